This is an optimization exercise on Yosys and OpenROAD, whose aim is small area, a short achievable clock period and few clock cycles per item, not a production implementation. RTL that was checked went through simulation tests only; none was proved equivalent to the original. Runs are listed by start time; runs that overlapped did not see each other's results, and the first one shown may already differ from the original design. Some runs may be left out. An edit can pass the tests and still lose a function that they never use. Only the layout flow was run in runs 1 and 2; the RTL was not checked for function there. No activity file was given, so power comes from the tool's default toggle rates.

## config.mk

```make
export PLATFORM = sky130hd
export DESIGN_NAME = integ4
export DESIGN_NICKNAME = integ4
export VERILOG_FILES = /design/flow/design.v
export SDC_FILE = /design/flow/constraint.sdc
export NUM_CORES = 4
export LEC_CHECK = 0
export CAP_MARGIN = 20
export CORE_MARGIN = 2
export CORE_UTILIZATION = 40
export SLEW_MARGIN = 20
```

## constraint.sdc

```tcl
create_clock -name core_clock -period 22.0 [get_ports {clk}]
set_input_delay 4.4000 -clock core_clock [delete_from_list [all_inputs] [get_ports {clk}]]
set_output_delay 4.4000 -clock core_clock [all_outputs]
set_load 0.01 [all_outputs]
```

## design.v

```verilog
module integ_lane (
    input  wire        clk,
    input  wire [31:0] k,         
    input  wire [31:0] x,         
    output wire        bad_k,     
    input  wire [63:0] q,         
    output wire [63:0] q_next,    
    output reg         bad_x3,    
    output wire        ovf3       
);
    wire [7:0] ek = k[30:23];
    wire [7:0] ex = x[30:23];
    wire       nk = |ek;
    wire       nx = |ex;
    assign bad_k = &ek;
    wire   bad_x = &ex;
    wire [23:0] mk = {nk, k[22:0]};
    wire [23:0] mx = {nx, x[22:0]};
    wire [47:0] prod = mk * mx;
    wire [8:0]        e_sum = {1'b0, ek[7:1], ek[0] | ~nk} + {1'b0, ex[7:1], ex[0] | ~nx};
    wire signed [9:0] t     = $signed({1'b0, e_sum}) - 10'sd219;
    wire              neg   = k[31] ^ x[31];
    wire both_n = nk & nx;
    wire pow2   = ~|k[22:0] & ~|x[22:0];
    wire ovf_a  = both_n & ((t > 10'sd66) | ((t == 10'sd66) & ~(neg & pow2)));
    wire at65   = both_n & (t == 10'sd65);
    wire [6:0] tc = t[9] ? 7'd0 : t[6:0];
    reg [47:0] p2;
    reg [6:0]  t2;
    reg        neg2, ovf_a2, at65_2, bad_x2;
    always @(posedge clk) begin
        p2     <= prod;
        t2     <= tc;
        neg2   <= neg;
        ovf_a2 <= ovf_a;
        at65_2 <= at65;
        bad_x2 <= bad_x;
    end
    wire [113:0] w     = {66'd0, p2} << t2;
    wire [63:0]  ipart = w[112:49];
    wire         guard = w[48];
    reg  [47:0]  below;           
    integer i;
    always @(*)
        for (i = 0; i < 48; i = i + 1)
            below[i] = ({1'b0, t2} + 8'(i)) < 8'd48;
    wire sticky = |(p2 & below);
    wire rnd    = guard & (sticky | ipart[0]);
    wire d_ovf  = ovf_a2 | (at65_2 & p2[47]);
    reg [63:0] b3;
    reg        cin3, neg3, d_ovf3;
    always @(posedge clk) begin
        b3     <= ipart ^ {64{neg2}};
        cin3   <= neg2 ^ rnd;
        neg3   <= neg2;
        d_ovf3 <= d_ovf;
        bad_x3 <= bad_x2;
    end
    assign q_next = q + b3 + {63'd0, cin3};
    wire sum_ovf = (q[63] == neg3) && (q_next[63] != q[63]);
    assign ovf3 = d_ovf3 | sum_ovf;
endmodule
module integ4 (
    input  wire         clk,
    input  wire         rst,         
    input  wire         in_valid,
    output wire         in_ready,
    input  wire         in_rst,      
    input  wire [127:0] in_x,        
    input  wire [127:0] in_gain,     
    input  wire [255:0] in_q0,       
    output reg          out_valid,
    output reg  [1:0]   out_cause,   
    output reg  [1:0]   out_elem,    
    output wire [255:0] out_q        
);
    reg [31:0] gain [0:3];
    reg [63:0] q    [0:3];
    reg         rdy, stall;
    reg [127:0] x1;
    reg [127:0] pgain;
    reg [255:0] pq0;
    reg         v1, v2, v3, r1, r2, r3;
    assign in_ready = rdy;
    wire fire = in_valid & rdy;
    always @(posedge clk) begin
        x1 <= in_x;
        if (rdy) begin
            pgain <= in_gain;
            pq0   <= in_q0;
        end
        r1 <= in_rst;
        r2 <= r1;
        r3 <= r2;
        if (rst) begin
            v1    <= 1'b0;
            v2    <= 1'b0;
            v3    <= 1'b0;
            stall <= 1'b0;
            rdy   <= 1'b1;
        end else begin
            v1    <= fire;
            v2    <= v1;
            v3    <= v2;
            stall <= fire & in_rst;
            rdy   <= ~(fire & in_rst) & ~stall;
        end
    end
    wire [63:0] q_next [0:3];
    wire [3:0]  bad_k, bad_x3, ovf3;
    reg  [3:0]  bad_k2, bad_k3;
    genvar c;
    generate
        for (c = 0; c < 4; c = c + 1) begin : ch
            wire [31:0] k_use = r1 ? pgain[32*c +: 32] : gain[c];
            wire [63:0] q_use = r3 ? pq0[64*c +: 64]   : q[c];
            integ_lane lane (
                .clk    (clk),
                .k      (k_use),
                .x      (x1[32*c +: 32]),
                .bad_k  (bad_k[c]),
                .q      (q_use),
                .q_next (q_next[c]),
                .bad_x3 (bad_x3[c]),
                .ovf3   (ovf3[c])
            );
            assign out_q[64*c +: 64] = q[c];
        end
    endgenerate
    always @(posedge clk) begin
        bad_k2 <= bad_k & {4{r1}};
        bad_k3 <= bad_k2;
    end
    reg [1:0] cause, elem;
    integer i;
    always @(*) begin
        cause = 2'd0;
        elem  = 2'd0;
        if (bad_k3 != 4'd0) begin
            cause = 2'd3;
            for (i = 3; i >= 0; i = i - 1)
                if (bad_k3[i]) elem = i[1:0];
        end else begin
            for (i = 3; i >= 0; i = i - 1) begin
                if (bad_x3[i]) begin
                    cause = 2'd1;
                    elem  = i[1:0];
                end else if (ovf3[i]) begin
                    cause = 2'd2;
                    elem  = i[1:0];
                end
            end
        end
    end
    integer j;
    always @(posedge clk) begin
        out_cause <= cause;
        out_elem  <= elem;
        if (rst) begin
            out_valid <= 1'b0;
            for (j = 0; j < 4; j = j + 1) begin
                gain[j] <= 32'd0;
                q[j]    <= 64'd0;
            end
        end else begin
            out_valid <= v3;
            if (v3 && cause == 2'd0) begin
                for (j = 0; j < 4; j = j + 1) begin
                    q[j] <= q_next[j];
                    if (r3) gain[j] <= pgain[32*j +: 32];
                end
            end
        end
    end
endmodule
```

## run.sh

```bash
#!/bin/bash
# synth_recipe.tcl (not shown) runs the flow's synth.tcl, then flattens the netlist and writes it again
# the make line also repeats each setting of config.mk as NAME=value (left out here)
make -C /OpenROAD-flow-scripts/flow DESIGN_CONFIG=/design/flow/config.mk WORK_HOME=/design/flow/orfs CLKGATE_MAP_FILE= SYNTH_SCRIPT=/design/flow/synth_recipe.tcl finish
```

==> summary.md, run 1 <==
| Metric | Value |
|---|---|
| Antenna Nets Post-Route | 1 |
| Unique cell type count in the Yosys netlist | 100 |
| P_int | 12.96 mW |
| IO Pins | 778 |
| DIE WIDTH | 633.9 um |
| TritonRoute pass-1 iters | 6 |
| Die area | 401,800 um^2 |
| Total track usage | 0.2784 |
| Clock Skew | 0.08764 ns |
| Ys async rst share | 0 |
| Synth Instances | 18,179 |
| Critical Path AT | 10.54 ns |
| Placed cell count | 23,309 |
| SO Faults | antenna rules |
| Final setup TNS | 0 ns |
| Routed len/inst | 24.10 um |
| R2r endpoint | ch[3].lane.p2[43] |
| Hold Buf Count CTS | 0 |
| Largest family of logic cells by synthesized area | adder cells |
| Max-cap violations | 0 |
| Crit share post-route | 0.4413 |
| WL final | 570,800 um |
| Layout cell share with drive strength beyond 1 | 0.06384 |
| DR vias | 132,443 |
| R2R cell count | 31 |
| Sequential fraction of the synthesis area | 0.2040 |
| Clock root cell | clkbuf_16 |
| First-pass GRT wire length | 848,300 um |
| Register share of total power | 0.155 |
| Peak supply drop | 0.2318 mV |
| Compound-Gate Fraction of Synth Area | 0.1250 |
| Remaining global-route overflow | 0 |
| Average cell area after synthesis | 8.730 um^2 |
| Worst Slack Setup Final | 12.29 ns |
| Postcts setup bufs | 0 |
| Resize count post-CTS | 0 |
| Slew Limit Fails | 0 |
| Vias in the first global route | 130,464 |
| Rel. slew slack | 0.2181 |
| Drt drc | 0 |
| Initial Util | 0.4014 |
| FF-to-FF setup slack | 12.29 ns |
| Setup Slack @ Placement | 12.27 ns |
| Clock latency on the worst-skew pair | 0.94 ns |
| Worst Hold End | ch[3].lane.bad_x3 |
| RSZ-0062 raised after global routing | no |
| DP HPWL | 435,400 um |
| Vias/cell | 5.592 |
| Worst slew pin tran | 1.171 ns |
| Final cell count without fillers | 23,685 |
| CP startpoint kind | register |
| Initial antenna violation count | 55 |
| Switching power | 13.21 mW |
| Clock buffer depth | 4 |
| Chip height | 633.9 um |
| Worst setup startpoint | r1 |
| Routability Congestion | 0.9932 |
| H-tree depth | 4 |
| Final Power | 26.17 mW |
| CP dominant cell by count | fa_1 |
| Num rows | 231 |
| Inserted Clock Buffers | 183 |
| Slowest CP cell | or4_1 |
| IO Port Bufs | 777 |
| Tmin final | 9.708 ns |
| CP endpoint kind | register |
| Area grow syn2layout | 11.50% |
| Most frequent cells in the layout | nand2_1, inv_1, fa_1 |
| Clock Sinks | 1,425 |
| Switching Fraction | 0.5047 |
| Achievable Freq | 103.0 MHz |
| Max FO, Critical Path | 118 |
| Synth Register Bits | 1,425 |
| Hold depth | 0 |
| Core Util, Final | 0.4475 |
| Power Density | 147.9 nW/um^2 |
| P_leak | 78.06 nW |
| Final Hold Fails | 0 |
| Status | finished with violations |
| Highest cell delay on the worst timing path | 0.88 ns |
| DRT iter0 DRCs | 12,689 |
| Post-synthesis simple-gate area fraction | 0.1609 |
| EDFF count, synth | 384 |
| Mux cell area share after synthesis | 0.06220 |
| Main synth FF type | dfxtp_1 |
| CTS tree | built |
| Clock power frac | 0.121 |
| Core box area | 395,400 um^2 |
| Comb pwr share | 0.724 |
| Final Setup Violations | 0 |
| Worst min-delay path class | register to register |
| Reg clk slew, reported paths | 0.06 ns |
| Largest net degree at the start of global routing | 141 |
| WP data required | 22.84 ns |
| Commonest non-fill, non-tap cell in the layout | nand2_1 |
| Adder-Cell Fraction of Synth Area | 0.3263 |
| Post-synthesis xor/xnor area fraction | 0.03979 |
| Nets | 21,736 |
| Crit Reg-Reg Startpoint | r1 |
| Kind of critical path | register to register |
| Min-delay src | ch[3].lane.bad_x2 |
| Synthesized area | 158,700 um^2 |
| Warnings from Yosys | 6 |
==> synth_stat cells, types with 28 or more instances <==
cell	number	area [um^2]
nor4_1	79	494.2
nor2_1	894	3356
buf_2	82	410.4
or3_1	38	237.7
clkbuf_1	848	3183
and3_1	53	331.6
a221oi_1	30	262.8
nand2b_1	64	400.4
or2_2	28	175.2
a22oi_1	82	615.6
o211ai_1	48	360.4
xor2_1	259	2268
a21oi_1	1155	5781
buf_1	161	604.3
nor3_1	125	625.6
fa_1	1944	38920
a31oi_1	154	963.4
edfxtp_1	384	11530
dfxtp_1	1041	20840
o31ai_1	36	270.3
nand4_1	114	713.2
o21a_1	75	563.0
and2_1	929	5812
o21bai_1	86	645.6
o22ai_1	197	1232
inv_1	2313	8682
nor2b_1	100	625.6
xnor2_1	462	4046
nand3_1	169	845.8
mux2_2	405	4561
nand2_1	3003	11270
mux2i_1	229	2292
ha_1	1024	12810
a211oi_1	139	1044
o22a_1	29	254.0
mux4_2	134	3018
a21o_1	245	1839
o21ai_0	561	2808
==> through the flow <==
step | cell area, um^2 | hold slack [ns]
2_1_floorplan | 158700 | 0.3096
3_3_place_gp | 170500 | 0.3111
3_5_place_dp | 170500 | 0.3131
4_1_cts | 176800 | 0.3337
5_1_grt | 176900 | 0.3399
6_report | 176900 | 0.3320
==> area by class of cell <==
cell class	count	area, um^2
clock inverter	97	1127
fill	39001	218400
multi-input combinational	13331	113400
tap	5242	6559
antenna	39	97.59
timing repair buffer	990	9423
sequential	1425	32450
inverter	2321	8712
clock buffer	240	5176
==> flip-flops by register name, indices dropped and copies added (netlist names), 28 cells and up <==
signal,count
x1,128
q,256
pgain,128
ch.lane.b3,256
gain,128
ch.lane.t2,28
ch.lane.p2,192
pq0,256
==> kinds of logic after synthesis <==
group | Yosys count
simple gates | 5674
buf+inv | 3423
compound gates | 3194
fa+ha+maj | 2974
flops | 1425
mux | 768
xor+xnor | 721
==> critical path: cells and delay by family, from the launching register on <==
family | cells | cell delay [ns]
fa+ha+maj | 8 | 3.53
compound gates | 8 | 2.00
buf+inv | 6 | 0.77
flops | 1 | 0.51
simple gates | 7 | 2.18
mux | 1 | 0.43
xor+xnor | 1 | 0.15
==> how the worst max path moves through the flow <==
stage / end / slack [ns]
floorplan: in_ready / 8.83
global placement: ch[3].lane.p2[47] / 12.33
detailed placement: ch[3].lane.p2[43] / 12.27
CTS: ch[3].lane.p2[43] / 12.31
global route: ch[3].lane.p2[43] / 11.67
finish: ch[3].lane.p2[43] / 12.29
==> routing by layer <==
layer / GRT usage / share of wire / up-vias
li1: - / - / 59772
met1: 0.3806 / 0.43 / 65530
met2: 0.4315 / 0.44 / 5950
met3: 0.04789 / 0.082 / 1161
met4: 0.1231 / 0.049 / 30
met5: 0 / 0.00036 / -
==> power groups by stage <==
stage          Clock (mW)  Combinational [mW]  Sequential, mW
6_report             3.18                18.9            4.05
3_3_place_gp            0                18.7            4.08
2_1_floorplan           0                13.9            3.69
3_5_place_dp            0                18.7            4.07
4_1_cts              3.26                18.9            4.02
5_1_grt              3.35                21.2            4.06
==> run 2: changes to the inputs <==
==> design.v (replaced) <==
module integ_s1 (
    input  wire [31:0] k,         
    input  wire [31:0] x,         
    output wire [47:0] p,         
    output wire [6:0]  u,         
    output wire        neg,       
    output wire        ovf_a,     
    output wire        at65,      
    output wire        sticky,    
    output wire        bad_k,     
    output wire        bad_x      
);
    wire [7:0] ek = k[30:23];
    wire [7:0] ex = x[30:23];
    wire       nk = |ek;
    wire       nx = |ex;
    assign bad_k = &ek;
    assign bad_x = &ex;
    wire [23:0] mk = {nk, k[22:0]};
    wire [23:0] mx = {nx, x[22:0]};
    wire [47:0] ps, pc;
    integ_mul24 mul (.a(mk), .b(mx), .s(ps), .c(pc));
    assign p = ps + pc;
    wire [8:0]        e_sum = {1'b0, ek[7:1], ek[0] | ~nk} + {1'b0, ex[7:1], ex[0] | ~nx};
    wire signed [9:0] t     = $signed({1'b0, e_sum}) - 10'sd219;
    assign neg = k[31] ^ x[31];
    wire both_n = nk & nx;
    wire pow2   = ~|k[22:0] & ~|x[22:0];
    assign ovf_a = both_n & ((t > 10'sd66) | ((t == 10'sd66) & ~(neg & pow2)));
    assign at65  = both_n & (t == 10'sd65);
    wire [6:0] tc = t[9] ? 7'd0 : t[6:0];
    assign u = 7'd66 - tc;
    reg [4:0] tz_k, tz_x;
    integer i;
    always @(*) begin
        tz_k = 5'd0;
        tz_x = 5'd0;
        for (i = 23; i >= 0; i = i - 1) begin
            if (mk[i]) tz_k = i[4:0];
            if (mx[i]) tz_x = i[4:0];
        end
    end
    wire [6:0] tz_sum = {2'b00, tz_k} + {2'b00, tz_x} + tc;
    assign sticky = (|k[30:0]) & (|x[30:0]) & (tz_sum < 7'd48);
endmodule
module integ_s2 (
    input  wire [47:0] p,         
    input  wire [6:0]  u,         
    input  wire        neg,
    input  wire        ovf_a,
    input  wire        at65,
    input  wire        sticky,
    output wire [63:0] b,         
    output wire        cin,
    output wire        d_ovf      
);
    wire [65:0] y     = {p, 18'd0} >> u;
    wire [63:0] ipart = y[64:1];
    wire        guard = y[0];
    wire        rnd   = guard & (sticky | ipart[0]);
    assign d_ovf = ovf_a | (at65 & p[47]);
    assign b   = ipart ^ {64{neg}};
    assign cin = neg ^ rnd;
endmodule
module integ_s3 (
    input  wire [63:0] q,         
    input  wire [63:0] b,
    input  wire        cin,
    input  wire        neg,       
    input  wire        d_ovf,
    output wire [63:0] q_next,    
    output wire        ovf        
);
    assign q_next = q + b + {63'd0, cin};
    wire sum_ovf = (q[63] == neg) && (q_next[63] != q[63]);
    assign ovf = d_ovf | sum_ovf;
endmodule
module integ_mul24 (
    input  wire [23:0] a,    
    input  wire [23:0] b,    
    output wire [47:0] s,    
    output wire [47:0] c
);
    wire one1;
    wire two2;
    wire pp3;
    wire pp4;
    wire pp5;
    wire pp6;
    wire pp7;
    wire pp8;
    wire pp9;
    wire pp10;
    wire pp11;
    wire pp12;
    wire pp13;
    wire pp14;
    wire pp15;
    wire pp16;
    wire pp17;
    wire pp18;
    wire pp19;
    wire pp20;
    wire pp21;
    wire pp22;
    wire pp23;
    wire pp24;
    wire pp25;
    wire pp26;
    wire pp27;
    wire one28;
    wire two29;
    wire pp30;
    wire pp31;
    wire pp32;
    wire pp33;
    wire pp34;
    wire pp35;
    wire pp36;
    wire pp37;
    wire pp38;
    wire pp39;
    wire pp40;
    wire pp41;
    wire pp42;
    wire pp43;
    wire pp44;
    wire pp45;
    wire pp46;
    wire pp47;
    wire pp48;
    wire pp49;
    wire pp50;
    wire pp51;
    wire pp52;
    wire pp53;
    wire pp54;
    wire ns55;
    wire one56;
    wire two57;
    wire pp58;
    wire pp59;
    wire pp60;
    wire pp61;
    wire pp62;
    wire pp63;
    wire pp64;
    wire pp65;
    wire pp66;
    wire pp67;
    wire pp68;
    wire pp69;
    wire pp70;
    wire pp71;
    wire pp72;
    wire pp73;
    wire pp74;
    wire pp75;
    wire pp76;
    wire pp77;
    wire pp78;
    wire pp79;
    wire pp80;
    wire pp81;
    wire pp82;
    wire ns83;
    wire one84;
    wire two85;
    wire pp86;
    wire pp87;
    wire pp88;
    wire pp89;
    wire pp90;
    wire pp91;
    wire pp92;
    wire pp93;
    wire pp94;
    wire pp95;
    wire pp96;
    wire pp97;
    wire pp98;
    wire pp99;
    wire pp100;
    wire pp101;
    wire pp102;
    wire pp103;
    wire pp104;
    wire pp105;
    wire pp106;
    wire pp107;
    wire pp108;
    wire pp109;
    wire pp110;
    wire ns111;
    wire one112;
    wire two113;
    wire pp114;
    wire pp115;
    wire pp116;
    wire pp117;
    wire pp118;
    wire pp119;
    wire pp120;
    wire pp121;
    wire pp122;
    wire pp123;
    wire pp124;
    wire pp125;
    wire pp126;
    wire pp127;
    wire pp128;
    wire pp129;
    wire pp130;
    wire pp131;
    wire pp132;
    wire pp133;
    wire pp134;
    wire pp135;
    wire pp136;
    wire pp137;
    wire pp138;
    wire ns139;
    wire one140;
    wire two141;
    wire pp142;
    wire pp143;
    wire pp144;
    wire pp145;
    wire pp146;
    wire pp147;
    wire pp148;
    wire pp149;
    wire pp150;
    wire pp151;
    wire pp152;
    wire pp153;
    wire pp154;
    wire pp155;
    wire pp156;
    wire pp157;
    wire pp158;
    wire pp159;
    wire pp160;
    wire pp161;
    wire pp162;
    wire pp163;
    wire pp164;
    wire pp165;
    wire pp166;
    wire ns167;
    wire one168;
    wire two169;
    wire pp170;
    wire pp171;
    wire pp172;
    wire pp173;
    wire pp174;
    wire pp175;
    wire pp176;
    wire pp177;
    wire pp178;
    wire pp179;
    wire pp180;
    wire pp181;
    wire pp182;
    wire pp183;
    wire pp184;
    wire pp185;
    wire pp186;
    wire pp187;
    wire pp188;
    wire pp189;
    wire pp190;
    wire pp191;
    wire pp192;
    wire pp193;
    wire pp194;
    wire ns195;
    wire one196;
    wire two197;
    wire pp198;
    wire pp199;
    wire pp200;
    wire pp201;
    wire pp202;
    wire pp203;
    wire pp204;
    wire pp205;
    wire pp206;
    wire pp207;
    wire pp208;
    wire pp209;
    wire pp210;
    wire pp211;
    wire pp212;
    wire pp213;
    wire pp214;
    wire pp215;
    wire pp216;
    wire pp217;
    wire pp218;
    wire pp219;
    wire pp220;
    wire pp221;
    wire pp222;
    wire ns223;
    wire one224;
    wire two225;
    wire pp226;
    wire pp227;
    wire pp228;
    wire pp229;
    wire pp230;
    wire pp231;
    wire pp232;
    wire pp233;
    wire pp234;
    wire pp235;
    wire pp236;
    wire pp237;
    wire pp238;
    wire pp239;
    wire pp240;
    wire pp241;
    wire pp242;
    wire pp243;
    wire pp244;
    wire pp245;
    wire pp246;
    wire pp247;
    wire pp248;
    wire pp249;
    wire pp250;
    wire ns251;
    wire one252;
    wire two253;
    wire pp254;
    wire pp255;
    wire pp256;
    wire pp257;
    wire pp258;
    wire pp259;
    wire pp260;
    wire pp261;
    wire pp262;
    wire pp263;
    wire pp264;
    wire pp265;
    wire pp266;
    wire pp267;
    wire pp268;
    wire pp269;
    wire pp270;
    wire pp271;
    wire pp272;
    wire pp273;
    wire pp274;
    wire pp275;
    wire pp276;
    wire pp277;
    wire pp278;
    wire ns279;
    wire one280;
    wire two281;
    wire pp282;
    wire pp283;
    wire pp284;
    wire pp285;
    wire pp286;
    wire pp287;
    wire pp288;
    wire pp289;
    wire pp290;
    wire pp291;
    wire pp292;
    wire pp293;
    wire pp294;
    wire pp295;
    wire pp296;
    wire pp297;
    wire pp298;
    wire pp299;
    wire pp300;
    wire pp301;
    wire pp302;
    wire pp303;
    wire pp304;
    wire pp305;
    wire pp306;
    wire ns307;
    wire one308;
    wire two309;
    wire pp310;
    wire pp311;
    wire pp312;
    wire pp313;
    wire pp314;
    wire pp315;
    wire pp316;
    wire pp317;
    wire pp318;
    wire pp319;
    wire pp320;
    wire pp321;
    wire pp322;
    wire pp323;
    wire pp324;
    wire pp325;
    wire pp326;
    wire pp327;
    wire pp328;
    wire pp329;
    wire pp330;
    wire pp331;
    wire pp332;
    wire pp333;
    wire pp334;
    wire ns335;
    wire pp336;
    wire pp337;
    wire pp338;
    wire pp339;
    wire pp340;
    wire pp341;
    wire pp342;
    wire pp343;
    wire pp344;
    wire pp345;
    wire pp346;
    wire pp347;
    wire pp348;
    wire pp349;
    wire pp350;
    wire pp351;
    wire pp352;
    wire pp353;
    wire pp354;
    wire pp355;
    wire pp356;
    wire pp357;
    wire pp358;
    wire pp359;
    wire s360;
    wire c361;
    wire s362;
    wire c363;
    wire s364;
    wire c365;
    wire s366;
    wire c367;
    wire s368;
    wire c369;
    wire s370;
    wire c371;
    wire s372;
    wire c373;
    wire s374;
    wire c375;
    wire s376;
    wire c377;
    wire s378;
    wire c379;
    wire s380;
    wire c381;
    wire s382;
    wire c383;
    wire s384;
    wire c385;
    wire s386;
    wire c387;
    wire s388;
    wire c389;
    wire s390;
    wire c391;
    wire s392;
    wire c393;
    wire s394;
    wire c395;
    wire s396;
    wire c397;
    wire s398;
    wire c399;
    wire s400;
    wire c401;
    wire s402;
    wire c403;
    wire s404;
    wire c405;
    wire s406;
    wire c407;
    wire s408;
    wire c409;
    wire s410;
    wire c411;
    wire s412;
    wire c413;
    wire s414;
    wire c415;
    wire s416;
    wire c417;
    wire s418;
    wire c419;
    wire s420;
    wire c421;
    wire s422;
    wire c423;
    wire s424;
    wire c425;
    wire s426;
    wire c427;
    wire s428;
    wire c429;
    wire s430;
    wire c431;
    wire s432;
    wire c433;
    wire s434;
    wire c435;
    wire s436;
    wire c437;
    wire s438;
    wire c439;
    wire s440;
    wire c441;
    wire s442;
    wire c443;
    wire s444;
    wire c445;
    wire s446;
    wire c447;
    wire s448;
    wire c449;
    wire s450;
    wire c451;
    wire s452;
    wire c453;
    wire s454;
    wire c455;
    wire s456;
    wire c457;
    wire s458;
    wire c459;
    wire s460;
    wire c461;
    wire s462;
    wire c463;
    wire s464;
    wire c465;
    wire s466;
    wire c467;
    wire s468;
    wire c469;
    wire s470;
    wire c471;
    wire s472;
    wire c473;
    wire s474;
    wire c475;
    wire s476;
    wire c477;
    wire s478;
    wire c479;
    wire s480;
    wire c481;
    wire s482;
    wire c483;
    wire s484;
    wire c485;
    wire s486;
    wire c487;
    wire s488;
    wire c489;
    wire s490;
    wire c491;
    wire s492;
    wire c493;
    wire s494;
    wire c495;
    wire s496;
    wire c497;
    wire s498;
    wire c499;
    wire s500;
    wire c501;
    wire s502;
    wire c503;
    wire s504;
    wire c505;
    wire s506;
    wire c507;
    wire s508;
    wire c509;
    wire s510;
    wire c511;
    wire s512;
    wire c513;
    wire s514;
    wire c515;
    wire s516;
    wire c517;
    wire s518;
    wire c519;
    wire s520;
    wire c521;
    wire s522;
    wire c523;
    wire s524;
    wire c525;
    wire s526;
    wire c527;
    wire s528;
    wire c529;
    wire s530;
    wire c531;
    wire s532;
    wire c533;
    wire s534;
    wire c535;
    wire s536;
    wire c537;
    wire s538;
    wire c539;
    wire s540;
    wire c541;
    wire s542;
    wire c543;
    wire s544;
    wire c545;
    wire s546;
    wire c547;
    wire s548;
    wire c549;
    wire s550;
    wire c551;
    wire s552;
    wire c553;
    wire s554;
    wire c555;
    wire s556;
    wire c557;
    wire s558;
    wire c559;
    wire s560;
    wire c561;
    wire s562;
    wire c563;
    wire s564;
    wire c565;
    wire s566;
    wire c567;
    wire s568;
    wire c569;
    wire s570;
    wire c571;
    wire s572;
    wire c573;
    wire s574;
    wire c575;
    wire s576;
    wire c577;
    wire s578;
    wire c579;
    wire s580;
    wire c581;
    wire s582;
    wire c583;
    wire s584;
    wire c585;
    wire s586;
    wire c587;
    wire s588;
    wire c589;
    wire s590;
    wire c591;
    wire s592;
    wire c593;
    wire s594;
    wire c595;
    wire s596;
    wire c597;
    wire s598;
    wire c599;
    wire s600;
    wire c601;
    wire s602;
    wire c603;
    wire s604;
    wire c605;
    wire s606;
    wire c607;
    wire s608;
    wire c609;
    wire s610;
    wire c611;
    wire s612;
    wire c613;
    wire s614;
    wire c615;
    wire s616;
    wire c617;
    wire s618;
    wire c619;
    wire s620;
    wire c621;
    wire s622;
    wire c623;
    wire s624;
    wire c625;
    wire s626;
    wire c627;
    wire s628;
    wire c629;
    wire s630;
    wire c631;
    wire s632;
    wire c633;
    wire s634;
    wire c635;
    wire s636;
    wire c637;
    wire s638;
    wire c639;
    wire s640;
    wire c641;
    wire s642;
    wire c643;
    wire s644;
    wire c645;
    wire s646;
    wire c647;
    wire s648;
    wire c649;
    wire s650;
    wire c651;
    wire s652;
    wire c653;
    wire s654;
    wire c655;
    wire s656;
    wire c657;
    wire s658;
    wire c659;
    wire s660;
    wire c661;
    wire s662;
    wire c663;
    wire s664;
    wire c665;
    wire s666;
    wire c667;
    wire s668;
    wire c669;
    wire s670;
    wire c671;
    wire s672;
    wire c673;
    wire s674;
    wire c675;
    wire s676;
    wire c677;
    wire s678;
    wire c679;
    wire s680;
    wire c681;
    wire s682;
    wire c683;
    wire s684;
    wire c685;
    wire s686;
    wire c687;
    wire s688;
    wire c689;
    wire s690;
    wire c691;
    wire s692;
    wire c693;
    wire s694;
    wire c695;
    wire s696;
    wire c697;
    wire s698;
    wire c699;
    wire s700;
    wire c701;
    wire s702;
    wire c703;
    wire s704;
    wire c705;
    wire s706;
    wire c707;
    wire s708;
    wire c709;
    wire s710;
    wire c711;
    wire s712;
    wire c713;
    wire s714;
    wire c715;
    wire s716;
    wire c717;
    wire s718;
    wire c719;
    wire s720;
    wire c721;
    wire s722;
    wire c723;
    wire s724;
    wire c725;
    wire s726;
    wire c727;
    wire s728;
    wire c729;
    wire s730;
    wire c731;
    wire s732;
    wire c733;
    wire s734;
    wire c735;
    wire s736;
    wire c737;
    wire s738;
    wire c739;
    wire s740;
    wire c741;
    wire s742;
    wire c743;
    wire s744;
    wire c745;
    wire s746;
    wire c747;
    wire s748;
    wire c749;
    wire s750;
    wire c751;
    wire s752;
    wire c753;
    wire s754;
    wire c755;
    wire s756;
    wire c757;
    wire s758;
    wire c759;
    wire s760;
    wire c761;
    wire s762;
    wire c763;
    wire s764;
    wire c765;
    wire s766;
    wire c767;
    wire s768;
    wire c769;
    wire s770;
    wire c771;
    wire s772;
    wire c773;
    wire s774;
    wire c775;
    wire s776;
    wire c777;
    wire s778;
    wire c779;
    wire s780;
    wire c781;
    wire s782;
    wire c783;
    wire s784;
    wire c785;
    wire s786;
    wire c787;
    wire s788;
    wire c789;
    wire s790;
    wire c791;
    wire s792;
    wire c793;
    wire s794;
    wire c795;
    wire s796;
    wire c797;
    wire s798;
    wire c799;
    wire s800;
    wire c801;
    wire s802;
    wire c803;
    wire s804;
    wire c805;
    wire s806;
    wire c807;
    wire s808;
    wire c809;
    wire s810;
    wire c811;
    wire s812;
    wire c813;
    wire s814;
    wire c815;
    wire s816;
    wire c817;
    wire s818;
    wire c819;
    wire s820;
    wire c821;
    wire s822;
    wire c823;
    wire s824;
    wire c825;
    wire s826;
    wire c827;
    wire s828;
    wire c829;
    wire s830;
    wire c831;
    wire s832;
    wire c833;
    wire s834;
    wire c835;
    wire s836;
    wire c837;
    wire s838;
    wire c839;
    wire s840;
    wire c841;
    wire s842;
    wire c843;
    wire s844;
    wire c845;
    wire s846;
    wire c847;
    wire s848;
    wire c849;
    wire s850;
    wire c851;
    wire s852;
    wire c853;
    wire s854;
    wire c855;
    wire s856;
    wire c857;
    wire s858;
    wire c859;
    wire s860;
    wire c861;
    wire s862;
    wire c863;
    wire s864;
    wire c865;
    wire s866;
    wire c867;
    wire s868;
    wire c869;
    wire s870;
    wire c871;
    wire s872;
    wire c873;
    wire s874;
    wire c875;
    wire s876;
    wire c877;
    wire s878;
    wire c879;
    wire s880;
    wire c881;
    wire s882;
    wire c883;
    wire s884;
    wire c885;
    wire s886;
    wire c887;
    wire s888;
    wire c889;
    wire s890;
    wire c891;
    wire s892;
    wire c893;
    wire s894;
    wire c895;
    wire s896;
    wire c897;
    wire s898;
    wire c899;
    wire s900;
    wire c901;
    wire s902;
    wire c903;
    wire s904;
    wire c905;
    wire s906;
    wire c907;
    wire s908;
    wire c909;
    wire s910;
    wire c911;
    wire s912;
    wire c913;
    wire s914;
    wire c915;
    wire s916;
    wire c917;
    wire s918;
    wire c919;
    wire s920;
    wire c921;
    wire s922;
    wire c923;
    wire s924;
    wire c925;
    wire s926;
    wire c927;
    wire s928;
    wire c929;
    wire s930;
    wire c931;
    wire s932;
    wire c933;
    wire s934;
    wire c935;
    wire s936;
    wire c937;
    wire s938;
    wire c939;
    wire s940;
    wire c941;
    wire s942;
    wire c943;
    wire s944;
    wire c945;
    wire s946;
    wire c947;
    wire s948;
    wire c949;
    wire s950;
    wire c951;
    assign one1 = b[0] ^ 1'b0;
    assign two2 = (b[1] & ~b[0] & ~1'b0) | (~b[1] & b[0] & 1'b0);
    assign pp3 = ((one1 & a[0])) ^ b[1];
    integ_bsel upp4 (.one(one1), .two(two2), .neg(b[1]), .a(a[1]), .am(a[0]), .p(pp4));
    integ_bsel upp5 (.one(one1), .two(two2), .neg(b[1]), .a(a[2]), .am(a[1]), .p(pp5));
    integ_bsel upp6 (.one(one1), .two(two2), .neg(b[1]), .a(a[3]), .am(a[2]), .p(pp6));
    integ_bsel upp7 (.one(one1), .two(two2), .neg(b[1]), .a(a[4]), .am(a[3]), .p(pp7));
    integ_bsel upp8 (.one(one1), .two(two2), .neg(b[1]), .a(a[5]), .am(a[4]), .p(pp8));
    integ_bsel upp9 (.one(one1), .two(two2), .neg(b[1]), .a(a[6]), .am(a[5]), .p(pp9));
    integ_bsel upp10 (.one(one1), .two(two2), .neg(b[1]), .a(a[7]), .am(a[6]), .p(pp10));
    integ_bsel upp11 (.one(one1), .two(two2), .neg(b[1]), .a(a[8]), .am(a[7]), .p(pp11));
    integ_bsel upp12 (.one(one1), .two(two2), .neg(b[1]), .a(a[9]), .am(a[8]), .p(pp12));
    integ_bsel upp13 (.one(one1), .two(two2), .neg(b[1]), .a(a[10]), .am(a[9]), .p(pp13));
    integ_bsel upp14 (.one(one1), .two(two2), .neg(b[1]), .a(a[11]), .am(a[10]), .p(pp14));
    integ_bsel upp15 (.one(one1), .two(two2), .neg(b[1]), .a(a[12]), .am(a[11]), .p(pp15));
    integ_bsel upp16 (.one(one1), .two(two2), .neg(b[1]), .a(a[13]), .am(a[12]), .p(pp16));
    integ_bsel upp17 (.one(one1), .two(two2), .neg(b[1]), .a(a[14]), .am(a[13]), .p(pp17));
    integ_bsel upp18 (.one(one1), .two(two2), .neg(b[1]), .a(a[15]), .am(a[14]), .p(pp18));
    integ_bsel upp19 (.one(one1), .two(two2), .neg(b[1]), .a(a[16]), .am(a[15]), .p(pp19));
    integ_bsel upp20 (.one(one1), .two(two2), .neg(b[1]), .a(a[17]), .am(a[16]), .p(pp20));
    integ_bsel upp21 (.one(one1), .two(two2), .neg(b[1]), .a(a[18]), .am(a[17]), .p(pp21));
    integ_bsel upp22 (.one(one1), .two(two2), .neg(b[1]), .a(a[19]), .am(a[18]), .p(pp22));
    integ_bsel upp23 (.one(one1), .two(two2), .neg(b[1]), .a(a[20]), .am(a[19]), .p(pp23));
    integ_bsel upp24 (.one(one1), .two(two2), .neg(b[1]), .a(a[21]), .am(a[20]), .p(pp24));
    integ_bsel upp25 (.one(one1), .two(two2), .neg(b[1]), .a(a[22]), .am(a[21]), .p(pp25));
    integ_bsel upp26 (.one(one1), .two(two2), .neg(b[1]), .a(a[23]), .am(a[22]), .p(pp26));
    assign pp27 = ((two2 & a[23])) ^ b[1];
    assign one28 = b[2] ^ b[1];
    assign two29 = (b[3] & ~b[2] & ~b[1]) | (~b[3] & b[2] & b[1]);
    assign pp30 = ((one28 & a[0])) ^ b[3];
    integ_bsel upp31 (.one(one28), .two(two29), .neg(b[3]), .a(a[1]), .am(a[0]), .p(pp31));
    integ_bsel upp32 (.one(one28), .two(two29), .neg(b[3]), .a(a[2]), .am(a[1]), .p(pp32));
    integ_bsel upp33 (.one(one28), .two(two29), .neg(b[3]), .a(a[3]), .am(a[2]), .p(pp33));
    integ_bsel upp34 (.one(one28), .two(two29), .neg(b[3]), .a(a[4]), .am(a[3]), .p(pp34));
    integ_bsel upp35 (.one(one28), .two(two29), .neg(b[3]), .a(a[5]), .am(a[4]), .p(pp35));
    integ_bsel upp36 (.one(one28), .two(two29), .neg(b[3]), .a(a[6]), .am(a[5]), .p(pp36));
    integ_bsel upp37 (.one(one28), .two(two29), .neg(b[3]), .a(a[7]), .am(a[6]), .p(pp37));
    integ_bsel upp38 (.one(one28), .two(two29), .neg(b[3]), .a(a[8]), .am(a[7]), .p(pp38));
    integ_bsel upp39 (.one(one28), .two(two29), .neg(b[3]), .a(a[9]), .am(a[8]), .p(pp39));
    integ_bsel upp40 (.one(one28), .two(two29), .neg(b[3]), .a(a[10]), .am(a[9]), .p(pp40));
    integ_bsel upp41 (.one(one28), .two(two29), .neg(b[3]), .a(a[11]), .am(a[10]), .p(pp41));
    integ_bsel upp42 (.one(one28), .two(two29), .neg(b[3]), .a(a[12]), .am(a[11]), .p(pp42));
    integ_bsel upp43 (.one(one28), .two(two29), .neg(b[3]), .a(a[13]), .am(a[12]), .p(pp43));
    integ_bsel upp44 (.one(one28), .two(two29), .neg(b[3]), .a(a[14]), .am(a[13]), .p(pp44));
    integ_bsel upp45 (.one(one28), .two(two29), .neg(b[3]), .a(a[15]), .am(a[14]), .p(pp45));
    integ_bsel upp46 (.one(one28), .two(two29), .neg(b[3]), .a(a[16]), .am(a[15]), .p(pp46));
    integ_bsel upp47 (.one(one28), .two(two29), .neg(b[3]), .a(a[17]), .am(a[16]), .p(pp47));
    integ_bsel upp48 (.one(one28), .two(two29), .neg(b[3]), .a(a[18]), .am(a[17]), .p(pp48));
    integ_bsel upp49 (.one(one28), .two(two29), .neg(b[3]), .a(a[19]), .am(a[18]), .p(pp49));
    integ_bsel upp50 (.one(one28), .two(two29), .neg(b[3]), .a(a[20]), .am(a[19]), .p(pp50));
    integ_bsel upp51 (.one(one28), .two(two29), .neg(b[3]), .a(a[21]), .am(a[20]), .p(pp51));
    integ_bsel upp52 (.one(one28), .two(two29), .neg(b[3]), .a(a[22]), .am(a[21]), .p(pp52));
    integ_bsel upp53 (.one(one28), .two(two29), .neg(b[3]), .a(a[23]), .am(a[22]), .p(pp53));
    assign pp54 = ((two29 & a[23])) ^ b[3];
    assign ns55 = ~b[3];
    assign one56 = b[4] ^ b[3];
    assign two57 = (b[5] & ~b[4] & ~b[3]) | (~b[5] & b[4] & b[3]);
    assign pp58 = ((one56 & a[0])) ^ b[5];
    integ_bsel upp59 (.one(one56), .two(two57), .neg(b[5]), .a(a[1]), .am(a[0]), .p(pp59));
    integ_bsel upp60 (.one(one56), .two(two57), .neg(b[5]), .a(a[2]), .am(a[1]), .p(pp60));
    integ_bsel upp61 (.one(one56), .two(two57), .neg(b[5]), .a(a[3]), .am(a[2]), .p(pp61));
    integ_bsel upp62 (.one(one56), .two(two57), .neg(b[5]), .a(a[4]), .am(a[3]), .p(pp62));
    integ_bsel upp63 (.one(one56), .two(two57), .neg(b[5]), .a(a[5]), .am(a[4]), .p(pp63));
    integ_bsel upp64 (.one(one56), .two(two57), .neg(b[5]), .a(a[6]), .am(a[5]), .p(pp64));
    integ_bsel upp65 (.one(one56), .two(two57), .neg(b[5]), .a(a[7]), .am(a[6]), .p(pp65));
    integ_bsel upp66 (.one(one56), .two(two57), .neg(b[5]), .a(a[8]), .am(a[7]), .p(pp66));
    integ_bsel upp67 (.one(one56), .two(two57), .neg(b[5]), .a(a[9]), .am(a[8]), .p(pp67));
    integ_bsel upp68 (.one(one56), .two(two57), .neg(b[5]), .a(a[10]), .am(a[9]), .p(pp68));
    integ_bsel upp69 (.one(one56), .two(two57), .neg(b[5]), .a(a[11]), .am(a[10]), .p(pp69));
    integ_bsel upp70 (.one(one56), .two(two57), .neg(b[5]), .a(a[12]), .am(a[11]), .p(pp70));
    integ_bsel upp71 (.one(one56), .two(two57), .neg(b[5]), .a(a[13]), .am(a[12]), .p(pp71));
    integ_bsel upp72 (.one(one56), .two(two57), .neg(b[5]), .a(a[14]), .am(a[13]), .p(pp72));
    integ_bsel upp73 (.one(one56), .two(two57), .neg(b[5]), .a(a[15]), .am(a[14]), .p(pp73));
    integ_bsel upp74 (.one(one56), .two(two57), .neg(b[5]), .a(a[16]), .am(a[15]), .p(pp74));
    integ_bsel upp75 (.one(one56), .two(two57), .neg(b[5]), .a(a[17]), .am(a[16]), .p(pp75));
    integ_bsel upp76 (.one(one56), .two(two57), .neg(b[5]), .a(a[18]), .am(a[17]), .p(pp76));
    integ_bsel upp77 (.one(one56), .two(two57), .neg(b[5]), .a(a[19]), .am(a[18]), .p(pp77));
    integ_bsel upp78 (.one(one56), .two(two57), .neg(b[5]), .a(a[20]), .am(a[19]), .p(pp78));
    integ_bsel upp79 (.one(one56), .two(two57), .neg(b[5]), .a(a[21]), .am(a[20]), .p(pp79));
    integ_bsel upp80 (.one(one56), .two(two57), .neg(b[5]), .a(a[22]), .am(a[21]), .p(pp80));
    integ_bsel upp81 (.one(one56), .two(two57), .neg(b[5]), .a(a[23]), .am(a[22]), .p(pp81));
    assign pp82 = ((two57 & a[23])) ^ b[5];
    assign ns83 = ~b[5];
    assign one84 = b[6] ^ b[5];
    assign two85 = (b[7] & ~b[6] & ~b[5]) | (~b[7] & b[6] & b[5]);
    assign pp86 = ((one84 & a[0])) ^ b[7];
    integ_bsel upp87 (.one(one84), .two(two85), .neg(b[7]), .a(a[1]), .am(a[0]), .p(pp87));
    integ_bsel upp88 (.one(one84), .two(two85), .neg(b[7]), .a(a[2]), .am(a[1]), .p(pp88));
    integ_bsel upp89 (.one(one84), .two(two85), .neg(b[7]), .a(a[3]), .am(a[2]), .p(pp89));
    integ_bsel upp90 (.one(one84), .two(two85), .neg(b[7]), .a(a[4]), .am(a[3]), .p(pp90));
    integ_bsel upp91 (.one(one84), .two(two85), .neg(b[7]), .a(a[5]), .am(a[4]), .p(pp91));
    integ_bsel upp92 (.one(one84), .two(two85), .neg(b[7]), .a(a[6]), .am(a[5]), .p(pp92));
    integ_bsel upp93 (.one(one84), .two(two85), .neg(b[7]), .a(a[7]), .am(a[6]), .p(pp93));
    integ_bsel upp94 (.one(one84), .two(two85), .neg(b[7]), .a(a[8]), .am(a[7]), .p(pp94));
    integ_bsel upp95 (.one(one84), .two(two85), .neg(b[7]), .a(a[9]), .am(a[8]), .p(pp95));
    integ_bsel upp96 (.one(one84), .two(two85), .neg(b[7]), .a(a[10]), .am(a[9]), .p(pp96));
    integ_bsel upp97 (.one(one84), .two(two85), .neg(b[7]), .a(a[11]), .am(a[10]), .p(pp97));
    integ_bsel upp98 (.one(one84), .two(two85), .neg(b[7]), .a(a[12]), .am(a[11]), .p(pp98));
    integ_bsel upp99 (.one(one84), .two(two85), .neg(b[7]), .a(a[13]), .am(a[12]), .p(pp99));
    integ_bsel upp100 (.one(one84), .two(two85), .neg(b[7]), .a(a[14]), .am(a[13]), .p(pp100));
    integ_bsel upp101 (.one(one84), .two(two85), .neg(b[7]), .a(a[15]), .am(a[14]), .p(pp101));
    integ_bsel upp102 (.one(one84), .two(two85), .neg(b[7]), .a(a[16]), .am(a[15]), .p(pp102));
    integ_bsel upp103 (.one(one84), .two(two85), .neg(b[7]), .a(a[17]), .am(a[16]), .p(pp103));
    integ_bsel upp104 (.one(one84), .two(two85), .neg(b[7]), .a(a[18]), .am(a[17]), .p(pp104));
    integ_bsel upp105 (.one(one84), .two(two85), .neg(b[7]), .a(a[19]), .am(a[18]), .p(pp105));
    integ_bsel upp106 (.one(one84), .two(two85), .neg(b[7]), .a(a[20]), .am(a[19]), .p(pp106));
    integ_bsel upp107 (.one(one84), .two(two85), .neg(b[7]), .a(a[21]), .am(a[20]), .p(pp107));
    integ_bsel upp108 (.one(one84), .two(two85), .neg(b[7]), .a(a[22]), .am(a[21]), .p(pp108));
    integ_bsel upp109 (.one(one84), .two(two85), .neg(b[7]), .a(a[23]), .am(a[22]), .p(pp109));
    assign pp110 = ((two85 & a[23])) ^ b[7];
    assign ns111 = ~b[7];
    assign one112 = b[8] ^ b[7];
    assign two113 = (b[9] & ~b[8] & ~b[7]) | (~b[9] & b[8] & b[7]);
    assign pp114 = ((one112 & a[0])) ^ b[9];
    integ_bsel upp115 (.one(one112), .two(two113), .neg(b[9]), .a(a[1]), .am(a[0]), .p(pp115));
    integ_bsel upp116 (.one(one112), .two(two113), .neg(b[9]), .a(a[2]), .am(a[1]), .p(pp116));
    integ_bsel upp117 (.one(one112), .two(two113), .neg(b[9]), .a(a[3]), .am(a[2]), .p(pp117));
    integ_bsel upp118 (.one(one112), .two(two113), .neg(b[9]), .a(a[4]), .am(a[3]), .p(pp118));
    integ_bsel upp119 (.one(one112), .two(two113), .neg(b[9]), .a(a[5]), .am(a[4]), .p(pp119));
    integ_bsel upp120 (.one(one112), .two(two113), .neg(b[9]), .a(a[6]), .am(a[5]), .p(pp120));
    integ_bsel upp121 (.one(one112), .two(two113), .neg(b[9]), .a(a[7]), .am(a[6]), .p(pp121));
    integ_bsel upp122 (.one(one112), .two(two113), .neg(b[9]), .a(a[8]), .am(a[7]), .p(pp122));
    integ_bsel upp123 (.one(one112), .two(two113), .neg(b[9]), .a(a[9]), .am(a[8]), .p(pp123));
    integ_bsel upp124 (.one(one112), .two(two113), .neg(b[9]), .a(a[10]), .am(a[9]), .p(pp124));
    integ_bsel upp125 (.one(one112), .two(two113), .neg(b[9]), .a(a[11]), .am(a[10]), .p(pp125));
    integ_bsel upp126 (.one(one112), .two(two113), .neg(b[9]), .a(a[12]), .am(a[11]), .p(pp126));
    integ_bsel upp127 (.one(one112), .two(two113), .neg(b[9]), .a(a[13]), .am(a[12]), .p(pp127));
    integ_bsel upp128 (.one(one112), .two(two113), .neg(b[9]), .a(a[14]), .am(a[13]), .p(pp128));
    integ_bsel upp129 (.one(one112), .two(two113), .neg(b[9]), .a(a[15]), .am(a[14]), .p(pp129));
    integ_bsel upp130 (.one(one112), .two(two113), .neg(b[9]), .a(a[16]), .am(a[15]), .p(pp130));
    integ_bsel upp131 (.one(one112), .two(two113), .neg(b[9]), .a(a[17]), .am(a[16]), .p(pp131));
    integ_bsel upp132 (.one(one112), .two(two113), .neg(b[9]), .a(a[18]), .am(a[17]), .p(pp132));
    integ_bsel upp133 (.one(one112), .two(two113), .neg(b[9]), .a(a[19]), .am(a[18]), .p(pp133));
    integ_bsel upp134 (.one(one112), .two(two113), .neg(b[9]), .a(a[20]), .am(a[19]), .p(pp134));
    integ_bsel upp135 (.one(one112), .two(two113), .neg(b[9]), .a(a[21]), .am(a[20]), .p(pp135));
    integ_bsel upp136 (.one(one112), .two(two113), .neg(b[9]), .a(a[22]), .am(a[21]), .p(pp136));
    integ_bsel upp137 (.one(one112), .two(two113), .neg(b[9]), .a(a[23]), .am(a[22]), .p(pp137));
    assign pp138 = ((two113 & a[23])) ^ b[9];
    assign ns139 = ~b[9];
    assign one140 = b[10] ^ b[9];
    assign two141 = (b[11] & ~b[10] & ~b[9]) | (~b[11] & b[10] & b[9]);
    assign pp142 = ((one140 & a[0])) ^ b[11];
    integ_bsel upp143 (.one(one140), .two(two141), .neg(b[11]), .a(a[1]), .am(a[0]), .p(pp143));
    integ_bsel upp144 (.one(one140), .two(two141), .neg(b[11]), .a(a[2]), .am(a[1]), .p(pp144));
    integ_bsel upp145 (.one(one140), .two(two141), .neg(b[11]), .a(a[3]), .am(a[2]), .p(pp145));
    integ_bsel upp146 (.one(one140), .two(two141), .neg(b[11]), .a(a[4]), .am(a[3]), .p(pp146));
    integ_bsel upp147 (.one(one140), .two(two141), .neg(b[11]), .a(a[5]), .am(a[4]), .p(pp147));
    integ_bsel upp148 (.one(one140), .two(two141), .neg(b[11]), .a(a[6]), .am(a[5]), .p(pp148));
    integ_bsel upp149 (.one(one140), .two(two141), .neg(b[11]), .a(a[7]), .am(a[6]), .p(pp149));
    integ_bsel upp150 (.one(one140), .two(two141), .neg(b[11]), .a(a[8]), .am(a[7]), .p(pp150));
    integ_bsel upp151 (.one(one140), .two(two141), .neg(b[11]), .a(a[9]), .am(a[8]), .p(pp151));
    integ_bsel upp152 (.one(one140), .two(two141), .neg(b[11]), .a(a[10]), .am(a[9]), .p(pp152));
    integ_bsel upp153 (.one(one140), .two(two141), .neg(b[11]), .a(a[11]), .am(a[10]), .p(pp153));
    integ_bsel upp154 (.one(one140), .two(two141), .neg(b[11]), .a(a[12]), .am(a[11]), .p(pp154));
    integ_bsel upp155 (.one(one140), .two(two141), .neg(b[11]), .a(a[13]), .am(a[12]), .p(pp155));
    integ_bsel upp156 (.one(one140), .two(two141), .neg(b[11]), .a(a[14]), .am(a[13]), .p(pp156));
    integ_bsel upp157 (.one(one140), .two(two141), .neg(b[11]), .a(a[15]), .am(a[14]), .p(pp157));
    integ_bsel upp158 (.one(one140), .two(two141), .neg(b[11]), .a(a[16]), .am(a[15]), .p(pp158));
    integ_bsel upp159 (.one(one140), .two(two141), .neg(b[11]), .a(a[17]), .am(a[16]), .p(pp159));
    integ_bsel upp160 (.one(one140), .two(two141), .neg(b[11]), .a(a[18]), .am(a[17]), .p(pp160));
    integ_bsel upp161 (.one(one140), .two(two141), .neg(b[11]), .a(a[19]), .am(a[18]), .p(pp161));
    integ_bsel upp162 (.one(one140), .two(two141), .neg(b[11]), .a(a[20]), .am(a[19]), .p(pp162));
    integ_bsel upp163 (.one(one140), .two(two141), .neg(b[11]), .a(a[21]), .am(a[20]), .p(pp163));
    integ_bsel upp164 (.one(one140), .two(two141), .neg(b[11]), .a(a[22]), .am(a[21]), .p(pp164));
    integ_bsel upp165 (.one(one140), .two(two141), .neg(b[11]), .a(a[23]), .am(a[22]), .p(pp165));
    assign pp166 = ((two141 & a[23])) ^ b[11];
    assign ns167 = ~b[11];
    assign one168 = b[12] ^ b[11];
    assign two169 = (b[13] & ~b[12] & ~b[11]) | (~b[13] & b[12] & b[11]);
    assign pp170 = ((one168 & a[0])) ^ b[13];
    integ_bsel upp171 (.one(one168), .two(two169), .neg(b[13]), .a(a[1]), .am(a[0]), .p(pp171));
    integ_bsel upp172 (.one(one168), .two(two169), .neg(b[13]), .a(a[2]), .am(a[1]), .p(pp172));
    integ_bsel upp173 (.one(one168), .two(two169), .neg(b[13]), .a(a[3]), .am(a[2]), .p(pp173));
    integ_bsel upp174 (.one(one168), .two(two169), .neg(b[13]), .a(a[4]), .am(a[3]), .p(pp174));
    integ_bsel upp175 (.one(one168), .two(two169), .neg(b[13]), .a(a[5]), .am(a[4]), .p(pp175));
    integ_bsel upp176 (.one(one168), .two(two169), .neg(b[13]), .a(a[6]), .am(a[5]), .p(pp176));
    integ_bsel upp177 (.one(one168), .two(two169), .neg(b[13]), .a(a[7]), .am(a[6]), .p(pp177));
    integ_bsel upp178 (.one(one168), .two(two169), .neg(b[13]), .a(a[8]), .am(a[7]), .p(pp178));
    integ_bsel upp179 (.one(one168), .two(two169), .neg(b[13]), .a(a[9]), .am(a[8]), .p(pp179));
    integ_bsel upp180 (.one(one168), .two(two169), .neg(b[13]), .a(a[10]), .am(a[9]), .p(pp180));
    integ_bsel upp181 (.one(one168), .two(two169), .neg(b[13]), .a(a[11]), .am(a[10]), .p(pp181));
    integ_bsel upp182 (.one(one168), .two(two169), .neg(b[13]), .a(a[12]), .am(a[11]), .p(pp182));
    integ_bsel upp183 (.one(one168), .two(two169), .neg(b[13]), .a(a[13]), .am(a[12]), .p(pp183));
    integ_bsel upp184 (.one(one168), .two(two169), .neg(b[13]), .a(a[14]), .am(a[13]), .p(pp184));
    integ_bsel upp185 (.one(one168), .two(two169), .neg(b[13]), .a(a[15]), .am(a[14]), .p(pp185));
    integ_bsel upp186 (.one(one168), .two(two169), .neg(b[13]), .a(a[16]), .am(a[15]), .p(pp186));
    integ_bsel upp187 (.one(one168), .two(two169), .neg(b[13]), .a(a[17]), .am(a[16]), .p(pp187));
    integ_bsel upp188 (.one(one168), .two(two169), .neg(b[13]), .a(a[18]), .am(a[17]), .p(pp188));
    integ_bsel upp189 (.one(one168), .two(two169), .neg(b[13]), .a(a[19]), .am(a[18]), .p(pp189));
    integ_bsel upp190 (.one(one168), .two(two169), .neg(b[13]), .a(a[20]), .am(a[19]), .p(pp190));
    integ_bsel upp191 (.one(one168), .two(two169), .neg(b[13]), .a(a[21]), .am(a[20]), .p(pp191));
    integ_bsel upp192 (.one(one168), .two(two169), .neg(b[13]), .a(a[22]), .am(a[21]), .p(pp192));
    integ_bsel upp193 (.one(one168), .two(two169), .neg(b[13]), .a(a[23]), .am(a[22]), .p(pp193));
    assign pp194 = ((two169 & a[23])) ^ b[13];
    assign ns195 = ~b[13];
    assign one196 = b[14] ^ b[13];
    assign two197 = (b[15] & ~b[14] & ~b[13]) | (~b[15] & b[14] & b[13]);
    assign pp198 = ((one196 & a[0])) ^ b[15];
    integ_bsel upp199 (.one(one196), .two(two197), .neg(b[15]), .a(a[1]), .am(a[0]), .p(pp199));
    integ_bsel upp200 (.one(one196), .two(two197), .neg(b[15]), .a(a[2]), .am(a[1]), .p(pp200));
    integ_bsel upp201 (.one(one196), .two(two197), .neg(b[15]), .a(a[3]), .am(a[2]), .p(pp201));
    integ_bsel upp202 (.one(one196), .two(two197), .neg(b[15]), .a(a[4]), .am(a[3]), .p(pp202));
    integ_bsel upp203 (.one(one196), .two(two197), .neg(b[15]), .a(a[5]), .am(a[4]), .p(pp203));
    integ_bsel upp204 (.one(one196), .two(two197), .neg(b[15]), .a(a[6]), .am(a[5]), .p(pp204));
    integ_bsel upp205 (.one(one196), .two(two197), .neg(b[15]), .a(a[7]), .am(a[6]), .p(pp205));
    integ_bsel upp206 (.one(one196), .two(two197), .neg(b[15]), .a(a[8]), .am(a[7]), .p(pp206));
    integ_bsel upp207 (.one(one196), .two(two197), .neg(b[15]), .a(a[9]), .am(a[8]), .p(pp207));
    integ_bsel upp208 (.one(one196), .two(two197), .neg(b[15]), .a(a[10]), .am(a[9]), .p(pp208));
    integ_bsel upp209 (.one(one196), .two(two197), .neg(b[15]), .a(a[11]), .am(a[10]), .p(pp209));
    integ_bsel upp210 (.one(one196), .two(two197), .neg(b[15]), .a(a[12]), .am(a[11]), .p(pp210));
    integ_bsel upp211 (.one(one196), .two(two197), .neg(b[15]), .a(a[13]), .am(a[12]), .p(pp211));
    integ_bsel upp212 (.one(one196), .two(two197), .neg(b[15]), .a(a[14]), .am(a[13]), .p(pp212));
    integ_bsel upp213 (.one(one196), .two(two197), .neg(b[15]), .a(a[15]), .am(a[14]), .p(pp213));
    integ_bsel upp214 (.one(one196), .two(two197), .neg(b[15]), .a(a[16]), .am(a[15]), .p(pp214));
    integ_bsel upp215 (.one(one196), .two(two197), .neg(b[15]), .a(a[17]), .am(a[16]), .p(pp215));
    integ_bsel upp216 (.one(one196), .two(two197), .neg(b[15]), .a(a[18]), .am(a[17]), .p(pp216));
    integ_bsel upp217 (.one(one196), .two(two197), .neg(b[15]), .a(a[19]), .am(a[18]), .p(pp217));
    integ_bsel upp218 (.one(one196), .two(two197), .neg(b[15]), .a(a[20]), .am(a[19]), .p(pp218));
    integ_bsel upp219 (.one(one196), .two(two197), .neg(b[15]), .a(a[21]), .am(a[20]), .p(pp219));
    integ_bsel upp220 (.one(one196), .two(two197), .neg(b[15]), .a(a[22]), .am(a[21]), .p(pp220));
    integ_bsel upp221 (.one(one196), .two(two197), .neg(b[15]), .a(a[23]), .am(a[22]), .p(pp221));
    assign pp222 = ((two197 & a[23])) ^ b[15];
    assign ns223 = ~b[15];
    assign one224 = b[16] ^ b[15];
    assign two225 = (b[17] & ~b[16] & ~b[15]) | (~b[17] & b[16] & b[15]);
    assign pp226 = ((one224 & a[0])) ^ b[17];
    integ_bsel upp227 (.one(one224), .two(two225), .neg(b[17]), .a(a[1]), .am(a[0]), .p(pp227));
    integ_bsel upp228 (.one(one224), .two(two225), .neg(b[17]), .a(a[2]), .am(a[1]), .p(pp228));
    integ_bsel upp229 (.one(one224), .two(two225), .neg(b[17]), .a(a[3]), .am(a[2]), .p(pp229));
    integ_bsel upp230 (.one(one224), .two(two225), .neg(b[17]), .a(a[4]), .am(a[3]), .p(pp230));
    integ_bsel upp231 (.one(one224), .two(two225), .neg(b[17]), .a(a[5]), .am(a[4]), .p(pp231));
    integ_bsel upp232 (.one(one224), .two(two225), .neg(b[17]), .a(a[6]), .am(a[5]), .p(pp232));
    integ_bsel upp233 (.one(one224), .two(two225), .neg(b[17]), .a(a[7]), .am(a[6]), .p(pp233));
    integ_bsel upp234 (.one(one224), .two(two225), .neg(b[17]), .a(a[8]), .am(a[7]), .p(pp234));
    integ_bsel upp235 (.one(one224), .two(two225), .neg(b[17]), .a(a[9]), .am(a[8]), .p(pp235));
    integ_bsel upp236 (.one(one224), .two(two225), .neg(b[17]), .a(a[10]), .am(a[9]), .p(pp236));
    integ_bsel upp237 (.one(one224), .two(two225), .neg(b[17]), .a(a[11]), .am(a[10]), .p(pp237));
    integ_bsel upp238 (.one(one224), .two(two225), .neg(b[17]), .a(a[12]), .am(a[11]), .p(pp238));
    integ_bsel upp239 (.one(one224), .two(two225), .neg(b[17]), .a(a[13]), .am(a[12]), .p(pp239));
    integ_bsel upp240 (.one(one224), .two(two225), .neg(b[17]), .a(a[14]), .am(a[13]), .p(pp240));
    integ_bsel upp241 (.one(one224), .two(two225), .neg(b[17]), .a(a[15]), .am(a[14]), .p(pp241));
    integ_bsel upp242 (.one(one224), .two(two225), .neg(b[17]), .a(a[16]), .am(a[15]), .p(pp242));
    integ_bsel upp243 (.one(one224), .two(two225), .neg(b[17]), .a(a[17]), .am(a[16]), .p(pp243));
    integ_bsel upp244 (.one(one224), .two(two225), .neg(b[17]), .a(a[18]), .am(a[17]), .p(pp244));
    integ_bsel upp245 (.one(one224), .two(two225), .neg(b[17]), .a(a[19]), .am(a[18]), .p(pp245));
    integ_bsel upp246 (.one(one224), .two(two225), .neg(b[17]), .a(a[20]), .am(a[19]), .p(pp246));
    integ_bsel upp247 (.one(one224), .two(two225), .neg(b[17]), .a(a[21]), .am(a[20]), .p(pp247));
    integ_bsel upp248 (.one(one224), .two(two225), .neg(b[17]), .a(a[22]), .am(a[21]), .p(pp248));
    integ_bsel upp249 (.one(one224), .two(two225), .neg(b[17]), .a(a[23]), .am(a[22]), .p(pp249));
    assign pp250 = ((two225 & a[23])) ^ b[17];
    assign ns251 = ~b[17];
    assign one252 = b[18] ^ b[17];
    assign two253 = (b[19] & ~b[18] & ~b[17]) | (~b[19] & b[18] & b[17]);
    assign pp254 = ((one252 & a[0])) ^ b[19];
    integ_bsel upp255 (.one(one252), .two(two253), .neg(b[19]), .a(a[1]), .am(a[0]), .p(pp255));
    integ_bsel upp256 (.one(one252), .two(two253), .neg(b[19]), .a(a[2]), .am(a[1]), .p(pp256));
    integ_bsel upp257 (.one(one252), .two(two253), .neg(b[19]), .a(a[3]), .am(a[2]), .p(pp257));
    integ_bsel upp258 (.one(one252), .two(two253), .neg(b[19]), .a(a[4]), .am(a[3]), .p(pp258));
    integ_bsel upp259 (.one(one252), .two(two253), .neg(b[19]), .a(a[5]), .am(a[4]), .p(pp259));
    integ_bsel upp260 (.one(one252), .two(two253), .neg(b[19]), .a(a[6]), .am(a[5]), .p(pp260));
    integ_bsel upp261 (.one(one252), .two(two253), .neg(b[19]), .a(a[7]), .am(a[6]), .p(pp261));
    integ_bsel upp262 (.one(one252), .two(two253), .neg(b[19]), .a(a[8]), .am(a[7]), .p(pp262));
    integ_bsel upp263 (.one(one252), .two(two253), .neg(b[19]), .a(a[9]), .am(a[8]), .p(pp263));
    integ_bsel upp264 (.one(one252), .two(two253), .neg(b[19]), .a(a[10]), .am(a[9]), .p(pp264));
    integ_bsel upp265 (.one(one252), .two(two253), .neg(b[19]), .a(a[11]), .am(a[10]), .p(pp265));
    integ_bsel upp266 (.one(one252), .two(two253), .neg(b[19]), .a(a[12]), .am(a[11]), .p(pp266));
    integ_bsel upp267 (.one(one252), .two(two253), .neg(b[19]), .a(a[13]), .am(a[12]), .p(pp267));
    integ_bsel upp268 (.one(one252), .two(two253), .neg(b[19]), .a(a[14]), .am(a[13]), .p(pp268));
    integ_bsel upp269 (.one(one252), .two(two253), .neg(b[19]), .a(a[15]), .am(a[14]), .p(pp269));
    integ_bsel upp270 (.one(one252), .two(two253), .neg(b[19]), .a(a[16]), .am(a[15]), .p(pp270));
    integ_bsel upp271 (.one(one252), .two(two253), .neg(b[19]), .a(a[17]), .am(a[16]), .p(pp271));
    integ_bsel upp272 (.one(one252), .two(two253), .neg(b[19]), .a(a[18]), .am(a[17]), .p(pp272));
    integ_bsel upp273 (.one(one252), .two(two253), .neg(b[19]), .a(a[19]), .am(a[18]), .p(pp273));
    integ_bsel upp274 (.one(one252), .two(two253), .neg(b[19]), .a(a[20]), .am(a[19]), .p(pp274));
    integ_bsel upp275 (.one(one252), .two(two253), .neg(b[19]), .a(a[21]), .am(a[20]), .p(pp275));
    integ_bsel upp276 (.one(one252), .two(two253), .neg(b[19]), .a(a[22]), .am(a[21]), .p(pp276));
    integ_bsel upp277 (.one(one252), .two(two253), .neg(b[19]), .a(a[23]), .am(a[22]), .p(pp277));
    assign pp278 = ((two253 & a[23])) ^ b[19];
    assign ns279 = ~b[19];
    assign one280 = b[20] ^ b[19];
    assign two281 = (b[21] & ~b[20] & ~b[19]) | (~b[21] & b[20] & b[19]);
    assign pp282 = ((one280 & a[0])) ^ b[21];
    integ_bsel upp283 (.one(one280), .two(two281), .neg(b[21]), .a(a[1]), .am(a[0]), .p(pp283));
    integ_bsel upp284 (.one(one280), .two(two281), .neg(b[21]), .a(a[2]), .am(a[1]), .p(pp284));
    integ_bsel upp285 (.one(one280), .two(two281), .neg(b[21]), .a(a[3]), .am(a[2]), .p(pp285));
    integ_bsel upp286 (.one(one280), .two(two281), .neg(b[21]), .a(a[4]), .am(a[3]), .p(pp286));
    integ_bsel upp287 (.one(one280), .two(two281), .neg(b[21]), .a(a[5]), .am(a[4]), .p(pp287));
    integ_bsel upp288 (.one(one280), .two(two281), .neg(b[21]), .a(a[6]), .am(a[5]), .p(pp288));
    integ_bsel upp289 (.one(one280), .two(two281), .neg(b[21]), .a(a[7]), .am(a[6]), .p(pp289));
    integ_bsel upp290 (.one(one280), .two(two281), .neg(b[21]), .a(a[8]), .am(a[7]), .p(pp290));
    integ_bsel upp291 (.one(one280), .two(two281), .neg(b[21]), .a(a[9]), .am(a[8]), .p(pp291));
    integ_bsel upp292 (.one(one280), .two(two281), .neg(b[21]), .a(a[10]), .am(a[9]), .p(pp292));
    integ_bsel upp293 (.one(one280), .two(two281), .neg(b[21]), .a(a[11]), .am(a[10]), .p(pp293));
    integ_bsel upp294 (.one(one280), .two(two281), .neg(b[21]), .a(a[12]), .am(a[11]), .p(pp294));
    integ_bsel upp295 (.one(one280), .two(two281), .neg(b[21]), .a(a[13]), .am(a[12]), .p(pp295));
    integ_bsel upp296 (.one(one280), .two(two281), .neg(b[21]), .a(a[14]), .am(a[13]), .p(pp296));
    integ_bsel upp297 (.one(one280), .two(two281), .neg(b[21]), .a(a[15]), .am(a[14]), .p(pp297));
    integ_bsel upp298 (.one(one280), .two(two281), .neg(b[21]), .a(a[16]), .am(a[15]), .p(pp298));
    integ_bsel upp299 (.one(one280), .two(two281), .neg(b[21]), .a(a[17]), .am(a[16]), .p(pp299));
    integ_bsel upp300 (.one(one280), .two(two281), .neg(b[21]), .a(a[18]), .am(a[17]), .p(pp300));
    integ_bsel upp301 (.one(one280), .two(two281), .neg(b[21]), .a(a[19]), .am(a[18]), .p(pp301));
    integ_bsel upp302 (.one(one280), .two(two281), .neg(b[21]), .a(a[20]), .am(a[19]), .p(pp302));
    integ_bsel upp303 (.one(one280), .two(two281), .neg(b[21]), .a(a[21]), .am(a[20]), .p(pp303));
    integ_bsel upp304 (.one(one280), .two(two281), .neg(b[21]), .a(a[22]), .am(a[21]), .p(pp304));
    integ_bsel upp305 (.one(one280), .two(two281), .neg(b[21]), .a(a[23]), .am(a[22]), .p(pp305));
    assign pp306 = ((two281 & a[23])) ^ b[21];
    assign ns307 = ~b[21];
    assign one308 = b[22] ^ b[21];
    assign two309 = (b[23] & ~b[22] & ~b[21]) | (~b[23] & b[22] & b[21]);
    assign pp310 = ((one308 & a[0])) ^ b[23];
    integ_bsel upp311 (.one(one308), .two(two309), .neg(b[23]), .a(a[1]), .am(a[0]), .p(pp311));
    integ_bsel upp312 (.one(one308), .two(two309), .neg(b[23]), .a(a[2]), .am(a[1]), .p(pp312));
    integ_bsel upp313 (.one(one308), .two(two309), .neg(b[23]), .a(a[3]), .am(a[2]), .p(pp313));
    integ_bsel upp314 (.one(one308), .two(two309), .neg(b[23]), .a(a[4]), .am(a[3]), .p(pp314));
    integ_bsel upp315 (.one(one308), .two(two309), .neg(b[23]), .a(a[5]), .am(a[4]), .p(pp315));
    integ_bsel upp316 (.one(one308), .two(two309), .neg(b[23]), .a(a[6]), .am(a[5]), .p(pp316));
    integ_bsel upp317 (.one(one308), .two(two309), .neg(b[23]), .a(a[7]), .am(a[6]), .p(pp317));
    integ_bsel upp318 (.one(one308), .two(two309), .neg(b[23]), .a(a[8]), .am(a[7]), .p(pp318));
    integ_bsel upp319 (.one(one308), .two(two309), .neg(b[23]), .a(a[9]), .am(a[8]), .p(pp319));
    integ_bsel upp320 (.one(one308), .two(two309), .neg(b[23]), .a(a[10]), .am(a[9]), .p(pp320));
    integ_bsel upp321 (.one(one308), .two(two309), .neg(b[23]), .a(a[11]), .am(a[10]), .p(pp321));
    integ_bsel upp322 (.one(one308), .two(two309), .neg(b[23]), .a(a[12]), .am(a[11]), .p(pp322));
    integ_bsel upp323 (.one(one308), .two(two309), .neg(b[23]), .a(a[13]), .am(a[12]), .p(pp323));
    integ_bsel upp324 (.one(one308), .two(two309), .neg(b[23]), .a(a[14]), .am(a[13]), .p(pp324));
    integ_bsel upp325 (.one(one308), .two(two309), .neg(b[23]), .a(a[15]), .am(a[14]), .p(pp325));
    integ_bsel upp326 (.one(one308), .two(two309), .neg(b[23]), .a(a[16]), .am(a[15]), .p(pp326));
    integ_bsel upp327 (.one(one308), .two(two309), .neg(b[23]), .a(a[17]), .am(a[16]), .p(pp327));
    integ_bsel upp328 (.one(one308), .two(two309), .neg(b[23]), .a(a[18]), .am(a[17]), .p(pp328));
    integ_bsel upp329 (.one(one308), .two(two309), .neg(b[23]), .a(a[19]), .am(a[18]), .p(pp329));
    integ_bsel upp330 (.one(one308), .two(two309), .neg(b[23]), .a(a[20]), .am(a[19]), .p(pp330));
    integ_bsel upp331 (.one(one308), .two(two309), .neg(b[23]), .a(a[21]), .am(a[20]), .p(pp331));
    integ_bsel upp332 (.one(one308), .two(two309), .neg(b[23]), .a(a[22]), .am(a[21]), .p(pp332));
    integ_bsel upp333 (.one(one308), .two(two309), .neg(b[23]), .a(a[23]), .am(a[22]), .p(pp333));
    assign pp334 = ((two309 & a[23])) ^ b[23];
    assign ns335 = ~b[23];
    assign pp336 = a[0] & b[23];
    assign pp337 = a[1] & b[23];
    assign pp338 = a[2] & b[23];
    assign pp339 = a[3] & b[23];
    assign pp340 = a[4] & b[23];
    assign pp341 = a[5] & b[23];
    assign pp342 = a[6] & b[23];
    assign pp343 = a[7] & b[23];
    assign pp344 = a[8] & b[23];
    assign pp345 = a[9] & b[23];
    assign pp346 = a[10] & b[23];
    assign pp347 = a[11] & b[23];
    assign pp348 = a[12] & b[23];
    assign pp349 = a[13] & b[23];
    assign pp350 = a[14] & b[23];
    assign pp351 = a[15] & b[23];
    assign pp352 = a[16] & b[23];
    assign pp353 = a[17] & b[23];
    assign pp354 = a[18] & b[23];
    assign pp355 = a[19] & b[23];
    assign pp356 = a[20] & b[23];
    assign pp357 = a[21] & b[23];
    assign pp358 = a[22] & b[23];
    assign pp359 = a[23] & b[23];
    integ_ha us360 (.a(pp19), .b(pp44), .s(s360), .co(c361));
    integ_ha us362 (.a(pp20), .b(pp45), .s(s362), .co(c363));
    integ_fa us364 (.a(pp21), .b(pp46), .c(pp72), .s(s364), .co(c365));
    integ_ha us366 (.a(pp98), .b(pp124), .s(s366), .co(c367));
    integ_fa us368 (.a(pp22), .b(pp47), .c(pp73), .s(s368), .co(c369));
    integ_ha us370 (.a(pp99), .b(pp125), .s(s370), .co(c371));
    integ_fa us372 (.a(pp23), .b(pp48), .c(pp74), .s(s372), .co(c373));
    integ_fa us374 (.a(pp100), .b(pp126), .c(pp152), .s(s374), .co(c375));
    integ_ha us376 (.a(pp178), .b(pp204), .s(s376), .co(c377));
    integ_fa us378 (.a(pp24), .b(pp49), .c(pp75), .s(s378), .co(c379));
    integ_fa us380 (.a(pp101), .b(pp127), .c(pp153), .s(s380), .co(c381));
    integ_ha us382 (.a(pp179), .b(pp205), .s(s382), .co(c383));
    integ_fa us384 (.a(pp25), .b(pp50), .c(pp76), .s(s384), .co(c385));
    integ_fa us386 (.a(pp102), .b(pp128), .c(pp154), .s(s386), .co(c387));
    integ_fa us388 (.a(pp180), .b(pp206), .c(pp232), .s(s388), .co(c389));
    integ_ha us390 (.a(pp258), .b(pp284), .s(s390), .co(c391));
    integ_fa us392 (.a(pp26), .b(pp51), .c(pp77), .s(s392), .co(c393));
    integ_fa us394 (.a(pp103), .b(pp129), .c(pp155), .s(s394), .co(c395));
    integ_fa us396 (.a(pp181), .b(pp207), .c(pp233), .s(s396), .co(c397));
    integ_ha us398 (.a(pp259), .b(pp285), .s(s398), .co(c399));
    integ_fa us400 (.a(pp27), .b(pp52), .c(pp78), .s(s400), .co(c401));
    integ_fa us402 (.a(pp104), .b(pp130), .c(pp156), .s(s402), .co(c403));
    integ_fa us404 (.a(pp182), .b(pp208), .c(pp234), .s(s404), .co(c405));
    integ_fa us406 (.a(pp260), .b(pp286), .c(pp312), .s(s406), .co(c407));
    integ_fa us408 (.a(b[1]), .b(pp53), .c(pp79), .s(s408), .co(c409));
    integ_fa us410 (.a(pp105), .b(pp131), .c(pp157), .s(s410), .co(c411));
    integ_fa us412 (.a(pp183), .b(pp209), .c(pp235), .s(s412), .co(c413));
    integ_fa us414 (.a(pp261), .b(pp287), .c(pp313), .s(s414), .co(c415));
    integ_fa us416 (.a(b[1]), .b(pp54), .c(pp80), .s(s416), .co(c417));
    integ_fa us418 (.a(pp106), .b(pp132), .c(pp158), .s(s418), .co(c419));
    integ_fa us420 (.a(pp184), .b(pp210), .c(pp236), .s(s420), .co(c421));
    integ_fa us422 (.a(pp262), .b(pp288), .c(pp314), .s(s422), .co(c423));
    integ_fa us424 (.a(~b[1]), .b(ns55), .c(pp81), .s(s424), .co(c425));
    integ_fa us426 (.a(pp107), .b(pp133), .c(pp159), .s(s426), .co(c427));
    integ_fa us428 (.a(pp185), .b(pp211), .c(pp237), .s(s428), .co(c429));
    integ_fa us430 (.a(pp263), .b(pp289), .c(pp315), .s(s430), .co(c431));
    integ_fa us432 (.a(pp82), .b(pp108), .c(pp134), .s(s432), .co(c433));
    integ_fa us434 (.a(pp160), .b(pp186), .c(pp212), .s(s434), .co(c435));
    integ_fa us436 (.a(pp238), .b(pp264), .c(pp290), .s(s436), .co(c437));
    integ_ha us438 (.a(pp316), .b(pp340), .s(s438), .co(c439));
    integ_fa us440 (.a(ns83), .b(pp109), .c(pp135), .s(s440), .co(c441));
    integ_fa us442 (.a(pp161), .b(pp187), .c(pp213), .s(s442), .co(c443));
    integ_fa us444 (.a(pp239), .b(pp265), .c(pp291), .s(s444), .co(c445));
    integ_fa us446 (.a(pp110), .b(pp136), .c(pp162), .s(s446), .co(c447));
    integ_fa us448 (.a(pp188), .b(pp214), .c(pp240), .s(s448), .co(c449));
    integ_ha us450 (.a(pp266), .b(pp292), .s(s450), .co(c451));
    integ_fa us452 (.a(ns111), .b(pp137), .c(pp163), .s(s452), .co(c453));
    integ_fa us454 (.a(pp189), .b(pp215), .c(pp241), .s(s454), .co(c455));
    integ_fa us456 (.a(pp138), .b(pp164), .c(pp190), .s(s456), .co(c457));
    integ_ha us458 (.a(pp216), .b(pp242), .s(s458), .co(c459));
    integ_fa us460 (.a(ns139), .b(pp165), .c(pp191), .s(s460), .co(c461));
    integ_ha us462 (.a(pp166), .b(pp192), .s(s462), .co(c463));
    integ_ha us464 (.a(pp13), .b(pp38), .s(s464), .co(c465));
    integ_ha us466 (.a(pp14), .b(pp39), .s(s466), .co(c467));
    integ_fa us468 (.a(pp15), .b(pp40), .c(pp66), .s(s468), .co(c469));
    integ_ha us470 (.a(pp92), .b(pp118), .s(s470), .co(c471));
    integ_fa us472 (.a(pp16), .b(pp41), .c(pp67), .s(s472), .co(c473));
    integ_ha us474 (.a(pp93), .b(pp119), .s(s474), .co(c475));
    integ_fa us476 (.a(pp17), .b(pp42), .c(pp68), .s(s476), .co(c477));
    integ_fa us478 (.a(pp94), .b(pp120), .c(pp146), .s(s478), .co(c479));
    integ_ha us480 (.a(pp172), .b(pp198), .s(s480), .co(c481));
    integ_fa us482 (.a(pp18), .b(pp43), .c(pp69), .s(s482), .co(c483));
    integ_fa us484 (.a(pp95), .b(pp121), .c(pp147), .s(s484), .co(c485));
    integ_ha us486 (.a(pp173), .b(pp199), .s(s486), .co(c487));
    integ_fa us488 (.a(pp70), .b(pp96), .c(pp122), .s(s488), .co(c489));
    integ_fa us490 (.a(pp148), .b(pp174), .c(pp200), .s(s490), .co(c491));
    integ_fa us492 (.a(pp226), .b(b[17]), .c(s360), .s(s492), .co(c493));
    integ_fa us494 (.a(pp71), .b(pp97), .c(pp123), .s(s494), .co(c495));
    integ_fa us496 (.a(pp149), .b(pp175), .c(pp201), .s(s496), .co(c497));
    integ_fa us498 (.a(pp227), .b(c361), .c(s362), .s(s498), .co(c499));
    integ_fa us500 (.a(pp150), .b(pp176), .c(pp202), .s(s500), .co(c501));
    integ_fa us502 (.a(pp228), .b(pp254), .c(b[19]), .s(s502), .co(c503));
    integ_fa us504 (.a(c363), .b(s364), .c(s366), .s(s504), .co(c505));
    integ_fa us506 (.a(pp151), .b(pp177), .c(pp203), .s(s506), .co(c507));
    integ_fa us508 (.a(pp229), .b(pp255), .c(c365), .s(s508), .co(c509));
    integ_fa us510 (.a(c367), .b(s368), .c(s370), .s(s510), .co(c511));
    integ_fa us512 (.a(pp230), .b(pp256), .c(pp282), .s(s512), .co(c513));
    integ_fa us514 (.a(b[21]), .b(c369), .c(c371), .s(s514), .co(c515));
    integ_fa us516 (.a(s372), .b(s374), .c(s376), .s(s516), .co(c517));
    integ_fa us518 (.a(pp231), .b(pp257), .c(pp283), .s(s518), .co(c519));
    integ_fa us520 (.a(c373), .b(c375), .c(c377), .s(s520), .co(c521));
    integ_fa us522 (.a(s378), .b(s380), .c(s382), .s(s522), .co(c523));
    integ_fa us524 (.a(pp310), .b(b[23]), .c(c379), .s(s524), .co(c525));
    integ_fa us526 (.a(c381), .b(c383), .c(s384), .s(s526), .co(c527));
    integ_fa us528 (.a(s386), .b(s388), .c(s390), .s(s528), .co(c529));
    integ_fa us530 (.a(pp311), .b(c385), .c(c387), .s(s530), .co(c531));
    integ_fa us532 (.a(c389), .b(c391), .c(s392), .s(s532), .co(c533));
    integ_fa us534 (.a(s394), .b(s396), .c(s398), .s(s534), .co(c535));
    integ_fa us536 (.a(pp336), .b(c393), .c(c395), .s(s536), .co(c537));
    integ_fa us538 (.a(c397), .b(c399), .c(s400), .s(s538), .co(c539));
    integ_fa us540 (.a(s402), .b(s404), .c(s406), .s(s540), .co(c541));
    integ_fa us542 (.a(pp337), .b(c401), .c(c403), .s(s542), .co(c543));
    integ_fa us544 (.a(c405), .b(c407), .c(s408), .s(s544), .co(c545));
    integ_fa us546 (.a(s410), .b(s412), .c(s414), .s(s546), .co(c547));
    integ_fa us548 (.a(pp338), .b(c409), .c(c411), .s(s548), .co(c549));
    integ_fa us550 (.a(c413), .b(c415), .c(s416), .s(s550), .co(c551));
    integ_fa us552 (.a(s418), .b(s420), .c(s422), .s(s552), .co(c553));
    integ_fa us554 (.a(pp339), .b(c417), .c(c419), .s(s554), .co(c555));
    integ_fa us556 (.a(c421), .b(c423), .c(s424), .s(s556), .co(c557));
    integ_fa us558 (.a(s426), .b(s428), .c(s430), .s(s558), .co(c559));
    integ_fa us560 (.a(1'b1), .b(c425), .c(c427), .s(s560), .co(c561));
    integ_fa us562 (.a(c429), .b(c431), .c(s432), .s(s562), .co(c563));
    integ_fa us564 (.a(s434), .b(s436), .c(s438), .s(s564), .co(c565));
    integ_fa us566 (.a(pp317), .b(pp341), .c(c433), .s(s566), .co(c567));
    integ_fa us568 (.a(c435), .b(c437), .c(c439), .s(s568), .co(c569));
    integ_fa us570 (.a(s440), .b(s442), .c(s444), .s(s570), .co(c571));
    integ_fa us572 (.a(pp318), .b(pp342), .c(1'b1), .s(s572), .co(c573));
    integ_fa us574 (.a(c441), .b(c443), .c(c445), .s(s574), .co(c575));
    integ_fa us576 (.a(s446), .b(s448), .c(s450), .s(s576), .co(c577));
    integ_fa us578 (.a(pp267), .b(pp293), .c(pp319), .s(s578), .co(c579));
    integ_fa us580 (.a(pp343), .b(c447), .c(c449), .s(s580), .co(c581));
    integ_fa us582 (.a(c451), .b(s452), .c(s454), .s(s582), .co(c583));
    integ_fa us584 (.a(pp268), .b(pp294), .c(pp320), .s(s584), .co(c585));
    integ_fa us586 (.a(pp344), .b(1'b1), .c(c453), .s(s586), .co(c587));
    integ_fa us588 (.a(c455), .b(s456), .c(s458), .s(s588), .co(c589));
    integ_fa us590 (.a(pp217), .b(pp243), .c(pp269), .s(s590), .co(c591));
    integ_fa us592 (.a(pp295), .b(pp321), .c(pp345), .s(s592), .co(c593));
    integ_fa us594 (.a(c457), .b(c459), .c(s460), .s(s594), .co(c595));
    integ_fa us596 (.a(pp218), .b(pp244), .c(pp270), .s(s596), .co(c597));
    integ_fa us598 (.a(pp296), .b(pp322), .c(pp346), .s(s598), .co(c599));
    integ_fa us600 (.a(1'b1), .b(c461), .c(s462), .s(s600), .co(c601));
    integ_fa us602 (.a(ns167), .b(pp193), .c(pp219), .s(s602), .co(c603));
    integ_fa us604 (.a(pp245), .b(pp271), .c(pp297), .s(s604), .co(c605));
    integ_fa us606 (.a(pp323), .b(pp347), .c(c463), .s(s606), .co(c607));
    integ_fa us608 (.a(pp194), .b(pp220), .c(pp246), .s(s608), .co(c609));
    integ_fa us610 (.a(pp272), .b(pp298), .c(pp324), .s(s610), .co(c611));
    integ_ha us612 (.a(pp348), .b(1'b1), .s(s612), .co(c613));
    integ_fa us614 (.a(ns195), .b(pp221), .c(pp247), .s(s614), .co(c615));
    integ_fa us616 (.a(pp273), .b(pp299), .c(pp325), .s(s616), .co(c617));
    integ_fa us618 (.a(pp222), .b(pp248), .c(pp274), .s(s618), .co(c619));
    integ_ha us620 (.a(pp300), .b(pp326), .s(s620), .co(c621));
    integ_fa us622 (.a(ns223), .b(pp249), .c(pp275), .s(s622), .co(c623));
    integ_ha us624 (.a(pp250), .b(pp276), .s(s624), .co(c625));
    integ_ha us626 (.a(pp9), .b(pp34), .s(s626), .co(c627));
    integ_ha us628 (.a(pp10), .b(pp35), .s(s628), .co(c629));
    integ_fa us630 (.a(pp11), .b(pp36), .c(pp62), .s(s630), .co(c631));
    integ_ha us632 (.a(pp88), .b(pp114), .s(s632), .co(c633));
    integ_fa us634 (.a(pp12), .b(pp37), .c(pp63), .s(s634), .co(c635));
    integ_ha us636 (.a(pp89), .b(pp115), .s(s636), .co(c637));
    integ_fa us638 (.a(pp64), .b(pp90), .c(pp116), .s(s638), .co(c639));
    integ_fa us640 (.a(pp142), .b(b[11]), .c(s464), .s(s640), .co(c641));
    integ_fa us642 (.a(pp65), .b(pp91), .c(pp117), .s(s642), .co(c643));
    integ_fa us644 (.a(pp143), .b(c465), .c(s466), .s(s644), .co(c645));
    integ_fa us646 (.a(pp144), .b(pp170), .c(b[13]), .s(s646), .co(c647));
    integ_fa us648 (.a(c467), .b(s468), .c(s470), .s(s648), .co(c649));
    integ_fa us650 (.a(pp145), .b(pp171), .c(c469), .s(s650), .co(c651));
    integ_fa us652 (.a(c471), .b(s472), .c(s474), .s(s652), .co(c653));
    integ_fa us654 (.a(b[15]), .b(c473), .c(c475), .s(s654), .co(c655));
    integ_fa us656 (.a(s476), .b(s478), .c(s480), .s(s656), .co(c657));
    integ_fa us658 (.a(c477), .b(c479), .c(c481), .s(s658), .co(c659));
    integ_fa us660 (.a(s482), .b(s484), .c(s486), .s(s660), .co(c661));
    integ_fa us662 (.a(c483), .b(c485), .c(c487), .s(s662), .co(c663));
    integ_fa us664 (.a(s488), .b(s490), .c(s492), .s(s664), .co(c665));
    integ_fa us666 (.a(c489), .b(c491), .c(c493), .s(s666), .co(c667));
    integ_fa us668 (.a(s494), .b(s496), .c(s498), .s(s668), .co(c669));
    integ_fa us670 (.a(c495), .b(c497), .c(c499), .s(s670), .co(c671));
    integ_fa us672 (.a(s500), .b(s502), .c(s504), .s(s672), .co(c673));
    integ_fa us674 (.a(c501), .b(c503), .c(c505), .s(s674), .co(c675));
    integ_fa us676 (.a(s506), .b(s508), .c(s510), .s(s676), .co(c677));
    integ_fa us678 (.a(c507), .b(c509), .c(c511), .s(s678), .co(c679));
    integ_fa us680 (.a(s512), .b(s514), .c(s516), .s(s680), .co(c681));
    integ_fa us682 (.a(c513), .b(c515), .c(c517), .s(s682), .co(c683));
    integ_fa us684 (.a(s518), .b(s520), .c(s522), .s(s684), .co(c685));
    integ_fa us686 (.a(c519), .b(c521), .c(c523), .s(s686), .co(c687));
    integ_fa us688 (.a(s524), .b(s526), .c(s528), .s(s688), .co(c689));
    integ_fa us690 (.a(c525), .b(c527), .c(c529), .s(s690), .co(c691));
    integ_fa us692 (.a(s530), .b(s532), .c(s534), .s(s692), .co(c693));
    integ_fa us694 (.a(c531), .b(c533), .c(c535), .s(s694), .co(c695));
    integ_fa us696 (.a(s536), .b(s538), .c(s540), .s(s696), .co(c697));
    integ_fa us698 (.a(c537), .b(c539), .c(c541), .s(s698), .co(c699));
    integ_fa us700 (.a(s542), .b(s544), .c(s546), .s(s700), .co(c701));
    integ_fa us702 (.a(c543), .b(c545), .c(c547), .s(s702), .co(c703));
    integ_fa us704 (.a(s548), .b(s550), .c(s552), .s(s704), .co(c705));
    integ_fa us706 (.a(c549), .b(c551), .c(c553), .s(s706), .co(c707));
    integ_fa us708 (.a(s554), .b(s556), .c(s558), .s(s708), .co(c709));
    integ_fa us710 (.a(c555), .b(c557), .c(c559), .s(s710), .co(c711));
    integ_fa us712 (.a(s560), .b(s562), .c(s564), .s(s712), .co(c713));
    integ_fa us714 (.a(c561), .b(c563), .c(c565), .s(s714), .co(c715));
    integ_fa us716 (.a(s566), .b(s568), .c(s570), .s(s716), .co(c717));
    integ_fa us718 (.a(c567), .b(c569), .c(c571), .s(s718), .co(c719));
    integ_fa us720 (.a(s572), .b(s574), .c(s576), .s(s720), .co(c721));
    integ_fa us722 (.a(c573), .b(c575), .c(c577), .s(s722), .co(c723));
    integ_fa us724 (.a(s578), .b(s580), .c(s582), .s(s724), .co(c725));
    integ_fa us726 (.a(c579), .b(c581), .c(c583), .s(s726), .co(c727));
    integ_fa us728 (.a(s584), .b(s586), .c(s588), .s(s728), .co(c729));
    integ_fa us730 (.a(c585), .b(c587), .c(c589), .s(s730), .co(c731));
    integ_fa us732 (.a(s590), .b(s592), .c(s594), .s(s732), .co(c733));
    integ_fa us734 (.a(c591), .b(c593), .c(c595), .s(s734), .co(c735));
    integ_fa us736 (.a(s596), .b(s598), .c(s600), .s(s736), .co(c737));
    integ_fa us738 (.a(c597), .b(c599), .c(c601), .s(s738), .co(c739));
    integ_fa us740 (.a(s602), .b(s604), .c(s606), .s(s740), .co(c741));
    integ_fa us742 (.a(c603), .b(c605), .c(c607), .s(s742), .co(c743));
    integ_fa us744 (.a(s608), .b(s610), .c(s612), .s(s744), .co(c745));
    integ_fa us746 (.a(pp349), .b(c609), .c(c611), .s(s746), .co(c747));
    integ_fa us748 (.a(c613), .b(s614), .c(s616), .s(s748), .co(c749));
    integ_fa us750 (.a(pp350), .b(1'b1), .c(c615), .s(s750), .co(c751));
    integ_fa us752 (.a(c617), .b(s618), .c(s620), .s(s752), .co(c753));
    integ_fa us754 (.a(pp301), .b(pp327), .c(pp351), .s(s754), .co(c755));
    integ_fa us756 (.a(c619), .b(c621), .c(s622), .s(s756), .co(c757));
    integ_fa us758 (.a(pp302), .b(pp328), .c(pp352), .s(s758), .co(c759));
    integ_fa us760 (.a(1'b1), .b(c623), .c(s624), .s(s760), .co(c761));
    integ_fa us762 (.a(ns251), .b(pp277), .c(pp303), .s(s762), .co(c763));
    integ_fa us764 (.a(pp329), .b(pp353), .c(c625), .s(s764), .co(c765));
    integ_fa us766 (.a(pp278), .b(pp304), .c(pp330), .s(s766), .co(c767));
    integ_ha us768 (.a(pp354), .b(1'b1), .s(s768), .co(c769));
    integ_fa us770 (.a(ns279), .b(pp305), .c(pp331), .s(s770), .co(c771));
    integ_ha us772 (.a(pp306), .b(pp332), .s(s772), .co(c773));
    integ_ha us774 (.a(pp7), .b(pp32), .s(s774), .co(c775));
    integ_ha us776 (.a(pp8), .b(pp33), .s(s776), .co(c777));
    integ_fa us778 (.a(pp60), .b(pp86), .c(b[7]), .s(s778), .co(c779));
    integ_fa us780 (.a(pp61), .b(pp87), .c(c627), .s(s780), .co(c781));
    integ_fa us782 (.a(b[9]), .b(c629), .c(s630), .s(s782), .co(c783));
    integ_fa us784 (.a(c631), .b(c633), .c(s634), .s(s784), .co(c785));
    integ_fa us786 (.a(c635), .b(c637), .c(s638), .s(s786), .co(c787));
    integ_fa us788 (.a(c639), .b(c641), .c(s642), .s(s788), .co(c789));
    integ_fa us790 (.a(c643), .b(c645), .c(s646), .s(s790), .co(c791));
    integ_fa us792 (.a(c647), .b(c649), .c(s650), .s(s792), .co(c793));
    integ_fa us794 (.a(c651), .b(c653), .c(s654), .s(s794), .co(c795));
    integ_fa us796 (.a(c655), .b(c657), .c(s658), .s(s796), .co(c797));
    integ_fa us798 (.a(c659), .b(c661), .c(s662), .s(s798), .co(c799));
    integ_fa us800 (.a(c663), .b(c665), .c(s666), .s(s800), .co(c801));
    integ_fa us802 (.a(c667), .b(c669), .c(s670), .s(s802), .co(c803));
    integ_fa us804 (.a(c671), .b(c673), .c(s674), .s(s804), .co(c805));
    integ_fa us806 (.a(c675), .b(c677), .c(s678), .s(s806), .co(c807));
    integ_fa us808 (.a(c679), .b(c681), .c(s682), .s(s808), .co(c809));
    integ_fa us810 (.a(c683), .b(c685), .c(s686), .s(s810), .co(c811));
    integ_fa us812 (.a(c687), .b(c689), .c(s690), .s(s812), .co(c813));
    integ_fa us814 (.a(c691), .b(c693), .c(s694), .s(s814), .co(c815));
    integ_fa us816 (.a(c695), .b(c697), .c(s698), .s(s816), .co(c817));
    integ_fa us818 (.a(c699), .b(c701), .c(s702), .s(s818), .co(c819));
    integ_fa us820 (.a(c703), .b(c705), .c(s706), .s(s820), .co(c821));
    integ_fa us822 (.a(c707), .b(c709), .c(s710), .s(s822), .co(c823));
    integ_fa us824 (.a(c711), .b(c713), .c(s714), .s(s824), .co(c825));
    integ_fa us826 (.a(c715), .b(c717), .c(s718), .s(s826), .co(c827));
    integ_fa us828 (.a(c719), .b(c721), .c(s722), .s(s828), .co(c829));
    integ_fa us830 (.a(c723), .b(c725), .c(s726), .s(s830), .co(c831));
    integ_fa us832 (.a(c727), .b(c729), .c(s730), .s(s832), .co(c833));
    integ_fa us834 (.a(c731), .b(c733), .c(s734), .s(s834), .co(c835));
    integ_fa us836 (.a(c735), .b(c737), .c(s738), .s(s836), .co(c837));
    integ_fa us838 (.a(c739), .b(c741), .c(s742), .s(s838), .co(c839));
    integ_fa us840 (.a(c743), .b(c745), .c(s746), .s(s840), .co(c841));
    integ_fa us842 (.a(c747), .b(c749), .c(s750), .s(s842), .co(c843));
    integ_fa us844 (.a(c751), .b(c753), .c(s754), .s(s844), .co(c845));
    integ_fa us846 (.a(c755), .b(c757), .c(s758), .s(s846), .co(c847));
    integ_fa us848 (.a(c759), .b(c761), .c(s762), .s(s848), .co(c849));
    integ_fa us850 (.a(c763), .b(c765), .c(s766), .s(s850), .co(c851));
    integ_fa us852 (.a(pp355), .b(c767), .c(c769), .s(s852), .co(c853));
    integ_fa us854 (.a(pp356), .b(1'b1), .c(c771), .s(s854), .co(c855));
    integ_fa us856 (.a(ns307), .b(pp333), .c(pp357), .s(s856), .co(c857));
    integ_ha us858 (.a(pp334), .b(pp358), .s(s858), .co(c859));
    integ_ha us860 (.a(pp5), .b(pp30), .s(s860), .co(c861));
    integ_ha us862 (.a(pp6), .b(pp31), .s(s862), .co(c863));
    integ_fa us864 (.a(pp58), .b(b[5]), .c(s774), .s(s864), .co(c865));
    integ_fa us866 (.a(pp59), .b(c775), .c(s776), .s(s866), .co(c867));
    integ_fa us868 (.a(s626), .b(c777), .c(s778), .s(s868), .co(c869));
    integ_fa us870 (.a(s628), .b(c779), .c(s780), .s(s870), .co(c871));
    integ_fa us872 (.a(s632), .b(c781), .c(s782), .s(s872), .co(c873));
    integ_fa us874 (.a(s636), .b(c783), .c(s784), .s(s874), .co(c875));
    integ_fa us876 (.a(s640), .b(c785), .c(s786), .s(s876), .co(c877));
    integ_fa us878 (.a(s644), .b(c787), .c(s788), .s(s878), .co(c879));
    integ_fa us880 (.a(s648), .b(c789), .c(s790), .s(s880), .co(c881));
    integ_fa us882 (.a(s652), .b(c791), .c(s792), .s(s882), .co(c883));
    integ_fa us884 (.a(s656), .b(c793), .c(s794), .s(s884), .co(c885));
    integ_fa us886 (.a(s660), .b(c795), .c(s796), .s(s886), .co(c887));
    integ_fa us888 (.a(s664), .b(c797), .c(s798), .s(s888), .co(c889));
    integ_fa us890 (.a(s668), .b(c799), .c(s800), .s(s890), .co(c891));
    integ_fa us892 (.a(s672), .b(c801), .c(s802), .s(s892), .co(c893));
    integ_fa us894 (.a(s676), .b(c803), .c(s804), .s(s894), .co(c895));
    integ_fa us896 (.a(s680), .b(c805), .c(s806), .s(s896), .co(c897));
    integ_fa us898 (.a(s684), .b(c807), .c(s808), .s(s898), .co(c899));
    integ_fa us900 (.a(s688), .b(c809), .c(s810), .s(s900), .co(c901));
    integ_fa us902 (.a(s692), .b(c811), .c(s812), .s(s902), .co(c903));
    integ_fa us904 (.a(s696), .b(c813), .c(s814), .s(s904), .co(c905));
    integ_fa us906 (.a(s700), .b(c815), .c(s816), .s(s906), .co(c907));
    integ_fa us908 (.a(s704), .b(c817), .c(s818), .s(s908), .co(c909));
    integ_fa us910 (.a(s708), .b(c819), .c(s820), .s(s910), .co(c911));
    integ_fa us912 (.a(s712), .b(c821), .c(s822), .s(s912), .co(c913));
    integ_fa us914 (.a(s716), .b(c823), .c(s824), .s(s914), .co(c915));
    integ_fa us916 (.a(s720), .b(c825), .c(s826), .s(s916), .co(c917));
    integ_fa us918 (.a(s724), .b(c827), .c(s828), .s(s918), .co(c919));
    integ_fa us920 (.a(s728), .b(c829), .c(s830), .s(s920), .co(c921));
    integ_fa us922 (.a(s732), .b(c831), .c(s832), .s(s922), .co(c923));
    integ_fa us924 (.a(s736), .b(c833), .c(s834), .s(s924), .co(c925));
    integ_fa us926 (.a(s740), .b(c835), .c(s836), .s(s926), .co(c927));
    integ_fa us928 (.a(s744), .b(c837), .c(s838), .s(s928), .co(c929));
    integ_fa us930 (.a(s748), .b(c839), .c(s840), .s(s930), .co(c931));
    integ_fa us932 (.a(s752), .b(c841), .c(s842), .s(s932), .co(c933));
    integ_fa us934 (.a(s756), .b(c843), .c(s844), .s(s934), .co(c935));
    integ_fa us936 (.a(s760), .b(c845), .c(s846), .s(s936), .co(c937));
    integ_fa us938 (.a(s764), .b(c847), .c(s848), .s(s938), .co(c939));
    integ_fa us940 (.a(s768), .b(c849), .c(s850), .s(s940), .co(c941));
    integ_fa us942 (.a(s770), .b(c851), .c(s852), .s(s942), .co(c943));
    integ_fa us944 (.a(s772), .b(c853), .c(s854), .s(s944), .co(c945));
    integ_fa us946 (.a(c773), .b(c855), .c(s856), .s(s946), .co(c947));
    integ_fa us948 (.a(1'b1), .b(c857), .c(s858), .s(s948), .co(c949));
    integ_fa us950 (.a(ns335), .b(pp359), .c(c859), .s(s950), .co(c951));
    assign s = {c949, c947, c945, c943, c941, c939, c937, c935, c933, c931, c929, c927, c925, c923, c921, c919, c917, c915, c913, c911, c909, c907, c905, c903, c901, c899, c897, c895, c893, c891, c889, c887, c885, c883, c881, c879, c877, c875, c873, c871, c869, c867, c865, c863, c861, b[3], pp4, pp3};
    assign c = {s950, s948, s946, s944, s942, s940, s938, s936, s934, s932, s930, s928, s926, s924, s922, s920, s918, s916, s914, s912, s910, s908, s906, s904, s902, s900, s898, s896, s894, s892, s890, s888, s886, s884, s882, s880, s878, s876, s874, s872, s870, s868, s866, s864, s862, s860, 1'b0, b[1]};
endmodule
module integ_fa (input wire a, b, c, output wire s, co);
    assign s = a ^ b ^ c;
    assign co = (a & b) | (c & (a ^ b));
endmodule
module integ_ha (input wire a, b, output wire s, co);
    assign s = a ^ b;
    assign co = a & b;
endmodule
module integ_bsel (input wire one, two, neg, a, am, output wire p);
    assign p = ((one & a) | (two & am)) ^ neg;
endmodule
module integ4 (
    input  wire         clk,
    input  wire         rst,         
    input  wire         in_valid,
    output wire         in_ready,
    input  wire         in_rst,      
    input  wire [127:0] in_x,        
    input  wire [127:0] in_gain,     
    input  wire [255:0] in_q0,       
    output reg          out_valid,
    output reg  [1:0]   out_cause,   
    output reg  [1:0]   out_elem,    
    output wire [255:0] out_q        
);
    reg [127:0] gain;                
    reg [255:0] q;                   
    assign out_q = q;
    reg         rdy, stall;
    reg [127:0] x1;
    reg [127:0] pgain;
    reg [255:0] pq0;
    reg         v1, v2, v3, r1, r2, r3;
    assign in_ready = rdy;
    wire fire = in_valid & rdy;
    always @(posedge clk) begin
        x1 <= in_x;
        if (rdy) begin
            pgain <= in_gain;
            pq0   <= in_q0;
        end
        r1 <= in_rst;
        r2 <= r1;
        r3 <= r2;
        if (rst) begin
            v1    <= 1'b0;
            v2    <= 1'b0;
            v3    <= 1'b0;
            stall <= 1'b0;
            rdy   <= 1'b1;
        end else begin
            v1    <= fire;
            v2    <= v1;
            v3    <= v2;
            stall <= fire & in_rst;
            rdy   <= ~(fire & in_rst) & ~stall;
        end
    end
    reg [191:0] p2;                  
    reg [27:0]  u2;                  
    reg [3:0]   neg2, ovf_a2, at65_2, bad_x2, sticky2, bad_k2;
    reg [255:0] b3;                  
    reg [3:0]   cin3, neg3, d_ovf3, bad_x3, bad_k3;
    wire [191:0] p1;
    wire [27:0]  u1;
    wire [3:0]   neg1, ovf_a1, at65_1, bad_x1, sticky1, bad_k1;
    wire [255:0] b2;
    wire [3:0]   cin2, d_ovf2;
    wire [255:0] q_next;
    wire [3:0]   ovf3;
    genvar c;
    generate
        for (c = 0; c < 4; c = c + 1) begin : ch
            integ_s1 s1 (
                .k      (r1 ? pgain[32*c +: 32] : gain[32*c +: 32]),
                .x      (x1[32*c +: 32]),
                .p      (p1[48*c +: 48]),
                .u      (u1[7*c +: 7]),
                .neg    (neg1[c]),
                .ovf_a  (ovf_a1[c]),
                .at65   (at65_1[c]),
                .sticky (sticky1[c]),
                .bad_k  (bad_k1[c]),
                .bad_x  (bad_x1[c])
            );
            integ_s2 s2 (
                .p      (p2[48*c +: 48]),
                .u      (u2[7*c +: 7]),
                .neg    (neg2[c]),
                .ovf_a  (ovf_a2[c]),
                .at65   (at65_2[c]),
                .sticky (sticky2[c]),
                .b      (b2[64*c +: 64]),
                .cin    (cin2[c]),
                .d_ovf  (d_ovf2[c])
            );
            integ_s3 s3 (
                .q      (r3 ? pq0[64*c +: 64] : q[64*c +: 64]),
                .b      (b3[64*c +: 64]),
                .cin    (cin3[c]),
                .neg    (neg3[c]),
                .d_ovf  (d_ovf3[c]),
                .q_next (q_next[64*c +: 64]),
                .ovf    (ovf3[c])
            );
        end
    endgenerate
    always @(posedge clk) begin
        p2      <= p1;
        u2      <= u1;
        neg2    <= neg1;
        ovf_a2  <= ovf_a1;
        at65_2  <= at65_1;
        sticky2 <= sticky1;
        bad_x2  <= bad_x1;
        bad_k2  <= bad_k1 & {4{r1}};
        b3      <= b2;
        cin3    <= cin2;
        neg3    <= neg2;
        d_ovf3  <= d_ovf2;
        bad_x3  <= bad_x2;
        bad_k3  <= bad_k2;
    end
    reg [1:0] cause, elem;
    integer i;
    always @(*) begin
        cause = 2'd0;
        elem  = 2'd0;
        if (bad_k3 != 4'd0) begin
            cause = 2'd3;
            for (i = 3; i >= 0; i = i - 1)
                if (bad_k3[i]) elem = i[1:0];
        end else begin
            for (i = 3; i >= 0; i = i - 1) begin
                if (bad_x3[i]) begin
                    cause = 2'd1;
                    elem  = i[1:0];
                end else if (ovf3[i]) begin
                    cause = 2'd2;
                    elem  = i[1:0];
                end
            end
        end
    end
    always @(posedge clk) begin
        out_cause <= cause;
        out_elem  <= elem;
        if (rst) begin
            out_valid <= 1'b0;
            gain      <= 128'd0;
            q         <= 256'd0;
        end else begin
            out_valid <= v3;
            if (v3 && cause == 2'd0) begin
                q <= q_next;
                if (r3) gain <= pgain;
            end
        end
    end
endmodule
--- a/config.mk
+++ b/config.mk
@@ -10,2 +10,3 @@
 export CORE_UTILIZATION = 40
 export SLEW_MARGIN = 20
+export SYNTH_HIERARCHICAL = 1
==> run 2 against run 1 <==
Effect of this change:
- now clean on timing, DRC and antenna
- via count shrank 9.8%
- synthesized cell count shrank 21%
- global-route usage grew 0.90 points
- first-iteration DRC count shrank 7.9%
- cell area shrank 7.7%
- cell count shrank 17%
- sequential share of layout area grew 1.6 points
- register-to-register slack is essentially flat
- core utilization grew 0.22 points
- critical path type unchanged
- highest routed layer unchanged
==> summary.md, run 2 <==
| Metric | Value |
|---|---|
| Status | no timing/DRC/antenna violations |
| Nets | 16,916 (-22%) |
| Worst setup startpoint | r3 |
| DRT iter0 DRCs | 11,690 (-7.9%) |
| Unique cell type count in the Yosys netlist | 96 (-4.0%) |
| Crit-path cells | buf_4 -> mux2_2 -> ha_1 -> a21oi_1 -> o21ai_0 -> a211oi_1 -> a2111oi_0 -> buf_4 -> o211ai_1 -> a21oi_1 -> o21ai_1 -> xnor2_1 -> a21o_1 -> nor4_2 -> o21a_4 -> and4_4 -> buf_4 -> buf_4 -> mux2i_1 |
| Most frequent cells in the layout | xnor2_1, a22oi_2, fa_1 |
| IO Port Bufs | 777 (unchanged) |
| R2r endpoint | gain[7] |
| WL final | 548,300 um (-3.9%) |
| First-pass GRT wire length | 809,200 um (-4.6%) |
| Average cell area after synthesis | 10.16 um^2 (+16%) |
| DIE WIDTH | 608.5 um (-4.0%) |
| DP HPWL | 397,400 um (-8.7%) |
| Ys async rst share | 0 (unchanged) |
| Chip height | 608.5 um (-4.0%) |
| Max FO, Critical Path | 79 (-33%) |
| Resize count post-CTS | 0 (unchanged) |
| Hold Buf Count CTS | 0 (unchanged) |
| Clock Sinks | 1,429 (+0.28%) |
| Max-cap violations | 0 (unchanged) |
| Worst slew pin tran | 1.148 ns (-0.02302 ns) |
| Drt drc | 0 (unchanged) |
| Final Hold Fails | 0 (unchanged) |
| Commonest cells in the netlist | xnor2_1, a22oi_2, fa_1, dfxtp_1, nand2_1 |
| Routed len/inst | 27.93 um (+16%) |
| Final Setup Violations | 0 (unchanged) |
| Remaining global-route overflow | 0 (unchanged) |
| H-tree depth | 4 (unchanged) |
| Crit Reg-Reg Startpoint | r3 |
| Layout cell share with drive strength beyond 1 | 0.1815 (+0.1177) |
| Clock latency on the worst-skew pair | 0.94 ns (about the same) |
| EDFF count, synth | 384 (unchanged) |
| Num rows | 221 (-4.3%) |
| Vias in the first global route | 119,145 (-8.7%) |
| Reg clk slew, reported paths | 0.06 ns (about the same) |
| Critical Path AT | 10.51 ns (-0.03 ns) |
| TritonRoute pass-1 iters | 6 (unchanged) |
| Final setup TNS | 0 ns (unchanged) |
| Synthesized area | 146,200 um^2 (-7.9%) |
| Vias/cell | 6.084 (+8.8%) |
| Most common cell in the netlist | xnor2_1 |
| WP data required | 22.81 ns (-0.03 ns) |
| Core box area | 363,100 um^2 (-8.2%) |
| Synth Instances | 14,390 (-21%) |
| Initial antenna violation count | 39 (-29%) |
| Routability Congestion | 1.009 (+1.6%) |
| Slowest CP cell | dfxtp_4 |
| CTS tree | built |
| RSZ-0062 raised after global routing | no |
| CP endpoint kind | register |
| Rel. slew slack | 0.2345 (+0.01642) |
| Total track usage | 0.2874 (+0.009044) |
| Antenna Nets Post-Route | 0 (-1) |
| Clock buffer depth | 4 (unchanged) |
| IO Pins | 778 (unchanged) |
| DR vias | 119,422 (-9.8%) |
| Die area | 370,300 um^2 (-7.9%) |
| Post-synth top area cell | fa_1 |
| Clock Skew | 0.09643 ns (+0.008782 ns) |
| Tmin final | 9.705 ns (-0.003000 ns) |
| CP dominant cell by count | buf_4 |
| Setup crit end | gain[7] |
| Crit share post-route | 0.4411 (about the same) |
| Commonest non-fill, non-tap cell in the layout | xnor2_1 |
| Area grow syn2layout | 11.72% |
| CP startpoint kind | register |
| Worst min-delay path class | register to register |
| Warnings from Yosys | 8 (+2) |
| Ranking of synthesized cells by area | fa_1, dfxtp_1, xnor2_1, a22oi_2, edfxtp_1 |
| Synth Register Bits | 1,429 (+0.28%) |
| Highest cell delay on the worst timing path | 0.97 ns (+0.09 ns) |
| Largest net degree at the start of global routing | 194 (+38%) |
| Inserted Clock Buffers | 179 (-2.2%) |
| Kind of critical path | register to register |
| R2R cell count | 19 (-39%) |
| Main synth FF type | dfxtp_1 |
| Sequential fraction of the synthesis area | 0.2220 (+0.01805) |
| Slew Limit Fails | 0 (unchanged) |
| Postcts setup bufs | 0 (unchanged) |
| Synth top area share | 0.1496 (-0.09566) |
| Biggest regs | b3 x256, pq0 x256, q x256 |
| FF-to-FF setup slack | 12.30 ns (about the same) |
| Achievable Freq | 103.0 MHz (about the same) |
| Clock root cell | clkbuf_16 |
| Initial Util | 0.4026 (+0.001202) |
-- run 2: cell count changes in the layout (fill, tap and decap cells not counted), moves of 95 or more --
| cell | delta |
|---|---|
| nand2_1 | -2076 |
| inv_1 | -1996 |
| xnor2_1 | +1192 |
| a22oi_2 | +1104 |
| fa_1 | -852 |
| and2_1 | -775 |
| ha_1 | -376 |
| nor2_1 | -290 |
| nand4_1 | +286 |
| a21oi_1 | -245 |
| buf_4 | +104 |
| mux2_2 | +97 |
| mux2i_1 | +95 |
-- run 2: logic make-up (layout without fill, tap and decap cells) --
group	Yosys count	count (layout)	synth area share
compound gates	3921	3921	0.2149
simple gates	2960	2960	0.09849
mux	1068	1068	0.09677
other cells	8	67	0.0002055
xor+xnor	1884	1884	0.1129
fa+ha+maj	1740	1740	0.2050
flops	1429	1429	0.2220
buf+inv	1380	1766	0.04974
-- run 2: layout make-up --
type,count,area [um^2]
Clock inverter,91,1061
Antenna cell,23,57.56
Fill cell,34620,199800
Inverter,338,1276
Multi-Input combinational cell,11617,107100
Sequential cell,1429,32540
Clock buffer,242,4992
Timing Repair Buffer,1095,10230
Tap cell,4794,5998
-- run 2: through the flow --
| step | hold slack (ns) | cells | instance area (um^2) | utilization | worst slack, ns |
|---|---|---|---|---|---|
| 2_1_floorplan | 0.3096 | 14426 | 146300 | - | 8.831 |
| 3_3_place_gp | 0.3113 | 19272 | 157100 | 0.4328 | 12.52 |
| 3_5_place_dp | 0.3118 | 19272 | 157100 | 0.4328 | 12.37 |
| 4_1_cts | 0.3214 | 19605 | 163200 | 0.4495 | 12.30 |
| 6_report | 0.3241 | 19629 | 163300 | 0.4498 | 12.30 |
| 5_1_grt | 0.3328 | 19618 | 163300 | 0.4497 | 11.86 |
-- run 2: how the worst min path moves through the flow --
stage / from / slack (ns) / end / cells past startpoint
CTS: bad_k2[0] / 0.32 / bad_k3[0] / 0
global route: r2 / 0.33 / r3 / 0
detailed placement: r2 / 0.31 / r3 / 0
finish: r2 / 0.32 / r3 / 0
floorplan: bad_k2[0] / 0.31 / bad_k3[0] / 0
global placement: bad_k2[3] / 0.31 / bad_k3[3] / 0
-- run 2: critical path, delay by kind of cell (launching register included) --
family | cells | cell delay [ns]
multiplexers | 2 | 0.70
XOR/XNOR | 1 | 0.22
adder cells (fa/ha/maj) | 1 | 0.46
flip-flops | 1 | 0.97
AO/OA/AOI/OAI | 9 | 2.99
buffers and inverters | 4 | 2.69
AND/OR/NAND/NOR | 2 | 1.32
-- run 2: per-module statistics from Yosys (local to each module, per instance) --
| module | area (um^2) | times used | cells inside | flops+latches |
|---|---|---|---|---|
| integ_s1 | 3874 | 4 | 562 | 0 |
| integ_mul24 | 1657 | 4 | 254 | 0 |
| integ_bsel | 21.27 | 1104 | 2 | 0 |
| integ_s3 | 3760 | 4 | 566 | 0 |
| integ_s2 | 4531 | 4 | 553 | 0 |
| integ4 | 44660 | 1 | 3258 | 1429 |
| integ_fa | 20.02 | 1056 | 1 | 0 |
| integ_ha | 12.51 | 128 | 1 | 0 |
-- run 2: metal layers --
layer  global-route usage  share of wire
met1               0.3802           0.42
met2               0.4419           0.44
met3              0.05236          0.080
met4               0.1613          0.064
met5                    0        0.00020
Power of run 2 is not shown: the default activity estimate is doubtful for this run.
==> run 3: changes to the inputs <==
--- a/design.v
+++ b/design.v
@@ -1,5 +1,7 @@
 module integ_s1 (
     input  wire [31:0] k,         
+    input  wire        k_h,       
     input  wire [31:0] x,         
+    input  wire        x_h,       
     output wire [47:0] p,         
     output wire [6:0]  u,         
@@ -13,6 +15,6 @@
     wire [7:0] ek = k[30:23];
     wire [7:0] ex = x[30:23];
-    wire       nk = |ek;
-    wire       nx = |ex;
+    wire       nk = k_h;
+    wire       nx = x_h;
     assign bad_k = &ek;
     assign bad_x = &ex;
@@ -63,4 +65,13 @@
     assign cin = neg ^ rnd;
 endmodule
+module integ_commit (
+    input  wire       v,
+    input  wire [3:0] bad_k,      
+    input  wire [3:0] bad_x,
+    input  wire [3:0] ovf,
+    output wire       commit
+);
+    assign commit = v & ~|(bad_k | bad_x | ovf);
+endmodule
 module integ_s3 (
     input  wire [63:0] q,         
@@ -1717,34 +1728,59 @@
 );
     reg [127:0] gain;                
+    reg [3:0]   gain_h;
     reg [255:0] q;                   
     assign out_q = q;
-    reg         rdy, stall;
-    reg [127:0] x1;
-    reg [127:0] pgain;
+    reg         rdy, rst_q;
+    reg [127:0] x1, k1;
+    reg [3:0]   x1_h, k1_h;
     reg [255:0] pq0;
-    reg         v1, v2, v3, r1, r2, r3;
+    reg         v1, v2, r1, r2;
     assign in_ready = rdy;
     wire fire = in_valid & rdy;
+    wire [3:0]   commit;             
+    reg  [127:0] gain_d;
+    reg  [3:0]   gain_h_d;
+    integer j;
+    always @(*) begin
+        for (j = 0; j < 4; j = j + 1) begin
+            if (rst_q) begin
+                gain_d[32*j +: 32] = 32'd0;
+                gain_h_d[j]        = 1'b0;
+            end else if (commit[j] && r2) begin
+                gain_d[32*j +: 32] = k1[32*j +: 32];
+                gain_h_d[j]        = k1_h[j];
+            end else begin
+                gain_d[32*j +: 32] = gain[32*j +: 32];
+                gain_h_d[j]        = gain_h[j];
+            end
+        end
+    end
+    reg [3:0] in_gain_h, in_x_h;
+    always @(*)
+        for (j = 0; j < 4; j = j + 1) begin
+            in_gain_h[j] = |in_gain[32*j+23 +: 8];
+            in_x_h[j]    = |in_x[32*j+23 +: 8];
+        end
     always @(posedge clk) begin
-        x1 <= in_x;
+        x1   <= in_x;
+        x1_h <= in_x_h;
         if (rdy) begin
-            pgain <= in_gain;
-            pq0   <= in_q0;
+            k1   <= in_rst ? in_gain : gain_d;
+            k1_h <= in_rst ? in_gain_h : gain_h_d;
+            pq0  <= in_q0;
         end
-        r1 <= in_rst;
-        r2 <= r1;
-        r3 <= r2;
+        r1     <= in_rst;
+        r2     <= r1;
+        rst_q  <= rst;
+        gain   <= gain_d;
+        gain_h <= gain_h_d;
         if (rst) begin
-            v1    <= 1'b0;
-            v2    <= 1'b0;
-            v3    <= 1'b0;
-            stall <= 1'b0;
-            rdy   <= 1'b1;
+            v1  <= 1'b0;
+            v2  <= 1'b0;
+            rdy <= 1'b1;
         end else begin
-            v1    <= fire;
-            v2    <= v1;
-            v3    <= v2;
-            stall <= fire & in_rst;
-            rdy   <= ~(fire & in_rst) & ~stall;
+            v1  <= fire;
+            v2  <= v1;
+            rdy <= ~(fire & in_rst);
         end
     end
@@ -1752,6 +1788,4 @@
     reg [27:0]  u2;                  
     reg [3:0]   neg2, ovf_a2, at65_2, bad_x2, sticky2, bad_k2;
-    reg [255:0] b3;                  
-    reg [3:0]   cin3, neg3, d_ovf3, bad_x3, bad_k3;
     wire [191:0] p1;
     wire [27:0]  u1;
@@ -1760,11 +1794,13 @@
     wire [3:0]   cin2, d_ovf2;
     wire [255:0] q_next;
-    wire [3:0]   ovf3;
+    wire [3:0]   ovf2;
     genvar c;
     generate
         for (c = 0; c < 4; c = c + 1) begin : ch
             integ_s1 s1 (
-                .k      (r1 ? pgain[32*c +: 32] : gain[32*c +: 32]),
+                .k      (k1[32*c +: 32]),
+                .k_h    (k1_h[c]),
                 .x      (x1[32*c +: 32]),
+                .x_h    (x1_h[c]),
                 .p      (p1[48*c +: 48]),
                 .u      (u1[7*c +: 7]),
@@ -1788,11 +1824,18 @@
             );
             integ_s3 s3 (
-                .q      (r3 ? pq0[64*c +: 64] : q[64*c +: 64]),
-                .b      (b3[64*c +: 64]),
-                .cin    (cin3[c]),
-                .neg    (neg3[c]),
-                .d_ovf  (d_ovf3[c]),
+                .q      (r2 ? pq0[64*c +: 64] : q[64*c +: 64]),
+                .b      (b2[64*c +: 64]),
+                .cin    (cin2[c]),
+                .neg    (neg2[c]),
+                .d_ovf  (d_ovf2[c]),
                 .q_next (q_next[64*c +: 64]),
-                .ovf    (ovf3[c])
+                .ovf    (ovf2[c])
+            );
+            integ_commit cm (
+                .v      (v2),
+                .bad_k  (bad_k2),
+                .bad_x  (bad_x2),
+                .ovf    (ovf2),
+                .commit (commit[c])
             );
         end
@@ -1807,10 +1850,4 @@
         bad_x2  <= bad_x1;
         bad_k2  <= bad_k1 & {4{r1}};
-        b3      <= b2;
-        cin3    <= cin2;
-        neg3    <= neg2;
-        d_ovf3  <= d_ovf2;
-        bad_x3  <= bad_x2;
-        bad_k3  <= bad_k2;
     end
     reg [1:0] cause, elem;
@@ -1819,14 +1856,14 @@
         cause = 2'd0;
         elem  = 2'd0;
-        if (bad_k3 != 4'd0) begin
+        if (bad_k2 != 4'd0) begin
             cause = 2'd3;
             for (i = 3; i >= 0; i = i - 1)
-                if (bad_k3[i]) elem = i[1:0];
+                if (bad_k2[i]) elem = i[1:0];
         end else begin
             for (i = 3; i >= 0; i = i - 1) begin
-                if (bad_x3[i]) begin
+                if (bad_x2[i]) begin
                     cause = 2'd1;
                     elem  = i[1:0];
-                end else if (ovf3[i]) begin
+                end else if (ovf2[i]) begin
                     cause = 2'd2;
                     elem  = i[1:0];
@@ -1838,15 +1875,10 @@
         out_cause <= cause;
         out_elem  <= elem;
-        if (rst) begin
-            out_valid <= 1'b0;
-            gain      <= 128'd0;
-            q         <= 256'd0;
-        end else begin
-            out_valid <= v3;
-            if (v3 && cause == 2'd0) begin
-                q <= q_next;
-                if (r3) gain <= pgain;
-            end
-        end
+        out_valid <= v2 & ~rst;
+        for (j = 0; j < 4; j = j + 1)
+            if (rst_q)
+                q[64*j +: 64] <= 64'd0;
+            else if (commit[j])
+                q[64*j +: 64] <= q_next[64*j +: 64];
     end
 endmodule
==> flow/run.sh (new file) <==
#!/bin/bash
# Own layout flow: the standard flow (standard.sh), with the synthesis run
# first exactly as standard.sh makes it, then the layout steps with
#  - port buffers of a real buffer cell (buf_4) instead of the flow's default,
#  - timing repair that aims for slack beyond the clock period's, so the
#    resizer works on the paths that set the achieved period.
# Each tool's output goes to a log of its own in this folder; ORFS's own step
# logs stay under orfs/logs.
set -euo pipefail
bash standard.sh synth > flow_synth.log 2>&1
export BUFFER_PORTS_ARGS="-buffer_cell sky130_fd_sc_hd__buf_4"
export SETUP_SLACK_MARGIN=16.5
bash standard.sh > flow_layout.log 2>&1
==> standard.sh (new file) <==
#!/bin/bash
# synth_recipe.tcl (not shown) runs the flow's synth.tcl, then flattens the netlist and writes it again
# the make line also repeats each setting of config.mk as NAME=value (left out here)
make -C /OpenROAD-flow-scripts/flow DESIGN_CONFIG=/design/flow/config.mk WORK_HOME=/design/flow/orfs CLKGATE_MAP_FILE= SYNTH_SCRIPT=/design/flow/synth_recipe.tcl "${@:-finish}"
--- a/config.mk
+++ b/config.mk
@@ -8,5 +8,9 @@
 export CAP_MARGIN = 20
 export CORE_MARGIN = 2
-export CORE_UTILIZATION = 40
+export CORE_UTILIZATION = 55
+export CTS_CLUSTER_DIAMETER = 60
+export CTS_CLUSTER_SIZE = 30
+export PLACE_DENSITY = 0.65
 export SLEW_MARGIN = 20
 export SYNTH_HIERARCHICAL = 1
+export TNS_END_PERCENT = 10
removed: run.sh
==> run 3 against run 2 <==
Effect of this change:
- clock skew decreased by 0.011 ns
- fmax up 50%
- setup slack gained 3.2 ns
- hold slack better by 0.12 ns
- global-route usage up 11 points
- non-clock buffer count rose by 784
- sequential share of layout area is 3.9 points lower
- area after synthesis fell by 2.4%
==> summary.md, run 3 <==
| Metric | Value |
|---|---|
| CP endpoint kind | register |
| DRT iter0 DRCs | 15,324 (+31%) |
| Crit share post-route | 0.2945 (-0.1467) |
| Remaining global-route overflow | 0 (unchanged) |
| Met3 wire len | 62,850 um (+44%) |
| Antenna Nets Post-Route | 0 (unchanged) |
| Unique cell type count in the Yosys netlist | 105 (+9.4%) |
| Clock Skew | 0.08591 ns (-0.01052 ns) |
| Reg clk slew, reported paths | 0.11 ns (+0.05 ns) |
| Final setup TNS | 0 ns (unchanged) |
| Commonest cells in the netlist | xnor2_1, a22oi_2, fa_1, nor2_1, nand2_1 |
| Biggest regs | pq0 x256, q x256, p2 x192 |
| Warnings from Yosys | 8 (unchanged) |
| CTS tree | built |
| Largest family of logic cells by synthesized area | compound AO/OA/AOI/OAI gates |
| Highest routed layer | met5 |
| Max-cap violations | 0 (unchanged) |
| Mux cell area share after synthesis | 0.1089 (+0.01215) |
| Initial Util | 0.5515 (+0.1490) |
| H-tree depth | 3 (-1) |
| Final Hold Fails | 0 (unchanged) |
| Sequential fraction of the synthesis area | 0.1903 (-0.03168) |
| Slew Limit Fails | 0 (unchanged) |
| Inserted Clock Buffers | 114 (-36%) |
| Achievable Freq | 154.4 MHz (+50%) |
| Ranking of synthesized cells by area | fa_1, dfxtp_1, xnor2_1, a22oi_2, edfxtp_1 |
| Most common cell in the netlist | xnor2_1 |
| Num rows | 187 (-15%) |
| Routability Congestion | 1.031 (+2.2%) |
| CP startpoint kind | register |
| Worst slew pin tran | 1.198 ns (+0.04935 ns) |
| Routed len/inst | 30.85 um (+10%) |
| Layout cell share with drive strength beyond 1 | 0.3260 (+0.1444) |
| Commonest non-fill, non-tap cell in the layout | buf_4 |
| EDFF count, synth | 388 (+1.0%) |
| Hold slack final | 0.4456 ns (+0.1215 ns) |
| Worst min-delay path class | register to register |
| Rel. slew slack | 0.2016 (-0.03290) |
| Drt drc | 0 (unchanged) |
| Adder-Cell Fraction of Synth Area | 0.2100 (+0.004938) |
| Chip height | 513.4 um (-16%) |
| Tmin final | 6.478 ns (-3.227 ns) |
| Main synth FF type | dfxtp_1 |
| Synth Instances | 14,241 (-1.0%) |
| Nets | 17,525 (+3.6%) |
| Compound-Gate Fraction of Synth Area | 0.2127 (-0.002128) |
| Clock latency on the worst-skew pair | 0.93 ns (about the same) |
| IO Pins | 778 (unchanged) |
| WL met2 | 250,300 um (+3.8%) |
| Vias in the first global route | 122,400 (+2.7%) |
| Final Cell Area | 171,300 um^2 (+4.9%) |
| Vias/cell | 6.810 (+12%) |
| Synth top area share | 0.1532 (+0.003602) |
| Hold Buf Count CTS | 0 (unchanged) |
| Area grow syn2layout | 20.00% |
| TritonRoute pass-1 iters | 8 (+2) |
| Clock buffer depth | 4 (unchanged) |
| Crit path buf inv count | 4 (unchanged) |
| Total track usage | 0.4005 (+0.1130) |
| Post-synth top area cell | fa_1 |
| Status | no timing/DRC/antenna violations |
| Post-synthesis xor/xnor area fraction | 0.1146 (+0.001737) |
| First-pass GRT wire length | 806,600 um (-0.31%) |
| IO Port Bufs | 777 (unchanged) |
| Critical Path AT | 7.14 ns (-3.37 ns) |
| Average cell area after synthesis | 10.02 um^2 (-1.3%) |
| Slowest CP cell | mux4_2 |
| Core box area | 258,800 um^2 (-29%) |
| Kind of critical path | register to register |
| Highest cell delay on the worst timing path | 0.62 ns (-0.35 ns) |
| Clock Sinks | 1,163 (-19%) |
| Wl on met1 | 218,700 um (-4.0%) |
| Largest net degree at the start of global routing | 185 (-4.6%) |
| DR vias | 127,954 (+7.1%) |
| Ys async rst share | 0 (unchanged) |
| Clock root cell | clkbuf_16 |
| Worst Slack Setup Final | 15.52 ns (+3.227 ns) |
| Max FO, Critical Path | 9 (-89%) |
| Synth Register Bits | 1,163 (-19%) |
| WL final | 579,800 um (+5.7%) |
| Placed Area | 149,700 um^2 (-4.8%) |
| Synthesized area | 142,700 um^2 (-2.4%) |
| DP HPWL | 389,300 um (-2.0%) |
| Top delay family on crit path | compound AO/OA/AOI/OAI gates |
| Post-synthesis simple-gate area fraction | 0.1094 (+0.01092) |
| WP data required | 22.66 ns (-0.15 ns) |
| Setup Slack @ Placement | 13.56 ns (+1.189 ns) |
| RSZ-0062 raised after global routing | yes |
| Die area | 263,600 um^2 (-29%) |
| Initial antenna violation count | 32 (-18%) |
| Final Setup Violations | 0 (unchanged) |
| Most frequent cells in the layout | buf_4, xnor2_1, a22oi_2 |
| DIE WIDTH | 513.4 um (-16%) |
## run 3: stage by stage
step,util,std cells
6_report,0.6619,18790
3_3_place_gp,0.5783,17757
5_1_grt,0.6618,18781
4_1_cts,0.6224,18210
3_5_place_dp,0.5783,17757
2_1_floorplan,-,14277
## run 3: cell families after synthesis
logic type,Yosys count
AO/OA/AOI/OAI,3573
flip-flops,1163
XOR/XNOR,1868
buffers and inverters,1369
AND/OR/NAND/NOR,3296
multiplexers,1224
adder cells (fa/ha/maj),1740
other,8
## run 3: cell type report
cell class	instances	area [um^2]
multi-input cells	11762	114700
fillers	19989	87500
flip-flops and latches	1163	27450
repair buffers	1879	19000
well taps	3402	4257
clock buffers	122	2968
inverters	349	1456
clock inverters	88	1358
diodes	25	62.56
## run 3: layer usage
layer,global-route usage,vias to the layer above
li1,-,53898
met1,0.5215,63348
met2,0.6128,8488
met3,0.08230,2204
met4,0.2420,16
met5,0.0003653,-
## run 3: what timing repair did
| item | 4_1_cts | 5_1_grt |
|---|---|---|
| pin swaps | 133 | 251 |
| endpoints found under the setup margin | 923 | 915 |
| setup buffers | 192 | 465 |
| gates cloned | 51 | 90 |
| resized for setup | 877 | 912 |
## run 3: worst paths after layout
check,slack (ns),from,end,depth (start not counted)
worst max-delay path,15.52,u2[7],k1[76],25
worst min-delay path,0.45,v1,v2,1
worst max register to register,15.52,u2[7],k1[76],25
worst min register to register,0.45,v1,v2,1
## run 3: Yosys stat by module (local to each module, per instance)
module / cells inside / area [um^2] / times used / flops+latches
integ_s1: 647 / 4333 / 4 / 0
integ4: 2669 / 38510 / 1 / 1163
integ_mul24: 254 / 1657 / 4 / 0
integ_fa: 1 / 20.02 / 1056 / 0
integ_ha: 1 / 12.51 / 128 / 0
integ_bsel: 2 / 21.27 / 1104 / 0
integ_commit: 5 / 32.53 / 4 / 0
integ_s3: 586 / 3945 / 4 / 0
integ_s2: 553 / 4531 / 4 / 0
Testbench counts for the RTL of run 3, summed over its fixed seeds: cycles 24,413, items 24,000.
Power of run 3 is left out: the tool's default activity adds up to more than one toggle a clock period on the data nets, which glitch-free logic cannot reach.
==> run 4: changes to the inputs <==
==> design.v (replaced) <==
module integ_s1 (
    input  wire [31:0] k,         
    input  wire        k_h,       
    input  wire [31:0] x,         
    input  wire        x_h,       
    output wire [47:0] p,         
    output wire [6:0]  u,         
    output wire        neg,       
    output wire        ovf_a,     
    output wire        at65,      
    output wire        sticky,    
    output wire        bad_k,     
    output wire        bad_x      
);
    wire [7:0] ek = k[30:23];
    wire [7:0] ex = x[30:23];
    wire       nk = k_h;
    wire       nx = x_h;
    assign bad_k = &ek;
    assign bad_x = &ex;
    wire [23:0] mk = {nk, k[22:0]};
    wire [23:0] mx = {nx, x[22:0]};
    wire [47:0] ps, pc;
    integ_mul24 mul (.a(mk), .b(mx), .s(ps), .c(pc));
    assign p = ps + pc;
    wire [8:0]        e_sum = {1'b0, ek[7:1], ek[0] | ~nk} + {1'b0, ex[7:1], ex[0] | ~nx};
    wire signed [9:0] t     = $signed({1'b0, e_sum}) - 10'sd219;
    assign neg = k[31] ^ x[31];
    wire both_n = nk & nx;
    wire pow2   = ~|k[22:0] & ~|x[22:0];
    assign ovf_a = both_n & ((t > 10'sd66) | ((t == 10'sd66) & ~(neg & pow2)));
    assign at65  = both_n & (t == 10'sd65);
    wire [6:0] tc = t[9] ? 7'd0 : t[6:0];
    assign u = 7'd66 - tc;
    reg [4:0] tz_k, tz_x;
    integer i;
    always @(*) begin
        tz_k = 5'd0;
        tz_x = 5'd0;
        for (i = 23; i >= 0; i = i - 1) begin
            if (mk[i]) tz_k = i[4:0];
            if (mx[i]) tz_x = i[4:0];
        end
    end
    wire [6:0] tz_sum = {2'b00, tz_k} + {2'b00, tz_x} + tc;
    assign sticky = (|k[30:0]) & (|x[30:0]) & (tz_sum < 7'd48);
endmodule
module integ_s2 (
    input  wire [47:0] p,         
    input  wire [6:0]  u,         
    input  wire        neg,
    input  wire        ovf_a,
    input  wire        at65,
    input  wire        sticky,
    output wire [63:0] b,         
    output wire        cin,
    output wire        d_ovf      
);
    wire [65:0] y     = {p, 18'd0} >> u;
    wire [63:0] ipart = y[64:1];
    wire        guard = y[0];
    wire        rnd   = guard & (sticky | ipart[0]);
    assign d_ovf = ovf_a | (at65 & p[47]);
    assign b   = ipart ^ {64{neg}};
    assign cin = neg ^ rnd;
endmodule
module integ_commit (
    input  wire       v,
    input  wire [3:0] bad_k,      
    input  wire [3:0] bad_x,
    input  wire [3:0] ovf,
    output wire       commit
);
    assign commit = v & ~|(bad_k | bad_x | ovf);
endmodule
module integ_s3 (
    input  wire [63:0] q,         
    input  wire [63:0] b,
    input  wire        cin,
    input  wire        neg,       
    input  wire        d_ovf,
    output wire [63:0] q_next,    
    output wire        ovf        
);
    assign q_next = q + b + {63'd0, cin};
    wire sum_ovf = (q[63] == neg) && (q_next[63] != q[63]);
    assign ovf = d_ovf | sum_ovf;
endmodule
module integ_mul24 (
    input  wire [23:0] a,    
    input  wire [23:0] b,    
    output wire [47:0] s,    
    output wire [47:0] c
);
    wire one1;
    wire two2;
    wire pp3;
    wire pp4;
    wire pp5;
    wire pp6;
    wire pp7;
    wire pp8;
    wire pp9;
    wire pp10;
    wire pp11;
    wire pp12;
    wire pp13;
    wire pp14;
    wire pp15;
    wire pp16;
    wire pp17;
    wire pp18;
    wire pp19;
    wire pp20;
    wire pp21;
    wire pp22;
    wire pp23;
    wire pp24;
    wire pp25;
    wire pp26;
    wire pp27;
    wire one28;
    wire two29;
    wire pp30;
    wire pp31;
    wire pp32;
    wire pp33;
    wire pp34;
    wire pp35;
    wire pp36;
    wire pp37;
    wire pp38;
    wire pp39;
    wire pp40;
    wire pp41;
    wire pp42;
    wire pp43;
    wire pp44;
    wire pp45;
    wire pp46;
    wire pp47;
    wire pp48;
    wire pp49;
    wire pp50;
    wire pp51;
    wire pp52;
    wire pp53;
    wire pp54;
    wire ns55;
    wire one56;
    wire two57;
    wire pp58;
    wire pp59;
    wire pp60;
    wire pp61;
    wire pp62;
    wire pp63;
    wire pp64;
    wire pp65;
    wire pp66;
    wire pp67;
    wire pp68;
    wire pp69;
    wire pp70;
    wire pp71;
    wire pp72;
    wire pp73;
    wire pp74;
    wire pp75;
    wire pp76;
    wire pp77;
    wire pp78;
    wire pp79;
    wire pp80;
    wire pp81;
    wire pp82;
    wire ns83;
    wire one84;
    wire two85;
    wire pp86;
    wire pp87;
    wire pp88;
    wire pp89;
    wire pp90;
    wire pp91;
    wire pp92;
    wire pp93;
    wire pp94;
    wire pp95;
    wire pp96;
    wire pp97;
    wire pp98;
    wire pp99;
    wire pp100;
    wire pp101;
    wire pp102;
    wire pp103;
    wire pp104;
    wire pp105;
    wire pp106;
    wire pp107;
    wire pp108;
    wire pp109;
    wire pp110;
    wire ns111;
    wire one112;
    wire two113;
    wire pp114;
    wire pp115;
    wire pp116;
    wire pp117;
    wire pp118;
    wire pp119;
    wire pp120;
    wire pp121;
    wire pp122;
    wire pp123;
    wire pp124;
    wire pp125;
    wire pp126;
    wire pp127;
    wire pp128;
    wire pp129;
    wire pp130;
    wire pp131;
    wire pp132;
    wire pp133;
    wire pp134;
    wire pp135;
    wire pp136;
    wire pp137;
    wire pp138;
    wire ns139;
    wire one140;
    wire two141;
    wire pp142;
    wire pp143;
    wire pp144;
    wire pp145;
    wire pp146;
    wire pp147;
    wire pp148;
    wire pp149;
    wire pp150;
    wire pp151;
    wire pp152;
    wire pp153;
    wire pp154;
    wire pp155;
    wire pp156;
    wire pp157;
    wire pp158;
    wire pp159;
    wire pp160;
    wire pp161;
    wire pp162;
    wire pp163;
    wire pp164;
    wire pp165;
    wire pp166;
    wire ns167;
    wire one168;
    wire two169;
    wire pp170;
    wire pp171;
    wire pp172;
    wire pp173;
    wire pp174;
    wire pp175;
    wire pp176;
    wire pp177;
    wire pp178;
    wire pp179;
    wire pp180;
    wire pp181;
    wire pp182;
    wire pp183;
    wire pp184;
    wire pp185;
    wire pp186;
    wire pp187;
    wire pp188;
    wire pp189;
    wire pp190;
    wire pp191;
    wire pp192;
    wire pp193;
    wire pp194;
    wire ns195;
    wire one196;
    wire two197;
    wire pp198;
    wire pp199;
    wire pp200;
    wire pp201;
    wire pp202;
    wire pp203;
    wire pp204;
    wire pp205;
    wire pp206;
    wire pp207;
    wire pp208;
    wire pp209;
    wire pp210;
    wire pp211;
    wire pp212;
    wire pp213;
    wire pp214;
    wire pp215;
    wire pp216;
    wire pp217;
    wire pp218;
    wire pp219;
    wire pp220;
    wire pp221;
    wire pp222;
    wire ns223;
    wire one224;
    wire two225;
    wire pp226;
    wire pp227;
    wire pp228;
    wire pp229;
    wire pp230;
    wire pp231;
    wire pp232;
    wire pp233;
    wire pp234;
    wire pp235;
    wire pp236;
    wire pp237;
    wire pp238;
    wire pp239;
    wire pp240;
    wire pp241;
    wire pp242;
    wire pp243;
    wire pp244;
    wire pp245;
    wire pp246;
    wire pp247;
    wire pp248;
    wire pp249;
    wire pp250;
    wire ns251;
    wire one252;
    wire two253;
    wire pp254;
    wire pp255;
    wire pp256;
    wire pp257;
    wire pp258;
    wire pp259;
    wire pp260;
    wire pp261;
    wire pp262;
    wire pp263;
    wire pp264;
    wire pp265;
    wire pp266;
    wire pp267;
    wire pp268;
    wire pp269;
    wire pp270;
    wire pp271;
    wire pp272;
    wire pp273;
    wire pp274;
    wire pp275;
    wire pp276;
    wire pp277;
    wire pp278;
    wire ns279;
    wire one280;
    wire two281;
    wire pp282;
    wire pp283;
    wire pp284;
    wire pp285;
    wire pp286;
    wire pp287;
    wire pp288;
    wire pp289;
    wire pp290;
    wire pp291;
    wire pp292;
    wire pp293;
    wire pp294;
    wire pp295;
    wire pp296;
    wire pp297;
    wire pp298;
    wire pp299;
    wire pp300;
    wire pp301;
    wire pp302;
    wire pp303;
    wire pp304;
    wire pp305;
    wire pp306;
    wire ns307;
    wire one308;
    wire two309;
    wire pp310;
    wire pp311;
    wire pp312;
    wire pp313;
    wire pp314;
    wire pp315;
    wire pp316;
    wire pp317;
    wire pp318;
    wire pp319;
    wire pp320;
    wire pp321;
    wire pp322;
    wire pp323;
    wire pp324;
    wire pp325;
    wire pp326;
    wire pp327;
    wire pp328;
    wire pp329;
    wire pp330;
    wire pp331;
    wire pp332;
    wire pp333;
    wire pp334;
    wire ns335;
    wire pp336;
    wire pp337;
    wire pp338;
    wire pp339;
    wire pp340;
    wire pp341;
    wire pp342;
    wire pp343;
    wire pp344;
    wire pp345;
    wire pp346;
    wire pp347;
    wire pp348;
    wire pp349;
    wire pp350;
    wire pp351;
    wire pp352;
    wire pp353;
    wire pp354;
    wire pp355;
    wire pp356;
    wire pp357;
    wire pp358;
    wire pp359;
    wire s360;
    wire c361;
    wire s362;
    wire c363;
    wire s364;
    wire c365;
    wire s366;
    wire c367;
    wire s368;
    wire c369;
    wire s370;
    wire c371;
    wire s372;
    wire c373;
    wire s374;
    wire c375;
    wire s376;
    wire c377;
    wire s378;
    wire c379;
    wire s380;
    wire c381;
    wire s382;
    wire c383;
    wire s384;
    wire c385;
    wire s386;
    wire c387;
    wire s388;
    wire c389;
    wire s390;
    wire c391;
    wire s392;
    wire c393;
    wire s394;
    wire c395;
    wire s396;
    wire c397;
    wire s398;
    wire c399;
    wire s400;
    wire c401;
    wire s402;
    wire c403;
    wire s404;
    wire c405;
    wire s406;
    wire c407;
    wire s408;
    wire c409;
    wire s410;
    wire c411;
    wire s412;
    wire c413;
    wire s414;
    wire c415;
    wire s416;
    wire c417;
    wire s418;
    wire c419;
    wire s420;
    wire c421;
    wire s422;
    wire c423;
    wire s424;
    wire c425;
    wire s426;
    wire c427;
    wire s428;
    wire c429;
    wire s430;
    wire c431;
    wire s432;
    wire c433;
    wire s434;
    wire c435;
    wire s436;
    wire c437;
    wire s438;
    wire c439;
    wire s440;
    wire c441;
    wire s442;
    wire c443;
    wire s444;
    wire c445;
    wire s446;
    wire c447;
    wire s448;
    wire c449;
    wire s450;
    wire c451;
    wire s452;
    wire c453;
    wire s454;
    wire c455;
    wire s456;
    wire c457;
    wire s458;
    wire c459;
    wire s460;
    wire c461;
    wire s462;
    wire c463;
    wire s464;
    wire c465;
    wire s466;
    wire c467;
    wire s468;
    wire c469;
    wire s470;
    wire c471;
    wire s472;
    wire c473;
    wire s474;
    wire c475;
    wire s476;
    wire c477;
    wire s478;
    wire c479;
    wire s480;
    wire c481;
    wire s482;
    wire c483;
    wire s484;
    wire c485;
    wire s486;
    wire c487;
    wire s488;
    wire c489;
    wire s490;
    wire c491;
    wire s492;
    wire c493;
    wire s494;
    wire c495;
    wire s496;
    wire c497;
    wire s498;
    wire c499;
    wire s500;
    wire c501;
    wire s502;
    wire c503;
    wire s504;
    wire c505;
    wire s506;
    wire c507;
    wire s508;
    wire c509;
    wire s510;
    wire c511;
    wire s512;
    wire c513;
    wire s514;
    wire c515;
    wire s516;
    wire c517;
    wire s518;
    wire c519;
    wire s520;
    wire c521;
    wire s522;
    wire c523;
    wire s524;
    wire c525;
    wire s526;
    wire c527;
    wire s528;
    wire c529;
    wire s530;
    wire c531;
    wire s532;
    wire c533;
    wire s534;
    wire c535;
    wire s536;
    wire c537;
    wire s538;
    wire c539;
    wire s540;
    wire c541;
    wire s542;
    wire c543;
    wire s544;
    wire c545;
    wire s546;
    wire c547;
    wire s548;
    wire c549;
    wire s550;
    wire c551;
    wire s552;
    wire c553;
    wire s554;
    wire c555;
    wire s556;
    wire c557;
    wire s558;
    wire c559;
    wire s560;
    wire c561;
    wire s562;
    wire c563;
    wire s564;
    wire c565;
    wire s566;
    wire c567;
    wire s568;
    wire c569;
    wire s570;
    wire c571;
    wire s572;
    wire c573;
    wire s574;
    wire c575;
    wire s576;
    wire c577;
    wire s578;
    wire c579;
    wire s580;
    wire c581;
    wire s582;
    wire c583;
    wire s584;
    wire c585;
    wire s586;
    wire c587;
    wire s588;
    wire c589;
    wire s590;
    wire c591;
    wire s592;
    wire c593;
    wire s594;
    wire c595;
    wire s596;
    wire c597;
    wire s598;
    wire c599;
    wire s600;
    wire c601;
    wire s602;
    wire c603;
    wire s604;
    wire c605;
    wire s606;
    wire c607;
    wire s608;
    wire c609;
    wire s610;
    wire c611;
    wire s612;
    wire c613;
    wire s614;
    wire c615;
    wire s616;
    wire c617;
    wire s618;
    wire c619;
    wire s620;
    wire c621;
    wire s622;
    wire c623;
    wire s624;
    wire c625;
    wire s626;
    wire c627;
    wire s628;
    wire c629;
    wire s630;
    wire c631;
    wire s632;
    wire c633;
    wire s634;
    wire c635;
    wire s636;
    wire c637;
    wire s638;
    wire c639;
    wire s640;
    wire c641;
    wire s642;
    wire c643;
    wire s644;
    wire c645;
    wire s646;
    wire c647;
    wire s648;
    wire c649;
    wire s650;
    wire c651;
    wire s652;
    wire c653;
    wire s654;
    wire c655;
    wire s656;
    wire c657;
    wire s658;
    wire c659;
    wire s660;
    wire c661;
    wire s662;
    wire c663;
    wire s664;
    wire c665;
    wire s666;
    wire c667;
    wire s668;
    wire c669;
    wire s670;
    wire c671;
    wire s672;
    wire c673;
    wire s674;
    wire c675;
    wire s676;
    wire c677;
    wire s678;
    wire c679;
    wire s680;
    wire c681;
    wire s682;
    wire c683;
    wire s684;
    wire c685;
    wire s686;
    wire c687;
    wire s688;
    wire c689;
    wire s690;
    wire c691;
    wire s692;
    wire c693;
    wire s694;
    wire c695;
    wire s696;
    wire c697;
    wire s698;
    wire c699;
    wire s700;
    wire c701;
    wire s702;
    wire c703;
    wire s704;
    wire c705;
    wire s706;
    wire c707;
    wire s708;
    wire c709;
    wire s710;
    wire c711;
    wire s712;
    wire c713;
    wire s714;
    wire c715;
    wire s716;
    wire c717;
    wire s718;
    wire c719;
    wire s720;
    wire c721;
    wire s722;
    wire c723;
    wire s724;
    wire c725;
    wire s726;
    wire c727;
    wire s728;
    wire c729;
    wire s730;
    wire c731;
    wire s732;
    wire c733;
    wire s734;
    wire c735;
    wire s736;
    wire c737;
    wire s738;
    wire c739;
    wire s740;
    wire c741;
    wire s742;
    wire c743;
    wire s744;
    wire c745;
    wire s746;
    wire c747;
    wire s748;
    wire c749;
    wire s750;
    wire c751;
    wire s752;
    wire c753;
    wire s754;
    wire c755;
    wire s756;
    wire c757;
    wire s758;
    wire c759;
    wire s760;
    wire c761;
    wire s762;
    wire c763;
    wire s764;
    wire c765;
    wire s766;
    wire c767;
    wire s768;
    wire c769;
    wire s770;
    wire c771;
    wire s772;
    wire c773;
    wire s774;
    wire c775;
    wire s776;
    wire c777;
    wire s778;
    wire c779;
    wire s780;
    wire c781;
    wire s782;
    wire c783;
    wire s784;
    wire c785;
    wire s786;
    wire c787;
    wire s788;
    wire c789;
    wire s790;
    wire c791;
    wire s792;
    wire c793;
    wire s794;
    wire c795;
    wire s796;
    wire c797;
    wire s798;
    wire c799;
    wire s800;
    wire c801;
    wire s802;
    wire c803;
    wire s804;
    wire c805;
    wire s806;
    wire c807;
    wire s808;
    wire c809;
    wire s810;
    wire c811;
    wire s812;
    wire c813;
    wire s814;
    wire c815;
    wire s816;
    wire c817;
    wire s818;
    wire c819;
    wire s820;
    wire c821;
    wire s822;
    wire c823;
    wire s824;
    wire c825;
    wire s826;
    wire c827;
    wire s828;
    wire c829;
    wire s830;
    wire c831;
    wire s832;
    wire c833;
    wire s834;
    wire c835;
    wire s836;
    wire c837;
    wire s838;
    wire c839;
    wire s840;
    wire c841;
    wire s842;
    wire c843;
    wire s844;
    wire c845;
    wire s846;
    wire c847;
    wire s848;
    wire c849;
    wire s850;
    wire c851;
    wire s852;
    wire c853;
    wire s854;
    wire c855;
    wire s856;
    wire c857;
    wire s858;
    wire c859;
    wire s860;
    wire c861;
    wire s862;
    wire c863;
    wire s864;
    wire c865;
    wire s866;
    wire c867;
    wire s868;
    wire c869;
    wire s870;
    wire c871;
    wire s872;
    wire c873;
    wire s874;
    wire c875;
    wire s876;
    wire c877;
    wire s878;
    wire c879;
    wire s880;
    wire c881;
    wire s882;
    wire c883;
    wire s884;
    wire c885;
    wire s886;
    wire c887;
    wire s888;
    wire c889;
    wire s890;
    wire c891;
    wire s892;
    wire c893;
    wire s894;
    wire c895;
    wire s896;
    wire c897;
    wire s898;
    wire c899;
    wire s900;
    wire c901;
    wire s902;
    wire c903;
    wire s904;
    wire c905;
    wire s906;
    wire c907;
    wire s908;
    wire c909;
    wire s910;
    wire c911;
    wire s912;
    wire c913;
    wire s914;
    wire c915;
    wire s916;
    wire c917;
    wire s918;
    wire c919;
    wire s920;
    wire c921;
    wire s922;
    wire c923;
    wire s924;
    wire c925;
    wire s926;
    wire c927;
    wire s928;
    wire c929;
    wire s930;
    wire c931;
    wire s932;
    wire c933;
    wire s934;
    wire c935;
    wire s936;
    wire c937;
    wire s938;
    wire c939;
    wire s940;
    wire c941;
    wire s942;
    wire c943;
    wire s944;
    wire c945;
    wire s946;
    wire c947;
    wire s948;
    wire c949;
    wire s950;
    wire c951;
    assign one1 = b[0] ^ 1'b0;
    assign two2 = (b[1] & ~b[0] & ~1'b0) | (~b[1] & b[0] & 1'b0);
    integ_bsel2 upp3 (.one(one1), .two(two2), .neg(b[1]), .a({a[2], a[1]}), .am(a[0]), .p({pp4, pp3}));
    integ_bsel2 upp5 (.one(one1), .two(two2), .neg(b[1]), .a({a[4], a[3]}), .am(a[2]), .p({pp6, pp5}));
    integ_bsel2 upp7 (.one(one1), .two(two2), .neg(b[1]), .a({a[6], a[5]}), .am(a[4]), .p({pp8, pp7}));
    integ_bsel2 upp9 (.one(one1), .two(two2), .neg(b[1]), .a({a[8], a[7]}), .am(a[6]), .p({pp10, pp9}));
    integ_bsel2 upp11 (.one(one1), .two(two2), .neg(b[1]), .a({a[10], a[9]}), .am(a[8]), .p({pp12, pp11}));
    integ_bsel2 upp13 (.one(one1), .two(two2), .neg(b[1]), .a({a[12], a[11]}), .am(a[10]), .p({pp14, pp13}));
    integ_bsel2 upp15 (.one(one1), .two(two2), .neg(b[1]), .a({a[14], a[13]}), .am(a[12]), .p({pp16, pp15}));
    integ_bsel2 upp17 (.one(one1), .two(two2), .neg(b[1]), .a({a[16], a[15]}), .am(a[14]), .p({pp18, pp17}));
    integ_bsel2 upp19 (.one(one1), .two(two2), .neg(b[1]), .a({a[18], a[17]}), .am(a[16]), .p({pp20, pp19}));
    integ_bsel2 upp21 (.one(one1), .two(two2), .neg(b[1]), .a({a[20], a[19]}), .am(a[18]), .p({pp22, pp21}));
    integ_bsel2 upp23 (.one(one1), .two(two2), .neg(b[1]), .a({a[22], a[21]}), .am(a[20]), .p({pp24, pp23}));
    assign pp25 = ((one1 & a[0])) ^ b[1];
    integ_bsel upp26 (.one(one1), .two(two2), .neg(b[1]), .a(a[23]), .am(a[22]), .p(pp26));
    assign pp27 = ((two2 & a[23])) ^ b[1];
    assign one28 = b[2] ^ b[1];
    assign two29 = (b[3] & ~b[2] & ~b[1]) | (~b[3] & b[2] & b[1]);
    integ_bsel2 upp30 (.one(one28), .two(two29), .neg(b[3]), .a({a[2], a[1]}), .am(a[0]), .p({pp31, pp30}));
    integ_bsel2 upp32 (.one(one28), .two(two29), .neg(b[3]), .a({a[4], a[3]}), .am(a[2]), .p({pp33, pp32}));
    integ_bsel2 upp34 (.one(one28), .two(two29), .neg(b[3]), .a({a[6], a[5]}), .am(a[4]), .p({pp35, pp34}));
    integ_bsel2 upp36 (.one(one28), .two(two29), .neg(b[3]), .a({a[8], a[7]}), .am(a[6]), .p({pp37, pp36}));
    integ_bsel2 upp38 (.one(one28), .two(two29), .neg(b[3]), .a({a[10], a[9]}), .am(a[8]), .p({pp39, pp38}));
    integ_bsel2 upp40 (.one(one28), .two(two29), .neg(b[3]), .a({a[12], a[11]}), .am(a[10]), .p({pp41, pp40}));
    integ_bsel2 upp42 (.one(one28), .two(two29), .neg(b[3]), .a({a[14], a[13]}), .am(a[12]), .p({pp43, pp42}));
    integ_bsel2 upp44 (.one(one28), .two(two29), .neg(b[3]), .a({a[16], a[15]}), .am(a[14]), .p({pp45, pp44}));
    integ_bsel2 upp46 (.one(one28), .two(two29), .neg(b[3]), .a({a[18], a[17]}), .am(a[16]), .p({pp47, pp46}));
    integ_bsel2 upp48 (.one(one28), .two(two29), .neg(b[3]), .a({a[20], a[19]}), .am(a[18]), .p({pp49, pp48}));
    integ_bsel2 upp50 (.one(one28), .two(two29), .neg(b[3]), .a({a[22], a[21]}), .am(a[20]), .p({pp51, pp50}));
    assign pp52 = ((one28 & a[0])) ^ b[3];
    integ_bsel upp53 (.one(one28), .two(two29), .neg(b[3]), .a(a[23]), .am(a[22]), .p(pp53));
    assign pp54 = ((two29 & a[23])) ^ b[3];
    assign ns55 = ~b[3];
    assign one56 = b[4] ^ b[3];
    assign two57 = (b[5] & ~b[4] & ~b[3]) | (~b[5] & b[4] & b[3]);
    integ_bsel2 upp58 (.one(one56), .two(two57), .neg(b[5]), .a({a[2], a[1]}), .am(a[0]), .p({pp59, pp58}));
    integ_bsel2 upp60 (.one(one56), .two(two57), .neg(b[5]), .a({a[4], a[3]}), .am(a[2]), .p({pp61, pp60}));
    integ_bsel2 upp62 (.one(one56), .two(two57), .neg(b[5]), .a({a[6], a[5]}), .am(a[4]), .p({pp63, pp62}));
    integ_bsel2 upp64 (.one(one56), .two(two57), .neg(b[5]), .a({a[8], a[7]}), .am(a[6]), .p({pp65, pp64}));
    integ_bsel2 upp66 (.one(one56), .two(two57), .neg(b[5]), .a({a[10], a[9]}), .am(a[8]), .p({pp67, pp66}));
    integ_bsel2 upp68 (.one(one56), .two(two57), .neg(b[5]), .a({a[12], a[11]}), .am(a[10]), .p({pp69, pp68}));
    integ_bsel2 upp70 (.one(one56), .two(two57), .neg(b[5]), .a({a[14], a[13]}), .am(a[12]), .p({pp71, pp70}));
    integ_bsel2 upp72 (.one(one56), .two(two57), .neg(b[5]), .a({a[16], a[15]}), .am(a[14]), .p({pp73, pp72}));
    integ_bsel2 upp74 (.one(one56), .two(two57), .neg(b[5]), .a({a[18], a[17]}), .am(a[16]), .p({pp75, pp74}));
    integ_bsel2 upp76 (.one(one56), .two(two57), .neg(b[5]), .a({a[20], a[19]}), .am(a[18]), .p({pp77, pp76}));
    integ_bsel2 upp78 (.one(one56), .two(two57), .neg(b[5]), .a({a[22], a[21]}), .am(a[20]), .p({pp79, pp78}));
    assign pp80 = ((one56 & a[0])) ^ b[5];
    integ_bsel upp81 (.one(one56), .two(two57), .neg(b[5]), .a(a[23]), .am(a[22]), .p(pp81));
    assign pp82 = ((two57 & a[23])) ^ b[5];
    assign ns83 = ~b[5];
    assign one84 = b[6] ^ b[5];
    assign two85 = (b[7] & ~b[6] & ~b[5]) | (~b[7] & b[6] & b[5]);
    integ_bsel2 upp86 (.one(one84), .two(two85), .neg(b[7]), .a({a[2], a[1]}), .am(a[0]), .p({pp87, pp86}));
    integ_bsel2 upp88 (.one(one84), .two(two85), .neg(b[7]), .a({a[4], a[3]}), .am(a[2]), .p({pp89, pp88}));
    integ_bsel2 upp90 (.one(one84), .two(two85), .neg(b[7]), .a({a[6], a[5]}), .am(a[4]), .p({pp91, pp90}));
    integ_bsel2 upp92 (.one(one84), .two(two85), .neg(b[7]), .a({a[8], a[7]}), .am(a[6]), .p({pp93, pp92}));
    integ_bsel2 upp94 (.one(one84), .two(two85), .neg(b[7]), .a({a[10], a[9]}), .am(a[8]), .p({pp95, pp94}));
    integ_bsel2 upp96 (.one(one84), .two(two85), .neg(b[7]), .a({a[12], a[11]}), .am(a[10]), .p({pp97, pp96}));
    integ_bsel2 upp98 (.one(one84), .two(two85), .neg(b[7]), .a({a[14], a[13]}), .am(a[12]), .p({pp99, pp98}));
    integ_bsel2 upp100 (.one(one84), .two(two85), .neg(b[7]), .a({a[16], a[15]}), .am(a[14]), .p({pp101, pp100}));
    integ_bsel2 upp102 (.one(one84), .two(two85), .neg(b[7]), .a({a[18], a[17]}), .am(a[16]), .p({pp103, pp102}));
    integ_bsel2 upp104 (.one(one84), .two(two85), .neg(b[7]), .a({a[20], a[19]}), .am(a[18]), .p({pp105, pp104}));
    integ_bsel2 upp106 (.one(one84), .two(two85), .neg(b[7]), .a({a[22], a[21]}), .am(a[20]), .p({pp107, pp106}));
    assign pp108 = ((one84 & a[0])) ^ b[7];
    integ_bsel upp109 (.one(one84), .two(two85), .neg(b[7]), .a(a[23]), .am(a[22]), .p(pp109));
    assign pp110 = ((two85 & a[23])) ^ b[7];
    assign ns111 = ~b[7];
    assign one112 = b[8] ^ b[7];
    assign two113 = (b[9] & ~b[8] & ~b[7]) | (~b[9] & b[8] & b[7]);
    integ_bsel2 upp114 (.one(one112), .two(two113), .neg(b[9]), .a({a[2], a[1]}), .am(a[0]), .p({pp115, pp114}));
    integ_bsel2 upp116 (.one(one112), .two(two113), .neg(b[9]), .a({a[4], a[3]}), .am(a[2]), .p({pp117, pp116}));
    integ_bsel2 upp118 (.one(one112), .two(two113), .neg(b[9]), .a({a[6], a[5]}), .am(a[4]), .p({pp119, pp118}));
    integ_bsel2 upp120 (.one(one112), .two(two113), .neg(b[9]), .a({a[8], a[7]}), .am(a[6]), .p({pp121, pp120}));
    integ_bsel2 upp122 (.one(one112), .two(two113), .neg(b[9]), .a({a[10], a[9]}), .am(a[8]), .p({pp123, pp122}));
    integ_bsel2 upp124 (.one(one112), .two(two113), .neg(b[9]), .a({a[12], a[11]}), .am(a[10]), .p({pp125, pp124}));
    integ_bsel2 upp126 (.one(one112), .two(two113), .neg(b[9]), .a({a[14], a[13]}), .am(a[12]), .p({pp127, pp126}));
    integ_bsel2 upp128 (.one(one112), .two(two113), .neg(b[9]), .a({a[16], a[15]}), .am(a[14]), .p({pp129, pp128}));
    integ_bsel2 upp130 (.one(one112), .two(two113), .neg(b[9]), .a({a[18], a[17]}), .am(a[16]), .p({pp131, pp130}));
    integ_bsel2 upp132 (.one(one112), .two(two113), .neg(b[9]), .a({a[20], a[19]}), .am(a[18]), .p({pp133, pp132}));
    integ_bsel2 upp134 (.one(one112), .two(two113), .neg(b[9]), .a({a[22], a[21]}), .am(a[20]), .p({pp135, pp134}));
    assign pp136 = ((one112 & a[0])) ^ b[9];
    integ_bsel upp137 (.one(one112), .two(two113), .neg(b[9]), .a(a[23]), .am(a[22]), .p(pp137));
    assign pp138 = ((two113 & a[23])) ^ b[9];
    assign ns139 = ~b[9];
    assign one140 = b[10] ^ b[9];
    assign two141 = (b[11] & ~b[10] & ~b[9]) | (~b[11] & b[10] & b[9]);
    integ_bsel2 upp142 (.one(one140), .two(two141), .neg(b[11]), .a({a[2], a[1]}), .am(a[0]), .p({pp143, pp142}));
    integ_bsel2 upp144 (.one(one140), .two(two141), .neg(b[11]), .a({a[4], a[3]}), .am(a[2]), .p({pp145, pp144}));
    integ_bsel2 upp146 (.one(one140), .two(two141), .neg(b[11]), .a({a[6], a[5]}), .am(a[4]), .p({pp147, pp146}));
    integ_bsel2 upp148 (.one(one140), .two(two141), .neg(b[11]), .a({a[8], a[7]}), .am(a[6]), .p({pp149, pp148}));
    integ_bsel2 upp150 (.one(one140), .two(two141), .neg(b[11]), .a({a[10], a[9]}), .am(a[8]), .p({pp151, pp150}));
    integ_bsel2 upp152 (.one(one140), .two(two141), .neg(b[11]), .a({a[12], a[11]}), .am(a[10]), .p({pp153, pp152}));
    integ_bsel2 upp154 (.one(one140), .two(two141), .neg(b[11]), .a({a[14], a[13]}), .am(a[12]), .p({pp155, pp154}));
    integ_bsel2 upp156 (.one(one140), .two(two141), .neg(b[11]), .a({a[16], a[15]}), .am(a[14]), .p({pp157, pp156}));
    integ_bsel2 upp158 (.one(one140), .two(two141), .neg(b[11]), .a({a[18], a[17]}), .am(a[16]), .p({pp159, pp158}));
    integ_bsel2 upp160 (.one(one140), .two(two141), .neg(b[11]), .a({a[20], a[19]}), .am(a[18]), .p({pp161, pp160}));
    integ_bsel2 upp162 (.one(one140), .two(two141), .neg(b[11]), .a({a[22], a[21]}), .am(a[20]), .p({pp163, pp162}));
    assign pp164 = ((one140 & a[0])) ^ b[11];
    integ_bsel upp165 (.one(one140), .two(two141), .neg(b[11]), .a(a[23]), .am(a[22]), .p(pp165));
    assign pp166 = ((two141 & a[23])) ^ b[11];
    assign ns167 = ~b[11];
    assign one168 = b[12] ^ b[11];
    assign two169 = (b[13] & ~b[12] & ~b[11]) | (~b[13] & b[12] & b[11]);
    integ_bsel2 upp170 (.one(one168), .two(two169), .neg(b[13]), .a({a[2], a[1]}), .am(a[0]), .p({pp171, pp170}));
    integ_bsel2 upp172 (.one(one168), .two(two169), .neg(b[13]), .a({a[4], a[3]}), .am(a[2]), .p({pp173, pp172}));
    integ_bsel2 upp174 (.one(one168), .two(two169), .neg(b[13]), .a({a[6], a[5]}), .am(a[4]), .p({pp175, pp174}));
    integ_bsel2 upp176 (.one(one168), .two(two169), .neg(b[13]), .a({a[8], a[7]}), .am(a[6]), .p({pp177, pp176}));
    integ_bsel2 upp178 (.one(one168), .two(two169), .neg(b[13]), .a({a[10], a[9]}), .am(a[8]), .p({pp179, pp178}));
    integ_bsel2 upp180 (.one(one168), .two(two169), .neg(b[13]), .a({a[12], a[11]}), .am(a[10]), .p({pp181, pp180}));
    integ_bsel2 upp182 (.one(one168), .two(two169), .neg(b[13]), .a({a[14], a[13]}), .am(a[12]), .p({pp183, pp182}));
    integ_bsel2 upp184 (.one(one168), .two(two169), .neg(b[13]), .a({a[16], a[15]}), .am(a[14]), .p({pp185, pp184}));
    integ_bsel2 upp186 (.one(one168), .two(two169), .neg(b[13]), .a({a[18], a[17]}), .am(a[16]), .p({pp187, pp186}));
    integ_bsel2 upp188 (.one(one168), .two(two169), .neg(b[13]), .a({a[20], a[19]}), .am(a[18]), .p({pp189, pp188}));
    integ_bsel2 upp190 (.one(one168), .two(two169), .neg(b[13]), .a({a[22], a[21]}), .am(a[20]), .p({pp191, pp190}));
    assign pp192 = ((one168 & a[0])) ^ b[13];
    integ_bsel upp193 (.one(one168), .two(two169), .neg(b[13]), .a(a[23]), .am(a[22]), .p(pp193));
    assign pp194 = ((two169 & a[23])) ^ b[13];
    assign ns195 = ~b[13];
    assign one196 = b[14] ^ b[13];
    assign two197 = (b[15] & ~b[14] & ~b[13]) | (~b[15] & b[14] & b[13]);
    integ_bsel2 upp198 (.one(one196), .two(two197), .neg(b[15]), .a({a[2], a[1]}), .am(a[0]), .p({pp199, pp198}));
    integ_bsel2 upp200 (.one(one196), .two(two197), .neg(b[15]), .a({a[4], a[3]}), .am(a[2]), .p({pp201, pp200}));
    integ_bsel2 upp202 (.one(one196), .two(two197), .neg(b[15]), .a({a[6], a[5]}), .am(a[4]), .p({pp203, pp202}));
    integ_bsel2 upp204 (.one(one196), .two(two197), .neg(b[15]), .a({a[8], a[7]}), .am(a[6]), .p({pp205, pp204}));
    integ_bsel2 upp206 (.one(one196), .two(two197), .neg(b[15]), .a({a[10], a[9]}), .am(a[8]), .p({pp207, pp206}));
    integ_bsel2 upp208 (.one(one196), .two(two197), .neg(b[15]), .a({a[12], a[11]}), .am(a[10]), .p({pp209, pp208}));
    integ_bsel2 upp210 (.one(one196), .two(two197), .neg(b[15]), .a({a[14], a[13]}), .am(a[12]), .p({pp211, pp210}));
    integ_bsel2 upp212 (.one(one196), .two(two197), .neg(b[15]), .a({a[16], a[15]}), .am(a[14]), .p({pp213, pp212}));
    integ_bsel2 upp214 (.one(one196), .two(two197), .neg(b[15]), .a({a[18], a[17]}), .am(a[16]), .p({pp215, pp214}));
    integ_bsel2 upp216 (.one(one196), .two(two197), .neg(b[15]), .a({a[20], a[19]}), .am(a[18]), .p({pp217, pp216}));
    integ_bsel2 upp218 (.one(one196), .two(two197), .neg(b[15]), .a({a[22], a[21]}), .am(a[20]), .p({pp219, pp218}));
    assign pp220 = ((one196 & a[0])) ^ b[15];
    integ_bsel upp221 (.one(one196), .two(two197), .neg(b[15]), .a(a[23]), .am(a[22]), .p(pp221));
    assign pp222 = ((two197 & a[23])) ^ b[15];
    assign ns223 = ~b[15];
    assign one224 = b[16] ^ b[15];
    assign two225 = (b[17] & ~b[16] & ~b[15]) | (~b[17] & b[16] & b[15]);
    integ_bsel2 upp226 (.one(one224), .two(two225), .neg(b[17]), .a({a[2], a[1]}), .am(a[0]), .p({pp227, pp226}));
    integ_bsel2 upp228 (.one(one224), .two(two225), .neg(b[17]), .a({a[4], a[3]}), .am(a[2]), .p({pp229, pp228}));
    integ_bsel2 upp230 (.one(one224), .two(two225), .neg(b[17]), .a({a[6], a[5]}), .am(a[4]), .p({pp231, pp230}));
    integ_bsel2 upp232 (.one(one224), .two(two225), .neg(b[17]), .a({a[8], a[7]}), .am(a[6]), .p({pp233, pp232}));
    integ_bsel2 upp234 (.one(one224), .two(two225), .neg(b[17]), .a({a[10], a[9]}), .am(a[8]), .p({pp235, pp234}));
    integ_bsel2 upp236 (.one(one224), .two(two225), .neg(b[17]), .a({a[12], a[11]}), .am(a[10]), .p({pp237, pp236}));
    integ_bsel2 upp238 (.one(one224), .two(two225), .neg(b[17]), .a({a[14], a[13]}), .am(a[12]), .p({pp239, pp238}));
    integ_bsel2 upp240 (.one(one224), .two(two225), .neg(b[17]), .a({a[16], a[15]}), .am(a[14]), .p({pp241, pp240}));
    integ_bsel2 upp242 (.one(one224), .two(two225), .neg(b[17]), .a({a[18], a[17]}), .am(a[16]), .p({pp243, pp242}));
    integ_bsel2 upp244 (.one(one224), .two(two225), .neg(b[17]), .a({a[20], a[19]}), .am(a[18]), .p({pp245, pp244}));
    integ_bsel2 upp246 (.one(one224), .two(two225), .neg(b[17]), .a({a[22], a[21]}), .am(a[20]), .p({pp247, pp246}));
    assign pp248 = ((one224 & a[0])) ^ b[17];
    integ_bsel upp249 (.one(one224), .two(two225), .neg(b[17]), .a(a[23]), .am(a[22]), .p(pp249));
    assign pp250 = ((two225 & a[23])) ^ b[17];
    assign ns251 = ~b[17];
    assign one252 = b[18] ^ b[17];
    assign two253 = (b[19] & ~b[18] & ~b[17]) | (~b[19] & b[18] & b[17]);
    integ_bsel2 upp254 (.one(one252), .two(two253), .neg(b[19]), .a({a[2], a[1]}), .am(a[0]), .p({pp255, pp254}));
    integ_bsel2 upp256 (.one(one252), .two(two253), .neg(b[19]), .a({a[4], a[3]}), .am(a[2]), .p({pp257, pp256}));
    integ_bsel2 upp258 (.one(one252), .two(two253), .neg(b[19]), .a({a[6], a[5]}), .am(a[4]), .p({pp259, pp258}));
    integ_bsel2 upp260 (.one(one252), .two(two253), .neg(b[19]), .a({a[8], a[7]}), .am(a[6]), .p({pp261, pp260}));
    integ_bsel2 upp262 (.one(one252), .two(two253), .neg(b[19]), .a({a[10], a[9]}), .am(a[8]), .p({pp263, pp262}));
    integ_bsel2 upp264 (.one(one252), .two(two253), .neg(b[19]), .a({a[12], a[11]}), .am(a[10]), .p({pp265, pp264}));
    integ_bsel2 upp266 (.one(one252), .two(two253), .neg(b[19]), .a({a[14], a[13]}), .am(a[12]), .p({pp267, pp266}));
    integ_bsel2 upp268 (.one(one252), .two(two253), .neg(b[19]), .a({a[16], a[15]}), .am(a[14]), .p({pp269, pp268}));
    integ_bsel2 upp270 (.one(one252), .two(two253), .neg(b[19]), .a({a[18], a[17]}), .am(a[16]), .p({pp271, pp270}));
    integ_bsel2 upp272 (.one(one252), .two(two253), .neg(b[19]), .a({a[20], a[19]}), .am(a[18]), .p({pp273, pp272}));
    integ_bsel2 upp274 (.one(one252), .two(two253), .neg(b[19]), .a({a[22], a[21]}), .am(a[20]), .p({pp275, pp274}));
    assign pp276 = ((one252 & a[0])) ^ b[19];
    integ_bsel upp277 (.one(one252), .two(two253), .neg(b[19]), .a(a[23]), .am(a[22]), .p(pp277));
    assign pp278 = ((two253 & a[23])) ^ b[19];
    assign ns279 = ~b[19];
    assign one280 = b[20] ^ b[19];
    assign two281 = (b[21] & ~b[20] & ~b[19]) | (~b[21] & b[20] & b[19]);
    integ_bsel2 upp282 (.one(one280), .two(two281), .neg(b[21]), .a({a[2], a[1]}), .am(a[0]), .p({pp283, pp282}));
    integ_bsel2 upp284 (.one(one280), .two(two281), .neg(b[21]), .a({a[4], a[3]}), .am(a[2]), .p({pp285, pp284}));
    integ_bsel2 upp286 (.one(one280), .two(two281), .neg(b[21]), .a({a[6], a[5]}), .am(a[4]), .p({pp287, pp286}));
    integ_bsel2 upp288 (.one(one280), .two(two281), .neg(b[21]), .a({a[8], a[7]}), .am(a[6]), .p({pp289, pp288}));
    integ_bsel2 upp290 (.one(one280), .two(two281), .neg(b[21]), .a({a[10], a[9]}), .am(a[8]), .p({pp291, pp290}));
    integ_bsel2 upp292 (.one(one280), .two(two281), .neg(b[21]), .a({a[12], a[11]}), .am(a[10]), .p({pp293, pp292}));
    integ_bsel2 upp294 (.one(one280), .two(two281), .neg(b[21]), .a({a[14], a[13]}), .am(a[12]), .p({pp295, pp294}));
    integ_bsel2 upp296 (.one(one280), .two(two281), .neg(b[21]), .a({a[16], a[15]}), .am(a[14]), .p({pp297, pp296}));
    integ_bsel2 upp298 (.one(one280), .two(two281), .neg(b[21]), .a({a[18], a[17]}), .am(a[16]), .p({pp299, pp298}));
    integ_bsel2 upp300 (.one(one280), .two(two281), .neg(b[21]), .a({a[20], a[19]}), .am(a[18]), .p({pp301, pp300}));
    integ_bsel2 upp302 (.one(one280), .two(two281), .neg(b[21]), .a({a[22], a[21]}), .am(a[20]), .p({pp303, pp302}));
    assign pp304 = ((one280 & a[0])) ^ b[21];
    integ_bsel upp305 (.one(one280), .two(two281), .neg(b[21]), .a(a[23]), .am(a[22]), .p(pp305));
    assign pp306 = ((two281 & a[23])) ^ b[21];
    assign ns307 = ~b[21];
    assign one308 = b[22] ^ b[21];
    assign two309 = (b[23] & ~b[22] & ~b[21]) | (~b[23] & b[22] & b[21]);
    integ_bsel2 upp310 (.one(one308), .two(two309), .neg(b[23]), .a({a[2], a[1]}), .am(a[0]), .p({pp311, pp310}));
    integ_bsel2 upp312 (.one(one308), .two(two309), .neg(b[23]), .a({a[4], a[3]}), .am(a[2]), .p({pp313, pp312}));
    integ_bsel2 upp314 (.one(one308), .two(two309), .neg(b[23]), .a({a[6], a[5]}), .am(a[4]), .p({pp315, pp314}));
    integ_bsel2 upp316 (.one(one308), .two(two309), .neg(b[23]), .a({a[8], a[7]}), .am(a[6]), .p({pp317, pp316}));
    integ_bsel2 upp318 (.one(one308), .two(two309), .neg(b[23]), .a({a[10], a[9]}), .am(a[8]), .p({pp319, pp318}));
    integ_bsel2 upp320 (.one(one308), .two(two309), .neg(b[23]), .a({a[12], a[11]}), .am(a[10]), .p({pp321, pp320}));
    integ_bsel2 upp322 (.one(one308), .two(two309), .neg(b[23]), .a({a[14], a[13]}), .am(a[12]), .p({pp323, pp322}));
    integ_bsel2 upp324 (.one(one308), .two(two309), .neg(b[23]), .a({a[16], a[15]}), .am(a[14]), .p({pp325, pp324}));
    integ_bsel2 upp326 (.one(one308), .two(two309), .neg(b[23]), .a({a[18], a[17]}), .am(a[16]), .p({pp327, pp326}));
    integ_bsel2 upp328 (.one(one308), .two(two309), .neg(b[23]), .a({a[20], a[19]}), .am(a[18]), .p({pp329, pp328}));
    integ_bsel2 upp330 (.one(one308), .two(two309), .neg(b[23]), .a({a[22], a[21]}), .am(a[20]), .p({pp331, pp330}));
    assign pp332 = ((one308 & a[0])) ^ b[23];
    integ_bsel upp333 (.one(one308), .two(two309), .neg(b[23]), .a(a[23]), .am(a[22]), .p(pp333));
    assign pp334 = ((two309 & a[23])) ^ b[23];
    assign ns335 = ~b[23];
    assign pp336 = a[0] & b[23];
    assign pp337 = a[1] & b[23];
    assign pp338 = a[2] & b[23];
    assign pp339 = a[3] & b[23];
    assign pp340 = a[4] & b[23];
    assign pp341 = a[5] & b[23];
    assign pp342 = a[6] & b[23];
    assign pp343 = a[7] & b[23];
    assign pp344 = a[8] & b[23];
    assign pp345 = a[9] & b[23];
    assign pp346 = a[10] & b[23];
    assign pp347 = a[11] & b[23];
    assign pp348 = a[12] & b[23];
    assign pp349 = a[13] & b[23];
    assign pp350 = a[14] & b[23];
    assign pp351 = a[15] & b[23];
    assign pp352 = a[16] & b[23];
    assign pp353 = a[17] & b[23];
    assign pp354 = a[18] & b[23];
    assign pp355 = a[19] & b[23];
    assign pp356 = a[20] & b[23];
    assign pp357 = a[21] & b[23];
    assign pp358 = a[22] & b[23];
    assign pp359 = a[23] & b[23];
    integ_ha us360 (.a(pp18), .b(pp43), .s(s360), .co(c361));
    integ_ha us362 (.a(pp19), .b(pp44), .s(s362), .co(c363));
    integ_fa us364 (.a(pp20), .b(pp45), .c(pp71), .s(s364), .co(c365));
    integ_ha us366 (.a(pp97), .b(pp123), .s(s366), .co(c367));
    integ_fa us368 (.a(pp21), .b(pp46), .c(pp72), .s(s368), .co(c369));
    integ_ha us370 (.a(pp98), .b(pp124), .s(s370), .co(c371));
    integ_fa us372 (.a(pp22), .b(pp47), .c(pp73), .s(s372), .co(c373));
    integ_fa us374 (.a(pp99), .b(pp125), .c(pp151), .s(s374), .co(c375));
    integ_ha us376 (.a(pp177), .b(pp203), .s(s376), .co(c377));
    integ_fa us378 (.a(pp23), .b(pp48), .c(pp74), .s(s378), .co(c379));
    integ_fa us380 (.a(pp100), .b(pp126), .c(pp152), .s(s380), .co(c381));
    integ_ha us382 (.a(pp178), .b(pp204), .s(s382), .co(c383));
    integ_fa us384 (.a(pp24), .b(pp49), .c(pp75), .s(s384), .co(c385));
    integ_fa us386 (.a(pp101), .b(pp127), .c(pp153), .s(s386), .co(c387));
    integ_fa us388 (.a(pp179), .b(pp205), .c(pp231), .s(s388), .co(c389));
    integ_ha us390 (.a(pp257), .b(pp283), .s(s390), .co(c391));
    integ_fa us392 (.a(pp26), .b(pp50), .c(pp76), .s(s392), .co(c393));
    integ_fa us394 (.a(pp102), .b(pp128), .c(pp154), .s(s394), .co(c395));
    integ_fa us396 (.a(pp180), .b(pp206), .c(pp232), .s(s396), .co(c397));
    integ_ha us398 (.a(pp258), .b(pp284), .s(s398), .co(c399));
    integ_fa us400 (.a(pp27), .b(pp51), .c(pp77), .s(s400), .co(c401));
    integ_fa us402 (.a(pp103), .b(pp129), .c(pp155), .s(s402), .co(c403));
    integ_fa us404 (.a(pp181), .b(pp207), .c(pp233), .s(s404), .co(c405));
    integ_fa us406 (.a(pp259), .b(pp285), .c(pp311), .s(s406), .co(c407));
    integ_fa us408 (.a(b[1]), .b(pp53), .c(pp78), .s(s408), .co(c409));
    integ_fa us410 (.a(pp104), .b(pp130), .c(pp156), .s(s410), .co(c411));
    integ_fa us412 (.a(pp182), .b(pp208), .c(pp234), .s(s412), .co(c413));
    integ_fa us414 (.a(pp260), .b(pp286), .c(pp312), .s(s414), .co(c415));
    integ_fa us416 (.a(b[1]), .b(pp54), .c(pp79), .s(s416), .co(c417));
    integ_fa us418 (.a(pp105), .b(pp131), .c(pp157), .s(s418), .co(c419));
    integ_fa us420 (.a(pp183), .b(pp209), .c(pp235), .s(s420), .co(c421));
    integ_fa us422 (.a(pp261), .b(pp287), .c(pp313), .s(s422), .co(c423));
    integ_fa us424 (.a(~b[1]), .b(ns55), .c(pp81), .s(s424), .co(c425));
    integ_fa us426 (.a(pp106), .b(pp132), .c(pp158), .s(s426), .co(c427));
    integ_fa us428 (.a(pp184), .b(pp210), .c(pp236), .s(s428), .co(c429));
    integ_fa us430 (.a(pp262), .b(pp288), .c(pp314), .s(s430), .co(c431));
    integ_fa us432 (.a(pp82), .b(pp107), .c(pp133), .s(s432), .co(c433));
    integ_fa us434 (.a(pp159), .b(pp185), .c(pp211), .s(s434), .co(c435));
    integ_fa us436 (.a(pp237), .b(pp263), .c(pp289), .s(s436), .co(c437));
    integ_ha us438 (.a(pp315), .b(pp340), .s(s438), .co(c439));
    integ_fa us440 (.a(ns83), .b(pp109), .c(pp134), .s(s440), .co(c441));
    integ_fa us442 (.a(pp160), .b(pp186), .c(pp212), .s(s442), .co(c443));
    integ_fa us444 (.a(pp238), .b(pp264), .c(pp290), .s(s444), .co(c445));
    integ_fa us446 (.a(pp110), .b(pp135), .c(pp161), .s(s446), .co(c447));
    integ_fa us448 (.a(pp187), .b(pp213), .c(pp239), .s(s448), .co(c449));
    integ_ha us450 (.a(pp265), .b(pp291), .s(s450), .co(c451));
    integ_fa us452 (.a(ns111), .b(pp137), .c(pp162), .s(s452), .co(c453));
    integ_fa us454 (.a(pp188), .b(pp214), .c(pp240), .s(s454), .co(c455));
    integ_fa us456 (.a(pp138), .b(pp163), .c(pp189), .s(s456), .co(c457));
    integ_ha us458 (.a(pp215), .b(pp241), .s(s458), .co(c459));
    integ_fa us460 (.a(ns139), .b(pp165), .c(pp190), .s(s460), .co(c461));
    integ_ha us462 (.a(pp166), .b(pp191), .s(s462), .co(c463));
    integ_ha us464 (.a(pp12), .b(pp37), .s(s464), .co(c465));
    integ_ha us466 (.a(pp13), .b(pp38), .s(s466), .co(c467));
    integ_fa us468 (.a(pp14), .b(pp39), .c(pp65), .s(s468), .co(c469));
    integ_ha us470 (.a(pp91), .b(pp117), .s(s470), .co(c471));
    integ_fa us472 (.a(pp15), .b(pp40), .c(pp66), .s(s472), .co(c473));
    integ_ha us474 (.a(pp92), .b(pp118), .s(s474), .co(c475));
    integ_fa us476 (.a(pp16), .b(pp41), .c(pp67), .s(s476), .co(c477));
    integ_fa us478 (.a(pp93), .b(pp119), .c(pp145), .s(s478), .co(c479));
    integ_ha us480 (.a(pp171), .b(pp220), .s(s480), .co(c481));
    integ_fa us482 (.a(pp17), .b(pp42), .c(pp68), .s(s482), .co(c483));
    integ_fa us484 (.a(pp94), .b(pp120), .c(pp146), .s(s484), .co(c485));
    integ_ha us486 (.a(pp172), .b(pp198), .s(s486), .co(c487));
    integ_fa us488 (.a(pp69), .b(pp95), .c(pp121), .s(s488), .co(c489));
    integ_fa us490 (.a(pp147), .b(pp173), .c(pp199), .s(s490), .co(c491));
    integ_fa us492 (.a(pp248), .b(b[17]), .c(s360), .s(s492), .co(c493));
    integ_fa us494 (.a(pp70), .b(pp96), .c(pp122), .s(s494), .co(c495));
    integ_fa us496 (.a(pp148), .b(pp174), .c(pp200), .s(s496), .co(c497));
    integ_fa us498 (.a(pp226), .b(c361), .c(s362), .s(s498), .co(c499));
    integ_fa us500 (.a(pp149), .b(pp175), .c(pp201), .s(s500), .co(c501));
    integ_fa us502 (.a(pp227), .b(pp276), .c(b[19]), .s(s502), .co(c503));
    integ_fa us504 (.a(c363), .b(s364), .c(s366), .s(s504), .co(c505));
    integ_fa us506 (.a(pp150), .b(pp176), .c(pp202), .s(s506), .co(c507));
    integ_fa us508 (.a(pp228), .b(pp254), .c(c365), .s(s508), .co(c509));
    integ_fa us510 (.a(c367), .b(s368), .c(s370), .s(s510), .co(c511));
    integ_fa us512 (.a(pp229), .b(pp255), .c(pp304), .s(s512), .co(c513));
    integ_fa us514 (.a(b[21]), .b(c369), .c(c371), .s(s514), .co(c515));
    integ_fa us516 (.a(s372), .b(s374), .c(s376), .s(s516), .co(c517));
    integ_fa us518 (.a(pp230), .b(pp256), .c(pp282), .s(s518), .co(c519));
    integ_fa us520 (.a(c373), .b(c375), .c(c377), .s(s520), .co(c521));
    integ_fa us522 (.a(s378), .b(s380), .c(s382), .s(s522), .co(c523));
    integ_fa us524 (.a(pp332), .b(b[23]), .c(c379), .s(s524), .co(c525));
    integ_fa us526 (.a(c381), .b(c383), .c(s384), .s(s526), .co(c527));
    integ_fa us528 (.a(s386), .b(s388), .c(s390), .s(s528), .co(c529));
    integ_fa us530 (.a(pp310), .b(c385), .c(c387), .s(s530), .co(c531));
    integ_fa us532 (.a(c389), .b(c391), .c(s392), .s(s532), .co(c533));
    integ_fa us534 (.a(s394), .b(s396), .c(s398), .s(s534), .co(c535));
    integ_fa us536 (.a(pp336), .b(c393), .c(c395), .s(s536), .co(c537));
    integ_fa us538 (.a(c397), .b(c399), .c(s400), .s(s538), .co(c539));
    integ_fa us540 (.a(s402), .b(s404), .c(s406), .s(s540), .co(c541));
    integ_fa us542 (.a(pp337), .b(c401), .c(c403), .s(s542), .co(c543));
    integ_fa us544 (.a(c405), .b(c407), .c(s408), .s(s544), .co(c545));
    integ_fa us546 (.a(s410), .b(s412), .c(s414), .s(s546), .co(c547));
    integ_fa us548 (.a(pp338), .b(c409), .c(c411), .s(s548), .co(c549));
    integ_fa us550 (.a(c413), .b(c415), .c(s416), .s(s550), .co(c551));
    integ_fa us552 (.a(s418), .b(s420), .c(s422), .s(s552), .co(c553));
    integ_fa us554 (.a(pp339), .b(c417), .c(c419), .s(s554), .co(c555));
    integ_fa us556 (.a(c421), .b(c423), .c(s424), .s(s556), .co(c557));
    integ_fa us558 (.a(s426), .b(s428), .c(s430), .s(s558), .co(c559));
    integ_fa us560 (.a(1'b1), .b(c425), .c(c427), .s(s560), .co(c561));
    integ_fa us562 (.a(c429), .b(c431), .c(s432), .s(s562), .co(c563));
    integ_fa us564 (.a(s434), .b(s436), .c(s438), .s(s564), .co(c565));
    integ_fa us566 (.a(pp316), .b(pp341), .c(c433), .s(s566), .co(c567));
    integ_fa us568 (.a(c435), .b(c437), .c(c439), .s(s568), .co(c569));
    integ_fa us570 (.a(s440), .b(s442), .c(s444), .s(s570), .co(c571));
    integ_fa us572 (.a(pp317), .b(pp342), .c(1'b1), .s(s572), .co(c573));
    integ_fa us574 (.a(c441), .b(c443), .c(c445), .s(s574), .co(c575));
    integ_fa us576 (.a(s446), .b(s448), .c(s450), .s(s576), .co(c577));
    integ_fa us578 (.a(pp266), .b(pp292), .c(pp318), .s(s578), .co(c579));
    integ_fa us580 (.a(pp343), .b(c447), .c(c449), .s(s580), .co(c581));
    integ_fa us582 (.a(c451), .b(s452), .c(s454), .s(s582), .co(c583));
    integ_fa us584 (.a(pp267), .b(pp293), .c(pp319), .s(s584), .co(c585));
    integ_fa us586 (.a(pp344), .b(1'b1), .c(c453), .s(s586), .co(c587));
    integ_fa us588 (.a(c455), .b(s456), .c(s458), .s(s588), .co(c589));
    integ_fa us590 (.a(pp216), .b(pp242), .c(pp268), .s(s590), .co(c591));
    integ_fa us592 (.a(pp294), .b(pp320), .c(pp345), .s(s592), .co(c593));
    integ_fa us594 (.a(c457), .b(c459), .c(s460), .s(s594), .co(c595));
    integ_fa us596 (.a(pp217), .b(pp243), .c(pp269), .s(s596), .co(c597));
    integ_fa us598 (.a(pp295), .b(pp321), .c(pp346), .s(s598), .co(c599));
    integ_fa us600 (.a(1'b1), .b(c461), .c(s462), .s(s600), .co(c601));
    integ_fa us602 (.a(ns167), .b(pp193), .c(pp218), .s(s602), .co(c603));
    integ_fa us604 (.a(pp244), .b(pp270), .c(pp296), .s(s604), .co(c605));
    integ_fa us606 (.a(pp322), .b(pp347), .c(c463), .s(s606), .co(c607));
    integ_fa us608 (.a(pp194), .b(pp219), .c(pp245), .s(s608), .co(c609));
    integ_fa us610 (.a(pp271), .b(pp297), .c(pp323), .s(s610), .co(c611));
    integ_ha us612 (.a(pp348), .b(1'b1), .s(s612), .co(c613));
    integ_fa us614 (.a(ns195), .b(pp221), .c(pp246), .s(s614), .co(c615));
    integ_fa us616 (.a(pp272), .b(pp298), .c(pp324), .s(s616), .co(c617));
    integ_fa us618 (.a(pp222), .b(pp247), .c(pp273), .s(s618), .co(c619));
    integ_ha us620 (.a(pp299), .b(pp325), .s(s620), .co(c621));
    integ_fa us622 (.a(ns223), .b(pp249), .c(pp274), .s(s622), .co(c623));
    integ_ha us624 (.a(pp250), .b(pp275), .s(s624), .co(c625));
    integ_ha us626 (.a(pp8), .b(pp33), .s(s626), .co(c627));
    integ_ha us628 (.a(pp9), .b(pp34), .s(s628), .co(c629));
    integ_fa us630 (.a(pp10), .b(pp35), .c(pp61), .s(s630), .co(c631));
    integ_ha us632 (.a(pp87), .b(pp136), .s(s632), .co(c633));
    integ_fa us634 (.a(pp11), .b(pp36), .c(pp62), .s(s634), .co(c635));
    integ_ha us636 (.a(pp88), .b(pp114), .s(s636), .co(c637));
    integ_fa us638 (.a(pp63), .b(pp89), .c(pp115), .s(s638), .co(c639));
    integ_fa us640 (.a(pp164), .b(b[11]), .c(s464), .s(s640), .co(c641));
    integ_fa us642 (.a(pp64), .b(pp90), .c(pp116), .s(s642), .co(c643));
    integ_fa us644 (.a(pp142), .b(c465), .c(s466), .s(s644), .co(c645));
    integ_fa us646 (.a(pp143), .b(pp192), .c(b[13]), .s(s646), .co(c647));
    integ_fa us648 (.a(c467), .b(s468), .c(s470), .s(s648), .co(c649));
    integ_fa us650 (.a(pp144), .b(pp170), .c(c469), .s(s650), .co(c651));
    integ_fa us652 (.a(c471), .b(s472), .c(s474), .s(s652), .co(c653));
    integ_fa us654 (.a(b[15]), .b(c473), .c(c475), .s(s654), .co(c655));
    integ_fa us656 (.a(s476), .b(s478), .c(s480), .s(s656), .co(c657));
    integ_fa us658 (.a(c477), .b(c479), .c(c481), .s(s658), .co(c659));
    integ_fa us660 (.a(s482), .b(s484), .c(s486), .s(s660), .co(c661));
    integ_fa us662 (.a(c483), .b(c485), .c(c487), .s(s662), .co(c663));
    integ_fa us664 (.a(s488), .b(s490), .c(s492), .s(s664), .co(c665));
    integ_fa us666 (.a(c489), .b(c491), .c(c493), .s(s666), .co(c667));
    integ_fa us668 (.a(s494), .b(s496), .c(s498), .s(s668), .co(c669));
    integ_fa us670 (.a(c495), .b(c497), .c(c499), .s(s670), .co(c671));
    integ_fa us672 (.a(s500), .b(s502), .c(s504), .s(s672), .co(c673));
    integ_fa us674 (.a(c501), .b(c503), .c(c505), .s(s674), .co(c675));
    integ_fa us676 (.a(s506), .b(s508), .c(s510), .s(s676), .co(c677));
    integ_fa us678 (.a(c507), .b(c509), .c(c511), .s(s678), .co(c679));
    integ_fa us680 (.a(s512), .b(s514), .c(s516), .s(s680), .co(c681));
    integ_fa us682 (.a(c513), .b(c515), .c(c517), .s(s682), .co(c683));
    integ_fa us684 (.a(s518), .b(s520), .c(s522), .s(s684), .co(c685));
    integ_fa us686 (.a(c519), .b(c521), .c(c523), .s(s686), .co(c687));
    integ_fa us688 (.a(s524), .b(s526), .c(s528), .s(s688), .co(c689));
    integ_fa us690 (.a(c525), .b(c527), .c(c529), .s(s690), .co(c691));
    integ_fa us692 (.a(s530), .b(s532), .c(s534), .s(s692), .co(c693));
    integ_fa us694 (.a(c531), .b(c533), .c(c535), .s(s694), .co(c695));
    integ_fa us696 (.a(s536), .b(s538), .c(s540), .s(s696), .co(c697));
    integ_fa us698 (.a(c537), .b(c539), .c(c541), .s(s698), .co(c699));
    integ_fa us700 (.a(s542), .b(s544), .c(s546), .s(s700), .co(c701));
    integ_fa us702 (.a(c543), .b(c545), .c(c547), .s(s702), .co(c703));
    integ_fa us704 (.a(s548), .b(s550), .c(s552), .s(s704), .co(c705));
    integ_fa us706 (.a(c549), .b(c551), .c(c553), .s(s706), .co(c707));
    integ_fa us708 (.a(s554), .b(s556), .c(s558), .s(s708), .co(c709));
    integ_fa us710 (.a(c555), .b(c557), .c(c559), .s(s710), .co(c711));
    integ_fa us712 (.a(s560), .b(s562), .c(s564), .s(s712), .co(c713));
    integ_fa us714 (.a(c561), .b(c563), .c(c565), .s(s714), .co(c715));
    integ_fa us716 (.a(s566), .b(s568), .c(s570), .s(s716), .co(c717));
    integ_fa us718 (.a(c567), .b(c569), .c(c571), .s(s718), .co(c719));
    integ_fa us720 (.a(s572), .b(s574), .c(s576), .s(s720), .co(c721));
    integ_fa us722 (.a(c573), .b(c575), .c(c577), .s(s722), .co(c723));
    integ_fa us724 (.a(s578), .b(s580), .c(s582), .s(s724), .co(c725));
    integ_fa us726 (.a(c579), .b(c581), .c(c583), .s(s726), .co(c727));
    integ_fa us728 (.a(s584), .b(s586), .c(s588), .s(s728), .co(c729));
    integ_fa us730 (.a(c585), .b(c587), .c(c589), .s(s730), .co(c731));
    integ_fa us732 (.a(s590), .b(s592), .c(s594), .s(s732), .co(c733));
    integ_fa us734 (.a(c591), .b(c593), .c(c595), .s(s734), .co(c735));
    integ_fa us736 (.a(s596), .b(s598), .c(s600), .s(s736), .co(c737));
    integ_fa us738 (.a(c597), .b(c599), .c(c601), .s(s738), .co(c739));
    integ_fa us740 (.a(s602), .b(s604), .c(s606), .s(s740), .co(c741));
    integ_fa us742 (.a(c603), .b(c605), .c(c607), .s(s742), .co(c743));
    integ_fa us744 (.a(s608), .b(s610), .c(s612), .s(s744), .co(c745));
    integ_fa us746 (.a(pp349), .b(c609), .c(c611), .s(s746), .co(c747));
    integ_fa us748 (.a(c613), .b(s614), .c(s616), .s(s748), .co(c749));
    integ_fa us750 (.a(pp350), .b(1'b1), .c(c615), .s(s750), .co(c751));
    integ_fa us752 (.a(c617), .b(s618), .c(s620), .s(s752), .co(c753));
    integ_fa us754 (.a(pp300), .b(pp326), .c(pp351), .s(s754), .co(c755));
    integ_fa us756 (.a(c619), .b(c621), .c(s622), .s(s756), .co(c757));
    integ_fa us758 (.a(pp301), .b(pp327), .c(pp352), .s(s758), .co(c759));
    integ_fa us760 (.a(1'b1), .b(c623), .c(s624), .s(s760), .co(c761));
    integ_fa us762 (.a(ns251), .b(pp277), .c(pp302), .s(s762), .co(c763));
    integ_fa us764 (.a(pp328), .b(pp353), .c(c625), .s(s764), .co(c765));
    integ_fa us766 (.a(pp278), .b(pp303), .c(pp329), .s(s766), .co(c767));
    integ_ha us768 (.a(pp354), .b(1'b1), .s(s768), .co(c769));
    integ_fa us770 (.a(ns279), .b(pp305), .c(pp330), .s(s770), .co(c771));
    integ_ha us772 (.a(pp306), .b(pp331), .s(s772), .co(c773));
    integ_ha us774 (.a(pp6), .b(pp31), .s(s774), .co(c775));
    integ_ha us776 (.a(pp7), .b(pp32), .s(s776), .co(c777));
    integ_fa us778 (.a(pp59), .b(pp108), .c(b[7]), .s(s778), .co(c779));
    integ_fa us780 (.a(pp60), .b(pp86), .c(c627), .s(s780), .co(c781));
    integ_fa us782 (.a(b[9]), .b(c629), .c(s630), .s(s782), .co(c783));
    integ_fa us784 (.a(c631), .b(c633), .c(s634), .s(s784), .co(c785));
    integ_fa us786 (.a(c635), .b(c637), .c(s638), .s(s786), .co(c787));
    integ_fa us788 (.a(c639), .b(c641), .c(s642), .s(s788), .co(c789));
    integ_fa us790 (.a(c643), .b(c645), .c(s646), .s(s790), .co(c791));
    integ_fa us792 (.a(c647), .b(c649), .c(s650), .s(s792), .co(c793));
    integ_fa us794 (.a(c651), .b(c653), .c(s654), .s(s794), .co(c795));
    integ_fa us796 (.a(c655), .b(c657), .c(s658), .s(s796), .co(c797));
    integ_fa us798 (.a(c659), .b(c661), .c(s662), .s(s798), .co(c799));
    integ_fa us800 (.a(c663), .b(c665), .c(s666), .s(s800), .co(c801));
    integ_fa us802 (.a(c667), .b(c669), .c(s670), .s(s802), .co(c803));
    integ_fa us804 (.a(c671), .b(c673), .c(s674), .s(s804), .co(c805));
    integ_fa us806 (.a(c675), .b(c677), .c(s678), .s(s806), .co(c807));
    integ_fa us808 (.a(c679), .b(c681), .c(s682), .s(s808), .co(c809));
    integ_fa us810 (.a(c683), .b(c685), .c(s686), .s(s810), .co(c811));
    integ_fa us812 (.a(c687), .b(c689), .c(s690), .s(s812), .co(c813));
    integ_fa us814 (.a(c691), .b(c693), .c(s694), .s(s814), .co(c815));
    integ_fa us816 (.a(c695), .b(c697), .c(s698), .s(s816), .co(c817));
    integ_fa us818 (.a(c699), .b(c701), .c(s702), .s(s818), .co(c819));
    integ_fa us820 (.a(c703), .b(c705), .c(s706), .s(s820), .co(c821));
    integ_fa us822 (.a(c707), .b(c709), .c(s710), .s(s822), .co(c823));
    integ_fa us824 (.a(c711), .b(c713), .c(s714), .s(s824), .co(c825));
    integ_fa us826 (.a(c715), .b(c717), .c(s718), .s(s826), .co(c827));
    integ_fa us828 (.a(c719), .b(c721), .c(s722), .s(s828), .co(c829));
    integ_fa us830 (.a(c723), .b(c725), .c(s726), .s(s830), .co(c831));
    integ_fa us832 (.a(c727), .b(c729), .c(s730), .s(s832), .co(c833));
    integ_fa us834 (.a(c731), .b(c733), .c(s734), .s(s834), .co(c835));
    integ_fa us836 (.a(c735), .b(c737), .c(s738), .s(s836), .co(c837));
    integ_fa us838 (.a(c739), .b(c741), .c(s742), .s(s838), .co(c839));
    integ_fa us840 (.a(c743), .b(c745), .c(s746), .s(s840), .co(c841));
    integ_fa us842 (.a(c747), .b(c749), .c(s750), .s(s842), .co(c843));
    integ_fa us844 (.a(c751), .b(c753), .c(s754), .s(s844), .co(c845));
    integ_fa us846 (.a(c755), .b(c757), .c(s758), .s(s846), .co(c847));
    integ_fa us848 (.a(c759), .b(c761), .c(s762), .s(s848), .co(c849));
    integ_fa us850 (.a(c763), .b(c765), .c(s766), .s(s850), .co(c851));
    integ_fa us852 (.a(pp355), .b(c767), .c(c769), .s(s852), .co(c853));
    integ_fa us854 (.a(pp356), .b(1'b1), .c(c771), .s(s854), .co(c855));
    integ_fa us856 (.a(ns307), .b(pp333), .c(pp357), .s(s856), .co(c857));
    integ_ha us858 (.a(pp334), .b(pp358), .s(s858), .co(c859));
    integ_ha us860 (.a(pp4), .b(pp52), .s(s860), .co(c861));
    integ_ha us862 (.a(pp5), .b(pp30), .s(s862), .co(c863));
    integ_fa us864 (.a(pp80), .b(b[5]), .c(s774), .s(s864), .co(c865));
    integ_fa us866 (.a(pp58), .b(c775), .c(s776), .s(s866), .co(c867));
    integ_fa us868 (.a(s626), .b(c777), .c(s778), .s(s868), .co(c869));
    integ_fa us870 (.a(s628), .b(c779), .c(s780), .s(s870), .co(c871));
    integ_fa us872 (.a(s632), .b(c781), .c(s782), .s(s872), .co(c873));
    integ_fa us874 (.a(s636), .b(c783), .c(s784), .s(s874), .co(c875));
    integ_fa us876 (.a(s640), .b(c785), .c(s786), .s(s876), .co(c877));
    integ_fa us878 (.a(s644), .b(c787), .c(s788), .s(s878), .co(c879));
    integ_fa us880 (.a(s648), .b(c789), .c(s790), .s(s880), .co(c881));
    integ_fa us882 (.a(s652), .b(c791), .c(s792), .s(s882), .co(c883));
    integ_fa us884 (.a(s656), .b(c793), .c(s794), .s(s884), .co(c885));
    integ_fa us886 (.a(s660), .b(c795), .c(s796), .s(s886), .co(c887));
    integ_fa us888 (.a(s664), .b(c797), .c(s798), .s(s888), .co(c889));
    integ_fa us890 (.a(s668), .b(c799), .c(s800), .s(s890), .co(c891));
    integ_fa us892 (.a(s672), .b(c801), .c(s802), .s(s892), .co(c893));
    integ_fa us894 (.a(s676), .b(c803), .c(s804), .s(s894), .co(c895));
    integ_fa us896 (.a(s680), .b(c805), .c(s806), .s(s896), .co(c897));
    integ_fa us898 (.a(s684), .b(c807), .c(s808), .s(s898), .co(c899));
    integ_fa us900 (.a(s688), .b(c809), .c(s810), .s(s900), .co(c901));
    integ_fa us902 (.a(s692), .b(c811), .c(s812), .s(s902), .co(c903));
    integ_fa us904 (.a(s696), .b(c813), .c(s814), .s(s904), .co(c905));
    integ_fa us906 (.a(s700), .b(c815), .c(s816), .s(s906), .co(c907));
    integ_fa us908 (.a(s704), .b(c817), .c(s818), .s(s908), .co(c909));
    integ_fa us910 (.a(s708), .b(c819), .c(s820), .s(s910), .co(c911));
    integ_fa us912 (.a(s712), .b(c821), .c(s822), .s(s912), .co(c913));
    integ_fa us914 (.a(s716), .b(c823), .c(s824), .s(s914), .co(c915));
    integ_fa us916 (.a(s720), .b(c825), .c(s826), .s(s916), .co(c917));
    integ_fa us918 (.a(s724), .b(c827), .c(s828), .s(s918), .co(c919));
    integ_fa us920 (.a(s728), .b(c829), .c(s830), .s(s920), .co(c921));
    integ_fa us922 (.a(s732), .b(c831), .c(s832), .s(s922), .co(c923));
    integ_fa us924 (.a(s736), .b(c833), .c(s834), .s(s924), .co(c925));
    integ_fa us926 (.a(s740), .b(c835), .c(s836), .s(s926), .co(c927));
    integ_fa us928 (.a(s744), .b(c837), .c(s838), .s(s928), .co(c929));
    integ_fa us930 (.a(s748), .b(c839), .c(s840), .s(s930), .co(c931));
    integ_fa us932 (.a(s752), .b(c841), .c(s842), .s(s932), .co(c933));
    integ_fa us934 (.a(s756), .b(c843), .c(s844), .s(s934), .co(c935));
    integ_fa us936 (.a(s760), .b(c845), .c(s846), .s(s936), .co(c937));
    integ_fa us938 (.a(s764), .b(c847), .c(s848), .s(s938), .co(c939));
    integ_fa us940 (.a(s768), .b(c849), .c(s850), .s(s940), .co(c941));
    integ_fa us942 (.a(s770), .b(c851), .c(s852), .s(s942), .co(c943));
    integ_fa us944 (.a(s772), .b(c853), .c(s854), .s(s944), .co(c945));
    integ_fa us946 (.a(c773), .b(c855), .c(s856), .s(s946), .co(c947));
    integ_fa us948 (.a(1'b1), .b(c857), .c(s858), .s(s948), .co(c949));
    integ_fa us950 (.a(ns335), .b(pp359), .c(c859), .s(s950), .co(c951));
    assign s = {c949, c947, c945, c943, c941, c939, c937, c935, c933, c931, c929, c927, c925, c923, c921, c919, c917, c915, c913, c911, c909, c907, c905, c903, c901, c899, c897, c895, c893, c891, c889, c887, c885, c883, c881, c879, c877, c875, c873, c871, c869, c867, c865, c863, c861, b[3], pp3, pp25};
    assign c = {s950, s948, s946, s944, s942, s940, s938, s936, s934, s932, s930, s928, s926, s924, s922, s920, s918, s916, s914, s912, s910, s908, s906, s904, s902, s900, s898, s896, s894, s892, s890, s888, s886, s884, s882, s880, s878, s876, s874, s872, s870, s868, s866, s864, s862, s860, 1'b0, b[1]};
endmodule
module integ_fa (input wire a, b, c, output wire s, co);
    assign s = a ^ b ^ c;
    assign co = (a & b) | (c & (a ^ b));
endmodule
module integ_ha (input wire a, b, output wire s, co);
    assign s = a ^ b;
    assign co = a & b;
endmodule
module integ_bsel (input wire one, two, neg, a, am, output wire p);
    assign p = ((one & a) | (two & am)) ^ neg;
endmodule
module integ_bsel2 (input wire one, two, neg, input wire [1:0] a, input wire am, output wire [1:0] p);
    assign p[0] = ((one & a[0]) | (two & am)) ^ neg;
    assign p[1] = ((one & a[1]) | (two & a[0])) ^ neg;
endmodule
module integ4 (
    input  wire         clk,
    input  wire         rst,         
    input  wire         in_valid,
    output wire         in_ready,
    input  wire         in_rst,      
    input  wire [127:0] in_x,        
    input  wire [127:0] in_gain,     
    input  wire [255:0] in_q0,       
    output reg          out_valid,
    output reg  [1:0]   out_cause,   
    output reg  [1:0]   out_elem,    
    output wire [255:0] out_q        
);
    reg [127:0] gain;                
    reg [3:0]   gain_h;
    reg [255:0] q;                   
    assign out_q = q;
    reg         rdy, rst_q;
    reg [127:0] x1, pgain;
    reg [3:0]   x1_h, pgain_h;
    reg [255:0] pq0;
    reg         v1, v2, r1, r2;
    assign in_ready = rdy;
    wire fire = in_valid & rdy;
    wire [3:0] commit;               
    reg  [3:0] in_gain_h, in_x_h;
    integer j;
    always @(*)
        for (j = 0; j < 4; j = j + 1) begin
            in_gain_h[j] = |in_gain[32*j+23 +: 8];
            in_x_h[j]    = |in_x[32*j+23 +: 8];
        end
    always @(posedge clk) begin
        x1   <= in_x;
        x1_h <= in_x_h;
        if (rdy) begin
            pgain   <= in_gain;
            pgain_h <= in_gain_h;
            pq0     <= in_q0;
        end
        r1    <= in_rst;
        r2    <= r1;
        rst_q <= rst;
        for (j = 0; j < 4; j = j + 1)
            if (rst_q) begin
                gain[32*j +: 32] <= 32'd0;
                gain_h[j]        <= 1'b0;
            end else if (commit[j] && r2) begin
                gain[32*j +: 32] <= pgain[32*j +: 32];
                gain_h[j]        <= pgain_h[j];
            end
        if (rst) begin
            v1  <= 1'b0;
            v2  <= 1'b0;
            rdy <= 1'b1;
        end else begin
            v1  <= fire;
            v2  <= v1;
            rdy <= ~(fire & in_rst);
        end
    end
    reg [191:0] p2;                  
    reg [27:0]  u2;                  
    reg [3:0]   neg2, ovf_a2, at65_2, bad_x2, sticky2, bad_k2;
    wire [191:0] p1;
    wire [27:0]  u1;
    wire [3:0]   neg1, ovf_a1, at65_1, bad_x1, sticky1, bad_k1;
    wire [255:0] b2;
    wire [3:0]   cin2, d_ovf2;
    wire [255:0] q_next;
    wire [3:0]   ovf2;
    genvar c;
    generate
        for (c = 0; c < 4; c = c + 1) begin : ch
            integ_s1 s1 (
                .k      (r1 ? pgain[32*c +: 32] : gain[32*c +: 32]),
                .k_h    (r1 ? pgain_h[c] : gain_h[c]),
                .x      (x1[32*c +: 32]),
                .x_h    (x1_h[c]),
                .p      (p1[48*c +: 48]),
                .u      (u1[7*c +: 7]),
                .neg    (neg1[c]),
                .ovf_a  (ovf_a1[c]),
                .at65   (at65_1[c]),
                .sticky (sticky1[c]),
                .bad_k  (bad_k1[c]),
                .bad_x  (bad_x1[c])
            );
            integ_s2 s2 (
                .p      (p2[48*c +: 48]),
                .u      (u2[7*c +: 7]),
                .neg    (neg2[c]),
                .ovf_a  (ovf_a2[c]),
                .at65   (at65_2[c]),
                .sticky (sticky2[c]),
                .b      (b2[64*c +: 64]),
                .cin    (cin2[c]),
                .d_ovf  (d_ovf2[c])
            );
            integ_s3 s3 (
                .q      (r2 ? pq0[64*c +: 64] : q[64*c +: 64]),
                .b      (b2[64*c +: 64]),
                .cin    (cin2[c]),
                .neg    (neg2[c]),
                .d_ovf  (d_ovf2[c]),
                .q_next (q_next[64*c +: 64]),
                .ovf    (ovf2[c])
            );
            integ_commit cm (
                .v      (v2),
                .bad_k  (bad_k2),
                .bad_x  (bad_x2),
                .ovf    (ovf2),
                .commit (commit[c])
            );
        end
    endgenerate
    always @(posedge clk) begin
        p2      <= p1;
        u2      <= u1;
        neg2    <= neg1;
        ovf_a2  <= ovf_a1;
        at65_2  <= at65_1;
        sticky2 <= sticky1;
        bad_x2  <= bad_x1;
        bad_k2  <= bad_k1 & {4{r1}};
    end
    reg [1:0] cause, elem;
    integer i;
    always @(*) begin
        cause = 2'd0;
        elem  = 2'd0;
        if (bad_k2 != 4'd0) begin
            cause = 2'd3;
            for (i = 3; i >= 0; i = i - 1)
                if (bad_k2[i]) elem = i[1:0];
        end else begin
            for (i = 3; i >= 0; i = i - 1) begin
                if (bad_x2[i]) begin
                    cause = 2'd1;
                    elem  = i[1:0];
                end else if (ovf2[i]) begin
                    cause = 2'd2;
                    elem  = i[1:0];
                end
            end
        end
    end
    always @(posedge clk) begin
        out_cause <= cause;
        out_elem  <= elem;
        out_valid <= v2 & ~rst;
        for (j = 0; j < 4; j = j + 1)
            if (rst_q)
                q[64*j +: 64] <= 64'd0;
            else if (commit[j])
                q[64*j +: 64] <= q_next[64*j +: 64];
    end
endmodule
==> flow/run.sh (replaced) <==
#!/bin/bash
# Own layout flow: the standard flow (standard.sh), with the synthesis run
# first exactly as standard.sh makes it, then the layout steps with
#  - port buffers of a plain buffer cell (buf_2) instead of the flow's default,
#  - timing repair up to clock tree synthesis that aims for slack beyond the
#    clock period's, so the resizer works on the paths that set the achieved
#    period; the repair after global routing keeps the standard margin.
# Each tool's output goes to a log of its own in this folder; ORFS's own step
# logs stay under orfs/logs.
set -euo pipefail
bash standard.sh synth > flow_synth.log 2>&1
export BUFFER_PORTS_ARGS="-buffer_cell sky130_fd_sc_hd__buf_2"
export SETUP_SLACK_MARGIN=16.5
bash standard.sh cts > flow_place_cts.log 2>&1
export SETUP_SLACK_MARGIN=0
bash standard.sh > flow_route.log 2>&1
--- a/config.mk
+++ b/config.mk
@@ -8,8 +8,8 @@
 export CAP_MARGIN = 20
 export CORE_MARGIN = 2
-export CORE_UTILIZATION = 55
+export CORE_UTILIZATION = 62
 export CTS_CLUSTER_DIAMETER = 60
 export CTS_CLUSTER_SIZE = 30
-export PLACE_DENSITY = 0.65
+export PLACE_DENSITY = 0.7
 export SLEW_MARGIN = 20
 export SYNTH_HIERARCHICAL = 1
==> run 4 against run 3 <==
Effect of this change:
- via count shrank 1.7%
- hold slack gained 0.014 ns
- flip-flop and latch count is the same
- sequential share of layout area grew 2.0 points
- routed wire length shrank 3.9%
- non-clock buffer count shrank 648
==> summary.md, run 4 <==
| Metric | Value |
|---|---|
| Status | no timing/DRC/antenna violations |
| Worst min-delay path class | register to register |
| EDFF count, synth | 388 (unchanged) |
| Crit share post-route | 0.3171 (+0.02264) |
| Synth Instances | 14,008 (-1.6%) |
| Largest net degree at the start of global routing | 133 (-28%) |
| Most common cell in the netlist | xnor2_1 |
| Chip height | 471.9 um (-8.1%) |
| Hold Buf Count CTS | 0 (unchanged) |
| Antenna Nets Post-Route | 0 (unchanged) |
| Clock Skew | 0.1095 ns (+0.02358 ns) |
| CP startpoint kind | register |
| Unique cell type count in the Yosys netlist | 105 (unchanged) |
| DIE WIDTH | 471.9 um (-8.1%) |
| Drt drc | 0 (unchanged) |
| Setup Slack @ Placement | 13.34 ns (-0.2191 ns) |
| Kind of critical path | register to register |
| Final setup TNS | 0 ns (unchanged) |
| Synth Register Bits | 1,163 (unchanged) |
| Most frequent cells in the layout | xnor2_1, fa_1, a22oi_1 |
| Highest cell delay on the worst timing path | 0.86 ns (+0.24 ns) |
| DR vias | 125,830 (-1.7%) |
| CP dominant cell by count | fa_1 |
| Initial antenna violation count | 53 (+66%) |
| Crit-path cells | buf_12 -> buf_16 -> mux2_2 -> a22oi_1 -> xnor2_1 -> fa_1 -> fa_1 -> fa_1 -> fa_1 -> ha_1 -> and4_1 -> o21ai_1 -> a211oi_1 -> o21a_2 -> o21a_4 -> a31oi_2 -> o221ai_1 -> xor2_1 |
| Vias/cell | 7.226 (+6.1%) |
| CTS tree | built |
| H-tree depth | 3 (unchanged) |
| Routed len/inst | 32.00 um (+3.7%) |
| Core box area | 217,400 um^2 (-16%) |
| Post-synth top area cell | fa_1 |
| Average cell area after synthesis | 9.689 um^2 (-3.3%) |
| Remaining global-route overflow | 0 (unchanged) |
| Critical Path AT | 7.74 ns (+0.60 ns) |
| IO Port Bufs | 777 (unchanged) |
| Inserted Clock Buffers | 102 (-11%) |
| Synth top area share | 0.1611 (+0.007901) |
| Biggest regs | pq0 x256, q x256, p2 x192 |
| Area grow syn2layout | 11.41% |
| Final Hold Fails | 0 (unchanged) |
| Worst slew pin tran | 1.128 ns (-0.06945 ns) |
| Commonest cells in the netlist | xnor2_1, fa_1, a22oi_1, nand2_1, nor2_1 |
| DRT iter0 DRCs | 18,308 (+19%) |
| TritonRoute pass-1 iters | 8 (unchanged) |
| CP endpoint kind | register |
| Routability Congestion | 1.060 (+2.8%) |
| Sequential fraction of the synthesis area | 0.2002 (+0.009819) |
| Warnings from Yosys | 8 (unchanged) |
| Clock root cell | clkbuf_16 |
| Synthesized area | 135,700 um^2 (-4.9%) |
| Commonest non-fill, non-tap cell in the layout | xnor2_1 |
| Tmin final | 6.976 ns (+0.4980 ns) |
| Clock latency on the worst-skew pair | 0.86 ns (-0.07 ns) |
| Initial Util | 0.6244 (+0.07283) |
| Reg clk slew, reported paths | 0.09 ns (-0.02 ns) |
| IO Pins | 778 (unchanged) |
| First-pass GRT wire length | 819,700 um (+1.6%) |
| RSZ-0062 raised after global routing | no |
| Slew Limit Fails | 0 (unchanged) |
| Worst Slack Setup Final | 15.02 ns (-0.4980 ns) |
| Die area | 222,700 um^2 (-16%) |
| WP data required | 22.76 ns (+0.10 ns) |
| Rel. slew slack | 0.2399 (+0.03835) |
| Ys async rst share | 0 (unchanged) |
| Main synth FF type | dfxtp_1 |
| DP HPWL | 384,600 um (-1.2%) |
| Layout cell share with drive strength beyond 1 | 0.2027 (-0.1233) |
| Final Setup Violations | 0 (unchanged) |
| WL final | 557,200 um (-3.9%) |
| Max FO, Critical Path | 28 (+19) |
| Clock Sinks | 1,163 (unchanged) |
| Achievable Freq | 143.4 MHz (-7.1%) |
| Max-cap violations | 0 (unchanged) |
| Slowest CP cell | mux2_2 |
| Nets | 16,687 (-4.8%) |
| Ranking of synthesized cells by area | fa_1, dfxtp_1, xnor2_1, edfxtp_1, ha_1 |
| Vias in the first global route | 125,179 (+2.3%) |
| Clock buffer depth | 3 (-1) |
| Total track usage | 0.4871 (+0.08662) |
| Num rows | 171 (-8.6%) |
-- run 4: cell types whose count changed after synthesis, moves of 36 or more --
| cell | change |
|---|---|
| a22oi_1 | +1056 |
| a22oi_2 | -1056 |
| mux2i_1 | -148 |
| mux2_2 | +136 |
| o31ai_1 | -129 |
| nor2_1 | -128 |
| nand2_1 | +108 |
| a21oi_1 | +100 |
| o21ai_1 | -68 |
| clkbuf_1 | -62 |
| o21ai_0 | +60 |
| buf_4 | +48 |
| buf_6 | -46 |
| nand3_1 | -36 |
-- run 4: cells by family after synthesis --
logic type,synth area share
AND/OR/NAND/NOR,0.1107
AO/OA/AOI/OAI,0.1783
flip-flops,0.2002
XOR/XNOR,0.1221
multiplexers,0.1146
other,0.0002213
buffers and inverters,0.05315
adder cells (fa/ha/maj),0.2208
-- run 4: final timing paths --
kind         cells past startpoint     start       end  slack, ns
min reg2reg                      2  gain[59]  gain[59]       0.46
max                             18        r1    p2[82]      15.02
max reg2reg                     18        r1    p2[82]      15.02
min                              2  gain[59]  gain[59]       0.46
-- run 4: cell type report --
class | count | area, um^2
antenna | 38 | 95.09
clock buffer | 106 | 2599
clock inverter | 88 | 1556
fill | 16144 | 66170
inverter | 337 | 1304
multi-input combinational | 11596 | 105400
sequential | 1163 | 27290
tap | 2854 | 3571
timing repair buffer | 1231 | 9390
-- run 4: Yosys stat by module (local to each module, per instance) --
module        cell area, um^2  cells  flip-flops and latches
integ4                  37900   2664                    1163
integ_s2                 4531    553                       0
integ_s1                 4064    591                       0
integ_s3                 3945    586                       0
integ_mul24              1649    253                       0
integ_bsel2             32.53      4                       0
integ_commit            32.53      5                       0
integ_bsel              21.27      2                       0
integ_fa                20.02      1                       0
integ_ha                12.51      1                       0
-- run 4: routing by layer --
layer / GRT usage / vias to the layer above / part of all wire
li1: - / 51689 / -
met1: 0.5729 / 60553 / 0.34
met2: 0.7238 / 10372 / 0.42
met3: 0.1583 / 3186 / 0.13
met4: 0.4062 / 30 / 0.11
met5: 0.001514 / - / 0.00038
-- run 4: timing repair --
| action | 4_1_cts | 5_1_grt |
|---|---|---|
| setup buffers | 160 | 0 |
| gates resized for setup | 938 | 0 |
| setup endpoints to repair | 811 | 0 |
-- run 4: metrics by stage --
step	instance area [um^2]	util	std cells	hold WS [ns]
final	151200	0.6956	17413	0.4601
after global routing	151200	0.6953	17390	0.4799
after CTS	151100	0.6950	17373	0.4586
after detailed placement	139500	0.6417	16950	0.4427
after global placement	139500	0.6416	16949	0.4258
after floorplan	136000	-	14044	0.3258
-- run 4: worst max-delay path: cells and delay by family (launching register included) --
family	cells	cell delay, ns
fa+ha+maj	5	2.44
xor+xnor	2	0.49
simple gates	1	0.23
mux	1	0.86
flops	1	0.39
compound gates	7	1.98
buf+inv	2	0.51
Testbench counts for the RTL of run 4, summed over its fixed seeds: cycles 24,413, items 24,000.
Power of run 4 is left out for the same reason.

==> static timing again, ports no longer ideal <==
The results above use ideal ports. As a check the final layouts listed here were re-extracted and re-timed, cells and wires unchanged. Step 1: set_driving_cell puts a clkbuf_16 on clk and a buf_2 on each other input, an assumption about the parent block. Step 2 adds t to the input delays and takes it off the output delays; t is the mean of the earliest and latest rising clock arrival at the registers after step 1. Input paths then give back, and output paths get back, about the clock's delay inside the block. Three values: no drivers, after step 1, after step 2; two values: the first two.
run	t, ns	slack for setup (ns)	slew at the worst register clock pin (ns)	pins driven straight from the clock port
run 1	0.990	12.292 / 12.292 / 12.292	0.07 / 0.07	1
run 2	1.012	12.295 / 12.295 / 12.295	0.07 / 0.07	1
run 3	1.000	15.522 / 15.522 / 15.204	0.11 / 0.11	1
run 4	0.921	15.024 / 15.024 / 15.024	0.11 / 0.11	1
For run 3, which loses most, drivers alone change the setup slack by 0.000 ns; drivers and shift together by -0.318 ns.
